What follows belongs to an exercise in optimizing a design on an open flow for small area and a short achievable clock period; a production flow would make more cautious choices.
At most, simulation tests tie the RTL to the original design; equivalence was not proved.
Runs are listed by start time; runs that overlapped did not see each other's results, and the first one shown may already differ from the original design.
Some runs may be left out. An edit can pass the tests and still lose a function that they never use.
Only the layout flow was run in runs 1 to 9; the RTL was not checked for function there.
Power figures rest on the tool's default switching activity, not on a simulated workload.

**flow/config.mk**
```make
export PLATFORM = sky130hd
export DESIGN_NAME = pst_rx
export DESIGN_NICKNAME = pst_rx
export VERILOG_FILES = /design/flow/design.v
export SDC_FILE = /design/flow/constraint.sdc
export NUM_CORES = 4
export LEC_CHECK = 0
export CAP_MARGIN = 20
export CORE_MARGIN = 2
export CORE_UTILIZATION = 40
export PLACE_DENSITY = 0.6
export SLEW_MARGIN = 20
```
**flow/constraint.sdc**
```tcl
create_clock -name core_clock -period 13.0 [get_ports {clk}]
set_input_delay 2.6000 -clock core_clock [delete_from_list [all_inputs] [get_ports {clk}]]
set_output_delay 2.6000 -clock core_clock [all_outputs]
set_load 0.01 [all_outputs]
```
**flow/design.v**
```verilog
module pst_phy_rx (
    input  wire        clk,
    input  wire        rst,            
    input  wire        in_valid,       
    input  wire [65:0] in_data,        
    input  wire        inv_auto,       
    input  wire        restart,        
    input  wire        lockloss_clr,   
    output reg         out_valid,      
    output reg         out_ctrl,       
    output reg  [63:0] out_data,       
    output reg         locked,         
    output reg         rx_inv,         
    output reg         inv_event,      
    output reg  [31:0] blkerr,         
    output reg  [15:0] lockloss        
);
    localparam [6:0] HUNT_BLOCKS  = 7'd64;   
    localparam [6:0] DROP_ERRORS  = 7'd16;   
    localparam [5:0] INV_BLOCKS   = 6'd32;   
    reg  [65:0] prev_word;     
    reg  [6:0]  boundary;      
    reg  [6:0]  hunt_cnt;      
    reg  [63:0] err_hist;      
    reg  [5:0]  inv_run;       
    reg  [57:0] scr_state;     
    wire [65:0]  word      = in_data ^ {66{rx_inv}};
    wire [131:0] window    = {word, prev_word};
    wire [131:0] shifted   = window >> boundary;
    wire [65:0]  block     = shifted[65:0];
    wire [1:0]   hdr       = {block[0], block[1]};
    wire         hdr_valid = hdr[1] ^ hdr[0];
    wire [63:0]  scrambled = block[65:2];
    wire [121:0] scr_ext = {scrambled, scr_state};
    reg  [63:0]  payload;
    integer j;
    always @(*) begin
        for (j = 0; j < 64; j = j + 1)
            payload[j] = scr_ext[58 + j] ^ scr_ext[19 + j] ^ scr_ext[j];
    end
    wire [63:0] cpl = ~payload;
    wire is_train   = (cpl[7:0] == 8'h01) && (cpl[15:12] == 4'h0) &&
                      (cpl[63:16] == 48'h3C3C_3C3C_3C3C);
    wire is_losidle = (cpl[7:0] == 8'h02) && (cpl[8] == 1'b0);
    wire is_idle    = (cpl[7:0] == 8'h03) && (cpl[63:8] == 56'd0);
    wire is_cpl     = (hdr == 2'b01) && (is_train || is_losidle || is_idle);
    wire [63:0] hist_next = {err_hist[62:0], ~hdr_valid};
    reg  [6:0]  err_count;
    integer k;
    always @(*) begin
        err_count = 7'd0;
        for (k = 0; k < 64; k = k + 1)
            err_count = err_count + {6'd0, hist_next[k]};
    end
    wire [5:0] inv_run_next = (inv_run == INV_BLOCKS) ? INV_BLOCKS : inv_run + 6'd1;
    always @(posedge clk) begin
        if (rst) begin
            prev_word <= 66'd0;
            boundary  <= 7'd0;
            hunt_cnt  <= 7'd0;
            err_hist  <= 64'd0;
            inv_run   <= 6'd0;
            scr_state <= 58'd0;
            out_valid <= 1'b0;
            out_ctrl  <= 1'b0;
            out_data  <= 64'd0;
            locked    <= 1'b0;
            rx_inv    <= 1'b0;
            inv_event <= 1'b0;
            blkerr    <= 32'd0;
            lockloss  <= 16'd0;
        end else begin
            out_valid <= 1'b0;
            inv_event <= 1'b0;
            if (lockloss_clr)
                lockloss <= 16'd0;
            if (in_valid) begin
                prev_word <= word;
                scr_state <= scrambled[63:6];
            end
            if (restart) begin
                rx_inv   <= 1'b0;
                locked   <= 1'b0;
                hunt_cnt <= 7'd0;
                inv_run  <= 6'd0;
            end else if (in_valid) begin
                if (!locked) begin
                    if (hdr_valid) begin
                        if (hunt_cnt + 7'd1 == HUNT_BLOCKS) begin
                            locked   <= 1'b1;
                            hunt_cnt <= 7'd0;
                            err_hist <= 64'd0;
                            inv_run  <= 6'd0;
                        end else begin
                            hunt_cnt <= hunt_cnt + 7'd1;
                        end
                    end else begin
                        hunt_cnt <= 7'd0;
                        boundary <= (boundary == 7'd65) ? 7'd0 : boundary + 7'd1;
                    end
                end else begin
                    err_hist <= hist_next;
                    if (!hdr_valid)
                        blkerr <= blkerr + 32'd1;
                    if (hdr_valid) begin
                        out_valid <= 1'b1;
                        out_ctrl  <= hdr[1];
                        out_data  <= payload;
                    end
                    if (err_count >= DROP_ERRORS) begin
                        locked   <= 1'b0;
                        hunt_cnt <= 7'd0;
                        inv_run  <= 6'd0;
                        if (lockloss != 16'hFFFF || lockloss_clr)
                            lockloss <= lockloss_clr ? 16'd1 : lockloss + 16'd1;
                    end else if (is_cpl) begin
                        inv_run <= inv_run_next;
                        if (inv_auto && inv_run_next == INV_BLOCKS) begin
                            rx_inv    <= 1'b1;
                            inv_event <= 1'b1;
                            locked    <= 1'b0;
                            hunt_cnt  <= 7'd0;
                            inv_run   <= 6'd0;
                        end
                    end else begin
                        inv_run <= 6'd0;
                    end
                end
            end
        end
    end
endmodule
module pst_frame_rx (
    input  wire        clk,
    input  wire        rst,             
    input  wire        blk_valid,       
    input  wire        blk_ctrl,        
    input  wire [63:0] blk_data,        
    input  wire        locked,          
    output reg         fr_sof,          
    output reg         fr_valid,        
    output reg  [63:0] fr_data,
    output reg         fr_end,          
    output reg         fr_good,         
    output reg  [15:0] frame_ok,        
    output reg  [15:0] frame_err        
);
    localparam [7:0] T_OWN  = 8'h10;
    localparam [7:0] T_SOF  = 8'h11;
    localparam [7:0] T_EOF  = 8'h12;
    localparam [7:0] T_MARK = 8'h13;
    reg        run_active;
    reg        run_take;         
    reg [5:0]  run_left;         
    reg        in_frame;
    reg [7:0]  f_type;
    reg [4:0]  f_len;
    reg [5:0]  f_count;          
    reg [31:0] f_crc;            
    function [31:0] crc_bits64;
        input [31:0] crc_in;
        input [63:0] data;
        integer i;
        reg [31:0] c;
        begin
            c = crc_in;
            for (i = 0; i < 64; i = i + 1)
                c = (c[0] ^ data[i]) ? ((c >> 1) ^ 32'hEDB8_8320) : (c >> 1);
            crc_bits64 = c;
        end
    endfunction
    function [31:0] crc_bits56;
        input [31:0] crc_in;
        input [55:0] data;
        integer i;
        reg [31:0] c;
        begin
            c = crc_in;
            for (i = 0; i < 56; i = i + 1)
                c = (c[0] ^ data[i]) ? ((c >> 1) ^ 32'hEDB8_8320) : (c >> 1);
            crc_bits56 = c;
        end
    endfunction
    function type_len_ok;
        input [7:0] t;
        input [4:0] len;
        begin
            case (t)
                8'h01:   type_len_ok = (len == 5'd8);
                8'h02:   type_len_ok = (len == 5'd6);
                8'h03:   type_len_ok = (len == 5'd8);
                8'h04:   type_len_ok = (len >= 5'd1);
                8'h05:   type_len_ok = (len == 5'd3);
                8'h06:   type_len_ok = (len == 5'd0) || (len == 5'd4);
                8'h07:   type_len_ok = (len >= 5'd2);
                default: type_len_ok = 1'b0;
            endcase
        end
    endfunction
    wire [7:0] btype   = blk_data[7:0];
    wire       is_mark = blk_ctrl && (btype == T_MARK);
    wire       is_own  = blk_ctrl && (btype == T_OWN);
    wire       is_sof  = blk_ctrl && (btype == T_SOF);
    wire       is_eof  = blk_ctrl && (btype == T_EOF);
    wire       is_data = !blk_ctrl;
    wire [31:0] crc_sof  = crc_bits56(32'hFFFF_FFFF, blk_data[63:8]);
    wire [31:0] crc_data = crc_bits64(f_crc, blk_data);
    wire [31:0] fcs      = ~f_crc;
    wire        eof_good = (blk_data[39:8] == fcs) && (f_count == {1'b0, f_len}) &&
                           type_len_ok(f_type, f_len);
    wire        in_run_blk = blk_valid && run_active && !is_mark;
    wire        last_blk   = in_run_blk && (run_left == 6'd1);
    always @(posedge clk) begin
        if (rst) begin
            run_active <= 1'b0;
            run_take   <= 1'b0;
            run_left   <= 6'd0;
            in_frame   <= 1'b0;
            f_type     <= 8'd0;
            f_len      <= 5'd0;
            f_count    <= 6'd0;
            f_crc      <= 32'd0;
            fr_sof     <= 1'b0;
            fr_valid   <= 1'b0;
            fr_data    <= 64'd0;
            fr_end     <= 1'b0;
            fr_good    <= 1'b0;
            frame_ok   <= 16'd0;
            frame_err  <= 16'd0;
        end else begin
            fr_sof   <= 1'b0;
            fr_valid <= 1'b0;
            fr_end   <= 1'b0;
            fr_good  <= 1'b0;
            if (!locked) begin
                run_active <= 1'b0;
                run_take   <= 1'b0;
                run_left   <= 6'd0;
                in_frame   <= 1'b0;
                if (in_frame) begin
                    fr_end    <= 1'b1;
                    frame_err <= frame_err + 16'd1;
                end
            end else if (blk_valid && !is_mark) begin
                if (!run_active) begin
                    if (is_own) begin
                        run_active <= (blk_data[21:16] != 6'd0);
                        run_left   <= blk_data[21:16];
                        run_take   <= blk_data[24];
                    end
                end else begin
                    run_left <= run_left - 6'd1;
                    if (run_left == 6'd1)
                        run_active <= 1'b0;
                    if (run_take) begin
                        if (!in_frame) begin
                            if (is_sof) begin
                                fr_sof  <= 1'b1;
                                fr_data <= blk_data;
                                f_type  <= blk_data[15:8];
                                f_len   <= blk_data[20:16];
                                f_count <= 6'd0;
                                f_crc   <= crc_sof;
                                in_frame <= !last_blk;
                                if (last_blk) begin
                                    fr_end    <= 1'b1;
                                    frame_err <= frame_err + 16'd1;
                                end
                            end
                        end else begin
                            if (is_data) begin
                                fr_valid <= 1'b1;
                                fr_data  <= blk_data;
                                f_crc    <= crc_data;
                                if (f_count != 6'd32)
                                    f_count <= f_count + 6'd1;
                                if (last_blk) begin
                                    in_frame  <= 1'b0;
                                    fr_end    <= 1'b1;
                                    frame_err <= frame_err + 16'd1;
                                end
                            end else if (is_eof) begin
                                in_frame <= 1'b0;
                                fr_end   <= 1'b1;
                                fr_good  <= eof_good;
                                if (eof_good)
                                    frame_ok  <= frame_ok + 16'd1;
                                else
                                    frame_err <= frame_err + 16'd1;
                            end else begin
                                in_frame  <= 1'b0;
                                fr_end    <= 1'b1;
                                frame_err <= frame_err + 16'd1;
                            end
                        end
                    end
                end
            end
        end
    end
endmodule
module pst_rx (
    input  wire        clk,
    input  wire        rst,            
    input  wire        in_valid,       
    input  wire [65:0] in_data,        
    input  wire        inv_auto,       
    input  wire        restart,        
    input  wire        lockloss_clr,   
    output wire        blk_valid,
    output wire        blk_ctrl,
    output wire [63:0] blk_data,
    output wire        locked,
    output wire        rx_inv,
    output wire        inv_event,
    output wire [31:0] blkerr,
    output wire [15:0] lockloss,
    output wire        fr_sof,
    output wire        fr_valid,
    output wire [63:0] fr_data,
    output wire        fr_end,
    output wire        fr_good,
    output wire [15:0] frame_ok,
    output wire [15:0] frame_err
);
    pst_phy_rx u_phy (
        .clk(clk), .rst(rst), .in_valid(in_valid), .in_data(in_data),
        .inv_auto(inv_auto), .restart(restart), .lockloss_clr(lockloss_clr),
        .out_valid(blk_valid), .out_ctrl(blk_ctrl), .out_data(blk_data),
        .locked(locked), .rx_inv(rx_inv), .inv_event(inv_event),
        .blkerr(blkerr), .lockloss(lockloss));
    pst_frame_rx u_frame (
        .clk(clk), .rst(rst),
        .blk_valid(blk_valid), .blk_ctrl(blk_ctrl), .blk_data(blk_data),
        .locked(locked),
        .fr_sof(fr_sof), .fr_valid(fr_valid), .fr_data(fr_data),
        .fr_end(fr_end), .fr_good(fr_good),
        .frame_ok(frame_ok), .frame_err(frame_err));
endmodule
```
**flow/run.sh**
```bash
#!/bin/bash
# synth_recipe.tcl (not shown) runs the flow's synth.tcl, then flattens the netlist and writes it again
# the make line also repeats each setting of config.mk as NAME=value (left out here)
make -C /OpenROAD-flow-scripts/flow DESIGN_CONFIG=/design/flow/config.mk WORK_HOME=/design/flow/orfs CLKGATE_MAP_FILE= SYNTH_SCRIPT=/design/flow/synth_recipe.tcl finish
```
==> results.py, run 1 <==
metrics = {
    "cells_and_area": {
        "fin_area_um2": 51800,
        "layout_commonest_cell": "xnor2_1",
        "drive_above_1_share_pct": 11.5,
        "final_nets": 5102,
        "diodes": 0,
        "layout_common_cells": "xnor2_1 (760), nor2_1 (557), dfxtp_1 (476)",
        "area_growth_pct": 14.5,
    },
    "setup_path": {
        "worstSetupPathType": "input pin to flop",
        "slowest_delay_ns": 0.65,
        "cp_slowest_cell": "o21ai_0",
        "critical_path.n_buffers_inverters": 5,
        "path_delay_family": "adder cells",
        "rr_startpoint": "u_phy.boundary[0]$_SDFFE_PP0P_",
        "crit_path_end_kind": "flop",
        "cp_common_cell": "fa_1",
        "critPathLaunch": "in_data[59]",
        "start_kind": "input pin",
        "path_max_fanout": 5,
        "r2r_slack_ns": 1.63,
        "required_ns": 13.60,
        "arrival_ns": 12.87,
    },
    "logic_synthesis": {
        "syn_nets": 4965,
        "yosys.area_share.adder_pct": 3.22,
        "synth-seq-cells": 484,
        "syn_inst": 4809,
        "ys.flop_type": "dfxtp_1",
        "synthSimpleGateAreaFrac_pct": 12.1,
        "ys_types": 80,
        "synth_edf_count": 0,
        "seq_area_frac_synth_pct": 21.4,
        "netlist_area_um2": 45200,
        "synth_compound_area_share_pct": 10.8,
        "synth-xor-area-share_pct": 34.2,
        "synth-async-reset-ratio_pct": 0,
        "synth_comb_area_leader": "XOR/XNOR gates",
        "synth_warnings": 2,
        "synth_area_per_cell_um2": 9.40,
        "synth.area.mux_share_pct": 14.4,
    },
    "global_route": {
        "grt_first_pass_wirelength_um": 246000,
        "grt_use_met2_pct": 43.6,
        "busiest_layer": "met2",
        "antenna_found_initial": 7,
        "grt_util_met3_pct": 5.27,
        "grt_pass1_vias": 36000,
        "grt_usage_pct": 28.1,
        "grt_max_degree": 151,
        "overflow": 0,
        "grt_use_met1_pct": 38.2,
    },
    "clock_network": {
        "ctsHoldBuffers": 0,
        "cts_buffers": 57,
        "ctsHtreeMaxLevel": 2,
        "clk_latency_ns": 0.69,
        "cts-root-buf": "clkbuf_16",
        "cts_tree": "done",
        "cts_sinks": 484,
        "clk_pin_slew_ns": 0.06,
        "postCtsSetupBuffers": 0,
        "cts_resized": 0,
        "clk_path_buf_depth": 3,
    },
    "sta": {
        "tightest_slew_ns": 1.20,
        "finalSetupViolCount": 0,
        "fin_crit_sh_pct": 94.4,
        "clock_skew_ns": 0.0486,
        "finalHoldViolCount": 0,
        "fmax_mhz": 81.5,
        "fin_crit_ns": 12.28,
        "hold_ws_ns": 0.451,
        "drv_slew": 0,
        "maxSlewHeadroom_pct": 19.7,
        "rsz0062_at_grt": "false",
        "fin_ws_ns": 0.725,
        "tns_ns": 0,
    },
    "route": {
        "vias": 37400,
        "wl_per_cell_um": 25.7,
        "wl_um": 167000,
        "viasPerCell": 5.75,
        "drt_pre_antenna_iters": 6,
        "first_iter_violations": 4057,
        "drc": 0,
        "ant_nets": 0,
    },
    "floorplanning": {
        "dieArea_um2": 116000,
        "initial_core_util_pct": 40.2,
        "core_area_um2": 112000,
        "pin_count": 289,
        "die_h_um": 340,
        "die_x_um": 340,
        "rows": 123,
    },
    "place": {
        "dp_hpwl_um": 128000,
        "dpl_worst_slack_ns": 0.171,
        "io_buffers": 288,
        "gp_routability_congestion": 1.05,
        "placed_cell_area_um2": 49700,
    },
    "min_path": {
        "min_from": "u_frame.fr_data[32]$_SDFFE_PP0P_",
        "min_path_type": "flop to flop",
    },
    "run_status": {
        "status": "timing/DRC/antenna clean",
    },
    "job": {
        "cap_violations": 0,
    },
}
-- through the flow --
stage	cells	utilization, %
floorplan	4809	-
global placement	6387	44.2
detailed placement	6387	44.2
CTS	6494	46.1
global route	6494	46.1
finish	6494	46.1
-- flip-flops by register name (all words and copies together), names as in the netlist, 5 cells and up --
signal	cells
u_frame.frame_err	16
u_phy.prev_word	66
u_phy.boundary	7
u_frame.f_type	8
u_phy.inv_run	6
u_phy.lockloss	16
u_phy.out_data	64
u_frame.run_left	6
u_frame.f_len	5
u_phy.err_hist	63
u_frame.fr_data	64
u_frame.frame_ok	16
u_phy.hunt_cnt	7
u_phy.scr_state	58
u_phy.blkerr	32
u_frame.f_count	6
u_frame.f_crc	32
-- final timing paths --
| path | endpoint | cells past startpoint |
|---|---|---|
| setup / recovery | u_phy.lockloss[9]$_SDFF_PP0_ | 35 |
| hold / removal | u_frame.fr_data[32]$_SDFFE_PP0P_ | 2 |
| setup reg to reg | u_phy.lockloss[9]$_SDFF_PP0_ | 35 |
| hold reg to reg | u_frame.fr_data[32]$_SDFFE_PP0P_ | 2 |
-- worst reg2reg max path, delay by kind of cell (launching register included) --
family,cells,cell delay (ns)
adders and majority gates,12,5.28
and+or+nand+nor,9,1.68
AOI/OAI and AO/OA,5,1.26
DFF,1,0.88
muxes,3,0.73
buffers and inverters,5,1.14
xor gates and xnor gates,1,0.32
-- cells in the mapped netlist, types with 69 or more instances --
master      n  area [um^2]
xnor2_1   760         6660
a211oi_1  194         1460
clkbuf_1  225          845
o21ai_0    74          370
nor3_1     69          345
mux4_2    188         4230
dfxtp_1   484         9690
nor2_1    560         2100
xnor3_1   162         3650
mux2i_1   175         1750
nand2_1   414         1550
a21oi_1   276         1380
xor2_1    316         2770
inv_1     126          473
-- kinds of logic (layout without fill, tap and decap cells) --
family                     count (synthesis)  in the layout
muxes                                    409            409
buffers and inverters                    454            639
xor gates and xnor gates                1352           1352
AOI/OAI and AO/OA                        757            757
DFF                                      484            484
and+or+nand+nor                         1269           1269
adders and majority gates                 84             84
-- layout make-up --
| class | instances | area [um^2] |
|---|---|---|
| fill | 10800 | 60600 |
| multi-input combinational | 3871 | 33800 |
| sequential | 484 | 9710 |
| timing repair buffer | 401 | 3760 |
| tap | 1500 | 1880 |
| clock buffer | 78 | 1650 |
| inverter | 131 | 495 |
| clock inverter | 29 | 469 |
-- per-layer routing --
metal	share of wire, %	routed length, um
met2	44	73600
met5	0.039	65
met1	42	70600
met3	8.1	13500
met4	5.3	8910
Power of run 1 is not shown: default switching activity piles up to over one toggle a cycle in this logic, so the estimate is an artifact.
==> run 2: changes to the inputs <==
==> flow/design.v (replaced) <==
module pst_phy_rx (
    input  wire        clk,
    input  wire        rst,            
    input  wire        in_valid,       
    input  wire [65:0] in_data,        
    input  wire        inv_auto,       
    input  wire        restart,        
    input  wire        lockloss_clr,   
    output reg         out_valid,      
    output reg         out_ctrl,       
    output wire [63:0] out_data,       
    output wire        locked,         
    output wire        rx_inv,         
    output wire        inv_event,      
    output reg  [31:0] blkerr,         
    output reg  [15:0] lockloss        
);
    reg  [65:0] prev_word;     
    reg  [6:0]  boundary;      
    reg  [5:0]  hunt_cnt;      
    reg  [63:0] err_hist;      
    reg  [3:0]  err_cnt;       
    reg  [63:0] scr_blk;       
    reg         scr_new;       
    reg  [57:0] scr_state;     
    reg         locked_q;      
    reg         rx_inv_q;      
    reg         inv_pend;      
    reg         inv_cand;      
    reg  [5:0]  inv_run_q;     
    wire [121:0] scr_ext = {scr_blk, scr_state};
    reg  [63:0]  payload;
    integer j;
    always @(*) begin
        for (j = 0; j < 64; j = j + 1)
            payload[j] = scr_ext[58 + j] ^ scr_ext[19 + j] ^ scr_ext[j];
    end
    assign out_data = payload;
    wire [63:0] cpl = ~payload;
    wire is_train   = (cpl[7:0] == 8'h01) && (cpl[15:12] == 4'h0) &&
                      (cpl[63:16] == 48'h3C3C_3C3C_3C3C);
    wire is_losidle = (cpl[7:0] == 8'h02) && (cpl[8] == 1'b0);
    wire is_idle    = (cpl[7:0] == 8'h03) && (cpl[63:8] == 56'd0);
    wire is_cpl     = is_train || is_losidle || is_idle;
    wire fire = inv_cand & is_cpl;
    assign inv_event = fire;
    assign locked    = locked_q & ~fire;
    assign rx_inv    = rx_inv_q | fire;
    wire [5:0] inv_run = !inv_pend ? inv_run_q :
                         (is_cpl && !fire) ? (inv_run_q == 6'd32 ? 6'd32 : inv_run_q + 6'd1) :
                         6'd0;
    wire [65:0]  word    = in_data ^ {66{rx_inv}};
    wire [131:0] window  = {word, prev_word};
    wire [131:0] shifted = window >> boundary;
    wire [63:0]  scrambled = shifted[65:2];
    wire         h0 = prev_word[boundary];
    wire [66:0]  pw1 = {1'b0, prev_word} >> boundary;
    wire         h1 = (boundary == 7'd65) ? word[0] : pw1[1];
    wire         hdr_valid = h0 ^ h1;
    wire         hdr_data  = h1;           
    wire cut     = in_valid & ~restart;
    wire lk_cut  = cut & locked;
    wire drop    = lk_cut & ~hdr_valid & (err_cnt == 4'd15) & ~err_hist[63];
    always @(posedge clk) begin
        if (in_valid)
            prev_word[65:2] <= word[65:2];
        scr_blk <= scrambled;
        scr_new <= in_valid;
        if (scr_new)
            scr_state <= scr_blk[63:6];
        out_ctrl <= h0;
        if (cut)
            err_hist <= {err_hist[62:0], ~hdr_valid};
        if (!locked)
            err_cnt <= 4'd0;
        else if (cut)
            err_cnt <= err_cnt + {3'd0, ~hdr_valid} - {3'd0, err_hist[63]};
        if (rst) begin
            prev_word[1:0] <= 2'd0;
            boundary  <= 7'd0;
            hunt_cnt  <= 6'd0;
            out_valid <= 1'b0;
            locked_q  <= 1'b0;
            rx_inv_q  <= 1'b0;
            inv_pend  <= 1'b0;
            inv_cand  <= 1'b0;
            inv_run_q <= 6'd0;
            blkerr    <= 32'd0;
            lockloss  <= 16'd0;
        end else begin
            if (in_valid)
                prev_word[1:0] <= word[1:0];
            out_valid <= lk_cut & hdr_valid;
            inv_pend  <= lk_cut & hdr_valid & hdr_data & ~drop;
            inv_cand  <= lk_cut & hdr_valid & hdr_data & ~drop & inv_auto &
                         (inv_run[5] | (&inv_run[4:0]));
            rx_inv_q  <= rx_inv & ~restart;
            locked_q  <= locked;
            inv_run_q <= inv_run;
            if (lockloss_clr)
                lockloss <= 16'd0;
            if (lk_cut & ~hdr_valid)
                blkerr <= blkerr + 32'd1;
            if (drop && (lockloss != 16'hFFFF || lockloss_clr))
                lockloss <= lockloss_clr ? 16'd1 : lockloss + 16'd1;
            if (restart) begin
                locked_q  <= 1'b0;
                hunt_cnt  <= 6'd0;
                inv_run_q <= 6'd0;
            end else if (in_valid) begin
                if (!locked) begin
                    if (hdr_valid) begin
                        hunt_cnt <= hunt_cnt + 6'd1;
                        if (hunt_cnt == 6'd63)
                            locked_q <= 1'b1;
                    end else begin
                        hunt_cnt <= 6'd0;
                        boundary <= (boundary == 7'd65) ? 7'd0 : boundary + 7'd1;
                    end
                    inv_run_q <= 6'd0;
                end else begin
                    if (drop)
                        locked_q <= 1'b0;
                    if (!(hdr_valid & hdr_data) | drop)
                        inv_run_q <= 6'd0;
                end
            end
        end
    end
endmodule
module pst_frame_rx (
    input  wire        clk,
    input  wire        rst,             
    input  wire        blk_valid,       
    input  wire        blk_ctrl,        
    input  wire [63:0] blk_data,        
    input  wire        locked,          
    output reg         fr_sof,          
    output reg         fr_valid,        
    output reg  [63:0] fr_data,
    output reg         fr_end,          
    output reg         fr_good,         
    output reg  [15:0] frame_ok,        
    output reg  [15:0] frame_err        
);
    localparam [7:0] T_OWN  = 8'h10;
    localparam [7:0] T_SOF  = 8'h11;
    localparam [7:0] T_EOF  = 8'h12;
    localparam [7:0] T_MARK = 8'h13;
    localparam [31:0] CRC_IDLE = 32'hF0958FC8;
    reg        run_take;         
    reg [5:0]  run_left;         
    wire       run_active = |run_left;
    reg        in_frame;
    reg [5:0]  f_rem;            
    reg [31:0] f_crc;            
    function type_len_ok;
        input [7:0] t;
        input [4:0] len;
        begin
            case (t)
                8'h01:   type_len_ok = (len == 5'd8);
                8'h02:   type_len_ok = (len == 5'd6);
                8'h03:   type_len_ok = (len == 5'd8);
                8'h04:   type_len_ok = (len >= 5'd1);
                8'h05:   type_len_ok = (len == 5'd3);
                8'h06:   type_len_ok = (len == 5'd0) || (len == 5'd4);
                8'h07:   type_len_ok = (len >= 5'd2);
                default: type_len_ok = 1'b0;
            endcase
        end
    endfunction
    wire [7:0] btype   = blk_data[7:0];
    wire       is_mark = blk_ctrl && (btype == T_MARK);
    wire       is_own  = blk_ctrl && (btype == T_OWN);
    wire       is_sof  = blk_ctrl && (btype == T_SOF);
    wire       is_eof  = blk_ctrl && (btype == T_EOF);
    wire       is_data = !blk_ctrl;
    wire [31:0] crc_next;
    pst_crc64 u_crc (.c(f_crc), .d(blk_data), .q(crc_next));
    wire        eof_good = (blk_data[39:8] == ~f_crc) && (f_rem == 6'd0);
    wire        blk      = locked && blk_valid && !is_mark;
    wire        in_run   = blk && run_active;
    wire        last_blk = run_left == 6'd1;
    wire        take     = in_run && run_take;
    wire        open_sof = take && !in_frame && is_sof;
    wire        dat      = take && in_frame && is_data;
    wire        close    = take && in_frame && !is_data;        
    wire        good     = close && is_eof && eof_good;
    wire        end_bad  = (!locked && in_frame) ||
                           ((open_sof || dat) && last_blk) || (close && !good);
    wire        frame_nx = in_frame ? (locked && !(take && (close || (dat && last_blk))))
                                    : (open_sof && !last_blk);
    always @(posedge clk) begin
        fr_data <= blk_data;
        if (!frame_nx)
            f_crc <= CRC_IDLE;
        else if (open_sof || dat)
            f_crc <= crc_next;
        if (open_sof)
            f_rem <= type_len_ok(blk_data[15:8], blk_data[20:16]) ?
                     {1'b0, blk_data[20:16]} : 6'd63;
        else if (dat)
            f_rem <= f_rem - 6'd1;
        if (rst) begin
            run_take   <= 1'b0;
            run_left   <= 6'd0;
            in_frame   <= 1'b0;
            f_crc      <= CRC_IDLE;
            fr_sof     <= 1'b0;
            fr_valid   <= 1'b0;
            fr_end     <= 1'b0;
            fr_good    <= 1'b0;
            frame_ok   <= 16'd0;
            frame_err  <= 16'd0;
        end else begin
            fr_sof   <= open_sof;
            fr_valid <= dat;
            fr_end   <= end_bad || good;
            fr_good  <= good;
            in_frame <= frame_nx;
            if (good)
                frame_ok <= frame_ok + 16'd1;
            if (end_bad)
                frame_err <= frame_err + 16'd1;
            if (!locked) begin
                run_take <= 1'b0;
                run_left <= 6'd0;
            end else if (blk) begin
                if (!run_active) begin
                    if (is_own) begin
                        run_left <= blk_data[21:16];
                        run_take <= blk_data[24];
                    end
                end else begin
                    run_left <= run_left - 6'd1;
                end
            end
        end
    end
endmodule
module pst_crc64 (
    input  wire [31:0] c,
    input  wire [63:0] d,
    output wire [31:0] q
);
    wire [31:0] x = c ^ d[31:0];
    wire t64 = x[3] ^ x[13];
    wire t65 = x[4] ^ d[39];
    wire t66 = x[11] ^ d[32];
    wire t67 = x[6] ^ x[16];
    wire t68 = x[7] ^ x[12];
    wire t69 = d[36] ^ d[54];
    wire t70 = x[5] ^ x[15];
    wire t71 = x[8] ^ d[37];
    wire t72 = x[9] ^ d[38];
    wire t73 = x[19] ^ d[34];
    wire t74 = x[30] ^ d[55];
    wire t75 = x[10] ^ d[56];
    wire t76 = d[47] ^ t64;
    wire t77 = x[1] ^ x[14];
    wire t78 = x[0] ^ d[35];
    wire t79 = x[31] ^ d[61];
    wire t80 = d[45] ^ t66;
    wire t81 = x[20] ^ d[40];
    wire t82 = x[2] ^ d[59];
    wire t83 = x[21] ^ d[41];
    wire t84 = x[22] ^ d[42];
    wire t85 = d[50] ^ d[57];
    wire t86 = x[23] ^ d[43];
    wire t87 = x[24] ^ d[44];
    wire t88 = x[25] ^ d[52];
    wire t89 = x[26] ^ d[46];
    wire t90 = d[48] ^ d[60];
    wire t91 = x[17] ^ d[63];
    wire t92 = d[33] ^ d[58];
    wire t93 = x[27] ^ d[49];
    wire t94 = x[29] ^ d[51];
    wire t95 = x[18] ^ t70;
    wire t96 = d[62] ^ t85;
    wire t97 = t67 ^ t69;
    wire t98 = d[53] ^ t83;
    wire t99 = t65 ^ t75;
    wire t100 = d[63] ^ t71;
    wire t101 = t74 ^ t90;
    wire t102 = x[28] ^ t89;
    wire t103 = d[35] ^ t72;
    wire t104 = t68 ^ t84;
    wire t105 = x[5] ^ t79;
    wire t106 = x[28] ^ d[34];
    wire t107 = x[12] ^ d[60];
    wire t108 = x[13] ^ d[51];
    wire t109 = d[39] ^ d[58];
    wire t110 = t73 ^ t81;
    wire t111 = x[11] ^ t82;
    wire t112 = x[19] ^ t77;
    wire t113 = x[20] ^ t86;
    wire t114 = t65 ^ t108;
    wire t115 = x[7] ^ t87;
    wire t116 = x[9] ^ t91;
    wire t117 = t88 ^ t94;
    wire t118 = d[61] ^ t104;
    wire t119 = x[25] ^ t80;
    wire t120 = t68 ^ t102;
    wire t121 = t76 ^ t78;
    wire t122 = t93 ^ t100;
    wire t123 = x[17] ^ d[37];
    wire t124 = x[31] ^ d[36];
    wire t125 = x[18] ^ d[56];
    wire t126 = d[38] ^ d[40];
    wire t127 = x[3] ^ x[22];
    wire t128 = x[8] ^ d[45];
    wire t129 = x[24] ^ d[33];
    wire t130 = x[12] ^ d[54];
    wire t131 = x[26] ^ d[53];
    wire t132 = d[32] ^ d[57];
    wire t133 = d[59] ^ d[62];
    wire t134 = x[4] ^ x[23];
    wire t135 = x[27] ^ t77;
    wire t136 = t78 ^ t107;
    wire t137 = d[41] ^ t92;
    wire t138 = x[21] ^ t82;
    wire t139 = d[34] ^ t109;
    wire t140 = x[15] ^ t67;
    wire t141 = d[44] ^ t70;
    wire t142 = d[46] ^ t71;
    wire t143 = x[16] ^ t72;
    wire t144 = d[49] ^ t79;
    wire t145 = d[33] ^ t95;
    wire t146 = t81 ^ t98;
    wire t147 = x[2] ^ t80;
    wire t148 = t88 ^ t101;
    wire t149 = t96 ^ t116;
    wire t150 = t95 ^ t97;
    wire t151 = d[47] ^ t122;
    wire t152 = x[10] ^ x[17];
    wire t153 = d[49] ^ d[55];
    wire t154 = x[2] ^ d[36];
    wire t155 = x[0] ^ d[38];
    wire t156 = d[42] ^ d[62];
    wire t157 = d[43] ^ d[57];
    wire t158 = x[29] ^ d[48];
    wire t159 = d[39] ^ d[44];
    wire t160 = d[37] ^ d[50];
    wire t161 = x[13] ^ x[14];
    wire t162 = d[42] ^ d[59];
    wire t163 = x[6] ^ x[18];
    wire t164 = x[0] ^ x[14];
    wire t165 = x[1] ^ x[8];
    wire t166 = x[30] ^ d[50];
    wire t167 = d[48] ^ t92;
    wire t168 = t66 ^ t74;
    wire t169 = t78 ^ t123;
    wire t170 = t106 ^ t124;
    wire t171 = x[1] ^ t66;
    wire t172 = x[29] ^ t125;
    wire t173 = t64 ^ t71;
    wire t174 = t73 ^ t84;
    wire t175 = d[52] ^ t75;
    wire t176 = t86 ^ t155;
    wire t177 = d[40] ^ t87;
    wire t178 = d[53] ^ t93;
    wire t179 = x[16] ^ t69;
    wire t180 = x[21] ^ t106;
    wire t181 = x[28] ^ t127;
    wire t182 = x[27] ^ t130;
    wire t183 = t131 ^ t132;
    wire t184 = x[31] ^ t73;
    wire t185 = d[55] ^ t91;
    wire t186 = x[11] ^ t92;
    wire t187 = t64 ^ t133;
    wire t188 = t65 ^ t103;
    wire t189 = t97 ^ t167;
    wire t190 = t110 ^ t152;
    wire t191 = t68 ^ t111;
    wire t192 = t136 ^ t174;
    wire t193 = d[57] ^ t113;
    wire t194 = t77 ^ t139;
    wire t195 = x[4] ^ t142;
    wire t196 = d[43] ^ t76;
    wire t197 = t115 ^ t180;
    wire t198 = t117 ^ t181;
    wire t199 = t111 ^ t182;
    wire t200 = t99 ^ t161;
    wire t201 = x[30] ^ t96;
    wire t202 = x[9] ^ t101;
    wire t203 = t99 ^ t112;
    wire t204 = t141 ^ t144;
    wire t205 = t67 ^ t76;
    wire t206 = d[46] ^ t114;
    wire t207 = t90 ^ t103;
    wire t208 = t105 ^ t134;
    wire t209 = x[24] ^ t105;
    wire t210 = x[6] ^ t118;
    wire t211 = x[23] ^ t147;
    wire t212 = d[41] ^ t148;
    wire t213 = t120 ^ t121;
    wire t214 = t120 ^ t160;
    wire t215 = t138 ^ t149;
    wire t216 = d[54] ^ t121;
    wire t217 = t150 ^ t151;
    assign q[0] = ((t188 ^ t189) ^ (t190 ^ (t168 ^ ((d[52] ^ x[3]) ^ t135))));
    assign q[1] = ((t145 ^ t146) ^ (t191 ^ ((t153 ^ t169) ^ (t170 ^ t99))));
    assign q[2] = ((((t83 ^ t85) ^ (x[5] ^ t126)) ^ (t171 ^ t172)) ^ ((t173 ^ t97) ^ t192));
    assign q[3] = (t210 ^ (((t112 ^ t114) ^ (t137 ^ t169)) ^ ((t74 ^ (t154 ^ t72)) ^ t193)));
    assign q[4] = (((t176 ^ t95) ^ (t81 ^ (t124 ^ t156))) ^ (t194 ^ ((t115 ^ t138) ^ (t173 ^ t175))));
    assign q[5] = ((t98 ^ ((d[60] ^ t127) ^ (t157 ^ t82))) ^ (((t100 ^ t112) ^ (t140 ^ t177)) ^ (t119 ^ t188)));
    assign q[6] = ((((t135 ^ t141) ^ (t89 ^ (d[35] ^ t73))) ^ t210) ^ (t211 ^ t212));
    assign q[7] = (t213 ^ ((t140 ^ t178) ^ (((d[56] ^ t128) ^ (t129 ^ t154)) ^ ((t156 ^ t79) ^ t113))));
    assign q[8] = ((t196 ^ t197) ^ ((t149 ^ t195) ^ (t179 ^ (((d[32] ^ x[25]) ^ t158) ^ t135))));
    assign q[9] = ((t198 ^ ((((x[1] ^ x[26]) ^ t159) ^ t110) ^ t147)) ^ t217);
    assign q[10] = (t214 ^ (((((x[10] ^ x[29]) ^ t69) ^ t98) ^ t194) ^ t211));
    assign q[11] = ((((t84 ^ t94) ^ t142) ^ t199) ^ (t76 ^ (((d[35] ^ x[15]) ^ t126) ^ (t129 ^ t74))));
    assign q[12] = (t212 ^ ((t143 ^ t170) ^ (t76 ^ ((t65 ^ t86) ^ (x[14] ^ (d[56] ^ x[12]))))));
    assign q[13] = (((t144 ^ t177) ^ t200) ^ (t183 ^ (((d[35] ^ d[42]) ^ t123) ^ (t158 ^ t70))));
    assign q[14] = ((t137 ^ (t93 ^ ((d[43] ^ x[14]) ^ t126))) ^ (t201 ^ (t119 ^ t150)));
    assign q[15] = (t214 ^ ((t184 ^ t185) ^ ((t137 ^ t140) ^ (t162 ^ (d[51] ^ t159)))));
    assign q[16] = ((t196 ^ t202) ^ (t203 ^ (((t162 ^ t163) ^ (t69 ^ t94)) ^ ((x[7] ^ t128) ^ t186))));
    assign q[17] = ((t202 ^ t204) ^ ((t175 ^ ((t157 ^ t164) ^ t110)) ^ (t191 ^ t195)));
    assign q[18] = (((t96 ^ t98) ^ t204) ^ (t205 ^ ((((d[58] ^ x[20]) ^ t107) ^ (t165 ^ t75)) ^ (t103 ^ t80))));
    assign q[19] = (t215 ^ ((((x[10] ^ t164) ^ t80) ^ t118) ^ (t189 ^ t206)));
    assign q[20] = (((t113 ^ (((d[32] ^ x[19]) ^ (x[22] ^ x[30])) ^ (t133 ^ t68))) ^ (t206 ^ t207)) ^ t217);
    assign q[21] = (t216 ^ (((((d[58] ^ d[60]) ^ t166) ^ t171) ^ t122) ^ (t197 ^ t208)));
    assign q[22] = ((t198 ^ t199) ^ (t209 ^ ((((d[62] ^ x[16]) ^ t109) ^ (t128 ^ t166)) ^ t190)));
    assign q[23] = (((t163 ^ (x[31] ^ t134)) ^ (t168 ^ t187)) ^ (t146 ^ ((t102 ^ t116) ^ (t117 ^ t136))));
    assign q[24] = (((t185 ^ ((x[11] ^ x[26]) ^ t104)) ^ (t205 ^ t207)) ^ (t209 ^ ((t139 ^ t172) ^ t146)));
    assign q[25] = (((t186 ^ t187) ^ t118) ^ (t193 ^ (((d[34] ^ t125) ^ (t153 ^ t165)) ^ ((t83 ^ t88) ^ t143))));
    assign q[26] = (t215 ^ (t200 ^ ((((d[58] ^ x[8]) ^ t131) ^ (t86 ^ t87)) ^ t192)));
    assign q[27] = (((t91 ^ ((d[45] ^ d[59]) ^ (d[61] ^ x[22]))) ^ t145) ^ (t148 ^ (((t132 ^ t67) ^ (t73 ^ t87)) ^ (t114 ^ t176))));
    assign q[28] = (((t115 ^ t178) ^ t119) ^ (t208 ^ (((t69 ^ t72) ^ (t75 ^ t89)) ^ ((x[3] ^ (d[62] ^ x[18])) ^ t101))));
    assign q[29] = (t151 ^ ((((t129 ^ t130) ^ (x[6] ^ (d[55] ^ x[19]))) ^ (t102 ^ t105)) ^ ((t96 ^ t99) ^ t119)));
    assign q[30] = (t213 ^ ((t179 ^ ((x[5] ^ t91) ^ t117)) ^ (t201 ^ t203)));
    assign q[31] = (t216 ^ (((t100 ^ t143) ^ (t183 ^ t184)) ^ ((t94 ^ (x[2] ^ (d[39] ^ x[10]))) ^ t145)));
endmodule
module pst_rx (
    input  wire        clk,
    input  wire        rst,            
    input  wire        in_valid,       
    input  wire [65:0] in_data,        
    input  wire        inv_auto,       
    input  wire        restart,        
    input  wire        lockloss_clr,   
    output wire        blk_valid,
    output wire        blk_ctrl,
    output wire [63:0] blk_data,
    output wire        locked,
    output wire        rx_inv,
    output wire        inv_event,
    output wire [31:0] blkerr,
    output wire [15:0] lockloss,
    output wire        fr_sof,
    output wire        fr_valid,
    output wire [63:0] fr_data,
    output wire        fr_end,
    output wire        fr_good,
    output wire [15:0] frame_ok,
    output wire [15:0] frame_err
);
    pst_phy_rx u_phy (
        .clk(clk), .rst(rst), .in_valid(in_valid), .in_data(in_data),
        .inv_auto(inv_auto), .restart(restart), .lockloss_clr(lockloss_clr),
        .out_valid(blk_valid), .out_ctrl(blk_ctrl), .out_data(blk_data),
        .locked(locked), .rx_inv(rx_inv), .inv_event(inv_event),
        .blkerr(blkerr), .lockloss(lockloss));
    pst_frame_rx u_frame (
        .clk(clk), .rst(rst),
        .blk_valid(blk_valid), .blk_ctrl(blk_ctrl), .blk_data(blk_data),
        .locked(locked),
        .fr_sof(fr_sof), .fr_valid(fr_valid), .fr_data(fr_data),
        .fr_end(fr_end), .fr_good(fr_good),
        .frame_ok(frame_ok), .frame_err(frame_err));
endmodule
==> run 2 against run 1 <==
Still clean on timing, DRC and antenna. Wire length fell by 31%. Maximum frequency rose by 74%. Sequential share of layout area rose by 11 points. Via count fell by 30%. Flip-flop and latch count fell by 8. Critical path depth fell by 25. Design area fell by 26%. Highest routed layer unchanged.
==> results.py, run 2 <==
metrics = {
    "run_status": {
        "status": "timing/DRC/antenna clean",
    },
    "global_route": {
        "antenna_found_initial": 3,
        "grt_pass1_vias": 24800,
        "overflow": 0,
        "grt_first_pass_wirelength_um": 169000,
        "grt_max_degree": 136,
        "grt_usage_pct": 26.6,
    },
    "setup_path": {
        "worstSetupPathDepth": 10,
        "slowest_delay_ns": 0.76,
        "start_kind": "flop",
        "critical_path.n_buffers_inverters": 4,
        "rr_startpoint": "u_phy.boundary[1]$_SDFFE_PP0P_",
        "path_max_fanout": 57,
        "worstSetupPathType": "flop to output pin",
        "r2r_slack_ns": 6.87,
        "cp_slowest_cell": "buf_4",
        "crit_path_end_kind": "output pin",
        "required_ns": 10.40,
        "arrival_ns": 4.45,
        "path_delay_family": "buffers and inverters",
        "reg2reg_depth": 15,
        "cp_cell_sequence": "xor2_1 > xnor2_2 > inv_2 > nor4bb_1 > o2111ai_1 > o22ai_2 > a21oi_4 > clkinv_2 > buf_4 > clkdlybuf4s50_1",
        "reg2reg_to": "u_phy.lockloss[10]$_SDFFE_PP0P_",
    },
    "sta": {
        "tightest_slew_ns": 1.12,
        "drv_slew": 0,
        "clock_skew_ns": 0.0511,
        "finalSetupViolCount": 0,
        "fin_ws_ns": 5.95,
        "maxSlewHeadroom_pct": 24.7,
        "fin_crit_sh_pct": 54.2,
        "tns_ns": 0,
        "finalHoldViolCount": 0,
        "rsz0062_at_grt": "false",
        "fin_crit_ns": 7.05,
        "fmax_mhz": 142,
    },
    "clock_network": {
        "ctsHtreeMaxLevel": 2,
        "clk_path_buf_depth": 3,
        "ctsHoldBuffers": 0,
        "cts_sinks": 476,
        "cts-root-buf": "clkbuf_16",
        "cts_buffers": 53,
        "clk_pin_slew_ns": 0.06,
        "postCtsSetupBuffers": 0,
        "cts_tree": "done",
        "clk_latency_ns": 0.65,
        "cts_resized": 0,
    },
    "logic_synthesis": {
        "synth.area.top_cells": "edfxtp_1 (18%), dfxtp_1 (17%), xnor2_1 (15%), mux4_2 (7.6%), mux2i_1 (4.8%)",
        "synth_comb_area_leader": "XOR/XNOR gates",
        "synth-xor-area-share_pct": 24.3,
        "synth_warnings": 2,
        "seq_area_frac_synth_pct": 34.9,
        "syn_nets": 3392,
        "syn_inst": 3301,
        "synth-seq-cells": 476,
        "synth.area.mux_share_pct": 13.0,
        "synth.largest_area_cell": "edfxtp_1",
        "synthSimpleGateAreaFrac_pct": 13.1,
        "ys.flop_type": "dfxtp_1",
        "yosys.area_share.adder_pct": 0.746,
        "netlist_area_um2": 32900,
        "synth_compound_area_share_pct": 10.2,
        "synth-async-reset-ratio_pct": 0,
        "ys_types": 110,
        "synth_area_per_cell_um2": 9.95,
        "yosysTopAreaCellShare_pct": 17.5,
        "synth_edf_count": 192,
        "yosys-top-cells-count": "xnor2_1 (556), nand2_1 (355), nor2_1 (288), dfxtp_1 (284), edfxtp_1 (192)",
        "synth_most_common_cell": "xnor2_1",
    },
    "route": {
        "viasPerCell": 5.70,
        "wl_um": 116000,
        "ant_nets": 0,
        "drc": 0,
        "vias": 26200,
        "drt_pre_antenna_iters": 5,
        "wl_per_cell_um": 25.2,
        "first_iter_violations": 2355,
    },
    "cells_and_area": {
        "drive_above_1_share_pct": 9.78,
        "largest_reg_flops": 66,
        "final_nets": 3574,
        "layout_commonest_cell": "xnor2_1",
        "area_growth_pct": 16.6,
        "layout_common_cells": "xnor2_1 (556), nand2_1 (355), nor2_1 (288)",
        "top_register": "u_phy.prev_word",
    },
    "place": {
        "dp_hpwl_um": 89400,
        "dpl_worst_slack_ns": 6.45,
        "io_buffers": 288,
        "gp_routability_congestion": 1.02,
    },
    "min_path": {
        "whs_endpoint": "u_phy.scr_state[27]$_DFFE_PP_",
        "min_from": "u_phy.scr_blk[33]$_DFF_P_",
        "min_path_type": "flop to flop",
        "holdPathStages": 0,
    },
    "floorplanning": {
        "pin_count": 289,
        "initial_core_util_pct": 40.2,
        "dieArea_um2": 84400,
        "die_h_um": 291,
        "die_x_um": 291,
        "core_area_um2": 81700,
        "rows": 105,
    },
    "job": {
        "cap_violations": 0,
    },
    "power": {
        "powerDensity_nw_per_um2": 239,
        "power.leakage_nw": 14.1,
        "vdd_drop_max_mv": 0.245,
    },
}
[run 2: cell count changes in the layout (fill, tap and decap cells not counted), sizes merged, moves of 77 or more]
cell and change:
buf -78, xnor3 -123, xor2 -177, nor2 -270, a211oi -150, edfxtp +192, dfxtp -200, xnor2 -236
a21oi -136, mux4 -77
[run 2: worst max-delay path by stage]
stage                                        startpoint                              end
after floorplan                                in_valid        u_phy.inv_cand$_SDFF_PP0_
after global placement                       in_data[0]  u_phy.lockloss[10]$_SDFFE_PP0P_
after detailed placement                     in_data[0]  u_phy.lockloss[12]$_SDFFE_PP0P_
after CTS                     u_phy.scr_blk[21]$_DFF_P_                           rx_inv
after global routing      u_phy.scr_state[37]$_DFFE_PP_                           rx_inv
final                          u_phy.scr_blk[1]$_DFF_P_                           rx_inv
[run 2: kinds of logic (layout without fill, tap and decap cells)]
| family | count (synthesis) | after routing |
|---|---|---|
| DFF | 476 | 476 |
| xor gates and xnor gates | 790 | 790 |
| muxes | 287 | 287 |
| adders and majority gates | 19 | 19 |
| other | 0 | 4 |
| AOI/OAI and AO/OA | 499 | 499 |
| and+or+nand+nor | 944 | 944 |
| buffers and inverters | 286 | 512 |
[run 2: power breakdown]
| part | internal, mW | switching [mW] |
|---|---|---|
| Sequential | 1.69 | 0.0795 |
| Combinational | 2.47 | 3.37 |
| Clock | 0.883 | 0.651 |
| Total | 5.04 | 4.10 |
[run 2: area by class of cell]
class / instances / area [um^2]
fill: 7758 / 43400
clock buffer: 80 / 1600
clock inverter: 19 / 201
inverter: 90 / 340
antenna: 4 / 10.0
sequential: 476 / 11500
multi-input combinational: 2539 / 20200
tap: 1070 / 1340
timing repair buffer: 323 / 3170
[run 2: routing by layer]
layer  up-vias  global-route usage (%)  part of all wire, %
met2      1240                    43.1                   46
met5         -                       0                0.011
met3       277                    3.61                  7.2
met4         2                    13.4                  5.8
li1      12000                       -                    -
met1     12700                    35.0                   41
[run 2: per-stage QoR]
stage | hold slack (ns) | cells | utilization (%) | area (um^2) | total power, mW
floorplan | 0.400 | 3301 | - | 32900 | 5.77
global placement | 0.402 | 4498 | 44.7 | 36500 | 7.60
detailed placement | 0.405 | 4498 | 44.7 | 36500 | 7.58
CTS | 0.400 | 4597 | 46.9 | 38300 | 9.14
global route | 0.418 | 4598 | 46.9 | 38300 | 9.48
finish | 0.403 | 4601 | 46.9 | 38300 | 9.14
[run 2: worst reg2reg max path, delay by kind of cell (launching register included)]
kind                     cells  cell delay (ns)
AND/OR/NAND/NOR              7             2.06
AO/OA/AOI/OAI                3             0.47
flip-flops                   1             0.81
multiplexers                 3             1.40
buffers and inverters        1             0.80
adder cells (fa/ha/maj)      1             0.50
==> run 3: changes to the inputs <==
--- a/flow/design.v
+++ b/flow/design.v
@@ -28,6 +28,7 @@
     reg         inv_pend;      
     reg         inv_cand;      
     reg  [5:0]  inv_run_q;     
+    reg  [1:0]  hdr_q;         
     wire [121:0] scr_ext = {scr_blk, scr_state};
     reg  [63:0]  payload;
     integer j;
@@ -51,15 +52,49 @@
                          6'd0;
     wire [65:0]  word    = in_data ^ {66{rx_inv}};
     wire [131:0] window  = {word, prev_word};
-    wire [131:0] shifted = window >> boundary;
-    wire [63:0]  scrambled = shifted[65:2];
-    wire         h0 = prev_word[boundary];
-    wire [66:0]  pw1 = {1'b0, prev_word} >> boundary;
-    wire         h1 = (boundary == 7'd65) ? word[0] : pw1[1];
+    wire [129:0] st7 = window[131:2];
+    wire [129:0] st6;
+    wire [97:0]  st5;
+    wire [81:0]  st4;
+    wire [73:0]  st3;
+    wire [69:0]  st2;
+    wire [67:0]  st1;
+    wire [66:0]  sh;
+    genvar g;
+    generate
+        for (g = 0; g < 130; g = g + 1) begin : g_st6
+            if (g <= 65)      assign st6[g] = boundary[6] ? st7[g + 64] : st7[g];
+            else if (g <= 67) assign st6[g] = boundary[6] ? 1'b0 : st7[g];
+            else              assign st6[g] = st7[g];
+        end
+        for (g = 0; g < 98; g = g + 1) begin : g_st5
+            assign st5[g] = boundary[5] ? st6[g + 32] : st6[g];
+        end
+        for (g = 0; g < 82; g = g + 1) begin : g_st4
+            assign st4[g] = boundary[4] ? st5[g + 16] : st5[g];
+        end
+        for (g = 0; g < 74; g = g + 1) begin : g_st3
+            assign st3[g] = boundary[3] ? st4[g + 8] : st4[g];
+        end
+        for (g = 0; g < 70; g = g + 1) begin : g_st2
+            assign st2[g] = boundary[2] ? st3[g + 4] : st3[g];
+        end
+        for (g = 0; g < 68; g = g + 1) begin : g_st1
+            assign st1[g] = boundary[1] ? st2[g + 2] : st2[g];
+        end
+        for (g = 0; g < 67; g = g + 1) begin : g_st0
+            assign sh[g] = boundary[0] ? st1[g + 1] : st1[g];
+        end
+    endgenerate
+    wire [63:0]  scrambled = sh[63:0];
+    wire         b65 = (boundary == 7'd65);
+    wire         h0 = hdr_q[0];
+    wire         h1 = b65 ? word[0] : hdr_q[1];
     wire         hdr_valid = h0 ^ h1;
     wire         hdr_data  = h1;           
     wire cut     = in_valid & ~restart;
     wire lk_cut  = cut & locked;
+    wire slip    = cut & ~locked & ~hdr_valid;
     wire drop    = lk_cut & ~hdr_valid & (err_cnt == 4'd15) & ~err_hist[63];
     always @(posedge clk) begin
         if (in_valid)
@@ -77,6 +112,7 @@
             err_cnt <= err_cnt + {3'd0, ~hdr_valid} - {3'd0, err_hist[63]};
         if (rst) begin
             prev_word[1:0] <= 2'd0;
+            hdr_q     <= 2'd0;
             boundary  <= 7'd0;
             hunt_cnt  <= 6'd0;
             out_valid <= 1'b0;
@@ -88,8 +124,13 @@
             blkerr    <= 32'd0;
             lockloss  <= 16'd0;
         end else begin
-            if (in_valid)
+            if (in_valid) begin
                 prev_word[1:0] <= word[1:0];
+                if (slip)
+                    hdr_q <= b65 ? word[1:0] : sh[66:65];
+                else
+                    hdr_q <= sh[65:64];
+            end
             out_valid <= lk_cut & hdr_valid;
             inv_pend  <= lk_cut & hdr_valid & hdr_data & ~drop;
             inv_cand  <= lk_cut & hdr_valid & hdr_data & ~drop & inv_auto &
==> run 3 against run 2 <==
Power is 0.83% lower. Combinational power is 3% lower. Register-to-register slack got worse by 0.63 ns. Clock-buffer cell count shrank 11. Sequential share of layout area increased by 1.9 points. Non-clock buffer count increased by 14. Worst setup slack lost 0.56 ns. Core utilization rose by 1.3 points.
==> results.py, run 3 <==
metrics = {
    "cells_and_area": {
        "final_nets": 3446,
        "drive_above_1_share_pct": 7.62,
        "area_growth_pct": 18.7,
        "instances_no_fill": 4370,
        "layout_common_cells": "xnor2_1 (470), clkdlybuf4s50_1 (286), dfxtp_1 (276)",
        "layout_commonest_cell": "xnor2_1",
        "filler_cell_count": 6974,
        "fin_area_um2": 36000,
        "utilization_pct": 48.2,
    },
    "floorplanning": {
        "core_area_um2": 74700,
        "dieArea_um2": 78000,
        "die_x_um": 279,
        "die_h_um": 279,
        "rows": 100,
        "initial_core_util_pct": 40.6,
        "pin_count": 289,
    },
    "clock_network": {
        "cts_resized": 0,
        "cts_tree": "done",
        "ctsHoldBuffers": 0,
        "clk_pin_slew_ns": 0.06,
        "clk_latency_ns": 0.64,
        "ctsHtreeMaxLevel": 2,
        "clk_path_buf_depth": 3,
        "cts_buffers": 53,
        "cts-root-buf": "clkbuf_16",
        "postCtsSetupBuffers": 0,
        "cts_sinks": 476,
    },
    "job": {
        "cap_violations": 0,
    },
    "setup_path": {
        "path_max_fanout": 37,
        "crit_path_end_kind": "output pin",
        "arrival_ns": 5.01,
        "required_ns": 10.40,
        "worstSetupPathType": "flop to output pin",
        "start_kind": "flop",
    },
    "route": {
        "ant_nets": 0,
        "drc": 0,
        "vias": 25700,
        "first_iter_violations": 3255,
        "drt_pre_antenna_iters": 7,
        "viasPerCell": 5.89,
        "wl_per_cell_um": 26.6,
        "wl_um": 116000,
    },
    "logic_synthesis": {
        "synth_area_per_cell_um2": 9.69,
        "seq_area_frac_synth_pct": 37.8,
        "yosys-top-cells-count": "xnor2_1 (471), dfxtp_1 (284), nor2_1 (261), nand2_1 (232), edfxtp_1 (192)",
        "synth.largest_area_cell": "edfxtp_1",
        "synth_compound_area_share_pct": 13.6,
        "synth.area.top_cells": "edfxtp_1 (19%), dfxtp_1 (19%), xnor2_1 (14%), xor2_1 (4.5%), mux2i_1 (3.7%)",
        "yosysTopAreaCellShare_pct": 19.0,
        "syn_nets": 3220,
        "synth_warnings": 2,
        "synth-seq-cells": 476,
        "synth_most_common_cell": "xnor2_1",
        "synth_comb_area_leader": "XOR/XNOR gates",
        "synth-xor-area-share_pct": 22.7,
        "synth_edf_count": 192,
        "yosys.area_share.adder_pct": 0.809,
        "synthSimpleGateAreaFrac_pct": 14.0,
        "synth-async-reset-ratio_pct": 0,
        "synth.area.mux_share_pct": 7.44,
        "syn_inst": 3129,
        "netlist_area_um2": 30300,
        "ys_types": 85,
        "ys.flop_type": "dfxtp_1",
    },
    "place": {
        "gp_routability_congestion": 1.05,
        "dp_cells": 4269,
        "dpl_worst_slack_ns": 6.12,
        "dp_hpwl_um": 89000,
        "placed_cell_area_um2": 34100,
        "io_buffers": 288,
    },
    "power": {
        "power_mw": 9.06,
        "vdd_drop_max_mv": 0.242,
        "powerDensity_nw_per_um2": 252,
        "power.leakage_nw": 12.7,
    },
    "global_route": {
        "overflow": 0,
        "grt_pass1_vias": 23900,
        "grt_usage_pct": 29.0,
        "grt_first_pass_wirelength_um": 167000,
        "antenna_found_initial": 1,
        "grt_max_degree": 75,
    },
    "sta": {
        "finalHoldViolCount": 0,
        "fin_crit_ns": 7.61,
        "rsz0062_at_grt": "false",
        "fmax_mhz": 131,
        "tightest_slew_ns": 1.14,
        "clock_skew_ns": 0.0358,
        "fin_crit_sh_pct": 58.5,
        "drv_slew": 0,
        "fin_ws_ns": 5.39,
        "tns_ns": 0,
        "maxSlewHeadroom_pct": 23.6,
        "finalSetupViolCount": 0,
        "hold_ws_ns": 0.396,
    },
    "run_status": {
        "status": "timing/DRC/antenna clean",
    },
    "min_path": {
        "min_path_type": "flop to flop",
    },
}
## run 3: cell count changes after synthesis, moves of 17 or more
cell / change
nand2_1: -123
mux2i_1: -44
nor3_1: +35
buf_2: -17
a21boi_0: +17
nand3_1: +18
nor2_1: -27
xnor2_1: -85
mux4_2: -77
o211ai_1: +24
inv_1: +21
nor4_1: +19
## run 3: metal layers
layer | GRT usage [%] | vias to the layer above | share of wire [%]
li1 | - | 11700 | -
met3 | 5.17 | 275 | 9.2
met1 | 39.2 | 12300 | 41
met2 | 45.6 | 1458 | 44
met5 | 0 | - | 0.012
met4 | 12.6 | 2 | 5.5
## run 3: layout make-up
type	count	area, um^2	share of cell area (%)
Multi-Input combinational cell	2378	17800	49.4
Sequential cell	476	11500	31.9
Timing Repair Buffer	337	3240	9.01
Clock buffer	69	1480	4.11
Tap cell	969	1210	3.37
Inverter	109	410	1.14
Clock inverter	31	407	1.13
Antenna cell	1	2.50	0.00695
## run 3: path summary, 6_finish.rpt
check                                      from                             end  slack [ns]  depth (start not counted)
hold / removal      u_phy.hdr_q[0]$_SDFFE_PP0P_          u_phy.out_ctrl$_DFF_P_        0.40                          0
hold reg to reg     u_phy.hdr_q[0]$_SDFFE_PP0P_          u_phy.out_ctrl$_DFF_P_        0.40                          0
setup / recovery  u_phy.scr_state[35]$_DFFE_PP_                          rx_inv        5.39                          9
setup reg to reg  u_phy.scr_state[35]$_DFFE_PP_  u_phy.lockloss[7]$_SDFFE_PP0P_        6.24                         18
## run 3: critical path, stage by stage, from the launching register on
cell and delay, ns:
edfxtp_1 0.39, xor3_1 0.85, nor2b_1 0.25, nand3_1 0.09, or4_4 0.54, a211oi_4 0.59
nor2_4 0.06, buf_4 0.28, clkinv_2 0.60, clkdlybuf4s50_1 0.67
## run 3: cell families after synthesis
group                    after synthesis
AO/OA/AOI/OAI                        597
XOR/XNOR                             689
adder cells (fa/ha/maj)               19
buffers and inverters                275
flip-flops                           476
multiplexers                         179
AND/OR/NAND/NOR                      894
## run 3: where the power goes
| group | total, mW | leakage, nW | internal [mW] | switching (mW) |
|---|---|---|---|---|
| clock | 1.62 | 0.925 | 0.939 | 0.678 |
| combinational | 5.68 | 7.62 | 2.39 | 3.30 |
| sequential | 1.76 | 4.21 | 1.69 | 0.0741 |
| total | 9.06 | 12.7 | 5.01 | 4.05 |
==> run 4: changes to the inputs <==
==> flow/flow/run.sh (new file) <==
#!/bin/bash
set -euo pipefail
MARGIN=$(cat flow/margin.txt)
bash standard.sh SETUP_SLACK_MARGIN="$MARGIN" finish > standard_flow.log 2>&1
==> flow/flow/margin.txt (new file) <==
8
==> flow/standard.sh (new file) <==
#!/bin/bash
# synth_recipe.tcl (not shown) runs the flow's synth.tcl, then flattens the netlist and writes it again
# the make line also repeats each setting of config.mk as NAME=value (left out here)
make -C /OpenROAD-flow-scripts/flow DESIGN_CONFIG=/design/flow/config.mk WORK_HOME=/design/flow/orfs CLKGATE_MAP_FILE= SYNTH_SCRIPT=/design/flow/synth_recipe.tcl "${@:-finish}"
removed: flow/run.sh
==> run 4 against run 3 <==
Largest cell class unchanged. First-iteration DRC count decreased by 6.1%. Global-route usage increased by 0.67 points. Synthesized cell count unchanged. Critical path type unchanged. Sequential power about the same. Highest routed layer unchanged. Design area increased by 4.5%. Sequential share of layout area decreased by 1.4 points.
==> results.py, run 4 <==
metrics = {
    "sta": {
        "fmax_mhz": 170,
        "maxSlewHeadroom_pct": 19.9,
        "tightest_slew_ns": 1.20,
        "fin_crit_sh_pct": 45.3,
        "finalSetupViolCount": 0,
        "tns_ns": 0,
        "rsz0062_at_grt": "true",
        "fin_crit_ns": 5.88,
        "drv_slew": 0,
        "finalHoldViolCount": 0,
        "clock_skew_ns": 0.0388,
        "hold_ws_ns": 0.393,
    },
    "route": {
        "ant_nets": 0,
        "viasPerCell": 5.95,
        "drt_pre_antenna_iters": 8,
        "first_iter_violations": 3058,
        "wl_um": 120000,
        "vias": 26500,
        "wl_per_cell_um": 26.8,
        "drc": 0,
    },
    "cells_and_area": {
        "layout_commonest_cell": "xnor2_1",
        "instances_no_fill": 4462,
        "drive_above_1_share_pct": 14.4,
        "utilization_pct": 50.4,
        "final_nets": 3536,
        "filler_cell_count": 7000,
        "layout_common_cells": "xnor2_1 (467), dfxtp_1 (269), clkdlybuf4s50_1 (264)",
        "area_growth_pct": 24.1,
    },
    "min_path": {
        "min_from": "u_phy.hdr_q[0]$_SDFFE_PP0P_",
        "min_path_type": "flop to flop",
        "whs_endpoint": "u_phy.out_ctrl$_DFF_P_",
        "holdPathStages": 0,
    },
    "clock_network": {
        "cts_sinks": 476,
        "cts-root-buf": "clkbuf_16",
        "cts_tree": "done",
        "cts_buffers": 55,
        "clk_latency_ns": 0.66,
        "ctsHoldBuffers": 0,
        "ctsHtreeMaxLevel": 2,
        "clk_pin_slew_ns": 0.06,
        "clk_path_buf_depth": 3,
    },
    "setup_path": {
        "cp_cell_sequence": "buf_4 > xnor3_2 > nor4_2 > nand4_1 > or3_4 > a211oi_4 > nor2_4 > buf_12 > clkinv_4 > buf_6",
        "start_kind": "flop",
        "reg2reg_to": "u_phy.lockloss[15]$_SDFFE_PP0P_",
        "path_max_fanout": 3,
        "rr_startpoint": "u_phy.scr_state[48]$_DFFE_PP_",
        "crit_path_end_kind": "output pin",
        "cp_slowest_cell": "or3_4",
        "critPathLaunch": "u_phy.scr_state[48]$_DFFE_PP_",
        "arrival_ns": 3.28,
        "reg2reg_depth": 23,
        "slowest_delay_ns": 0.45,
        "r2r_slack_ns": 7.99,
        "required_ns": 10.40,
        "worstSetupPathType": "flop to output pin",
    },
    "global_route": {
        "grt_usage_pct": 29.7,
        "antenna_found_initial": 2,
        "grt_max_degree": 75,
        "grt_first_pass_wirelength_um": 172000,
        "overflow": 0,
        "grt_pass1_vias": 24600,
    },
    "power": {
        "power_mw": 9.32,
        "powerDensity_nw_per_um2": 248,
        "vdd_drop_max_mv": 0.357,
        "power.leakage_nw": 13.5,
    },
    "place": {
        "dp_hpwl_um": 87000,
        "dp_cells": 4263,
        "gp_routability_congestion": 1.05,
        "io_buffers": 288,
    },
    "logic_synthesis": {
        "synth_most_common_cell": "xnor2_1",
        "synth.largest_area_cell": "edfxtp_1",
        "synth-seq-cells": 476,
        "synth-async-reset-ratio_pct": 0,
        "syn_inst": 3129,
        "synth_warnings": 2,
        "synth.area.top_cells": "edfxtp_1 (19%), dfxtp_1 (19%), xnor2_1 (14%), xor2_1 (4.5%), mux2i_1 (3.7%)",
        "synth_area_per_cell_um2": 9.69,
        "netlist_area_um2": 30300,
        "seq_area_frac_synth_pct": 37.8,
        "syn_nets": 3220,
        "yosys-top-cells-count": "xnor2_1 (471), dfxtp_1 (284), nor2_1 (261), nand2_1 (232), edfxtp_1 (192)",
        "synth_edf_count": 192,
        "ys_types": 85,
        "ys.flop_type": "dfxtp_1",
        "yosysTopAreaCellShare_pct": 19.0,
    },
    "floorplanning": {
        "initial_core_util_pct": 40.6,
        "pin_count": 289,
        "core_area_um2": 74700,
        "dieArea_um2": 78000,
        "die_x_um": 279,
        "die_h_um": 279,
        "rows": 100,
    },
    "job": {
        "cap_violations": 0,
    },
    "run_status": {
        "status": "timing/DRC/antenna clean",
    },
}
-- run 4: cell counts after synthesis --
No cell type changed its count.
-- run 4: cell families after synthesis --
logic type,share of synthesized area (%)
multiplexers,7.44
AND/OR/NAND/NOR,14.0
adder cells (fa/ha/maj),0.809
buffers and inverters,3.68
flip-flops,37.8
AO/OA/AOI/OAI,13.6
XOR/XNOR,22.7
-- run 4: layout make-up --
| cell class | count | area (um^2) | area share (%) |
|---|---|---|---|
| sequential | 476 | 11500 | 30.5 |
| clock inverter | 26 | 313 | 0.831 |
| tap | 969 | 1210 | 3.22 |
| inverter | 109 | 497 | 1.32 |
| timing repair buffer | 425 | 4190 | 11.1 |
| multi-input combinational | 2378 | 18400 | 48.8 |
| antenna | 1 | 2.50 | 0.00665 |
| clock buffer | 78 | 1580 | 4.19 |
-- run 4: layer usage --
layer	global-route usage, %	up-vias	wire, um
li1	-	11900	-
met1	39.9	12900	49200
met2	46.4	1484	53000
met3	6.07	319	11200
met4	12.6	2	6180
met5	0	-	17
-- run 4: worst max-delay path: cells and delay by family (launching register included) --
| kind | cells | cell delay [ns] |
|---|---|---|
| compound gates | 1 | 0.39 |
| xor+xnor | 1 | 0.43 |
| buf+inv | 4 | 0.45 |
| flops | 1 | 0.41 |
| simple gates | 4 | 0.96 |
-- run 4: report_power, final --
| group | total (mW) | switching, mW | internal [mW] | leakage, nW |
|---|---|---|---|---|
| Combinational | 5.94 | 3.49 | 2.45 | 8.36 |
| Sequential | 1.77 | 0.0756 | 1.69 | 4.21 |
| Clock | 1.61 | 0.677 | 0.933 | 0.918 |
-- run 4: through the flow --
stage          worst slack [ns]  instance area, um^2
3_3_place_gp               6.81                34200
4_1_cts                    7.04                37000
5_1_grt                    7.05                37600
6_report                   7.12                37600
2_1_floorplan              7.78                30500
3_5_place_dp               6.73                34200
-- run 4: what timing repair did --
item                       CTS  global route
hold endpoints to repair     0             0
setup buffers               64            23
pin swaps                   53            29
gates cloned                 4             3
gates resized for setup    153            80
setup endpoints to repair  196           136
-- run 4: how the worst max path moves through the flow --
stage / endpoint / slack [ns]
2_1_floorplan: rx_inv / 7.78
6_report: rx_inv / 7.12
5_1_grt: locked / 7.05
3_3_place_gp: locked / 6.81
3_5_place_dp: locked / 6.73
4_1_cts: locked / 7.04
==> run 5: changes to the inputs <==
--- a/flow/design.v
+++ b/flow/design.v
@@ -8,7 +8,7 @@
     input  wire        lockloss_clr,   
     output reg         out_valid,      
     output reg         out_ctrl,       
-    output wire [63:0] out_data,       
+    output reg  [63:0] out_data,       
     output wire        locked,         
     output wire        rx_inv,         
     output wire        inv_event,      
@@ -20,8 +20,6 @@
     reg  [5:0]  hunt_cnt;      
     reg  [63:0] err_hist;      
     reg  [3:0]  err_cnt;       
-    reg  [63:0] scr_blk;       
-    reg         scr_new;       
     reg  [57:0] scr_state;     
     reg         locked_q;      
     reg         rx_inv_q;      
@@ -29,15 +27,7 @@
     reg         inv_cand;      
     reg  [5:0]  inv_run_q;     
     reg  [1:0]  hdr_q;         
-    wire [121:0] scr_ext = {scr_blk, scr_state};
-    reg  [63:0]  payload;
-    integer j;
-    always @(*) begin
-        for (j = 0; j < 64; j = j + 1)
-            payload[j] = scr_ext[58 + j] ^ scr_ext[19 + j] ^ scr_ext[j];
-    end
-    assign out_data = payload;
-    wire [63:0] cpl = ~payload;
+    wire [63:0] cpl = ~out_data;
     wire is_train   = (cpl[7:0] == 8'h01) && (cpl[15:12] == 4'h0) &&
                       (cpl[63:16] == 48'h3C3C_3C3C_3C3C);
     wire is_losidle = (cpl[7:0] == 8'h02) && (cpl[8] == 1'b0);
@@ -87,6 +77,13 @@
         end
     endgenerate
     wire [63:0]  scrambled = sh[63:0];
+    wire [121:0] scr_ext = {scrambled, scr_state};
+    reg  [63:0]  payload;
+    integer j;
+    always @(*) begin
+        for (j = 0; j < 64; j = j + 1)
+            payload[j] = scr_ext[58 + j] ^ scr_ext[19 + j] ^ scr_ext[j];
+    end
     wire         b65 = (boundary == 7'd65);
     wire         h0 = hdr_q[0];
     wire         h1 = b65 ? word[0] : hdr_q[1];
@@ -99,10 +96,9 @@
     always @(posedge clk) begin
         if (in_valid)
             prev_word[65:2] <= word[65:2];
-        scr_blk <= scrambled;
-        scr_new <= in_valid;
-        if (scr_new)
-            scr_state <= scr_blk[63:6];
+        out_data <= payload;
+        if (in_valid)
+            scr_state <= scrambled[63:6];
         out_ctrl <= h0;
         if (cut)
             err_hist <= {err_hist[62:0], ~hdr_valid};
==> run 5 against run 4 <==
Still clean on timing, DRC and antenna. Sequential power rose by 8%. Sequential share of layout area is 1.9 points lower. Design area grew 8.4%. Synthesized area rose by 4.9%. Via count rose by 12%. Largest power group unchanged.
==> results.py, run 5 <==
metrics = {
    "run_status": {
        "status": "timing/DRC/antenna clean",
    },
    "clock_network": {
        "cts_tree": "done",
        "clk_pin_slew_ns": 0.06,
        "cts-root-buf": "clkbuf_16",
        "clk_latency_ns": 0.66,
        "clk_path_buf_depth": 3,
        "ctsHoldBuffers": 0,
        "cts_buffers": 54,
        "cts_sinks": 475,
        "ctsHtreeMaxLevel": 2,
    },
    "cells_and_area": {
        "filler_cell_count": 7267,
        "area_growth_pct": 28.2,
        "layout_common_cells": "xnor2_1 (554), nor2_1 (284), clkdlybuf4s50_1 (234)",
        "layout_commonest_cell": "xnor2_1",
        "final_nets": 3876,
        "instances_no_fill": 4881,
        "drive_above_1_share_pct": 19.6,
        "utilization_pct": 51.7,
    },
    "setup_path": {
        "rr_startpoint": "u_phy.out_data[0]$_DFF_P_",
        "r2r_slack_ns": 8.09,
        "path_max_fanout": 9,
        "critPathCapture": "inv_event",
        "required_ns": 10.40,
        "reg2reg_to": "u_phy.out_data[45]$_DFF_P_",
        "worstSetupPathType": "flop to output pin",
        "reg2reg_depth": 15,
        "arrival_ns": 2.72,
        "critPathLaunch": "u_phy.out_data[61]$_DFF_P_",
        "start_kind": "flop",
        "crit_path_end_kind": "output pin",
    },
    "logic_synthesis": {
        "synth-async-reset-ratio_pct": 0,
        "yosysTopAreaCellShare_pct": 18.1,
        "synth.largest_area_cell": "edfxtp_1",
        "synth_edf_count": 192,
        "syn_inst": 3439,
        "synth_most_common_cell": "xnor2_1",
        "syn_nets": 3531,
        "synth_warnings": 2,
        "yosys-top-cells-count": "xnor2_1 (574), nor2_1 (287), dfxtp_1 (283), nand2_1 (220), edfxtp_1 (192)",
        "synth.area.top_cells": "edfxtp_1 (18%), dfxtp_1 (18%), xnor2_1 (16%), xor2_1 (5.3%), mux2i_1 (4.2%)",
        "netlist_area_um2": 31800,
        "ys.flop_type": "dfxtp_1",
        "synth-seq-cells": 475,
        "synth_area_per_cell_um2": 9.25,
        "seq_area_frac_synth_pct": 35.9,
        "ys_types": 108,
    },
    "sta": {
        "finalSetupViolCount": 0,
        "rsz0062_at_grt": "true",
        "clock_skew_ns": 0.0294,
        "fmax_mhz": 188,
        "finalHoldViolCount": 0,
        "fin_crit_ns": 5.32,
        "drv_slew": 0,
        "tightest_slew_ns": 1.24,
        "hold_ws_ns": 0.378,
        "maxSlewHeadroom_pct": 16.8,
        "tns_ns": 0,
        "fin_crit_sh_pct": 41.0,
    },
    "place": {
        "gp_routability_congestion": 1.06,
        "dp_cells": 4595,
        "dp_hpwl_um": 97700,
        "io_buffers": 288,
    },
    "route": {
        "drc": 0,
        "wl_um": 139000,
        "first_iter_violations": 3841,
        "ant_nets": 0,
        "viasPerCell": 6.09,
        "vias": 29700,
        "wl_per_cell_um": 28.5,
        "drt_pre_antenna_iters": 8,
    },
    "floorplanning": {
        "rows": 103,
        "core_area_um2": 78900,
        "pin_count": 289,
        "die_x_um": 286,
        "dieArea_um2": 81800,
        "die_h_um": 286,
        "initial_core_util_pct": 40.3,
    },
    "global_route": {
        "grt_usage_pct": 32.7,
        "grt_max_degree": 75,
        "overflow": 0,
        "grt_first_pass_wirelength_um": 197000,
        "antenna_found_initial": 5,
        "grt_pass1_vias": 27900,
    },
    "power": {
        "power_mw": 9.08,
        "power.leakage_nw": 14.2,
        "powerDensity_nw_per_um2": 223,
        "vdd_drop_max_mv": 0.275,
    },
    "job": {
        "cap_violations": 0,
    },
    "min_path": {
        "min_path_type": "flop to flop",
    },
}
-- run 5: cell count changes after synthesis, moves of 21 or more --
cell and change:
xnor2_1 +103, xnor3_1 -42, mux2_2 +22, buf_2 +42
or3_1 +22, mux2i_1 +21, xor2_1 +34, nor2_1 +26
-- run 5: worst min-delay path by stage --
stage / end / slack (ns) / cells after the start / from
finish: u_frame.fr_data[49]$_DFF_P_ / 0.38 / 0 / u_phy.out_data[49]$_DFF_P_
global route: u_frame.fr_data[49]$_DFF_P_ / 0.39 / 0 / u_phy.out_data[49]$_DFF_P_
CTS: u_phy.out_ctrl$_DFF_P_ / 0.39 / 0 / u_phy.hdr_q[0]$_SDFFE_PP0P_
detailed placement: u_phy.out_ctrl$_DFF_P_ / 0.37 / 0 / u_phy.hdr_q[0]$_SDFFE_PP0P_
global placement: u_phy.out_ctrl$_DFF_P_ / 0.36 / 0 / u_phy.hdr_q[0]$_SDFFE_PP0P_
floorplan: u_phy.out_ctrl$_DFF_P_ / 0.33 / 0 / u_phy.hdr_q[0]$_SDFFE_PP0P_
-- run 5: routing by layer --
layer | wire, um | GRT usage (%) | up-vias | share of wire (%)
li1 | - | - | 13100 | -
met1 | 53700 | 41.2 | 14300 | 39
met2 | 60200 | 50.4 | 1842 | 43
met3 | 13900 | 8.29 | 530 | 10
met4 | 11100 | 20.1 | 0 | 8.0
met5 | 0 | 0.0581 | - | 0
-- run 5: cell type report --
type,instances,area [um^2],area share (%)
Sequential cell,475,11700,28.6
Timing Repair inverter,3,26.3,0.0644
Tap cell,1050,1310,3.22
Clock inverter,29,375,0.920
Inverter,93,397,0.972
Timing Repair Buffer,523,4930,12.1
Antenna cell,3,7.51,0.0184
Multi-Input combinational cell,2634,20600,50.5
Clock buffer,71,1500,3.67
-- run 5: what timing repair did --
item,4_1_cts,5_1_grt
pin swaps,61,48
setup buffers,122,51
setup endpoints to repair,213,131
resized for setup,425,136
gates cloned,10,0
-- run 5: through the flow --
step	worst slack [ns]	cell area (um^2)
after floorplan	7.92	31900
after global placement	6.09	35500
after detailed placement	5.95	35500
after CTS	7.67	39900
after global routing	7.64	40800
final	7.68	40800
-- run 5: cells by family (layout without fill, tap and decap cells) --
kind of cell    after synthesis  after routing  synth area share, %
flops                       475            475                 35.9
other cells                   0              3                    0
fa+ha+maj                    20             20                0.810
buf+inv                     330            719                 4.44
mux                         211            211                 7.73
compound gates              679            679                 15.3
simple gates                954            954                 14.4
xor+xnor                    770            770                 21.4
-- run 5: critical path, stage by stage (launching register included) --
cell and delay, ns:
dfxtp_4 0.47, nand4_1 0.11, or4_4 0.54, o22a_4 0.27
buf_12 0.13, o21ai_4 0.16, buf_6 0.11, and3_4 0.17
buf_6 0.11
-- run 5: power by group --
group | total (mW) | internal (mW) | switching (mW)
Combinational | 5.55 | 2.53 | 3.01
Clock | 1.62 | 0.936 | 0.682
Sequential | 1.92 | 1.75 | 0.161
Total | 9.08 | 5.22 | 3.86
==> run 6: changes to the inputs <==
==> flow/flow/run.sh (replaced) <==
#!/bin/bash
set -euo pipefail
mapfile -t ARGS < <(grep -v '^#' flow/make_args.txt | sed '/^$/d')
bash standard.sh "${ARGS[@]}" finish > standard_flow.log 2>&1
==> flow/flow/make_args.txt (new file) <==
SETUP_SLACK_MARGIN=8.3
TNS_END_PERCENT=0
BUFFER_PORTS_ARGS=-buffer_cell sky130_fd_sc_hd__buf_1
removed: flow/flow/margin.txt
==> run 6 against run 5 <==
Still clean on timing, DRC and antenna. Global-route usage rose by 0.42 points. Combinational power decreased by 2%. Worst hold slack lost 0.0029 ns. Non-clock buffer count is 87 lower. Clock power is essentially flat. Clock-buffer cell count is 10 lower. Sequential power grew 3%. Critical endpoint is now u_phy.out_data[48]$_DFF_P_. Largest power group unchanged.
==> results.py, run 6 <==
metrics = {
    "run_status": {
        "status": "timing/DRC/antenna clean",
    },
    "route": {
        "drt_pre_antenna_iters": 7,
        "drc": 0,
        "ant_nets": 0,
        "wl_per_cell_um": 29.2,
        "viasPerCell": 6.13,
        "vias": 29400,
        "wl_um": 140000,
        "first_iter_violations": 4015,
    },
    "clock_network": {
        "ctsHtreeMaxLevel": 2,
        "clk_path_buf_depth": 3,
        "cts-root-buf": "clkbuf_16",
        "cts_tree": "done",
        "cts_sinks": 475,
        "clk_pin_slew_ns": 0.06,
        "cts_buffers": 55,
        "clk_latency_ns": 0.67,
    },
    "logic_synthesis": {
        "yosys.area_share.adder_pct": 0.810,
        "synth-seq-cells": 475,
        "synth_edf_count": 192,
        "synth_area_per_cell_um2": 9.25,
        "syn_nets": 3531,
        "synth-xor-area-share_pct": 21.4,
        "ys_types": 108,
        "synth_warnings": 2,
        "synth_compound_area_share_pct": 15.3,
        "netlist_area_um2": 31800,
        "synth-async-reset-ratio_pct": 0,
        "synth_most_common_cell": "xnor2_1",
        "ys.flop_type": "dfxtp_1",
        "seq_area_frac_synth_pct": 35.9,
        "yosys-top-cells-count": "xnor2_1 (574), nor2_1 (287), dfxtp_1 (283), nand2_1 (220), edfxtp_1 (192)",
        "synth.area.mux_share_pct": 7.73,
        "yosysTopAreaCellShare_pct": 18.1,
        "synth_comb_area_leader": "XOR/XNOR gates",
        "synth.largest_area_cell": "edfxtp_1",
        "synthSimpleGateAreaFrac_pct": 14.4,
        "synth.area.top_cells": "edfxtp_1 (18%), dfxtp_1 (18%), xnor2_1 (16%), xor2_1 (5.3%), mux2i_1 (4.2%)",
        "syn_inst": 3439,
    },
    "power": {
        "netSwitchingFraction_pct": 44.8,
        "p_switching_mw": 4.06,
        "power.share.combinational_pct": 60.1,
        "p_int_mw": 5.01,
        "powerDensity_nw_per_um2": 245,
        "vdd_drop_max_mv": 0.263,
        "power.leakage_nw": 12.5,
        "seqPwrFrac_pct": 21.7,
        "power_mw": 9.07,
        "clkPwrFrac_pct": 18.1,
    },
    "place": {
        "gp_routability_congestion": 1.05,
        "io_buffers": 288,
        "dp_hpwl_um": 102000,
    },
    "setup_path": {
        "path_max_fanout": 3,
        "crit_path_end_kind": "flop",
        "required_ns": 13.54,
        "r2r_slack_ns": 7.66,
        "start_kind": "input pin",
        "arrival_ns": 6.02,
        "worstSetupPathType": "input pin to flop",
    },
    "cells_and_area": {
        "filler_cell_count": 7671,
        "layout_commonest_cell": "xnor2_1",
        "final_nets": 3789,
        "area_growth_pct": 16.4,
        "drive_above_1_share_pct": 13.2,
        "layout_common_cells": "xnor2_1 (574), nor2_1 (285), buf_1 (279)",
    },
    "sta": {
        "rsz0062_at_grt": "true",
        "tightest_slew_ns": 1.22,
        "finalSetupViolCount": 0,
        "fin_crit_ns": 5.48,
        "drv_slew": 0,
        "finalHoldViolCount": 0,
        "fin_crit_sh_pct": 42.1,
        "clock_skew_ns": 0.0571,
        "fmax_mhz": 183,
        "hold_ws_ns": 0.375,
        "maxSlewHeadroom_pct": 18.0,
        "tns_ns": 0,
    },
    "job": {
        "cap_violations": 0,
    },
    "global_route": {
        "overflow": 0,
        "grt_max_degree": 75,
        "grt_first_pass_wirelength_um": 198000,
        "antenna_found_initial": 5,
        "grt_usage_pct": 33.1,
        "grt_pass1_vias": 27300,
    },
    "floorplanning": {
        "core_area_um2": 78900,
        "die_h_um": 286,
        "rows": 103,
        "initial_core_util_pct": 40.3,
        "die_x_um": 286,
        "dieArea_um2": 81800,
        "pin_count": 289,
    },
    "min_path": {
        "min_path_type": "flop to flop",
    },
}
-- run 6: per-layer routing --
metal  up-vias  wire length [um]  track usage (%)  share of wire [%]
met4         6              9310             18.4                6.6
met5         -                35                0              0.025
li1      12900                 -                -                  -
met2      1880             60800             50.6                 43
met1     14200             56400             44.0                 40
met3       403             13600             6.32                9.7
-- run 6: power groups by stage --
stage	Clock (mW)	Sequential [mW]	Combinational, mW
2_1_floorplan	0	1.91	3.69
3_3_place_gp	0	2.05	5.18
3_5_place_dp	0	2.05	5.15
4_1_cts	1.67	1.98	5.31
5_1_grt	1.73	1.98	5.66
6_report	1.64	1.97	5.46
-- run 6: through the flow --
step                      setup WS [ns]  instances  cell area, um^2  utilization (%)
final                              7.52       4795            37000             46.9
after global routing               7.58       4795            37000             46.9
after CTS                          7.62       4779            36800             46.7
after detailed placement           6.60       4614            33900             42.9
after global placement             6.63       4614            33800             42.9
after floorplan                    7.94       3439            31900                -
-- run 6: final timing paths --
check	start	to	cells past startpoint
setup / recovery	in_data[65]	u_phy.out_data[48]$_DFF_P_	12
hold / removal	u_phy.hdr_q[0]$_SDFFE_PP0P_	u_phy.out_ctrl$_DFF_P_	0
setup reg to reg	u_phy.out_data[23]$_DFF_P_	u_phy.scr_state[15]$_DFFE_PP_	15
hold reg to reg	u_phy.hdr_q[0]$_SDFFE_PP0P_	u_phy.out_ctrl$_DFF_P_	0
-- run 6: logic make-up after synthesis --
kind of cell	after synthesis
multiplexers	211
AO/OA/AOI/OAI	679
XOR/XNOR	770
flip-flops	475
buffers and inverters	330
adder cells (fa/ha/maj)	20
AND/OR/NAND/NOR	954
-- run 6: final cells by class --
class                           instances  area (um^2)  area share, %
Timing Repair inverter                  2         17.5         0.0473
Multi-Input combinational cell       2634        19300           52.1
Timing Repair Buffer                  436         2450           6.61
Sequential cell                       475        11600           31.4
Antenna cell                            1         2.50        0.00676
Inverter                               93          392           1.06
Clock buffer                           61         1460           3.95
Clock inverter                         43          455           1.23
Tap cell                             1050         1310           3.55
-- run 6: what timing repair did --
action | 4_1_cts | 5_1_grt
gates resized for setup | 162 | 25
hold buffers | 0 | 0
setup buffers | 54 | 15
pin swaps | 15 | 12
endpoints found under the setup margin | 220 | 169
gates cloned | 7 | 0
-- run 6: critical path: stages --
cell and delay, ns:
buf_1 0.31, mux2i_1 0.28, nand2_1 0.15, o21ai_0 0.17
xnor2_1 0.35, a32oi_1 0.22, a22oi_1 0.64, o22ai_1 0.15
or4_4 0.48, mux2i_4 0.23, xor2_1 0.27, xnor2_1 0.16
==> run 7: changes to the inputs <==
==> flow/flow/run.sh (replaced) <==
#!/bin/bash
# The standard ORFS layout (standard.sh, the standard flow's SDC and config), with:
# - synthesis by flow/lean_synth.tcl: the standard flow's synthesis script with an
#   area-oriented ABC mapping script (flow/lean.abc); same flip-flops/names;
set -euo pipefail
W=$(pwd)
export LEAN_ABC_SCRIPT="$W/flow/lean.abc"
mapfile -t ARGS < <(grep -v '^#' flow/make_args.txt | sed '/^$/d')
bash standard.sh "SYNTH_SCRIPT=$W/flow/lean_synth.tcl" "${ARGS[@]}" finish > standard_flow.log 2>&1
==> flow/flow/lean.abc (new file) <==
strash
dch
map -a
topo
stime -c
==> flow/flow/lean_synth.tcl (new file) <==
# The standard flow's synthesis script (synth_recipe.tcl) with one change: ABC maps the
# logic with flow/lean.abc (area-oriented mapping, no buffering or upsizing)
# instead of ORFS's speed script; the layout's timing repair sizes the gates.
# Flip-flops, yosys synth -nofsm -noshare, flattening and renaming as the standard flow's.
proc synth {args} { yosys synth -nofsm -noshare {*}$args }
proc abc {args} {
  set i [lsearch -exact $args -script]
  if {$i >= 0} { set args [lreplace $args [expr {$i+1}] [expr {$i+1}] $::env(LEAN_ABC_SCRIPT)] }
  yosys abc {*}$args
}
source $::env(SCRIPTS_DIR)/synth.tcl
# left out here: clear keep_hierarchy, flatten, clean up, hide names made inside functions, write 1_2_yosys.v
==> run 7 against run 6 <==
Clock skew down 0.023 ns. Via count is 16% lower. Critical path type is now flop to output pin. Highest routed layer unchanged. Critical endpoint is now rx_inv. Clock-buffer cell count is 12 higher. Maximum frequency shrank 0.21%. Core utilization is 1.0 points higher. Critical path depth up 1. Global-route usage shrank 5.8 points. Cell count shrank 1.6%. Sequential share of layout area increased by 4.1 points. Design area decreased by 13%.
==> results.py, run 7 <==
metrics = {
    "global_route": {
        "grt_usage_pct": 27.4,
        "grt_first_pass_wirelength_um": 146000,
        "grt_max_degree": 87,
        "antenna_found_initial": 1,
        "overflow": 0,
        "grt_pass1_vias": 22700,
    },
    "cells_and_area": {
        "drive_above_1_share_pct": 7.29,
        "layout_common_cells": "nand2_1 (717), xor2_1 (434), o21ai_0 (384)",
        "filler_cell_count": 6717,
        "area_growth_pct": 18.1,
        "instances_no_fill": 4717,
        "ff_latch_area_um2": 11500,
        "fin_area_um2": 32400,
        "final_nets": 3890,
        "multi_input_area_um2": 14800,
        "layout_commonest_cell": "nand2_1",
    },
    "setup_path": {
        "rr_startpoint": "u_phy.out_data[9]$_DFF_P_",
        "crit_path_end_kind": "output pin",
        "cp_cell_sequence": "clkinv_2 > nor2_1 > nand3_2 > nor4_4 > nand4_1 > o311ai_2 > nand3_2 > nor2_4 > nor2_4 > buf_12 > buf_16 > clkinv_4 > buf_6",
        "r2r_slack_ns": 7.72,
        "reg2reg_to": "u_phy.out_data[56]$_DFF_P_",
        "arrival_ns": 2.89,
        "path_max_fanout": 6,
        "start_kind": "flop",
        "cp_slowest_cell": "dfxtp_4",
        "required_ns": 10.40,
        "reg2reg_depth": 23,
        "worstSetupPathType": "flop to output pin",
        "slowest_delay_ns": 0.38,
    },
    "logic_synthesis": {
        "synth.area.top_cells": "edfxtp_1 (21%), dfxtp_1 (21%), xor2_1 (14%), nand2_1 (9.8%), o21ai_0 (7.1%)",
        "yosysTopAreaCellShare_pct": 21.0,
        "synth_area_per_cell_um2": 8.07,
        "ys_types": 40,
        "syn_inst": 3397,
        "synth-seq-cells": 475,
        "syn_nets": 3489,
        "synth_most_common_cell": "nand2_1",
        "seq_area_frac_synth_pct": 41.7,
        "synth-async-reset-ratio_pct": 0,
        "synth_warnings": 2,
        "ys.flop_type": "dfxtp_1",
        "synth_edf_count": 192,
        "synth.largest_area_cell": "edfxtp_1",
        "yosys-top-cells-count": "nand2_1 (718), xor2_1 (436), o21ai_0 (389), clkinv_1 (377), dfxtp_1 (283)",
        "netlist_area_um2": 27400,
    },
    "floorplanning": {
        "die_x_um": 266,
        "pin_count": 289,
        "initial_core_util_pct": 40.6,
        "rows": 95,
        "dieArea_um2": 70700,
        "core_area_um2": 67500,
        "die_h_um": 266,
    },
    "clock_network": {
        "cts_buffers": 53,
        "cts_sinks": 475,
        "cts-root-buf": "clkbuf_16",
        "clk_pin_slew_ns": 0.06,
        "ctsHtreeMaxLevel": 2,
        "cts_tree": "done",
        "clk_latency_ns": 0.63,
        "clk_path_buf_depth": 3,
    },
    "place": {
        "placed_cell_area_um2": 29900,
        "gp_routability_congestion": 1.03,
        "io_buffers": 288,
        "dp_cells": 4591,
        "dp_hpwl_um": 75400,
    },
    "route": {
        "wl_um": 99100,
        "viasPerCell": 5.25,
        "drt_pre_antenna_iters": 6,
        "first_iter_violations": 2300,
        "wl_per_cell_um": 21.0,
        "ant_nets": 0,
        "vias": 24800,
        "drc": 0,
    },
    "sta": {
        "rsz0062_at_grt": "true",
        "fmax_mhz": 182,
        "hold_ws_ns": 0.397,
        "finalSetupViolCount": 0,
        "fin_crit_sh_pct": 42.2,
        "clock_skew_ns": 0.0340,
        "drv_slew": 0,
        "fin_crit_ns": 5.49,
        "tightest_slew_ns": 1.11,
        "tns_ns": 0,
        "maxSlewHeadroom_pct": 25.1,
        "finalHoldViolCount": 0,
    },
    "min_path": {
        "min_from": "u_phy.out_data[3]$_DFF_P_",
        "holdPathStages": 0,
        "min_path_type": "flop to flop",
        "whs_endpoint": "u_frame.fr_data[3]$_DFF_P_",
    },
    "job": {
        "cap_violations": 0,
    },
    "run_status": {
        "status": "timing/DRC/antenna clean",
    },
}
==> run 7: changes by cell type after synthesis, sizes merged, moves of 31 or more <==
cell | before | now
nand2 | 220 | 718
xnor2 | 577 | 188
clkinv | 2 | 377
o21ai | 110 | 389
xor2 | 191 | 436
clkbuf | 130 | 0
mux2i | 138 | 19
buf | 107 | 0
inv | 91 | 0
mux2 | 55 | 0
or3 | 53 | 0
a211oi | 54 | 13
and3 | 36 | 5
==> run 7: layer usage <==
layer	part of all wire, %	global-route usage (%)
met1	43	36.9
met4	4.0	10.4
met3	6.0	3.23
met2	47	44.9
met5	0.020	0
==> run 7: critical path: cells and delay by family (launching register included) <==
family | cells | cell delay (ns)
simple gates | 7 | 1.26
buf+inv | 5 | 0.48
flops | 1 | 0.38
compound gates | 1 | 0.12
==> run 7: cells by family after synthesis <==
| kind of cell | synth area share, % |
|---|---|
| compound gates | 12.5 |
| mux | 0.694 |
| fa+ha+maj | 0.940 |
| simple gates | 19.1 |
| buf+inv | 5.16 |
| xor+xnor | 19.9 |
| flops | 41.7 |
==> run 7: stage by stage <==
stage               util [%]  worst slack (ns)
floorplan                  -              6.94
global placement        44.3              6.46
detailed placement      44.3              6.22
CTS                     47.7              7.43
global route            48.0              7.35
finish                  48.0              7.51
==> run 7: cell type report <==
class	count	area share, %
multi-input cells	2545	45.6
flip-flops and latches	475	35.5
repair buffers	346	5.09
clock buffers	73	4.71
inverters	377	4.49
well taps	873	3.37
clock inverters	27	1.13
diodes	1	0.00773
==> run 7: how the worst max path moves through the flow <==
stage	startpoint	end	slack [ns]
floorplan	in_valid	u_phy.blkerr[30]$_SDFFE_PP0N_	6.94
global placement	u_phy.out_data[8]$_DFF_P_	u_phy.lockloss[15]$_SDFFE_PP0P_	6.46
detailed placement	u_phy.out_data[8]$_DFF_P_	u_phy.lockloss[15]$_SDFFE_PP0P_	6.22
CTS	u_phy.out_data[45]$_DFF_P_	rx_inv	7.43
global route	in_data[0]	u_phy.blkerr[30]$_SDFFE_PP0N_	7.35
finish	u_phy.out_data[9]$_DFF_P_	rx_inv	7.51
==> run 7: repair_timing <==
item / 4_1_cts / 5_1_grt
gates resized for setup: 73 / 46
cloned: 3 / 0
endpoints found under the hold margin: 0 / 0
endpoints found under the setup margin: 260 / 228
pin swaps: 12 / 15
setup buffers: 12 / 10
hold buffers: 0 / 0
Power of run 7 is not shown: the default activity estimate is doubtful for this run.
==> run 8: changes to the inputs <==
==> flow/flow/lean.abc (replaced) <==
&get -n
&st
&dch
&nf
&put
topo
stime -c
==> run 8 against run 7 <==
Synthesized cell count decreased by 25%. First-iteration DRC count increased by 5.3%. Core utilization increased by 0.48 points. Worst setup slack improved by 0.33 ns. Clock-buffer cell count decreased by 7. Non-clock buffer count increased by 33. Synthesized area increased by 1.1%. Critical path type unchanged. Critical endpoint is now inv_event.
==> results.py, run 8 <==
metrics = {
    "logic_synthesis": {
        "synth_warnings": 2,
        "seq_area_frac_synth_pct": 41.2,
        "syn_nets": 2640,
        "synth-async-reset-ratio_pct": 0,
        "synth_area_per_cell_um2": 10.9,
        "yosysTopAreaCellShare_pct": 20.8,
        "ys.flop_type": "dfxtp_1",
        "yosys-top-cells-count": "xnor2_1 (481), dfxtp_1 (283), xor2_1 (198), edfxtp_1 (192), nor2_1 (179)",
        "synth.area.top_cells": "edfxtp_1 (21%), dfxtp_1 (20%), xnor2_1 (15%), mux4_2 (6.7%), xor2_1 (6.3%)",
        "synth_edf_count": 192,
        "syn_inst": 2548,
        "netlist_area_um2": 27700,
        "synth.largest_area_cell": "edfxtp_1",
        "synth_most_common_cell": "xnor2_1",
        "synth-seq-cells": 475,
        "ys_types": 62,
    },
    "global_route": {
        "antenna_found_initial": 1,
        "grt_util_met3_pct": 4.86,
        "overflow": 0,
        "grt_usage_pct": 26.8,
        "busiest_layer": "met2",
        "grt_max_degree": 73,
        "grt_pass1_vias": 21500,
        "grt_use_met2_pct": 42.4,
        "grt_use_met1_pct": 37.2,
        "grt_first_pass_wirelength_um": 142000,
    },
    "job": {
        "cap_violations": 0,
    },
    "floorplanning": {
        "core_area_um2": 68600,
        "pin_count": 289,
        "die_x_um": 267,
        "die_h_um": 267,
        "initial_core_util_pct": 40.4,
        "dieArea_um2": 71400,
        "rows": 96,
    },
    "cells_and_area": {
        "layout_commonest_cell": "xnor2_1",
        "diodes": 0,
        "layout_common_cells": "xnor2_1 (479), buf_1 (282), dfxtp_1 (214)",
        "area_growth_pct": 19.9,
        "instances_no_fill": 3956,
        "filler_cell_count": 6291,
        "final_nets": 3073,
        "drive_above_1_share_pct": 13.0,
    },
    "clock_network": {
        "ctsHtreeMaxLevel": 2,
        "cts-root-buf": "clkbuf_16",
        "cts_tree": "done",
        "clk_pin_slew_ns": 0.06,
        "clk_path_buf_depth": 3,
        "cts_buffers": 52,
        "cts_sinks": 475,
        "clk_latency_ns": 0.64,
    },
    "place": {
        "dp_hpwl_um": 72200,
        "dp_cells": 3796,
        "gp_routability_congestion": 0.977,
        "io_buffers": 288,
    },
    "sta": {
        "drv_slew": 0,
        "finalSetupViolCount": 0,
        "tightest_slew_ns": 1.05,
        "tns_ns": 0,
        "fin_crit_ns": 5.16,
        "fin_crit_sh_pct": 39.7,
        "clock_skew_ns": 0.0362,
        "fmax_mhz": 194,
        "rsz0062_at_grt": "true",
        "finalHoldViolCount": 0,
        "maxSlewHeadroom_pct": 29.6,
    },
    "setup_path": {
        "cp_slowest_cell": "dfxtp_4",
        "reg2reg_depth": 15,
        "cp_cell_sequence": "nand4_1 > nor4_2 > nand4_1 > nor2_1 > a21oi_1 > a21o_1 > nor2_1 > clkbuf_2",
        "crit_path_end_kind": "output pin",
        "r2r_slack_ns": 7.91,
        "slowest_delay_ns": 0.51,
        "critical_path.n_buffers_inverters": 1,
        "start_kind": "flop",
        "worstSetupPathType": "flop to output pin",
        "worstSetupPathDepth": 8,
        "path_max_fanout": 10,
        "path_delay_family": "simple AND/OR/NAND/NOR gates",
        "arrival_ns": 2.56,
        "required_ns": 10.40,
    },
    "route": {
        "drc": 0,
        "first_iter_violations": 2421,
        "vias": 22600,
        "wl_um": 98300,
        "wl_per_cell_um": 24.8,
        "viasPerCell": 5.72,
        "ant_nets": 0,
        "drt_pre_antenna_iters": 5,
    },
    "min_path": {
        "min_path_type": "flop to flop",
        "holdPathStages": 0,
    },
    "run_status": {
        "status": "timing/DRC/antenna clean",
    },
}
[run 8: changes by cell type in the layout (fill, tap and decap cells not counted), sizes merged, moves of 120 or more]
cell    change
xor2      -238
clkinv    -296
xnor2     +293
mux2i     +120
o21ai     -321
nand2     -589
[run 8: repair_timing]
item                                   CTS  global route
pin swaps                                9            11
resized for setup                       83            47
endpoints found under the hold margin    0             0
gates cloned                             2             1
setup endpoints to repair              201           154
setup buffers                           34            24
hold buffers                             0             0
[run 8: path summary, 6_finish.rpt]
path,endpoint,startpoint
worst max-delay path,inv_event,u_phy.out_data[33]$_DFF_P_
worst min register to register,u_phy.out_ctrl$_DFF_P_,u_phy.hdr_q[0]$_SDFFE_PP0P_
worst min-delay path,u_phy.out_ctrl$_DFF_P_,u_phy.hdr_q[0]$_SDFFE_PP0P_
worst max register to register,u_phy.out_data[10]$_DFF_P_,u_phy.out_data[25]$_DFF_P_
[run 8: cells by family after synthesis]
kind of cell / share of synthesized area (%)
compound gates: 8.66
mux: 15.5
xor+xnor: 21.8
buf+inv: 0.975
flops: 41.2
simple gates: 10.9
fa+ha+maj: 0.930
[run 8: through the flow]
stage	worst slack (ns)	instance area, um^2	hold WS (ns)	utilization, %
after floorplan	7.01	27900	0.355	-
after global placement	6.41	30400	0.407	44.3
after detailed placement	6.21	30400	0.405	44.3
after CTS	7.82	32800	0.417	47.9
after global routing	7.76	33200	0.422	48.5
final	7.84	33200	0.409	48.5
[run 8: metal layers]
layer / routed length, um / vias to the layer above
met3: 8100 / 182
met5: 0 / -
met4: 2920 / 0
met1: 43000 / 11200
met2: 44300 / 1075
li1: - / 10200
[run 8: worst register-to-register path, cell delays in order (launching register included)]
cell	delay, ns
dfxtp_2	0.52
nor4bb_1	0.29
nand4_1	0.16
nor4_1	0.29
a221o_2	0.25
a21oi_4	0.13
buf_4	0.21
bufbuf_16	0.35
xnor2_1	0.23
mux2_1	0.37
mux4_2	0.51
mux2i_1	0.23
mux2_1	0.27
mux2i_1	0.15
o21ai_0	0.60
xnor2_1	0.33
[run 8: final cells by class]
cell class,count,area (um^2),area share (%)
multi-input combinational,2001,16300,49.1
tap,931,1160,3.51
inverter,72,280,0.843
clock inverter,32,470,1.42
timing repair buffer,379,1890,5.68
clock buffer,66,1460,4.40
sequential,475,11700,35.1
Power of run 8 is not shown: the default activity estimate is doubtful for this run.
==> run 9: changes to the inputs <==
==> flow/flow/lean.abc (replaced) <==
strash
dch
map -a
topo
stime -c
--- a/flow/config.mk
+++ b/flow/config.mk
@@ -8,5 +8,6 @@
 export CAP_MARGIN = 20
 export CORE_MARGIN = 2
 export CORE_UTILIZATION = 40
+export CTS_BUF_LIST = sky130_fd_sc_hd__clkbuf_4 sky130_fd_sc_hd__clkbuf_8
 export PLACE_DENSITY = 0.6
 export SLEW_MARGIN = 20
==> run 9 against run 8 <==
Critical path depth is 3 higher. Global-route usage rose by 0.72 points. Worst hold slack lost 0.029 ns. Die area is 1.1% lower. Still clean. Largest cell class unchanged. Non-clock buffer count fell by 36. Synthesized area down 1.1%. Via count up 9.7%.
==> results.py, run 9 <==
metrics = {
    "sta": {
        "fin_crit_ns": 5.56,
        "finalHoldViolCount": 0,
        "maxSlewHeadroom_pct": 26.8,
        "clock_skew_ns": 0.0412,
        "tns_ns": 0,
        "drv_slew": 0,
        "tightest_slew_ns": 1.09,
        "rsz0062_at_grt": "true",
        "fin_crit_sh_pct": 42.8,
        "fmax_mhz": 180,
        "finalSetupViolCount": 0,
    },
    "clock_network": {
        "clk_path_buf_depth": 3,
        "cts_buffers": 84,
        "cts_tree": "done",
        "clk_latency_ns": 0.71,
        "ctsHtreeMaxLevel": 3,
        "clk_pin_slew_ns": 0.06,
        "cts_sinks": 475,
        "cts-root-buf": "clkbuf_8",
    },
    "logic_synthesis": {
        "synth_edf_count": 192,
        "synth_warnings": 2,
        "seq_area_frac_synth_pct": 41.7,
        "synth.area.top_cells": "edfxtp_1 (21%), dfxtp_1 (21%), xor2_1 (14%), nand2_1 (9.8%), o21ai_0 (7.1%)",
        "synth-async-reset-ratio_pct": 0,
        "syn_nets": 3489,
        "ys_types": 40,
        "synth_area_per_cell_um2": 8.07,
        "yosys-top-cells-count": "nand2_1 (718), xor2_1 (436), o21ai_0 (389), clkinv_1 (377), dfxtp_1 (283)",
        "ys.flop_type": "dfxtp_1",
        "synth_most_common_cell": "nand2_1",
        "syn_inst": 3397,
        "yosysTopAreaCellShare_pct": 21.0,
        "netlist_area_um2": 27400,
        "synth.largest_area_cell": "edfxtp_1",
        "synth-seq-cells": 475,
    },
    "route": {
        "ant_nets": 0,
        "vias": 24800,
        "first_iter_violations": 2161,
        "viasPerCell": 5.21,
        "drt_pre_antenna_iters": 6,
        "drc": 0,
        "wl_per_cell_um": 20.9,
        "wl_um": 99500,
    },
    "run_status": {
        "status": "timing/DRC/antenna clean",
    },
    "cells_and_area": {
        "layout_commonest_cell": "nand2_1",
        "layout_common_cells": "nand2_1 (717), xor2_1 (436), o21ai_0 (386)",
        "final_nets": 3918,
        "instances_no_fill": 4769,
        "filler_cell_count": 6747,
        "area_growth_pct": 18.2,
        "drive_above_1_share_pct": 8.68,
    },
    "global_route": {
        "antenna_found_initial": 3,
        "overflow": 0,
        "grt_first_pass_wirelength_um": 146000,
        "grt_pass1_vias": 23000,
        "grt_max_degree": 87,
        "grt_usage_pct": 27.6,
    },
    "job": {
        "cap_violations": 0,
    },
    "setup_path": {
        "rr_startpoint": "u_phy.out_data[0]$_DFF_P_",
        "crit_path_end_kind": "output pin",
        "reg2reg_to": "u_phy.out_data[40]$_DFF_P_",
        "path_max_fanout": 7,
        "required_ns": 10.40,
        "start_kind": "flop",
        "r2r_slack_ns": 7.69,
        "arrival_ns": 2.96,
        "reg2reg_depth": 20,
        "worstSetupPathType": "flop to output pin",
    },
    "place": {
        "dp_cells": 4591,
        "gp_routability_congestion": 1.03,
        "io_buffers": 288,
        "dp_hpwl_um": 75400,
    },
    "floorplanning": {
        "core_area_um2": 67500,
        "die_x_um": 266,
        "pin_count": 289,
        "initial_core_util_pct": 40.6,
        "die_h_um": 266,
        "dieArea_um2": 70700,
        "rows": 95,
    },
    "min_path": {
        "min_from": "u_phy.hdr_q[0]$_SDFFE_PP0P_",
        "min_path_type": "flop to flop",
        "whs_endpoint": "u_phy.out_ctrl$_DFF_P_",
        "holdPathStages": 0,
    },
}
## run 9: worst max path at each step
| stage | startpoint | end | depth (start not counted) |
|---|---|---|---|
| after global placement | u_phy.out_data[8]$_DFF_P_ | u_phy.lockloss[15]$_SDFFE_PP0P_ | 28 |
| after global routing | u_phy.out_data[27]$_DFF_P_ | rx_inv | 12 |
| after detailed placement | u_phy.out_data[8]$_DFF_P_ | u_phy.lockloss[15]$_SDFFE_PP0P_ | 28 |
| final | u_phy.out_data[0]$_DFF_P_ | rx_inv | 11 |
| after floorplan | in_valid | u_phy.blkerr[30]$_SDFFE_PP0N_ | 18 |
| after CTS | u_phy.out_data[43]$_DFF_P_ | rx_inv | 12 |
## run 9: cell type report
type | count | area, um^2 | area share (%)
Antenna cell | 1 | 2.50 | 0.00772
Clock buffer | 123 | 1570 | 4.84
Clock inverter | 32 | 390 | 1.20
Inverter | 377 | 1460 | 4.50
Multi-Input combinational cell | 2545 | 14800 | 45.5
Sequential cell | 475 | 11500 | 35.5
Tap cell | 873 | 1090 | 3.37
Timing Repair Buffer | 343 | 1630 | 5.02
## run 9: timing repair
| action | 4_1_cts | 5_1_grt |
|---|---|---|
| hold buffers | 0 | 0 |
| gates cloned | 3 | 0 |
| gates resized for setup | 74 | 43 |
| setup buffers | 11 | 8 |
| pin swaps | 11 | 11 |
| setup endpoints to repair | 261 | 232 |
## run 9: logic make-up after synthesis
kind of cell | synth area share (%)
compound gates | 12.5
xor+xnor | 19.9
fa+ha+maj | 0.940
buf+inv | 5.16
flops | 41.7
mux | 0.694
simple gates | 19.1
## run 9: through the flow
step / setup WS [ns] / cell area (um^2) / utilization [%] / hold WS (ns)
floorplan: 6.94 / 27500 / - / 0.352
global placement: 6.46 / 29900 / 44.3 / 0.395
detailed placement: 6.22 / 29900 / 44.3 / 0.405
CTS: 7.34 / 32200 / 47.8 / 0.382
global route: 7.36 / 32400 / 48.0 / 0.398
finish: 7.44 / 32400 / 48.0 / 0.380
## run 9: metal layers
layer	vias to the layer above	share of wire, %	track usage (%)
met5	-	0.034	0
met4	4	3.9	10.9
met3	200	6.5	4.30
met2	876	46	44.9
met1	11600	43	36.6
li1	12200	-	-
## run 9: critical path, stage by stage, from the launching register on
cell	delay [ns]
dfxtp_1	0.57
clkinv_1	0.15
nor2_1	0.23
clkinv_1	0.18
o311ai_2	0.32
nand3_2	0.16
nor2_4	0.19
nor2_4	0.06
buf_12	0.14
buf_16	0.13
clkinv_4	0.03
buf_6	0.08
Power of run 9 is not shown: the default activity estimate is doubtful for this run.
==> run 10: changes to the inputs <==
--- a/flow/design.v
+++ b/flow/design.v
@@ -27,6 +27,7 @@
     reg         inv_cand;      
     reg  [5:0]  inv_run_q;     
     reg  [1:0]  hdr_q;         
+    reg         hdr_inv;       
     wire [63:0] cpl = ~out_data;
     wire is_train   = (cpl[7:0] == 8'h01) && (cpl[15:12] == 4'h0) &&
                       (cpl[63:16] == 48'h3C3C_3C3C_3C3C);
@@ -40,7 +41,7 @@
     wire [5:0] inv_run = !inv_pend ? inv_run_q :
                          (is_cpl && !fire) ? (inv_run_q == 6'd32 ? 6'd32 : inv_run_q + 6'd1) :
                          6'd0;
-    wire [65:0]  word    = in_data ^ {66{rx_inv}};
+    wire [65:0]  word    = in_data ^ {66{rx_inv_q}};
     wire [131:0] window  = {word, prev_word};
     wire [129:0] st7 = window[131:2];
     wire [129:0] st6;
@@ -85,8 +86,8 @@
             payload[j] = scr_ext[58 + j] ^ scr_ext[19 + j] ^ scr_ext[j];
     end
     wire         b65 = (boundary == 7'd65);
-    wire         h0 = hdr_q[0];
-    wire         h1 = b65 ? word[0] : hdr_q[1];
+    wire         h0 = hdr_q[0] ^ hdr_inv;
+    wire         h1 = b65 ? (in_data[0] ^ rx_inv) : (hdr_q[1] ^ hdr_inv);
     wire         hdr_valid = h0 ^ h1;
     wire         hdr_data  = h1;           
     wire cut     = in_valid & ~restart;
@@ -109,6 +110,7 @@
         if (rst) begin
             prev_word[1:0] <= 2'd0;
             hdr_q     <= 2'd0;
+            hdr_inv   <= 1'b0;
             boundary  <= 7'd0;
             hunt_cnt  <= 6'd0;
             out_valid <= 1'b0;
@@ -122,6 +124,7 @@
         end else begin
             if (in_valid) begin
                 prev_word[1:0] <= word[1:0];
+                hdr_inv <= inv_event & ~rx_inv_q;
                 if (slip)
                     hdr_q <= b65 ? word[1:0] : sh[66:65];
                 else
==> flow/flow/lean.abc (replaced) <==
&get -n
&st
&dch
&nf
&put
topo
stime -c
--- a/flow/config.mk
+++ b/flow/config.mk
@@ -8,6 +8,7 @@
 export CAP_MARGIN = 20
 export CORE_MARGIN = 2
 export CORE_UTILIZATION = 40
-export CTS_BUF_LIST = sky130_fd_sc_hd__clkbuf_4 sky130_fd_sc_hd__clkbuf_8
+export CTS_CLUSTER_DIAMETER = 100
+export CTS_CLUSTER_SIZE = 22
 export PLACE_DENSITY = 0.6
 export SLEW_MARGIN = 20
==> run 10 against run 9 <==
Design area is 2.1% lower. Worst hold slack better by 0.037 ns. Core utilization shrank 1.7 points. Wire length fell by 4.1%. First-iteration DRC count up 8.4%. Non-clock buffer count is 32 higher. Synthesized area grew 0.56%. Critical path type unchanged. Largest cell class unchanged.
==> results.py, run 10 <==
metrics = {
    "run_status": {
        "status": "timing/DRC/antenna clean",
    },
    "floorplanning": {
        "core_area_um2": 68500,
        "initial_core_util_pct": 40.3,
        "die_x_um": 267,
        "dieArea_um2": 71000,
        "pin_count": 289,
        "die_h_um": 267,
        "rows": 96,
    },
    "route": {
        "drc": 0,
        "vias": 22300,
        "wl_um": 95400,
        "viasPerCell": 5.66,
        "first_iter_violations": 2343,
        "wl_per_cell_um": 24.2,
        "drt_pre_antenna_iters": 5,
        "ant_nets": 0,
    },
    "job": {
        "cap_violations": 0,
    },
    "place": {
        "io_buffers": 288,
        "dp_hpwl_um": 72100,
        "gp_routability_congestion": 1.03,
        "dp_cells": 3845,
    },
    "sta": {
        "tightest_slew_ns": 1.11,
        "finalHoldViolCount": 0,
        "finalSetupViolCount": 0,
        "fin_crit_sh_pct": 39.8,
        "fin_crit_ns": 5.17,
        "clock_skew_ns": 0.0264,
        "hold_ws_ns": 0.417,
        "tns_ns": 0,
        "drv_slew": 0,
        "maxSlewHeadroom_pct": 25.2,
        "fmax_mhz": 193,
        "rsz0062_at_grt": "true",
    },
    "cells_and_area": {
        "diodes": 0,
        "utilization_pct": 46.3,
        "drive_above_1_share_pct": 9.24,
        "layout_common_cells": "xnor2_1 (488), buf_1 (283), nor2_1 (227)",
        "instances_no_fill": 3945,
        "area_growth_pct": 15.1,
        "layout_commonest_cell": "xnor2_1",
        "final_nets": 3135,
    },
    "logic_synthesis": {
        "synth.largest_area_cell": "edfxtp_1",
        "syn_nets": 2730,
        "ys_types": 66,
        "synth.area.top_cells": "edfxtp_1 (21%), dfxtp_1 (21%), xnor2_1 (16%), xor2_1 (6.4%), mux2i_1 (6.0%)",
        "synth_warnings": 2,
        "yosys-top-cells-count": "xnor2_1 (489), dfxtp_1 (284), nor2_1 (228), xor2_1 (200), edfxtp_1 (192)",
        "syn_inst": 2638,
        "synth-async-reset-ratio_pct": 0,
        "yosysTopAreaCellShare_pct": 20.9,
        "synth_edf_count": 192,
        "ys.flop_type": "dfxtp_1",
        "synth_area_per_cell_um2": 10.5,
        "seq_area_frac_synth_pct": 41.5,
        "synth-seq-cells": 476,
        "synth_most_common_cell": "xnor2_1",
        "netlist_area_um2": 27600,
    },
    "clock_network": {
        "clk_pin_slew_ns": 0.10,
        "cts-root-buf": "clkbuf_16",
        "clk_latency_ns": 0.63,
        "ctsHoldBuffers": 0,
        "cts_tree": "done",
        "cts_buffers": 28,
        "cts_sinks": 476,
        "ctsHtreeMaxLevel": 1,
        "clk_path_buf_depth": 3,
    },
    "global_route": {
        "grt_max_degree": 127,
        "overflow": 0,
        "grt_pass1_vias": 21400,
        "grt_usage_pct": 26.1,
        "antenna_found_initial": 4,
        "grt_first_pass_wirelength_um": 139000,
    },
    "setup_path": {
        "arrival_ns": 2.57,
        "reg2reg_depth": 20,
        "cp_slowest_cell": "nor4_4",
        "path_max_fanout": 4,
        "required_ns": 10.40,
        "critPathLaunch": "u_phy.out_data[55]$_DFF_P_",
        "rr_startpoint": "u_phy.out_data[55]$_DFF_P_",
        "worstSetupPathType": "flop to output pin",
        "crit_path_end_kind": "output pin",
        "cp_cell_sequence": "buf_6 > nand4_1 > nor4_4 > nand4_1 > o211ai_1 > nand3_2 > clkinv_4 > nor2_4 > clkinv_2 > buf_6",
        "start_kind": "flop",
        "slowest_delay_ns": 0.35,
    },
    "power": {
        "power.leakage_nw": 10.7,
        "vdd_drop_max_mv": 0.270,
        "powerDensity_nw_per_um2": 273,
        "power_mw": 8.66,
    },
    "min_path": {
        "min_path_type": "flop to flop",
        "min_from": "u_phy.err_hist[41]$_DFFE_PP_",
        "holdPathStages": 0,
    },
}
run 10: worst max-delay path: cells and delay by family (launching register included):
family                 cells  cell delay, ns
AND/OR/NAND/NOR            5            0.91
flip-flops                 1            0.33
buffers and inverters      4            0.41
AO/OA/AOI/OAI              1            0.29
run 10: stage by stage:
stage / setup slack [ns] / cell area [um^2]
2_1_floorplan: 7.83 / 27600
3_3_place_gp: 7.19 / 30100
3_5_place_dp: 7.10 / 30100
4_1_cts: 7.88 / 31700
5_1_grt: 7.72 / 31700
6_report: 7.83 / 31700
run 10: power breakdown:
part / total, mW / internal, mW / switching (mW)
clock: 0.959 / 0.419 / 0.540
sequential: 1.96 / 1.75 / 0.202
combinational: 5.74 / 2.30 / 3.44
total: 8.66 / 4.47 / 4.18
run 10: what timing repair did:
item / in CTS / in global routing
resized for setup: 137 / 2
setup endpoints to repair: 147 / 153
gates cloned: 0 / 0
setup buffers: 50 / 0
pin swaps: 13 / 2
run 10: routing by layer:
layer  wire (um)  GRT usage [%]  vias up
met2       42400           40.9      923
li1            -              -    10300
met1       43100           37.8    11000
met3        7390           3.64      144
met4        2440           6.39        0
met5           0              0        -
run 10: logic make-up after synthesis:
family                   after synthesis  share of synthesized area (%)
AO/OA/AOI/OAI                        427                           9.55
XOR/XNOR                             693                           22.2
adder cells (fa/ha/maj)               20                          0.935
buffers and inverters                104                           1.42
flip-flops                           476                           41.5
multiplexers                         277                           13.3
AND/OR/NAND/NOR                      641                           11.0
run 10: final timing paths:
kind / end / slack, ns
max: rx_inv / 7.83
min: u_phy.err_hist[42]$_DFFE_PP_ / 0.42
max reg2reg: u_phy.blkerr[29]$_SDFFE_PP0N_ / 8.20
min reg2reg: u_phy.err_hist[42]$_DFFE_PP_ / 0.42
run 10: final cells by class:
class | count | area (um^2)
clock inverter | 9 | 123
sequential | 476 | 11600
inverter | 104 | 419
clock buffer | 41 | 749
tap | 882 | 1100
fill | 6464 | 36700
multi-input combinational | 2058 | 15900
timing repair buffer | 375 | 1850
==> run 11: changes to the inputs <==
--- a/flow/config.mk
+++ b/flow/config.mk
@@ -7,8 +7,6 @@
 export LEC_CHECK = 0
 export CAP_MARGIN = 20
 export CORE_MARGIN = 2
-export CORE_UTILIZATION = 40
-export CTS_CLUSTER_DIAMETER = 100
-export CTS_CLUSTER_SIZE = 22
-export PLACE_DENSITY = 0.6
+export CORE_UTILIZATION = 55
+export PLACE_DENSITY = 0.7
 export SLEW_MARGIN = 20
==> run 11 against run 10 <==
Clock power up about 60%. Global-route usage up 9.2 points. Core utilization up 18 points. Worst setup slack worse by 0.0056 ns. Sequential share of layout area down 0.56 points. Die area down 27%. Wire length down 1.8%. Critical path depth down 1. Highest routed layer unchanged. Flip-flop and latch count unchanged. Register-to-register slack worse by 0.02 ns.
==> results.py, run 11 <==
metrics = {
    "run_status": {
        "status": "timing/DRC/antenna clean",
    },
    "setup_path": {
        "worstSetupPathDepth": 9,
        "worstSetupPathType": "flop to output pin",
        "required_ns": 10.40,
        "reg2reg_to": "u_phy.blkerr[29]$_SDFFE_PP0N_",
        "path_max_fanout": 7,
        "start_kind": "flop",
        "cp_cell_sequence": "nand4_1 > nor4_4 > nand4_1 > o211ai_1 > nand3_2 > clkinv_4 > nor2_4 > clkinv_2 > buf_6",
        "crit_path_end_kind": "output pin",
        "arrival_ns": 2.58,
        "reg2reg_depth": 13,
        "path_delay_family": "simple AND/OR/NAND/NOR gates",
        "slowest_delay_ns": 0.46,
        "cp_slowest_cell": "dfxtp_2",
        "r2r_slack_ns": 8.18,
        "rr_startpoint": "u_phy.boundary[1]$_SDFFE_PP0P_",
        "cp_common_cell": "nand4_1",
        "critPathCapture": "rx_inv",
        "critical_path.n_buffers_inverters": 3,
        "critPathLaunch": "u_phy.out_data[31]$_DFF_P_",
    },
    "floorplanning": {
        "die_h_um": 228,
        "initial_core_util_pct": 55.3,
        "rows": 82,
        "die_x_um": 228,
        "core_area_um2": 49900,
        "pin_count": 289,
        "dieArea_um2": 51900,
    },
    "logic_synthesis": {
        "synth_most_common_cell": "xnor2_1",
        "synth-async-reset-ratio_pct": 0,
        "synth.area.top_cells": "edfxtp_1 (21%), dfxtp_1 (21%), xnor2_1 (16%), xor2_1 (6.4%), mux2i_1 (6.0%)",
        "synth.largest_area_cell": "edfxtp_1",
        "syn_nets": 2730,
        "seq_area_frac_synth_pct": 41.5,
        "ys_types": 66,
        "yosysTopAreaCellShare_pct": 20.9,
        "ys.flop_type": "dfxtp_1",
        "netlist_area_um2": 27600,
        "synth-seq-cells": 476,
        "syn_inst": 2638,
        "yosys-top-cells-count": "xnor2_1 (489), dfxtp_1 (284), nor2_1 (228), xor2_1 (200), edfxtp_1 (192)",
        "synth_warnings": 2,
        "synth_area_per_cell_um2": 10.5,
        "synth_edf_count": 192,
    },
    "route": {
        "ant_nets": 0,
        "first_iter_violations": 2561,
        "vias": 22800,
        "wl_per_cell_um": 25.0,
        "drt_pre_antenna_iters": 6,
        "wl_um": 93700,
        "drc": 0,
        "viasPerCell": 6.07,
    },
    "clock_network": {
        "ctsHoldBuffers": 0,
        "ctsHtreeMaxLevel": 2,
        "clk_pin_slew_ns": 0.06,
        "clk_latency_ns": 0.63,
        "cts_tree": "done",
        "clk_path_buf_depth": 3,
        "cts_sinks": 476,
        "cts_buffers": 51,
        "cts-root-buf": "clkbuf_16",
    },
    "global_route": {
        "overflow": 0,
        "grt_use_met1_pct": 50.1,
        "antenna_found_initial": 0,
        "grt_use_met2_pct": 54.8,
        "grt_max_degree": 92,
        "busiest_layer": "met2",
        "grt_usage_pct": 35.3,
        "grt_util_met3_pct": 6.79,
        "grt_pass1_vias": 21400,
        "grt_first_pass_wirelength_um": 138000,
    },
    "cells_and_area": {
        "area_growth_pct": 16.6,
        "layout_commonest_cell": "xnor2_1",
        "layout_common_cells": "xnor2_1 (485), buf_1 (284), dfxtp_1 (229)",
        "filler_cell_count": 4109,
        "drive_above_1_share_pct": 9.94,
        "final_nets": 3128,
    },
    "power": {
        "p_switching_mw": 4.23,
        "power.share.combinational_pct": 61.3,
        "clkPwrFrac_pct": 16.8,
        "vdd_drop_max_mv": 0.441,
        "power_mw": 9.13,
        "powerDensity_nw_per_um2": 284,
        "seqPwrFrac_pct": 21.9,
        "power.leakage_nw": 11.0,
        "p_int_mw": 4.90,
        "netSwitchingFraction_pct": 46.3,
    },
    "sta": {
        "fmax_mhz": 193,
        "tns_ns": 0,
        "clock_skew_ns": 0.0313,
        "fin_crit_ns": 5.18,
        "tightest_slew_ns": 1.12,
        "fin_crit_sh_pct": 39.8,
        "hold_ws_ns": 0.418,
        "rsz0062_at_grt": "true",
        "maxSlewHeadroom_pct": 24.7,
        "drv_slew": 0,
        "finalSetupViolCount": 0,
        "finalHoldViolCount": 0,
    },
    "place": {
        "gp_routability_congestion": 1.02,
        "io_buffers": 288,
        "dp_hpwl_um": 70400,
    },
    "min_path": {
        "min_from": "u_phy.err_hist[41]$_DFFE_PP_",
        "min_path_type": "flop to flop",
    },
    "job": {
        "cap_violations": 0,
    },
}
## run 11: changes by cell type in the layout (fill, tap and decap cells not counted), moves of 5 or more
| cell | change |
|---|---|
| dfxtp_4 | -9 |
| buf_4 | -22 |
| o21ai_0 | -6 |
| o21ai_1 | +6 |
| clkbuf_8 | +14 |
| dfxtp_1 | +5 |
| clkbuf_16 | +25 |
| clkinv_2 | +5 |
## run 11: cell type report
type                    count  area [um^2]  area share (%)
flip-flops and latches    476        11600            36.1
multi-input cells        2058        15900            49.6
clock inverters            18          221           0.689
well taps                 672          841            2.62
repair buffers            345         1550            4.82
clock buffers              78         1560            4.85
diodes                      1         2.50         0.00779
inverters                 104          435            1.35
## run 11: worst min-delay path by stage
stage	slack, ns	cells after the start	end
floorplan	0.40	0	u_phy.err_hist[10]$_DFFE_PP_
global placement	0.40	0	u_phy.err_hist[31]$_DFFE_PP_
detailed placement	0.40	0	u_phy.err_hist[39]$_DFFE_PP_
CTS	0.42	0	u_phy.err_hist[42]$_DFFE_PP_
global route	0.43	0	u_phy.err_hist[54]$_DFFE_PP_
finish	0.42	0	u_phy.err_hist[42]$_DFFE_PP_
## run 11: cells by family after synthesis
family | Yosys count | share of synthesized area (%)
buf+inv | 104 | 1.42
flops | 476 | 41.5
mux | 277 | 13.3
fa+ha+maj | 20 | 0.935
simple gates | 641 | 11.0
xor+xnor | 693 | 22.2
compound gates | 427 | 9.55
## run 11: what timing repair did
action	in CTS	in global routing
pin swaps	7	9
gates resized for setup	83	45
setup buffers	9	13
endpoints found under the setup margin	135	151
## run 11: power groups by stage
| stage | combinational [mW] | sequential [mW] | clock [mW] |
|---|---|---|---|
| floorplan | 3.61 | 1.99 | 0 |
| global placement | 5.38 | 2.00 | 0 |
| detailed placement | 5.34 | 2.01 | 0 |
| CTS | 5.38 | 1.99 | 1.55 |
| global route | 5.80 | 2.01 | 1.60 |
| finish | 5.60 | 2.00 | 1.53 |
## run 11: metal layers
layer / share of wire, % / routed length (um)
met2: 45 / 41900
met1: 43 / 39900
met4: 3.0 / 2770
met3: 9.6 / 9040
met5: 0 / 0
## run 11: per-stage QoR
step,util [%],setup slack [ns],std cells,instance area (um^2)
after global placement,59.8,7.11,3633,29800
after CTS,63.9,7.80,3738,31900
after floorplan,-,7.83,2638,27600
after detailed placement,59.8,7.08,3633,29800
final,64.5,7.82,3752,32100
after global routing,64.4,7.77,3751,32100
## run 11: worst reg2reg max path: stages (launching register included)
cell	delay (ns)
dfxtp_2	0.31
buf_4	0.64
clkinv_4	0.55
ha_1	0.35
and3_1	0.22
mux2i_1	0.17
ha_1	0.43
nand2_1	0.10
a311o_2	0.54
nor4_4	0.39
nor3b_2	0.35
nor4b_2	0.39
and3_1	0.21
nor3_1	0.04
==> run 12: changes to the inputs <==
--- a/flow/config.mk
+++ b/flow/config.mk
@@ -7,6 +7,6 @@
 export LEC_CHECK = 0
 export CAP_MARGIN = 20
 export CORE_MARGIN = 2
-export CORE_UTILIZATION = 55
-export PLACE_DENSITY = 0.7
+export CORE_UTILIZATION = 40
+export PLACE_DENSITY = 0.6
 export SLEW_MARGIN = 20
==> run 12 against run 11 <==
Core utilization down 17 points. Worst hold slack got worse by 0.0017 ns. Cell count up 6.4%. Maximum frequency down 0.90%. Sequential power about the same. Sequential share of layout area shrank 0.60 points. Worst setup slack worse by 0.047 ns. Synthesized cell count did not move. Clock-buffer cell count fell by 8. Largest cell class unchanged.
==> results.py, run 12 <==
metrics = {
    "run_status": {
        "status": "timing/DRC/antenna clean",
    },
    "cells_and_area": {
        "drive_above_1_share_pct": 10.7,
        "diodes": 0,
        "layout_common_cells": "xnor2_1 (488), buf_1 (283), nor2_1 (227)",
        "final_nets": 3160,
        "layout_commonest_cell": "xnor2_1",
        "area_growth_pct": 18.7,
    },
    "floorplanning": {
        "die_h_um": 267,
        "rows": 96,
        "dieArea_um2": 71000,
        "core_area_um2": 68500,
        "pin_count": 289,
        "die_x_um": 267,
        "initial_core_util_pct": 40.3,
    },
    "power": {
        "powerDensity_nw_per_um2": 285,
        "power.leakage_nw": 11.2,
        "vdd_drop_max_mv": 0.284,
    },
    "clock_network": {
        "clk_path_buf_depth": 3,
        "ctsHoldBuffers": 0,
        "ctsHtreeMaxLevel": 2,
        "cts_buffers": 53,
        "clk_pin_slew_ns": 0.06,
        "cts_tree": "done",
        "cts_sinks": 476,
        "clk_latency_ns": 0.63,
        "cts-root-buf": "clkbuf_16",
    },
    "logic_synthesis": {
        "seq_area_frac_synth_pct": 41.5,
        "ys_types": 66,
        "synth_most_common_cell": "xnor2_1",
        "synth-seq-cells": 476,
        "syn_nets": 2730,
        "synth_warnings": 2,
        "netlist_area_um2": 27600,
        "synth.largest_area_cell": "edfxtp_1",
        "synth-async-reset-ratio_pct": 0,
        "yosysTopAreaCellShare_pct": 20.9,
        "ys.flop_type": "dfxtp_1",
        "synth.area.top_cells": "edfxtp_1 (21%), dfxtp_1 (21%), xnor2_1 (16%), xor2_1 (6.4%), mux2i_1 (6.0%)",
        "yosys-top-cells-count": "xnor2_1 (489), dfxtp_1 (284), nor2_1 (228), xor2_1 (200), edfxtp_1 (192)",
        "syn_inst": 2638,
        "synth_edf_count": 192,
        "synth_area_per_cell_um2": 10.5,
    },
    "setup_path": {
        "crit_path_end_kind": "output pin",
        "slowest_delay_ns": 0.42,
        "cp_cell_sequence": "nor4_1 > and3_4 > nand4_1 > o211ai_1 > nand3_2 > clkinv_4 > nor2_4 > inv_4 > buf_6",
        "critPathLaunch": "u_phy.out_data[50]$_DFF_P_",
        "path_max_fanout": 7,
        "r2r_slack_ns": 8.14,
        "arrival_ns": 2.62,
        "reg2reg_to": "u_phy.blkerr[29]$_SDFFE_PP0N_",
        "worstSetupPathType": "flop to output pin",
        "rr_startpoint": "u_phy.out_data[50]$_DFF_P_",
        "reg2reg_depth": 19,
        "required_ns": 10.40,
        "cp_slowest_cell": "dfxtp_4",
        "start_kind": "flop",
    },
    "min_path": {
        "min_path_type": "flop to flop",
        "holdPathStages": 0,
        "min_from": "u_phy.err_hist[17]$_DFFE_PP_",
        "whs_endpoint": "u_phy.err_hist[18]$_DFFE_PP_",
    },
    "place": {
        "gp_routability_congestion": 1.03,
        "io_buffers": 288,
        "dp_hpwl_um": 72100,
        "dpl_worst_slack_ns": 7.10,
    },
    "route": {
        "drt_pre_antenna_iters": 6,
        "wl_per_cell_um": 24.1,
        "drc": 0,
        "wl_um": 96400,
        "viasPerCell": 5.63,
        "ant_nets": 0,
        "first_iter_violations": 2216,
        "vias": 22500,
    },
    "global_route": {
        "grt_usage_pct": 26.4,
        "grt_first_pass_wirelength_um": 140000,
        "grt_pass1_vias": 21700,
        "grt_max_degree": 127,
        "overflow": 0,
        "antenna_found_initial": 5,
    },
    "sta": {
        "rsz0062_at_grt": "true",
        "fin_crit_sh_pct": 40.2,
        "finalHoldViolCount": 0,
        "fin_crit_ns": 5.22,
        "finalSetupViolCount": 0,
        "clock_skew_ns": 0.0281,
        "tightest_slew_ns": 1.08,
        "tns_ns": 0,
        "maxSlewHeadroom_pct": 27.2,
        "fmax_mhz": 191,
        "fin_ws_ns": 7.78,
        "drv_slew": 0,
    },
    "job": {
        "cap_violations": 0,
    },
}
run 12: cell types whose count changed in the layout (fill, tap and decap cells not counted), sizes merged:
cell	before	now
buf	344	374
clkbuf	79	71
clkinv	111	118
bufinv	4	7
inv	3	6
clkinvlp	4	2
diode	1	0
run 12: repair_timing:
action / in CTS / in global routing
pin swaps: 10 / 7
gates resized for setup: 131 / 11
setup endpoints to repair: 152 / 157
hold endpoints to repair: 0 / 0
cloned: 0 / 0
setup buffers: 40 / 10
run 12: layer usage:
metal | routed length (um) | track usage, % | share of wire, % | up-vias
li1 | - | - | - | 10400
met1 | 42900 | 37.4 | 44 | 11000
met2 | 43100 | 41.3 | 45 | 995
met3 | 7850 | 4.34 | 8.1 | 157
met4 | 2540 | 7.97 | 2.6 | 0
met5 | 0 | 0 | 0 | -
run 12: worst max-delay path, delay by kind of cell (launching register included):
family | cells | cell delay, ns
buffers and inverters | 3 | 0.30
and+or+nand+nor | 5 | 1.00
DFF | 1 | 0.42
AOI/OAI and AO/OA | 1 | 0.29
run 12: where the power goes:
group	internal (mW)	switching, mW
clock network	0.930	0.647
logic	2.30	3.46
registers	1.76	0.226
total	4.99	4.33
run 12: layout make-up:
class | instances | area [um^2]
fillers | 6382 | 35700
multi-input cells | 2058 | 15900
flip-flops and latches | 476 | 11600
repair buffers | 375 | 1850
clock buffers | 70 | 1440
well taps | 882 | 1100
inverters | 104 | 420
clock inverters | 29 | 399
run 12: worst max path at each step:
stage,endpoint,slack (ns)
4_1_cts,rx_inv,7.88
5_1_grt,rx_inv,7.73
3_5_place_dp,u_phy.blkerr[29]$_SDFFE_PP0N_,7.10
6_report,rx_inv,7.78
2_1_floorplan,u_phy.out_data[56]$_DFF_P_,7.83
3_3_place_gp,u_phy.lockloss[13]$_SDFFE_PP0P_,7.19
run 12: kinds of logic (layout without fill, tap and decap cells):
family	Yosys count	count (layout)	share of synthesized area [%]
adder cells (fa/ha/maj)	20	20	0.935
buffers and inverters	104	578	1.42
XOR/XNOR	693	693	22.2
flip-flops	476	476	41.5
AND/OR/NAND/NOR	641	641	11.0
AO/OA/AOI/OAI	427	427	9.55
multiplexers	277	277	13.3
run 12: stage by stage:
stage	hold slack [ns]	area (um^2)	power, mW	util, %	std cells
after floorplan	0.400	27600	5.60	-	2638
after global placement	0.404	30100	7.44	44.0	3845
after detailed placement	0.405	30100	7.41	44.0	3845
after CTS	0.420	32600	9.11	47.6	3984
after global routing	0.426	32700	9.59	47.8	3994
final	0.416	32700	9.31	47.8	3994
==> run 13: changes to the inputs <==
--- a/flow/config.mk
+++ b/flow/config.mk
@@ -7,6 +7,8 @@
 export LEC_CHECK = 0
 export CAP_MARGIN = 20
 export CORE_MARGIN = 2
-export CORE_UTILIZATION = 40
-export PLACE_DENSITY = 0.6
+export CORE_UTILIZATION = 55
+export CTS_CLUSTER_DIAMETER = 100
+export CTS_CLUSTER_SIZE = 22
+export PLACE_DENSITY = 0.7
 export SLEW_MARGIN = 20
==> run 13 against run 12 <==
Still clean. Clock power is 42% lower. Worst hold slack better by 0.0026 ns. Power is 8.6% lower.
==> results.py, run 13 <==
metrics = {
    "min_path": {
        "min_path_type": "flop to flop",
        "min_from": "u_phy.err_hist[4]$_DFFE_PP_",
    },
    "global_route": {
        "grt_first_pass_wirelength_um": 137000,
        "antenna_found_initial": 0,
        "grt_pass1_vias": 21100,
        "grt_usage_pct": 34.7,
        "grt_util_met3_pct": 5.19,
        "grt_max_degree": 92,
        "grt_use_met2_pct": 53.7,
        "busiest_layer": "met2",
        "grt_use_met1_pct": 50.7,
        "overflow": 0,
    },
    "logic_synthesis": {
        "synth.largest_area_cell": "edfxtp_1",
        "syn_inst": 2638,
        "syn_nets": 2730,
        "yosys-top-cells-count": "xnor2_1 (489), dfxtp_1 (284), nor2_1 (228), xor2_1 (200), edfxtp_1 (192)",
        "seq_area_frac_synth_pct": 41.5,
        "synth-async-reset-ratio_pct": 0,
        "ys.flop_type": "dfxtp_1",
        "synth_warnings": 2,
        "yosysTopAreaCellShare_pct": 20.9,
        "netlist_area_um2": 27600,
        "synth_area_per_cell_um2": 10.5,
        "ys_types": 66,
        "synth.area.top_cells": "edfxtp_1 (21%), dfxtp_1 (21%), xnor2_1 (16%), xor2_1 (6.4%), mux2i_1 (6.0%)",
        "synth_edf_count": 192,
        "synth-seq-cells": 476,
        "synth_most_common_cell": "xnor2_1",
    },
    "floorplanning": {
        "dieArea_um2": 51900,
        "rows": 82,
        "pin_count": 289,
        "die_x_um": 228,
        "initial_core_util_pct": 55.3,
        "die_h_um": 228,
        "core_area_um2": 49900,
    },
    "place": {
        "io_buffers": 288,
        "dpl_worst_slack_ns": 7.08,
        "placed_cell_area_um2": 29800,
        "gp_routability_congestion": 1.02,
        "dp_cells": 3633,
        "dp_hpwl_um": 70400,
    },
    "cells_and_area": {
        "fin_area_um2": 31100,
        "filler_cell_count": 4241,
        "instances_no_fill": 3691,
        "ff_latch_area_um2": 11600,
        "utilization_pct": 62.3,
        "final_nets": 3091,
        "drive_above_1_share_pct": 8.12,
        "layout_common_cells": "xnor2_1 (485), buf_1 (283), dfxtp_1 (230)",
        "layout_commonest_cell": "xnor2_1",
        "multi_input_area_um2": 15900,
        "area_growth_pct": 12.7,
    },
    "sta": {
        "fmax_mhz": 192,
        "fin_crit_sh_pct": 40.0,
        "fin_ws_ns": 7.80,
        "tns_ns": 0,
        "clock_skew_ns": 0.0293,
        "fin_crit_ns": 5.20,
        "hold_ws_ns": 0.419,
        "maxSlewHeadroom_pct": 20.3,
        "tightest_slew_ns": 1.19,
        "drv_slew": 0,
        "finalHoldViolCount": 0,
        "finalSetupViolCount": 0,
        "rsz0062_at_grt": "true",
    },
    "route": {
        "viasPerCell": 6.10,
        "ant_nets": 0,
        "drt_pre_antenna_iters": 6,
        "wl_per_cell_um": 25.1,
        "drc": 0,
        "vias": 22500,
        "wl_um": 92500,
        "first_iter_violations": 2631,
    },
    "clock_network": {
        "cts-root-buf": "clkbuf_16",
        "clk_path_buf_depth": 3,
        "ctsHoldBuffers": 0,
        "cts_sinks": 476,
        "cts_tree": "done",
        "cts_buffers": 26,
        "clk_latency_ns": 0.61,
        "clk_pin_slew_ns": 0.09,
        "ctsHtreeMaxLevel": 1,
    },
    "setup_path": {
        "required_ns": 13.45,
        "path_delay_family": "multiplexers",
        "rr_startpoint": "u_phy.boundary[1]$_SDFFE_PP0P_",
        "cp_common_cell": "mux2_1",
        "critical_path.n_buffers_inverters": 1,
        "slowest_delay_ns": 0.47,
        "worstSetupPathType": "input pin to flop",
        "cp_slowest_cell": "xor2_1",
        "crit_path_end_kind": "flop",
        "start_kind": "input pin",
        "path_max_fanout": 6,
        "critPathLaunch": "in_data[26]",
        "arrival_ns": 5.65,
        "cp_cell_sequence": "buf_1 > xor2_1 > mux2i_1 > mux2_1 > o21ai_0 > o21a_1 > mux2i_1 > mux2_1 > mux2_1 > xnor2_1 > xnor2_1",
    },
    "job": {
        "cap_violations": 0,
    },
    "run_status": {
        "status": "timing/DRC/antenna clean",
    },
    "power": {
        "power.leakage_nw": 10.5,
        "netSwitchingFraction_pct": 48.4,
        "power_mw": 8.51,
        "p_switching_mw": 4.11,
        "seqPwrFrac_pct": 23.6,
        "powerDensity_nw_per_um2": 274,
        "clkPwrFrac_pct": 10.8,
        "vdd_drop_max_mv": 0.423,
        "p_int_mw": 4.39,
        "power.share.combinational_pct": 65.7,
    },
}
[run 13: cell counts after synthesis]
No cell type changed its count.
[run 13: power by group through the flow]
stage	logic [mW]	registers (mW)	clock network (mW)
floorplan	3.61	1.99	0
global placement	5.38	2.00	0
detailed placement	5.34	2.01	0
CTS	5.38	1.99	0.926
global route	5.75	2.02	0.979
finish	5.59	2.01	0.916
[run 13: cells by family after synthesis]
family                     count (synthesis)  synth area share, %
buffers and inverters                    104                 1.42
muxes                                    277                 13.3
and+or+nand+nor                          641                 11.0
adders and majority gates                 20                0.935
DFF                                      476                 41.5
AOI/OAI and AO/OA                        427                 9.55
xor gates and xnor gates                 693                 22.2
[run 13: final timing paths]
| path | slack [ns] | cells past startpoint | to |
|---|---|---|---|
| worst max-delay path | 7.80 | 11 | u_phy.out_data[62]$_DFF_P_ |
| worst min-delay path | 0.42 | 0 | u_phy.err_hist[5]$_DFFE_PP_ |
| worst max register to register | 8.16 | 13 | u_phy.blkerr[29]$_SDFFE_PP0N_ |
| worst min register to register | 0.42 | 0 | u_phy.err_hist[5]$_DFFE_PP_ |
[run 13: metal layers]
metal,vias up,share of wire (%)
met3,186,9.0
met2,1156,45
met5,-,0
met4,0,3.1
met1,11000,43
li1,10200,-
[run 13: repair_timing]
item                                    4_1_cts  5_1_grt
gates resized for setup                      87       42
hold endpoints to repair                      0        0
setup buffers                                 9        1
pin swaps                                     7        5
endpoints found under the setup margin      146      152
[run 13: area by class of cell]
cell class	count	share of cell area [%]
tap	672	2.71
clock buffer	43	2.44
antenna	1	0.00805
clock inverter	4	0.109
inverter	104	1.40
timing repair buffer	333	4.73
multi-input combinational	2058	51.3
sequential	476	37.3
==> run 14: changes to the inputs <==
--- a/flow/config.mk
+++ b/flow/config.mk
@@ -7,8 +7,8 @@
 export LEC_CHECK = 0
 export CAP_MARGIN = 20
 export CORE_MARGIN = 2
-export CORE_UTILIZATION = 55
+export CORE_UTILIZATION = 40
 export CTS_CLUSTER_DIAMETER = 100
-export CTS_CLUSTER_SIZE = 22
-export PLACE_DENSITY = 0.7
+export CTS_CLUSTER_SIZE = 28
+export PLACE_DENSITY = 0.6
 export SLEW_MARGIN = 20
==> run 14 against run 13 <==
Flip-flop and latch count unchanged. Clock power shrank 0.7%. Global-route usage shrank 8.7 points. Worst hold slack got worse by 0.0052 ns. Critical path depth unchanged. Core utilization shrank 16 points.
==> results.py, run 14 <==
metrics = {
    "run_status": {
        "status": "timing/DRC/antenna clean",
    },
    "route": {
        "wl_um": 95600,
        "routed-wl-met2_um": 42700,
        "drt_pre_antenna_iters": 6,
        "top_layer": "met4",
        "vias": 22300,
        "wl_per_cell_um": 24.3,
        "viasPerCell": 5.67,
        "ant_nets": 0,
        "drc": 0,
        "first_iter_violations": 2191,
        "wl_met1_um": 42700,
        "dr_wl_met3_um": 7920,
    },
    "min_path": {
        "min_from": "u_phy.err_hist[41]$_DFFE_PP_",
        "min_path_type": "flop to flop",
        "holdPathStages": 0,
        "whs_endpoint": "u_phy.err_hist[42]$_DFFE_PP_",
    },
    "clock_network": {
        "clk_latency_ns": 0.62,
        "cts_buffers": 24,
        "cts_sinks": 476,
        "cts_tree": "done",
        "cts-root-buf": "clkbuf_16",
        "clk_pin_slew_ns": 0.11,
        "ctsHtreeMaxLevel": 1,
        "ctsHoldBuffers": 0,
        "clk_path_buf_depth": 3,
    },
    "cells_and_area": {
        "layout_commonest_cell": "xnor2_1",
        "final_nets": 3131,
        "area_growth_pct": 14.9,
        "filler_cell_count": 6478,
        "diodes": 0,
        "drive_above_1_share_pct": 9.32,
        "instances_no_fill": 3939,
        "layout_common_cells": "xnor2_1 (488), buf_1 (283), nor2_1 (227)",
    },
    "setup_path": {
        "r2r_slack_ns": 8.26,
        "reg2reg_to": "u_phy.blkerr[29]$_SDFFE_PP0N_",
        "start_kind": "input pin",
        "path_max_fanout": 4,
        "reg2reg_depth": 20,
        "arrival_ns": 5.65,
        "required_ns": 13.49,
        "crit_path_end_kind": "flop",
        "worstSetupPathType": "input pin to flop",
        "rr_startpoint": "u_phy.out_data[42]$_DFF_P_",
    },
    "floorplanning": {
        "die_x_um": 267,
        "pin_count": 289,
        "rows": 96,
        "initial_core_util_pct": 40.3,
        "dieArea_um2": 71000,
        "die_h_um": 267,
        "core_area_um2": 68500,
    },
    "sta": {
        "rsz0062_at_grt": "true",
        "clock_skew_ns": 0.0367,
        "tns_ns": 0,
        "tightest_slew_ns": 1.12,
        "maxSlewHeadroom_pct": 25.0,
        "fin_crit_ns": 5.15,
        "fin_crit_sh_pct": 39.6,
        "finalHoldViolCount": 0,
        "drv_slew": 0,
        "fmax_mhz": 194,
        "finalSetupViolCount": 0,
    },
    "power": {
        "powerDensity_nw_per_um2": 272,
        "power.leakage_nw": 10.7,
        "vdd_drop_max_mv": 0.261,
    },
    "logic_synthesis": {
        "synth-async-reset-ratio_pct": 0,
        "ys.flop_type": "dfxtp_1",
        "synth_edf_count": 192,
        "seq_area_frac_synth_pct": 41.5,
        "synth_warnings": 2,
        "syn_nets": 2730,
        "synth.largest_area_cell": "edfxtp_1",
        "synth.area.top_cells": "edfxtp_1 (21%), dfxtp_1 (21%), xnor2_1 (16%), xor2_1 (6.4%), mux2i_1 (6.0%)",
        "syn_inst": 2638,
        "synth_area_per_cell_um2": 10.5,
        "ys_types": 66,
        "yosysTopAreaCellShare_pct": 20.9,
        "yosys-top-cells-count": "xnor2_1 (489), dfxtp_1 (284), nor2_1 (228), xor2_1 (200), edfxtp_1 (192)",
        "synth-seq-cells": 476,
        "netlist_area_um2": 27600,
        "synth_most_common_cell": "xnor2_1",
    },
    "global_route": {
        "overflow": 0,
        "grt_first_pass_wirelength_um": 139000,
        "grt_usage_pct": 26.1,
        "antenna_found_initial": 4,
        "grt_pass1_vias": 21300,
        "grt_max_degree": 127,
    },
    "place": {
        "io_buffers": 288,
        "dp_cells": 3845,
        "dp_hpwl_um": 72100,
        "gp_routability_congestion": 1.03,
    },
    "job": {
        "cap_violations": 0,
    },
}
run 14: how the worst max path moves through the flow:
stage | start | end | slack, ns | cells past startpoint
final | in_data[16] | u_phy.out_data[54]$_DFF_P_ | 7.85 | 11
after floorplan | in_data[61] | u_phy.out_data[56]$_DFF_P_ | 7.83 | 10
after detailed placement | in_data[0] | u_phy.blkerr[29]$_SDFFE_PP0N_ | 7.10 | 11
after CTS | u_phy.out_data[42]$_DFF_P_ | rx_inv | 7.90 | 10
after global placement | in_data[0] | u_phy.lockloss[13]$_SDFFE_PP0P_ | 7.19 | 11
after global routing | in_data[0] | u_phy.blkerr[29]$_SDFFE_PP0N_ | 7.74 | 11
run 14: repair_timing:
action                     CTS  global route
cloned                       0             0
gates resized for setup    140             9
setup buffers               49             1
setup endpoints to repair  153           156
pin swaps                   12             2
run 14: per-stage QoR:
step	hold slack [ns]	util, %	setup slack [ns]	instance area [um^2]	power [mW]
after CTS	0.423	46.2	7.90	31600	8.45
after global routing	0.436	46.3	7.74	31700	8.89
after global placement	0.404	44.0	7.19	30100	7.44
final	0.414	46.3	7.85	31700	8.63
after floorplan	0.400	-	7.83	27600	5.60
after detailed placement	0.405	44.0	7.10	30100	7.41
run 14: kinds of logic after synthesis:
group	after synthesis	synth area share, %
and+or+nand+nor	641	11.0
muxes	277	13.3
AOI/OAI and AO/OA	427	9.55
xor gates and xnor gates	693	22.2
buffers and inverters	104	1.42
DFF	476	41.5
adders and majority gates	20	0.935
run 14: area by class of cell:
type                            count  area, um^2  share of cell area (%)
Inverter                          104         419                    1.32
Timing Repair Buffer              375        1860                    5.86
Clock buffer                       33         634                    2.00
Multi-Input combinational cell   2058       15900                    50.1
Sequential cell                   476       11600                    36.7
Clock inverter                     11         149                   0.470
Tap cell                          882        1100                    3.48
run 14: worst max-delay path: stages:
cell and delay (ns):
buf_1 0.08, xnor2_1 0.43, clkinv_1 0.23, mux4_2 0.53
mux2i_1 0.21, mux2_1 0.19, mux2i_1 0.09, mux2_1 0.38
o21ai_0 0.58, xor2_1 0.17, xnor2_1 0.16
run 14: routing by layer:
layer,vias to the layer above,track usage [%]
met1,10900,37.9
li1,10300,-
met4,0,5.89
met2,1019,41.1
met3,140,3.54
met5,-,0
run 14: where the power goes:
group          internal (mW)  leakage [nW]  switching [mW]  total (mW)
combinational           2.30          6.11            3.45        5.75
sequential              1.75          4.22           0.206        1.96
clock                  0.371         0.380           0.540       0.910
==> run 15: changes to the inputs <==
==> flow/flow/lean.abc (replaced) <==
&get -n
&st
&dch
&nf -R 25 -p
&put
topo
stime -c
--- a/flow/config.mk
+++ b/flow/config.mk
@@ -7,8 +7,8 @@
 export LEC_CHECK = 0
 export CAP_MARGIN = 20
 export CORE_MARGIN = 2
-export CORE_UTILIZATION = 40
+export CORE_UTILIZATION = 55
 export CTS_CLUSTER_DIAMETER = 100
-export CTS_CLUSTER_SIZE = 28
-export PLACE_DENSITY = 0.6
+export CTS_CLUSTER_SIZE = 22
+export PLACE_DENSITY = 0.7
 export SLEW_MARGIN = 20
==> run 15 against run 14 <==
Still clean on timing, DRC and antenna. Worst setup slack got worse by 0.21 ns. Non-clock buffer count decreased by 46. Flip-flop and latch count is the same. Maximum frequency decreased by 3.9%. Design area down 3.8%. Clock-buffer cell count up 8. Clock skew grew 0.0059 ns. Worst hold slack worse by 0.0056 ns. Critical path type is now flop to output pin. Highest routed layer unchanged.
==> results.py, run 15 <==
metrics = {
    "route": {
        "drc": 0,
        "vias": 22800,
        "wl_um": 95200,
        "drt_pre_antenna_iters": 6,
        "ant_nets": 0,
        "first_iter_violations": 2364,
        "viasPerCell": 6.08,
        "wl_per_cell_um": 25.4,
    },
    "sta": {
        "fmax_mhz": 186,
        "finalSetupViolCount": 0,
        "hold_ws_ns": 0.408,
        "tns_ns": 0,
        "finalHoldViolCount": 0,
        "clock_skew_ns": 0.0426,
        "fin_crit_ns": 5.36,
        "maxSlewHeadroom_pct": 25.9,
        "tightest_slew_ns": 1.10,
        "rsz0062_at_grt": "true",
        "drv_slew": 0,
        "fin_crit_sh_pct": 41.3,
    },
    "setup_path": {
        "worstSetupPathType": "flop to output pin",
        "path_delay_family": "simple AND/OR/NAND/NOR gates",
        "cp_cell_sequence": "nand2_1 > or4_1 > nor3_2 > nand4_1 > a21o_1 > nand2b_4 > nor2b_4 > clkinv_2 > buf_6",
        "arrival_ns": 2.76,
        "path_max_fanout": 8,
        "rr_startpoint": "u_phy.out_data[46]$_DFF_P_",
        "required_ns": 10.40,
        "reg2reg_to": "u_phy.blkerr[29]$_SDFFE_PP0N_",
        "critPathCapture": "rx_inv",
        "worstSetupPathDepth": 9,
        "crit_path_end_kind": "output pin",
        "r2r_slack_ns": 7.93,
        "slowest_delay_ns": 0.52,
        "cp_slowest_cell": "or4_1",
        "reg2reg_depth": 21,
        "critPathLaunch": "u_phy.out_data[46]$_DFF_P_",
        "start_kind": "flop",
        "critical_path.n_buffers_inverters": 2,
    },
    "logic_synthesis": {
        "ys.flop_type": "dfxtp_1",
        "synth_most_common_cell": "xnor2_1",
        "yosys-top-cells-count": "xnor2_1 (450), dfxtp_1 (284), nor2_1 (238), xor2_1 (237), a21oi_1 (219)",
        "synth.area.top_cells": "edfxtp_1 (21%), dfxtp_1 (21%), xnor2_1 (15%), xor2_1 (7.7%), mux2i_1 (4.4%)",
        "ys_types": 59,
        "synth-async-reset-ratio_pct": 0,
        "syn_nets": 2802,
        "synth_area_per_cell_um2": 10.0,
        "syn_inst": 2710,
        "seq_area_frac_synth_pct": 42.2,
        "yosysTopAreaCellShare_pct": 21.3,
        "synth-seq-cells": 476,
        "netlist_area_um2": 27100,
        "synth_warnings": 2,
        "synth.largest_area_cell": "edfxtp_1",
        "synth_edf_count": 192,
    },
    "cells_and_area": {
        "layout_common_cells": "xnor2_1 (449), buf_1 (285), nor2_1 (237), xor2_1 (237), dfxtp_1 (229)",
        "layout_commonest_cell": "xnor2_1",
        "final_nets": 3160,
        "filler_cell_count": 4182,
        "diodes": 0,
        "drive_above_1_share_pct": 6.03,
        "area_growth_pct": 12.4,
        "utilization_pct": 62.4,
    },
    "floorplanning": {
        "die_x_um": 226,
        "core_area_um2": 48800,
        "initial_core_util_pct": 55.5,
        "dieArea_um2": 51100,
        "die_h_um": 226,
        "pin_count": 289,
        "rows": 81,
    },
    "min_path": {
        "min_from": "u_phy.out_data[4]$_DFF_P_",
        "min_path_type": "flop to flop",
    },
    "clock_network": {
        "ctsHtreeMaxLevel": 1,
        "cts_buffers": 26,
        "clk_pin_slew_ns": 0.10,
        "clk_latency_ns": 0.61,
        "clk_path_buf_depth": 3,
        "cts-root-buf": "clkbuf_16",
        "cts_sinks": 476,
        "cts_tree": "done",
    },
    "place": {
        "dp_hpwl_um": 73900,
        "io_buffers": 288,
        "gp_routability_congestion": 1.05,
    },
    "global_route": {
        "antenna_found_initial": 0,
        "grt_pass1_vias": 21500,
        "grt_usage_pct": 36.5,
        "overflow": 0,
        "grt_first_pass_wirelength_um": 139000,
        "grt_max_degree": 115,
    },
    "run_status": {
        "status": "timing/DRC/antenna clean",
    },
    "job": {
        "cap_violations": 0,
    },
}
-- run 15: cell count changes after synthesis, sizes merged, moves of 28 or more --
cell / previous run / this run
nand2: 143 / 171
xor2: 200 / 237
and3: 56 / 25
xnor2: 489 / 450
clkinv: 104 / 61
mux4: 68 / 25
a21oi: 164 / 219
mux2i: 164 / 118
o21ai: 87 / 141
-- run 15: area by class of cell --
type	count	area [um^2]	share of cell area, %
sequential	476	11600	38.0
inverter	61	262	0.858
timing repair buffer	329	1410	4.64
multi-input combinational	2173	15600	51.2
tap	664	831	2.73
timing repair inverter	1	8.76	0.0287
clock inverter	4	43.8	0.144
clock buffer	41	738	2.42
-- run 15: cell families (layout without fill, tap and decap cells) --
logic type | after synthesis | count (layout) | synth area share [%]
AOI/OAI and AO/OA | 557 | 557 | 12.2
xor gates and xnor gates | 691 | 691 | 22.5
buffers and inverters | 61 | 436 | 0.845
and+or+nand+nor | 711 | 711 | 12.7
DFF | 476 | 476 | 42.2
muxes | 194 | 194 | 8.55
adders and majority gates | 20 | 20 | 0.951
-- run 15: worst register-to-register path, delay by kind of cell, from the launching register on --
kind	cells	cell delay, ns
flip-flops	1	0.44
buffers and inverters	2	0.27
XOR/XNOR	1	0.12
AO/OA/AOI/OAI	5	0.88
adder cells (fa/ha/maj)	1	0.45
AND/OR/NAND/NOR	12	2.81
-- run 15: how the worst min path moves through the flow --
stage / end / slack [ns] / depth (start not counted)
2_1_floorplan: u_phy.err_hist[10]$_DFFE_PP_ / 0.40 / 0
3_3_place_gp: u_frame.fr_data[7]$_DFF_P_ / 0.40 / 0
3_5_place_dp: u_phy.err_hist[16]$_DFFE_PP_ / 0.41 / 0
4_1_cts: u_phy.err_hist[11]$_DFFE_PP_ / 0.42 / 0
5_1_grt: u_frame.fr_data[4]$_DFF_P_ / 0.42 / 0
6_report: u_frame.fr_data[4]$_DFF_P_ / 0.41 / 0
-- run 15: metal layers --
metal  wire (um)  up-vias  global-route usage (%)
met5           0        -                       0
met4        5040        0                    15.8
met3        7680      244                    5.59
met2       43700     1193                    59.5
met1       38800    10900                    48.2
li1            -    10500                       -
-- run 15: timing repair --
| action | in CTS | in global routing |
|---|---|---|
| setup buffers | 7 | 5 |
| cloned | 0 | 1 |
| gates resized for setup | 64 | 35 |
| endpoints found under the setup margin | 211 | 179 |
| pin swaps | 7 | 7 |
| hold buffers | 0 | 0 |
-- run 15: through the flow --
step / instances / area (um^2) / worst slack (ns)
after CTS: 3743 / 30300 / 7.61
final: 3749 / 30500 / 7.64
after global routing: 3749 / 30500 / 7.57
after detailed placement: 3691 / 29300 / 6.45
after global placement: 3691 / 29300 / 6.59
after floorplan: 2710 / 27200 / 7.97
Power of run 15 is not shown: the default activity estimate is doubtful for this run.
==> run 16: changes to the inputs <==
==> flow/flow/lean.abc (replaced) <==
&get -n
&st
&dch
&nf
&put
topo
stime -c
--- a/flow/config.mk
+++ b/flow/config.mk
@@ -7,8 +7,8 @@
 export LEC_CHECK = 0
 export CAP_MARGIN = 20
 export CORE_MARGIN = 2
-export CORE_UTILIZATION = 55
+export CORE_UTILIZATION = 65
 export CTS_CLUSTER_DIAMETER = 100
 export CTS_CLUSTER_SIZE = 22
-export PLACE_DENSITY = 0.7
+export PLACE_DENSITY = 0.8
 export SLEW_MARGIN = 20
==> run 16 against run 15 <==
Still clean on timing, DRC and antenna. Cell count fell by 3.9%. Register-to-register slack improved by 0.28 ns. Die area fell by 14%. Synthesized cell count fell by 2.7%. Core utilization rose by 12 points. Critical path type unchanged. Critical endpoint unchanged. Largest cell class unchanged. Highest routed layer unchanged.
==> results.py, run 16 <==
metrics = {
    "run_status": {
        "status": "timing/DRC/antenna clean",
    },
    "floorplanning": {
        "dieArea_um2": 44100,
        "pin_count": 289,
        "core_area_um2": 41900,
        "die_h_um": 210,
        "initial_core_util_pct": 65.7,
        "rows": 75,
        "die_x_um": 210,
    },
    "route": {
        "ant_nets": 0,
        "wl_per_cell_um": 25.6,
        "drt_pre_antenna_iters": 6,
        "drc": 0,
        "viasPerCell": 6.47,
        "vias": 23300,
        "wl_um": 92100,
        "first_iter_violations": 2700,
    },
    "power": {
        "powerDensity_nw_per_um2": 266,
        "power.leakage_nw": 10.7,
        "power_mw": 8.34,
        "vdd_drop_max_mv": 0.298,
    },
    "setup_path": {
        "cp_cell_sequence": "buf_6 > nand4_1 > nor4_2 > nand4_1 > o211ai_1 > nand3_2 > clkinv_2 > nor2_2 > clkinv_2 > buf_6",
        "worstSetupPathType": "flop to output pin",
        "path_delay_family": "simple AND/OR/NAND/NOR gates",
        "start_kind": "flop",
        "reg2reg_depth": 13,
        "worstSetupPathDepth": 10,
        "cp_slowest_cell": "dfxtp_2",
        "crit_path_end_kind": "output pin",
        "required_ns": 10.40,
        "critical_path.n_buffers_inverters": 4,
        "slowest_delay_ns": 0.34,
        "path_max_fanout": 4,
        "arrival_ns": 2.48,
    },
    "clock_network": {
        "cts-root-buf": "clkbuf_16",
        "ctsHoldBuffers": 0,
        "ctsHtreeMaxLevel": 1,
        "cts_sinks": 476,
        "cts_tree": "done",
        "cts_buffers": 26,
        "clk_path_buf_depth": 3,
        "clk_pin_slew_ns": 0.09,
        "clk_latency_ns": 0.61,
    },
    "logic_synthesis": {
        "synth_area_per_cell_um2": 10.5,
        "synth_most_common_cell": "xnor2_1",
        "yosys-top-cells-count": "xnor2_1 (489), dfxtp_1 (284), nor2_1 (228), xor2_1 (200), edfxtp_1 (192)",
        "synth.largest_area_cell": "edfxtp_1",
        "syn_nets": 2730,
        "synth_edf_count": 192,
        "synth-seq-cells": 476,
        "yosysTopAreaCellShare_pct": 20.9,
        "synth_warnings": 2,
        "seq_area_frac_synth_pct": 41.5,
        "netlist_area_um2": 27600,
        "syn_inst": 2638,
        "ys_types": 66,
        "synth-async-reset-ratio_pct": 0,
        "synth.area.top_cells": "edfxtp_1 (21%), dfxtp_1 (21%), xnor2_1 (16%), xor2_1 (6.4%), mux2i_1 (6.0%)",
        "ys.flop_type": "dfxtp_1",
    },
    "global_route": {
        "grt_first_pass_wirelength_um": 136000,
        "grt_usage_pct": 40.8,
        "grt_pass1_vias": 22100,
        "overflow": 0,
        "antenna_found_initial": 1,
        "grt_max_degree": 103,
    },
    "sta": {
        "fmax_mhz": 197,
        "tightest_slew_ns": 1.18,
        "clock_skew_ns": 0.0433,
        "rsz0062_at_grt": "true",
        "finalHoldViolCount": 0,
        "drv_slew": 0,
        "tns_ns": 0,
        "fin_crit_ns": 5.08,
        "finalSetupViolCount": 0,
        "maxSlewHeadroom_pct": 20.2,
        "fin_crit_sh_pct": 39.1,
    },
    "place": {
        "gp_routability_congestion": 1.10,
        "dp_cells": 3496,
        "dp_hpwl_um": 67500,
        "io_buffers": 288,
    },
    "cells_and_area": {
        "layout_commonest_cell": "xnor2_1",
        "instances_no_fill": 3604,
        "layout_common_cells": "xnor2_1 (488), buf_1 (283), nor2_1 (226)",
        "final_nets": 3137,
        "area_growth_pct": 13.8,
        "filler_cell_count": 2921,
        "drive_above_1_share_pct": 9.79,
    },
    "job": {
        "cap_violations": 0,
    },
    "min_path": {
        "holdPathStages": 0,
        "min_path_type": "flop to flop",
    },
}
[run 16: cell families after synthesis]
kind of cell | synth area share, %
simple gates | 11.0
mux | 13.3
xor+xnor | 22.2
fa+ha+maj | 0.935
compound gates | 9.55
buf+inv | 1.42
flops | 41.5
[run 16: what timing repair did]
item	in CTS	in global routing
setup buffers	55	2
resized for setup	154	9
endpoints found under the setup margin	121	150
pin swaps	16	5
gates cloned	0	1
[run 16: path summary, 6_finish.rpt]
kind	from	slack [ns]	to
worst min register to register	u_phy.err_hist[38]$_DFFE_PP_	0.41	u_phy.err_hist[39]$_DFFE_PP_
worst min-delay path	u_phy.err_hist[38]$_DFFE_PP_	0.41	u_phy.err_hist[39]$_DFFE_PP_
worst max register to register	u_phy.boundary[1]$_SDFFE_PP0P_	8.21	u_phy.blkerr[29]$_SDFFE_PP0N_
worst max-delay path	u_phy.out_data[56]$_DFF_P_	7.92	rx_inv
[run 16: where the power goes]
group | internal (mW) | switching, mW | total (mW)
logic | 2.29 | 3.16 | 5.45
clock network | 0.404 | 0.497 | 0.902
registers | 1.76 | 0.227 | 1.99
[run 16: routing by layer]
metal / vias up / share of wire (%) / GRT usage (%)
met5: - / 0 / 0
met3: 341 / 9.3 / 6.56
met1: 11200 / 38 / 52.6
met4: 0 / 6.7 / 22.7
met2: 1522 / 46 / 66.3
li1: 10300 / - / -
[run 16: cell type report]
class | count | area, um^2 | area share (%)
well taps | 539 | 674 | 2.15
inverters | 104 | 418 | 1.33
clock buffers | 43 | 757 | 2.41
clock inverters | 3 | 37.5 | 0.120
repair buffers | 378 | 1840 | 5.86
diodes | 2 | 5.00 | 0.0160
multi-input cells | 2059 | 16000 | 50.9
flip-flops and latches | 476 | 11700 | 37.2
[run 16: stage by stage]
| step | hold slack, ns | instance area [um^2] | util (%) | worst slack [ns] |
|---|---|---|---|---|
| 2_1_floorplan | 0.400 | 27600 | - | 7.83 |
| 4_1_cts | 0.419 | 31200 | 74.5 | 8.06 |
| 3_5_place_dp | 0.405 | 29600 | 70.7 | 7.10 |
| 3_3_place_gp | 0.403 | 29600 | 70.6 | 7.31 |
| 5_1_grt | 0.423 | 31400 | 74.8 | 7.83 |
| 6_report | 0.414 | 31400 | 74.8 | 7.92 |
==> run 17: changes to the inputs <==
==> flow/flow/make_args.txt (replaced) <==
SETUP_SLACK_MARGIN=7.9
TNS_END_PERCENT=0
BUFFER_PORTS_ARGS=-buffer_cell sky130_fd_sc_hd__buf_1
==> run 17 against run 16 <==
Still clean on timing, DRC and antenna. Sequential share of layout area grew 0.33 points. Cell count shrank 0.86%. Via count shrank 1.8%. Synthesized cell count is the same. Worst hold slack gained 0.0081 ns. Clock-buffer cell count shrank 4. Maximum frequency shrank 3.0%. Flip-flop and latch count is the same. Non-clock buffer count shrank 28. Worst setup slack lost 0.16 ns. Largest cell class unchanged. Largest power group unchanged.
==> results.py, run 17 <==
metrics = {
    "floorplanning": {
        "pin_count": 289,
        "die_x_um": 210,
        "dieArea_um2": 44100,
        "initial_core_util_pct": 65.7,
        "rows": 75,
        "core_area_um2": 41900,
        "die_h_um": 210,
    },
    "setup_path": {
        "reg2reg_to": "u_phy.blkerr[29]$_SDFFE_PP0N_",
        "arrival_ns": 2.63,
        "worstSetupPathType": "flop to output pin",
        "crit_path_end_kind": "output pin",
        "path_max_fanout": 8,
        "rr_startpoint": "u_phy.out_data[10]$_DFF_P_",
        "start_kind": "flop",
        "critPathCapture": "locked",
        "critPathLaunch": "u_phy.out_data[10]$_DFF_P_",
        "required_ns": 10.40,
        "reg2reg_depth": 19,
        "r2r_slack_ns": 8.22,
    },
    "global_route": {
        "overflow": 0,
        "grt_pass1_vias": 21800,
        "grt_max_degree": 103,
        "grt_first_pass_wirelength_um": 132000,
        "antenna_found_initial": 3,
        "grt_usage_pct": 39.5,
    },
    "sta": {
        "drv_slew": 0,
        "maxSlewHeadroom_pct": 26.5,
        "finalHoldViolCount": 0,
        "fmax_mhz": 191,
        "fin_ws_ns": 7.77,
        "hold_ws_ns": 0.422,
        "finalSetupViolCount": 0,
        "fin_crit_sh_pct": 40.3,
        "tns_ns": 0,
        "rsz0062_at_grt": "true",
        "fin_crit_ns": 5.23,
        "tightest_slew_ns": 1.09,
        "clock_skew_ns": 0.0338,
    },
    "cells_and_area": {
        "ff_latch_area_um2": 11600,
        "layout_common_cells": "xnor2_1 (488), buf_1 (284), nor2_1 (228)",
        "layout_commonest_cell": "xnor2_1",
        "area_growth_pct": 12.2,
        "fin_area_um2": 30900,
        "filler_cell_count": 3011,
        "final_nets": 3109,
        "utilization_pct": 73.7,
        "multi_input_area_um2": 15900,
        "drive_above_1_share_pct": 8.34,
    },
    "logic_synthesis": {
        "synth-async-reset-ratio_pct": 0,
        "netlist_area_um2": 27600,
        "synth_edf_count": 192,
        "seq_area_frac_synth_pct": 41.5,
        "synth.largest_area_cell": "edfxtp_1",
        "synth_warnings": 2,
        "synth-seq-cells": 476,
        "syn_nets": 2730,
        "syn_inst": 2638,
        "ys_types": 66,
        "synth_most_common_cell": "xnor2_1",
        "ys.flop_type": "dfxtp_1",
        "synth_area_per_cell_um2": 10.5,
        "synth.area.top_cells": "edfxtp_1 (21%), dfxtp_1 (21%), xnor2_1 (16%), xor2_1 (6.4%), mux2i_1 (6.0%)",
        "yosysTopAreaCellShare_pct": 20.9,
        "yosys-top-cells-count": "xnor2_1 (489), dfxtp_1 (284), nor2_1 (228), xor2_1 (200), edfxtp_1 (192)",
    },
    "power": {
        "powerDensity_nw_per_um2": 274,
        "vdd_drop_max_mv": 0.314,
        "power.leakage_nw": 10.5,
    },
    "route": {
        "ant_nets": 0,
        "drt_pre_antenna_iters": 6,
        "wl_um": 88500,
        "vias": 22900,
        "wl_per_cell_um": 24.8,
        "first_iter_violations": 2668,
        "viasPerCell": 6.41,
        "drc": 0,
    },
    "run_status": {
        "status": "timing/DRC/antenna clean",
    },
    "clock_network": {
        "cts_tree": "done",
        "cts-root-buf": "clkbuf_16",
        "clk_path_buf_depth": 3,
        "cts_buffers": 26,
        "clk_latency_ns": 0.62,
        "ctsHoldBuffers": 0,
        "ctsHtreeMaxLevel": 1,
        "clk_pin_slew_ns": 0.10,
        "cts_sinks": 476,
    },
    "place": {
        "io_buffers": 288,
        "placed_cell_area_um2": 29600,
        "dp_hpwl_um": 65700,
        "dpl_worst_slack_ns": 5.75,
        "gp_routability_congestion": 1.06,
    },
    "min_path": {
        "min_path_type": "flop to flop",
    },
    "job": {
        "cap_violations": 0,
    },
}
-- run 17: cell families (layout without fill, tap and decap cells) --
logic type,after synthesis,after routing,synth area share (%)
buffers and inverters,104,499,1.42
and+or+nand+nor,641,641,11.0
other,0,1,0
xor gates and xnor gates,693,693,22.2
DFF,476,476,41.5
AOI/OAI and AO/OA,427,427,9.55
muxes,277,277,13.3
adders and majority gates,20,20,0.935
-- run 17: layout make-up --
cell class | count | area share [%]
flip-flops and latches | 476 | 37.5
clock inverters | 5 | 0.186
multi-input cells | 2058 | 51.4
diodes | 1 | 0.00809
well taps | 539 | 2.18
clock buffers | 39 | 2.26
inverters | 104 | 1.34
repair buffers | 350 | 5.14
repair inverters | 1 | 0.0283
-- run 17: how the worst min path moves through the flow --
| stage | start | endpoint | slack (ns) | depth (start not counted) |
|---|---|---|---|---|
| 2_1_floorplan | u_phy.err_hist[9]$_DFFE_PP_ | u_phy.err_hist[10]$_DFFE_PP_ | 0.40 | 0 |
| 3_3_place_gp | u_phy.err_hist[60]$_DFFE_PP_ | u_phy.err_hist[61]$_DFFE_PP_ | 0.40 | 0 |
| 3_5_place_dp | u_phy.err_hist[20]$_DFFE_PP_ | u_phy.err_hist[21]$_DFFE_PP_ | 0.40 | 0 |
| 4_1_cts | u_phy.err_hist[26]$_DFFE_PP_ | u_phy.err_hist[27]$_DFFE_PP_ | 0.43 | 0 |
| 5_1_grt | u_phy.out_data[56]$_DFF_P_ | u_frame.fr_data[56]$_DFF_P_ | 0.43 | 0 |
| 6_report | u_phy.out_data[56]$_DFF_P_ | u_frame.fr_data[56]$_DFF_P_ | 0.42 | 0 |
-- run 17: per-stage QoR --
step                      cells  power (mW)
after floorplan            2638        5.60
after global placement     3500        7.36
after detailed placement   3500        7.35
after CTS                  3547        8.25
after global routing       3572        8.67
final                      3573        8.49
-- run 17: timing repair --
item	in CTS	in global routing
endpoints found under the hold margin	0	0
pin swaps	5	8
cloned	1	0
resized for setup	68	59
setup endpoints to repair	83	64
setup buffers	2	25
-- run 17: power by group --
part / total (mW) / switching [mW] / internal, mW / leakage [nW]
Sequential: 2.03 / 0.282 / 1.75 / 4.22
Combinational: 5.58 / 3.32 / 2.25 / 5.95
Clock: 0.877 / 0.497 / 0.380 / 0.364
Total: 8.49 / 4.10 / 4.38 / 10.5
-- run 17: layer usage --
layer / track usage, % / part of all wire, %
met5: 0 / 0.015
met3: 5.02 / 8.9
met4: 22.7 / 6.5
met1: 51.1 / 38
met2: 64.5 / 47
-- run 17: worst max-delay path, cell delays in order, from the launching register on --
cell and delay, ns:
dfxtp_4 0.49, nand4_1 0.29, nor4_4 0.32, nand4_1 0.14
o211ai_1 0.23, nand3_2 0.20, nand2_4 0.16, inv_8 0.04
buf_4 0.14
==> run 18: changes to the inputs <==
==> flow/flow/make_args.txt (replaced) <==
SETUP_SLACK_MARGIN=8.7
TNS_END_PERCENT=0
BUFFER_PORTS_ARGS=-buffer_cell sky130_fd_sc_hd__buf_1
==> run 18 against run 17 <==
Still clean. First-iteration DRC count rose by 1.2%. Die area unchanged. Synthesized cell count did not move. Critical path type unchanged. Global-route usage up 1.4 points. Power fell by 1.7%.
==> results.py, run 18 <==
metrics = {
    "logic_synthesis": {
        "synth_compound_area_share_pct": 9.55,
        "syn_inst": 2638,
        "ys_types": 66,
        "synthSimpleGateAreaFrac_pct": 11.0,
        "yosysTopAreaCellShare_pct": 20.9,
        "seq_area_frac_synth_pct": 41.5,
        "synth_area_per_cell_um2": 10.5,
        "ys.flop_type": "dfxtp_1",
        "synth.largest_area_cell": "edfxtp_1",
        "synth.area.top_cells": "edfxtp_1 (21%), dfxtp_1 (21%), xnor2_1 (16%), xor2_1 (6.4%), mux2i_1 (6.0%)",
        "synth-xor-area-share_pct": 22.2,
        "synth-async-reset-ratio_pct": 0,
        "synth_warnings": 2,
        "yosys.area_share.adder_pct": 0.935,
        "synth_comb_area_leader": "XOR/XNOR gates",
        "synth-seq-cells": 476,
        "synth_edf_count": 192,
        "syn_nets": 2730,
        "netlist_area_um2": 27600,
        "yosys-top-cells-count": "xnor2_1 (489), dfxtp_1 (284), nor2_1 (228), xor2_1 (200), edfxtp_1 (192)",
        "synth.area.mux_share_pct": 13.3,
        "synth_most_common_cell": "xnor2_1",
    },
    "route": {
        "top_layer": "met4",
        "wl_met1_um": 34800,
        "first_iter_violations": 2700,
        "wl_um": 92100,
        "wl_per_cell_um": 25.6,
        "viasPerCell": 6.47,
        "drc": 0,
        "vias": 23300,
        "dr_wl_met3_um": 8600,
        "ant_nets": 0,
        "drt_pre_antenna_iters": 6,
        "routed-wl-met2_um": 42500,
    },
    "setup_path": {
        "slowest_delay_ns": 0.34,
        "required_ns": 10.40,
        "r2r_slack_ns": 8.21,
        "path_max_fanout": 4,
        "cp_cell_sequence": "buf_6 > nand4_1 > nor4_2 > nand4_1 > o211ai_1 > nand3_2 > clkinv_2 > nor2_2 > clkinv_2 > buf_6",
        "rr_startpoint": "u_phy.boundary[1]$_SDFFE_PP0P_",
        "cp_slowest_cell": "dfxtp_2",
        "reg2reg_to": "u_phy.blkerr[29]$_SDFFE_PP0N_",
        "start_kind": "flop",
        "critical_path.n_buffers_inverters": 4,
        "critPathLaunch": "u_phy.out_data[56]$_DFF_P_",
        "worstSetupPathDepth": 10,
        "crit_path_end_kind": "output pin",
        "reg2reg_depth": 13,
        "arrival_ns": 2.48,
        "path_delay_family": "simple AND/OR/NAND/NOR gates",
        "critPathCapture": "rx_inv",
        "worstSetupPathType": "flop to output pin",
    },
    "run_status": {
        "status": "timing/DRC/antenna clean",
    },
    "place": {
        "dp_cells": 3496,
        "io_buffers": 288,
        "gp_routability_congestion": 1.10,
        "placed_cell_area_um2": 29600,
        "dp_hpwl_um": 67500,
    },
    "power": {
        "power.leakage_nw": 10.7,
        "vdd_drop_max_mv": 0.298,
        "powerDensity_nw_per_um2": 266,
    },
    "cells_and_area": {
        "final_nets": 3137,
        "filler_cell_count": 2921,
        "multi_input_area_um2": 16000,
        "instances_no_fill": 3604,
        "layout_common_cells": "xnor2_1 (488), buf_1 (283), nor2_1 (226)",
        "layout_commonest_cell": "xnor2_1",
        "utilization_pct": 74.8,
        "ff_latch_area_um2": 11700,
        "drive_above_1_share_pct": 9.79,
        "fin_area_um2": 31400,
        "area_growth_pct": 13.8,
    },
    "global_route": {
        "grt_max_degree": 103,
        "overflow": 0,
        "grt_pass1_vias": 22100,
        "grt_first_pass_wirelength_um": 136000,
        "grt_usage_pct": 40.8,
        "antenna_found_initial": 1,
    },
    "sta": {
        "rsz0062_at_grt": "true",
        "fmax_mhz": 197,
        "clock_skew_ns": 0.0433,
        "finalSetupViolCount": 0,
        "hold_ws_ns": 0.414,
        "fin_crit_ns": 5.08,
        "tightest_slew_ns": 1.18,
        "finalHoldViolCount": 0,
        "maxSlewHeadroom_pct": 20.2,
        "drv_slew": 0,
        "fin_crit_sh_pct": 39.1,
        "tns_ns": 0,
    },
    "floorplanning": {
        "die_x_um": 210,
        "initial_core_util_pct": 65.7,
        "pin_count": 289,
        "core_area_um2": 41900,
        "rows": 75,
        "die_h_um": 210,
        "dieArea_um2": 44100,
    },
    "clock_network": {
        "clk_pin_slew_ns": 0.09,
        "cts_sinks": 476,
        "ctsHtreeMaxLevel": 1,
        "clk_latency_ns": 0.61,
        "cts_buffers": 26,
        "cts-root-buf": "clkbuf_16",
        "clk_path_buf_depth": 3,
        "ctsHoldBuffers": 0,
        "cts_tree": "done",
    },
    "min_path": {
        "min_path_type": "flop to flop",
    },
    "job": {
        "cap_violations": 0,
    },
}
run 18: cells by family after synthesis:
family / after synthesis
compound gates: 427
mux: 277
xor+xnor: 693
simple gates: 641
fa+ha+maj: 20
flops: 476
buf+inv: 104
run 18: worst reg2reg max path, cell delays in order (launching register included):
cell      delay, ns
dfxtp_2        0.32
buf_4          0.64
clkinv_4       0.54
ha_1           0.36
and3_1         0.23
mux2i_1        0.20
ha_2           0.43
nand2_1        0.15
a311o_2        0.53
nor4_4         0.39
nor3b_4        0.28
nor4b_4        0.29
and3_1         0.21
nor3_1         0.05
run 18: layer usage:
layer	vias to the layer above	track usage (%)
met5	-	0
li1	10300	-
met3	341	6.56
met4	0	22.7
met2	1522	66.3
met1	11200	52.6
run 18: area by class of cell:
cell class	count	share of cell area [%]
Timing Repair Buffer	378	5.86
Sequential cell	476	37.2
Antenna cell	2	0.0160
Tap cell	539	2.15
Clock inverter	3	0.120
Multi-Input combinational cell	2059	50.9
Clock buffer	43	2.41
Inverter	104	1.33
run 18: report_power, final:
| group | internal [mW] | switching (mW) |
|---|---|---|
| registers | 1.76 | 0.227 |
| logic | 2.29 | 3.16 |
| clock network | 0.404 | 0.497 |
| total | 4.46 | 3.89 |
run 18: what timing repair did:
item / in CTS / in global routing
setup endpoints to repair: 198 / 201
setup buffers: 55 / 2
resized for setup: 154 / 9
cloned: 0 / 1
pin swaps: 16 / 5
run 18: how the worst min path moves through the flow:
stage | to | startpoint | cells past startpoint | slack, ns
floorplan | u_phy.err_hist[10]$_DFFE_PP_ | u_phy.err_hist[9]$_DFFE_PP_ | 0 | 0.40
global placement | u_phy.err_hist[58]$_DFFE_PP_ | u_phy.err_hist[57]$_DFFE_PP_ | 0 | 0.40
detailed placement | u_phy.err_hist[45]$_DFFE_PP_ | u_phy.err_hist[44]$_DFFE_PP_ | 0 | 0.40
CTS | u_phy.err_hist[39]$_DFFE_PP_ | u_phy.err_hist[38]$_DFFE_PP_ | 0 | 0.42
global route | u_phy.err_hist[58]$_DFFE_PP_ | u_phy.err_hist[57]$_DFFE_PP_ | 0 | 0.42
finish | u_phy.err_hist[39]$_DFFE_PP_ | u_phy.err_hist[38]$_DFFE_PP_ | 0 | 0.41
run 18: per-stage QoR:
step                total power, mW  worst slack (ns)
finish                         8.34              7.92
global placement               7.15              7.31
floorplan                      5.60              7.83
CTS                            8.17              8.06
detailed placement             7.15              7.10
global route                   8.62              7.83
==> run 19: changes to the inputs <==
--- a/flow/design.v
+++ b/flow/design.v
@@ -27,7 +27,7 @@
     reg         inv_cand;      
     reg  [5:0]  inv_run_q;     
     reg  [1:0]  hdr_q;         
-    reg         hdr_inv;       
+    reg         hdr_pol;       
     wire [63:0] cpl = ~out_data;
     wire is_train   = (cpl[7:0] == 8'h01) && (cpl[15:12] == 4'h0) &&
                       (cpl[63:16] == 48'h3C3C_3C3C_3C3C);
@@ -41,7 +41,7 @@
     wire [5:0] inv_run = !inv_pend ? inv_run_q :
                          (is_cpl && !fire) ? (inv_run_q == 6'd32 ? 6'd32 : inv_run_q + 6'd1) :
                          6'd0;
-    wire [65:0]  word    = in_data ^ {66{rx_inv_q}};
+    wire [65:0]  word    = in_data;
     wire [131:0] window  = {word, prev_word};
     wire [129:0] st7 = window[131:2];
     wire [129:0] st6;
@@ -83,11 +83,11 @@
     integer j;
     always @(*) begin
         for (j = 0; j < 64; j = j + 1)
-            payload[j] = scr_ext[58 + j] ^ scr_ext[19 + j] ^ scr_ext[j];
+            payload[j] = scr_ext[58 + j] ^ scr_ext[19 + j] ^ scr_ext[j] ^ rx_inv_q;
     end
     wire         b65 = (boundary == 7'd65);
-    wire         h0 = hdr_q[0] ^ hdr_inv;
-    wire         h1 = b65 ? (in_data[0] ^ rx_inv) : (hdr_q[1] ^ hdr_inv);
+    wire         h0 = hdr_q[0] ^ hdr_pol;
+    wire         h1 = b65 ? (in_data[0] ^ rx_inv) : (hdr_q[1] ^ hdr_pol);
     wire         hdr_valid = h0 ^ h1;
     wire         hdr_data  = h1;           
     wire cut     = in_valid & ~restart;
@@ -110,7 +110,7 @@
         if (rst) begin
             prev_word[1:0] <= 2'd0;
             hdr_q     <= 2'd0;
-            hdr_inv   <= 1'b0;
+            hdr_pol   <= 1'b0;
             boundary  <= 7'd0;
             hunt_cnt  <= 6'd0;
             out_valid <= 1'b0;
@@ -124,7 +124,7 @@
         end else begin
             if (in_valid) begin
                 prev_word[1:0] <= word[1:0];
-                hdr_inv <= inv_event & ~rx_inv_q;
+                hdr_pol <= rx_inv;
                 if (slip)
                     hdr_q <= b65 ? word[1:0] : sh[66:65];
                 else
==> flow/flow/make_args.txt (replaced) <==
SETUP_SLACK_MARGIN=7.9
TNS_END_PERCENT=0
BUFFER_PORTS_ARGS=-buffer_cell sky130_fd_sc_hd__buf_1
==> run 19 against run 18 <==
Design area down 4.4%. Sequential share of layout area up 1.3 points. Via count down 3.7%. Clock skew down 0.017 ns. Critical endpoint is now locked.
==> results.py, run 19 <==
metrics = {
    "logic_synthesis": {
        "synth.area.top_cells": "edfxtp_1 (21%), dfxtp_1 (21%), xnor2_1 (16%), xor2_1 (6.3%), mux4_2 (5.8%)",
        "syn_nets": 2640,
        "yosysTopAreaCellShare_pct": 21.4,
        "synth-seq-cells": 476,
        "synth_warnings": 2,
        "yosys-top-cells-count": "xnor2_1 (489), dfxtp_1 (284), nor2_1 (202), xor2_1 (194)",
        "synth_edf_count": 192,
        "netlist_area_um2": 26900,
        "ys_types": 65,
        "synth.largest_area_cell": "edfxtp_1",
        "synth_area_per_cell_um2": 10.6,
        "ys.flop_type": "dfxtp_1",
        "synth_most_common_cell": "xnor2_1",
        "synth-async-reset-ratio_pct": 0,
        "syn_inst": 2548,
        "seq_area_frac_synth_pct": 42.5,
    },
    "place": {
        "gp_routability_congestion": 1.06,
        "io_buffers": 288,
        "dp_hpwl_um": 68600,
    },
    "setup_path": {
        "path_delay_family": "simple AND/OR/NAND/NOR gates",
        "path_max_fanout": 4,
        "start_kind": "flop",
        "worstSetupPathDepth": 7,
        "critical_path.n_buffers_inverters": 2,
        "cp_cell_sequence": "nand4_1 > nor4_4 > nand4_1 > and3_4 > o31ai_4 > clkinv_2 > buf_6",
        "arrival_ns": 2.72,
        "cp_common_cell": "nand4_1",
        "cp_slowest_cell": "nor4_4",
        "crit_path_end_kind": "output pin",
        "required_ns": 10.40,
        "worstSetupPathType": "flop to output pin",
        "reg2reg_depth": 14,
        "slowest_delay_ns": 0.51,
    },
    "cells_and_area": {
        "multi_input_area_um2": 15500,
        "layout_commonest_cell": "xnor2_1",
        "ff_latch_area_um2": 11500,
        "layout_common_cells": "xnor2_1 (489), buf_1 (284), dfxtp_1 (241)",
        "filler_cell_count": 2904,
        "area_growth_pct": 11.3,
        "drive_above_1_share_pct": 7.06,
        "final_nets": 2996,
        "diodes": 0,
    },
    "sta": {
        "finalSetupViolCount": 0,
        "fmax_mhz": 188,
        "tns_ns": 0,
        "clock_skew_ns": 0.0258,
        "fin_crit_sh_pct": 40.9,
        "maxSlewHeadroom_pct": 21.0,
        "fin_crit_ns": 5.32,
        "rsz0062_at_grt": "true",
        "drv_slew": 0,
        "finalHoldViolCount": 0,
        "tightest_slew_ns": 1.18,
    },
    "floorplanning": {
        "die_h_um": 208,
        "die_x_um": 208,
        "initial_core_util_pct": 66.0,
        "rows": 74,
        "pin_count": 289,
        "dieArea_um2": 43100,
        "core_area_um2": 40800,
    },
    "route": {
        "viasPerCell": 6.51,
        "drt_pre_antenna_iters": 7,
        "ant_nets": 0,
        "first_iter_violations": 3496,
        "wl_per_cell_um": 26.1,
        "wl_um": 90100,
        "drc": 0,
        "vias": 22500,
    },
    "min_path": {
        "min_path_type": "flop to flop",
        "holdPathStages": 0,
    },
    "clock_network": {
        "cts_buffers": 25,
        "ctsHtreeMaxLevel": 1,
        "cts-root-buf": "clkbuf_16",
        "cts_sinks": 476,
        "clk_latency_ns": 0.61,
        "clk_path_buf_depth": 3,
        "cts_tree": "done",
        "clk_pin_slew_ns": 0.10,
    },
    "global_route": {
        "grt_first_pass_wirelength_um": 134000,
        "overflow": 0,
        "grt_pass1_vias": 21100,
        "antenna_found_initial": 2,
        "grt_usage_pct": 40.6,
        "grt_max_degree": 119,
    },
    "job": {
        "cap_violations": 0,
    },
    "run_status": {
        "status": "timing/DRC/antenna clean",
    },
}
## run 19: cell types whose count changed after synthesis, moves of 10 or more
cell,previous run,this run
o21ai_0,87,110
a21oi_1,164,146
o211ai_1,11,23
clkinv_1,104,43
nor2_1,228,202
mux2i_1,164,133
a211oi_1,41,26
nand2_1,143,192
o22ai_1,11,1
## run 19: stage by stage
step           utilization (%)  hold slack, ns  instances  area, um^2  setup slack (ns)
2_1_floorplan                -           0.400       2548       27000              7.55
5_1_grt                   73.4           0.418       3451       30000              7.66
4_1_cts                   73.1           0.417       3443       29900              7.71
3_5_place_dp              70.8           0.405       3392       28900              6.43
6_report                  73.4           0.414       3451       30000              7.68
3_3_place_gp              70.8           0.403       3392       28900              6.66
## run 19: worst register-to-register path: cells and delay by family, from the launching register on
family,cells,cell delay (ns)
buffers and inverters,4,0.80
AND/OR/NAND/NOR,7,2.19
AO/OA/AOI/OAI,3,1.64
flip-flops,1,0.37
## run 19: area by class of cell
class                      count  area share, %
clock buffer                  39           2.29
clock inverter                 3          0.150
inverter                      43          0.563
multi-input combinational   2030           51.6
sequential                   476           38.5
tap                          532           2.22
timing repair buffer         328           4.66
## run 19: worst paths after layout
check,slack (ns),start,end
min,0.41,u_phy.out_data[2]$_DFF_P_,u_frame.fr_data[2]$_DFF_P_
max reg2reg,7.90,u_phy.out_data[16]$_DFF_P_,u_frame.frame_err[4]$_SDFFE_PP0P_
min reg2reg,0.41,u_phy.out_data[2]$_DFF_P_,u_frame.fr_data[2]$_DFF_P_
max,7.68,u_phy.out_data[16]$_DFF_P_,locked
## run 19: layer usage
metal	vias to the layer above	global-route usage (%)	wire [um]
li1	9926	-	-
met1	10800	55.8	35400
met2	1559	64.3	40700
met3	224	7.37	9660
met4	4	15.9	4280
met5	-	0	27
## run 19: cell families after synthesis
group	after synthesis	share of synthesized area, %
AO/OA/AOI/OAI	409	9.24
XOR/XNOR	683	22.2
adder cells (fa/ha/maj)	20	0.957
buffers and inverters	43	0.599
flip-flops	476	42.5
multiplexers	253	12.8
AND/OR/NAND/NOR	664	11.7
## run 19: timing repair
action / 4_1_cts / 5_1_grt
gates resized for setup: 57 / 19
setup buffers: 9 / 7
endpoints found under the setup margin: 69 / 53
pin swaps: 4 / 6
cloned: 0 / 1
hold buffers: 0 / 0
Power of run 19 is left out: the tool's default activity adds up to more than one toggle a clock period on the data nets, which glitch-free logic cannot reach.
==> run 20: changes to the inputs <==
==> flow/flow/make_args.txt (replaced) <==
SETUP_SLACK_MARGIN=8.3
TNS_END_PERCENT=10
BUFFER_PORTS_ARGS=-buffer_cell sky130_fd_sc_hd__buf_1
==> run 20 against run 19 <==
Clock skew is 0.0063 ns higher. Register-to-register slack better by 0.41 ns. Core utilization is 1.2 points higher. Maximum frequency is 0.53% lower. Via count is 0.76% higher. Critical path depth stayed put. Design area is 1.6% higher. Synthesized cell count stayed put. Critical path type unchanged. Largest cell class unchanged. Highest routed layer unchanged.
==> results.py, run 20 <==
metrics = {
    "sta": {
        "maxSlewHeadroom_pct": 20.6,
        "rsz0062_at_grt": "true",
        "fin_crit_sh_pct": 41.1,
        "fmax_mhz": 187,
        "finalHoldViolCount": 0,
        "clock_skew_ns": 0.0321,
        "finalSetupViolCount": 0,
        "fin_crit_ns": 5.35,
        "tightest_slew_ns": 1.17,
        "drv_slew": 0,
        "tns_ns": 0,
    },
    "setup_path": {
        "reg2reg_to": "u_phy.lockloss[13]$_SDFFE_PP0P_",
        "path_max_fanout": 6,
        "reg2reg_depth": 16,
        "worstSetupPathType": "flop to output pin",
        "crit_path_end_kind": "output pin",
        "rr_startpoint": "u_phy.out_data[4]$_DFF_P_",
        "r2r_slack_ns": 8.31,
        "start_kind": "flop",
        "required_ns": 10.40,
        "arrival_ns": 2.75,
    },
    "global_route": {
        "grt_max_degree": 120,
        "grt_first_pass_wirelength_um": 132000,
        "grt_usage_pct": 40.0,
        "grt_pass1_vias": 21400,
        "antenna_found_initial": 2,
        "overflow": 0,
    },
    "route": {
        "wl_um": 89900,
        "viasPerCell": 6.50,
        "first_iter_violations": 2739,
        "wl_per_cell_um": 25.8,
        "vias": 22600,
        "drc": 0,
        "ant_nets": 0,
        "drt_pre_antenna_iters": 6,
    },
    "clock_network": {
        "clk_latency_ns": 0.61,
        "clk_path_buf_depth": 3,
        "cts_tree": "done",
        "cts-root-buf": "clkbuf_16",
        "ctsHoldBuffers": 0,
        "clk_pin_slew_ns": 0.09,
        "ctsHtreeMaxLevel": 1,
        "cts_buffers": 26,
        "cts_sinks": 476,
    },
    "logic_synthesis": {
        "ys.flop_type": "dfxtp_1",
        "synth_most_common_cell": "xnor2_1",
        "synth-async-reset-ratio_pct": 0,
        "yosys.area_share.adder_pct": 0.957,
        "netlist_area_um2": 26900,
        "synth_warnings": 2,
        "yosys-top-cells-count": "xnor2_1 (489), dfxtp_1 (284), nor2_1 (202), xor2_1 (194)",
        "synth_edf_count": 192,
        "synthSimpleGateAreaFrac_pct": 11.7,
        "synth-xor-area-share_pct": 22.2,
        "synth_compound_area_share_pct": 9.24,
        "synth.area.top_cells": "edfxtp_1 (21%), dfxtp_1 (21%), xnor2_1 (16%), xor2_1 (6.3%), mux4_2 (5.8%)",
        "synth.area.mux_share_pct": 12.8,
        "yosysTopAreaCellShare_pct": 21.4,
        "synth-seq-cells": 476,
        "ys_types": 65,
        "seq_area_frac_synth_pct": 42.5,
        "syn_nets": 2640,
        "syn_inst": 2548,
        "synth_comb_area_leader": "XOR/XNOR gates",
        "synth.largest_area_cell": "edfxtp_1",
        "synth_area_per_cell_um2": 10.6,
    },
    "min_path": {
        "holdPathStages": 0,
        "whs_endpoint": "u_phy.err_hist[63]$_DFFE_PP_",
        "min_from": "u_phy.err_hist[62]$_DFFE_PP_",
        "min_path_type": "flop to flop",
    },
    "job": {
        "cap_violations": 0,
    },
    "place": {
        "gp_routability_congestion": 1.04,
        "io_buffers": 288,
        "dp_hpwl_um": 66700,
    },
    "cells_and_area": {
        "area_growth_pct": 13.1,
        "layout_commonest_cell": "xnor2_1",
        "drive_above_1_share_pct": 9.16,
        "layout_common_cells": "xnor2_1 (489), buf_1 (282), dfxtp_1 (227)",
        "final_nets": 3020,
        "filler_cell_count": 2790,
    },
    "floorplanning": {
        "dieArea_um2": 43100,
        "pin_count": 289,
        "core_area_um2": 40800,
        "die_x_um": 208,
        "die_h_um": 208,
        "rows": 74,
        "initial_core_util_pct": 66.0,
    },
    "run_status": {
        "status": "timing/DRC/antenna clean",
    },
}
[run 20: worst max-delay path by stage]
stage,to,start,slack [ns],cells after the start
2_1_floorplan,locked,u_phy.out_data[19]$_DFF_P_,8.11,6
3_3_place_gp,locked,u_phy.out_data[17]$_DFF_P_,7.33,7
3_5_place_dp,u_frame.frame_err[12]$_SDFFE_PP0P_,u_phy.out_data[17]$_DFF_P_,7.03,12
4_1_cts,locked,u_phy.out_data[19]$_DFF_P_,7.67,7
5_1_grt,locked,u_phy.out_data[19]$_DFF_P_,7.66,7
6_report,locked,u_phy.out_data[2]$_DFF_P_,7.65,7
[run 20: what timing repair did]
item                       4_1_cts  5_1_grt
setup endpoints to repair      114       94
setup buffers                   12       23
pin swaps                        4       15
cloned                           1        0
gates resized for setup         62       55
[run 20: final cells by class]
type                            count  area (um^2)  share of cell area (%)
Antenna cell                        3         7.51                  0.0246
Clock buffer                       44          739                    2.43
Clock inverter                      2         36.3                   0.119
Inverter                           43          179                   0.587
Multi-Input combinational cell   2030        15700                    51.4
Sequential cell                   476        11600                    37.9
Tap cell                          532          666                    2.18
Timing Repair Buffer              351         1610                    5.29
[run 20: cell families (layout without fill, tap and decap cells)]
family / count (synthesis) / after routing
buffers and inverters: 43 / 440
xor gates and xnor gates: 683 / 683
adders and majority gates: 20 / 20
AOI/OAI and AO/OA: 409 / 410
DFF: 476 / 476
muxes: 253 / 253
other: 0 / 3
and+or+nand+nor: 664 / 664
[run 20: metrics by stage]
step / util, % / hold slack (ns) / area, um^2 / setup WS [ns] / instances
4_1_cts: 73.8 / 0.426 / 30100 / 7.67 / 3455
2_1_floorplan: - / 0.400 / 27100 / 8.11 / 2548
3_3_place_gp: 71.3 / 0.401 / 29100 / 7.33 / 3396
3_5_place_dp: 71.3 / 0.405 / 29100 / 7.03 / 3396
6_report: 74.6 / 0.425 / 30500 / 7.65 / 3481
5_1_grt: 74.6 / 0.431 / 30500 / 7.66 / 3478
[run 20: critical path, cell delays in order, from the launching register on]
cell and delay [ns]:
dfxtp_4 0.39, nand4_1 0.31, nor4_4 0.52, nand4_1 0.15, and3_4 0.26, o31ai_4 0.22, clkinv_2 0.13, buf_2 0.17
[run 20: per-layer routing]
metal | track usage, % | share of wire [%] | vias up
li1 | - | - | 9985
met3 | 5.28 | 9.1 | 342
met2 | 66.0 | 48 | 1526
met1 | 51.4 | 37 | 10800
met5 | 0 | 0.016 | -
met4 | 21.5 | 6.1 | 2
Power of run 20 is not shown: the default activity estimate is doubtful for this run.
==> run 21: changes to the inputs <==
==> flow/flow/make_args.txt (replaced) <==
SETUP_SLACK_MARGIN=8.3
TNS_END_PERCENT=40
BUFFER_PORTS_ARGS=-buffer_cell sky130_fd_sc_hd__buf_1
==> run 21 against run 20 <==
Critical endpoint unchanged. Wire length is 1.0% lower. Clock skew is 0.0056 ns lower. Cell count is 0.26% lower. Global-route usage hardly changed. Synthesized area stayed put. Still clean. Sequential share of layout area is 0.056 points lower. Highest routed layer is now met4.
==> results.py, run 21 <==
metrics = {
    "sta": {
        "finalHoldViolCount": 0,
        "rsz0062_at_grt": "true",
        "tns_ns": 0,
        "fin_ws_ns": 7.68,
        "fin_crit_ns": 5.32,
        "fin_crit_sh_pct": 40.9,
        "maxSlewHeadroom_pct": 26.7,
        "drv_slew": 0,
        "tightest_slew_ns": 1.10,
        "finalSetupViolCount": 0,
        "fmax_mhz": 188,
        "clock_skew_ns": 0.0265,
    },
    "global_route": {
        "grt_use_met1_pct": 51.1,
        "grt_pass1_vias": 21300,
        "grt_first_pass_wirelength_um": 132000,
        "busiest_layer": "met2",
        "grt_usage_pct": 39.9,
        "antenna_found_initial": 1,
        "grt_use_met2_pct": 67.5,
        "grt_max_degree": 122,
        "grt_util_met3_pct": 5.07,
        "overflow": 0,
    },
    "place": {
        "dp_cells": 3394,
        "placed_cell_area_um2": 29100,
        "io_buffers": 288,
        "dp_hpwl_um": 66000,
        "gp_routability_congestion": 1.01,
        "dpl_worst_slack_ns": 7.27,
    },
    "cells_and_area": {
        "layout_commonest_cell": "xnor2_1",
        "final_nets": 3013,
        "fin_area_um2": 30400,
        "area_growth_pct": 12.9,
        "filler_cell_count": 2807,
        "drive_above_1_share_pct": 8.85,
        "layout_common_cells": "xnor2_1 (488), buf_1 (282), dfxtp_1 (245)",
        "instances_no_fill": 3472,
    },
    "clock_network": {
        "clk_pin_slew_ns": 0.10,
        "clk_latency_ns": 0.60,
        "clk_path_buf_depth": 3,
        "cts-root-buf": "clkbuf_16",
        "cts_tree": "done",
        "ctsHtreeMaxLevel": 1,
        "cts_buffers": 26,
        "cts_sinks": 476,
    },
    "route": {
        "vias": 22600,
        "drc": 0,
        "drt_pre_antenna_iters": 6,
        "ant_nets": 0,
        "wl_um": 89000,
        "first_iter_violations": 2757,
        "viasPerCell": 6.50,
        "wl_per_cell_um": 25.6,
    },
    "setup_path": {
        "reg2reg_to": "u_phy.hdr_q[0]$_SDFFE_PP0P_",
        "worstSetupPathType": "flop to output pin",
        "required_ns": 10.40,
        "path_max_fanout": 5,
        "arrival_ns": 2.72,
        "critPathCapture": "locked",
        "critPathLaunch": "u_phy.out_data[4]$_DFF_P_",
        "crit_path_end_kind": "output pin",
        "reg2reg_depth": 11,
        "rr_startpoint": "u_phy.boundary[2]$_SDFFE_PP0P_",
        "r2r_slack_ns": 8.50,
        "start_kind": "flop",
    },
    "logic_synthesis": {
        "ys.flop_type": "dfxtp_1",
        "synth-async-reset-ratio_pct": 0,
        "yosys-top-cells-count": "xnor2_1 (489), dfxtp_1 (284), nor2_1 (202), xor2_1 (194)",
        "synth_most_common_cell": "xnor2_1",
        "syn_inst": 2548,
        "synth_warnings": 2,
        "synth_edf_count": 192,
        "seq_area_frac_synth_pct": 42.5,
        "netlist_area_um2": 26900,
        "ys_types": 65,
        "syn_nets": 2640,
        "yosysTopAreaCellShare_pct": 21.4,
        "synth.area.top_cells": "edfxtp_1 (21%), dfxtp_1 (21%), xnor2_1 (16%), xor2_1 (6.3%), mux4_2 (5.8%)",
        "synth_area_per_cell_um2": 10.6,
        "synth-seq-cells": 476,
        "synth.largest_area_cell": "edfxtp_1",
    },
    "min_path": {
        "holdPathStages": 0,
        "min_path_type": "flop to flop",
    },
    "floorplanning": {
        "pin_count": 289,
        "die_x_um": 208,
        "dieArea_um2": 43100,
        "rows": 74,
        "die_h_um": 208,
        "core_area_um2": 40800,
        "initial_core_util_pct": 66.0,
    },
    "job": {
        "cap_violations": 0,
    },
    "run_status": {
        "status": "timing/DRC/antenna clean",
    },
}
[run 21: cell types whose count changed in the layout (fill, tap and decap cells not counted), moves of 4 or more]
cell	change
o21ai_1	+5
dfxtp_4	-6
mux2_4	+6
o21ai_0	-8
a21oi_1	-4
dfxtp_1	+18
a21oi_2	+4
buf_4	-8
mux2_1	-6
dfxtp_2	-12
[run 21: cell families (layout without fill, tap and decap cells)]
| family | Yosys count | after routing | synth area share, % |
|---|---|---|---|
| buffers and inverters | 43 | 433 | 0.599 |
| adders and majority gates | 20 | 20 | 0.957 |
| DFF | 476 | 476 | 42.5 |
| muxes | 253 | 253 | 12.8 |
| and+or+nand+nor | 664 | 664 | 11.7 |
| xor gates and xnor gates | 683 | 683 | 22.2 |
| other | 0 | 1 | 0 |
| AOI/OAI and AO/OA | 409 | 410 | 9.24 |
[run 21: cell type report]
| class | count | area, um^2 | share of cell area, % |
|---|---|---|---|
| well taps | 532 | 666 | 2.19 |
| flip-flops and latches | 476 | 11500 | 37.9 |
| multi-input cells | 2030 | 15700 | 51.7 |
| clock buffers | 43 | 736 | 2.42 |
| inverters | 43 | 178 | 0.584 |
| clock inverters | 3 | 35.0 | 0.115 |
| repair buffers | 344 | 1560 | 5.12 |
| diodes | 1 | 2.50 | 0.00822 |
[run 21: timing repair]
item,4_1_cts,5_1_grt
gates cloned,1,0
endpoints found under the setup margin,79,63
setup buffers,20,10
pin swaps,5,10
hold buffers,0,0
resized for setup,59,40
[run 21: worst min-delay path by stage]
| stage | start | end |
|---|---|---|
| 2_1_floorplan | u_phy.err_hist[9]$_DFFE_PP_ | u_phy.err_hist[10]$_DFFE_PP_ |
| 3_3_place_gp | u_phy.err_hist[3]$_DFFE_PP_ | u_phy.err_hist[4]$_DFFE_PP_ |
| 3_5_place_dp | u_phy.err_hist[10]$_DFFE_PP_ | u_phy.err_hist[11]$_DFFE_PP_ |
| 4_1_cts | u_phy.err_hist[1]$_DFFE_PP_ | u_phy.err_hist[2]$_DFFE_PP_ |
| 5_1_grt | u_phy.err_hist[39]$_DFFE_PP_ | u_phy.err_hist[40]$_DFFE_PP_ |
| 6_report | u_phy.err_hist[1]$_DFFE_PP_ | u_phy.err_hist[2]$_DFFE_PP_ |
[run 21: worst max-delay path, cell delays in order, from the launching register on]
cell and delay [ns]:
dfxtp_1 0.86, nand4_1 0.57, o31ai_4 0.42, clkinv_2 0.12
buf_2 0.16
[run 21: metal layers]
layer,share of wire (%),vias up
met1,37,10800
met2,48,1430
met5,0,-
li1,-,9971
met3,8.9,340
met4,6.2,0
[run 21: per-stage QoR]
stage	utilization, %	hold WS [ns]
final	74.5	0.416
after global routing	74.5	0.436
after CTS	73.9	0.420
after detailed placement	71.3	0.405
after global placement	71.3	0.401
after floorplan	-	0.400
Power of run 21 is not shown: default switching activity piles up to over one toggle a cycle in this logic, so the estimate is an artifact.
==> run 22: changes to the inputs <==
==> flow/flow/make_args.txt (replaced) <==
SETUP_SLACK_MARGIN=8.3
TNS_END_PERCENT=0
BUFFER_PORTS_ARGS=-buffer_cell sky130_fd_sc_hd__buf_1
==> run 22 against run 21 <==
Still clean. Sequential share of layout area grew 0.44 points. Via count increased by 1.8%. Worst setup slack improved by 0.020 ns. Maximum frequency up 0.37%. Wire length rose by 3.6%. Core utilization decreased by 0.74 points. Synthesized area stayed put. Clock skew fell by 0.0030 ns. Clock-buffer cell count shrank 3. Critical path depth grew 3. Register-to-register slack worse by 0.47 ns. Design area shrank 0.99%. Largest cell class unchanged.
==> results.py, run 22 <==
metrics = {
    "run_status": {
        "status": "timing/DRC/antenna clean",
    },
    "cells_and_area": {
        "drive_above_1_share_pct": 7.59,
        "layout_common_cells": "xnor2_1 (488), buf_1 (284), dfxtp_1 (239)",
        "diodes": 0,
        "layout_commonest_cell": "xnor2_1",
        "utilization_pct": 73.8,
        "final_nets": 3000,
        "fin_area_um2": 30100,
        "area_growth_pct": 11.8,
    },
    "global_route": {
        "grt_pass1_vias": 21500,
        "grt_max_degree": 128,
        "antenna_found_initial": 1,
        "grt_first_pass_wirelength_um": 136000,
        "grt_usage_pct": 41.4,
        "overflow": 0,
    },
    "logic_synthesis": {
        "syn_nets": 2640,
        "synth_area_per_cell_um2": 10.6,
        "synth-xor-area-share_pct": 22.2,
        "synth.area.top_cells": "edfxtp_1 (21%), dfxtp_1 (21%), xnor2_1 (16%), xor2_1 (6.3%), mux4_2 (5.8%)",
        "seq_area_frac_synth_pct": 42.5,
        "synth_most_common_cell": "xnor2_1",
        "yosys-top-cells-count": "xnor2_1 (489), dfxtp_1 (284), nor2_1 (202), xor2_1 (194)",
        "synth-async-reset-ratio_pct": 0,
        "synth-seq-cells": 476,
        "yosysTopAreaCellShare_pct": 21.4,
        "synth_warnings": 2,
        "synth.area.mux_share_pct": 12.8,
        "netlist_area_um2": 26900,
        "synth_edf_count": 192,
        "synth_comb_area_leader": "XOR/XNOR gates",
        "ys.flop_type": "dfxtp_1",
        "synth.largest_area_cell": "edfxtp_1",
        "ys_types": 65,
        "synth_compound_area_share_pct": 9.24,
        "syn_inst": 2548,
        "synthSimpleGateAreaFrac_pct": 11.7,
        "yosys.area_share.adder_pct": 0.957,
    },
    "clock_network": {
        "ctsHoldBuffers": 0,
        "ctsHtreeMaxLevel": 1,
        "cts_sinks": 476,
        "clk_path_buf_depth": 3,
        "cts_tree": "done",
        "clk_pin_slew_ns": 0.10,
        "cts_buffers": 26,
        "cts-root-buf": "clkbuf_16",
        "clk_latency_ns": 0.62,
    },
    "floorplanning": {
        "rows": 74,
        "initial_core_util_pct": 66.0,
        "die_h_um": 208,
        "core_area_um2": 40800,
        "pin_count": 289,
        "dieArea_um2": 43100,
        "die_x_um": 208,
    },
    "route": {
        "vias": 23000,
        "ant_nets": 0,
        "first_iter_violations": 3610,
        "wl_um": 92200,
        "drt_pre_antenna_iters": 8,
        "viasPerCell": 6.64,
        "wl_per_cell_um": 26.7,
        "drc": 0,
    },
    "sta": {
        "tns_ns": 0,
        "finalHoldViolCount": 0,
        "fin_crit_ns": 5.30,
        "clock_skew_ns": 0.0235,
        "fin_crit_sh_pct": 40.7,
        "fmax_mhz": 189,
        "tightest_slew_ns": 1.34,
        "finalSetupViolCount": 0,
        "hold_ws_ns": 0.425,
        "maxSlewHeadroom_pct": 9.55,
        "rsz0062_at_grt": "true",
        "drv_slew": 0,
    },
    "setup_path": {
        "required_ns": 10.40,
        "crit_path_end_kind": "output pin",
        "arrival_ns": 2.70,
        "worstSetupPathType": "flop to output pin",
        "path_max_fanout": 3,
        "start_kind": "flop",
    },
    "place": {
        "io_buffers": 288,
        "dp_hpwl_um": 69000,
        "placed_cell_area_um2": 28900,
        "gp_routability_congestion": 1.04,
    },
    "job": {
        "cap_violations": 0,
    },
    "min_path": {
        "min_path_type": "flop to flop",
    },
}
run 22: cell counts after synthesis:
Identical to the previous run, type by type.
run 22: logic make-up (layout without fill, tap and decap cells):
kind of cell / count (synthesis) / count (layout)
flip-flops: 476 / 476
buffers and inverters: 43 / 418
AND/OR/NAND/NOR: 664 / 664
multiplexers: 253 / 253
XOR/XNOR: 683 / 683
AO/OA/AOI/OAI: 409 / 410
adder cells (fa/ha/maj): 20 / 20
run 22: final cells by class:
type	instances	area, um^2
timing repair buffer	331	1420
sequential	476	11500
clock buffer	40	703
fill	2886	10700
inverter	43	173
tap	532	666
clock inverter	4	52.6
multi-input combinational	2030	15600
run 22: layer usage:
layer  track usage, %  share of wire, %  vias up
li1                 -                 -     9920
met1             56.9                39    11100
met2             65.7                45     1684
met4             15.7               4.8        2
met3             7.53                11      287
met5                0             0.014        -
run 22: what timing repair did:
item	CTS	global route
endpoints found under the setup margin	138	146
endpoints found under the hold margin	0	0
setup buffers	13	10
gates cloned	1	0
resized for setup	59	32
pin swaps	3	8
run 22: critical path: stages (launching register included):
cell and delay [ns]:
dfxtp_4 0.36, or4_4 0.54, nor4_4 0.30, nand4_1 0.12, and3_4 0.25, o31ai_4 0.24
clkinv_2 0.13, buf_6 0.14
run 22: path summary, 6_finish.rpt:
kind / end / cells past startpoint / slack, ns / start
setup / recovery: locked / 7 / 7.70 / u_phy.out_data[26]$_DFF_P_
hold / removal: u_frame.fr_data[3]$_DFF_P_ / 0 / 0.42 / u_phy.out_data[3]$_DFF_P_
setup reg to reg: u_frame.frame_err[2]$_SDFFE_PP0P_ / 15 / 8.03 / u_phy.out_data[26]$_DFF_P_
hold reg to reg: u_frame.fr_data[3]$_DFF_P_ / 0 / 0.42 / u_phy.out_data[3]$_DFF_P_
run 22: through the flow:
step,cells,setup WS (ns)
2_1_floorplan,2548,7.85
3_3_place_gp,3388,6.81
3_5_place_dp,3388,6.55
4_1_cts,3446,7.73
5_1_grt,3456,7.64
6_report,3456,7.70
Power of run 22 is left out for the same reason.
==> run 23: changes to the inputs <==
==> flow/flow/run.sh (replaced) <==
#!/bin/bash
# The standard ORFS layout (standard.sh, the standard flow's SDC and config), with:
# - synthesis by flow/lean_synth.tcl: the standard flow's synthesis script with another
#   ABC mapping script (flow/lean.abc) and without the slow 4-input AND/OR
#   cells (flow/abc_dont_use.txt); same flip-flops and names;
set -euo pipefail
W=$(pwd)
export LEAN_ABC_SCRIPT="$W/flow/lean.abc"
export LEAN_ABC_DONT_USE="$(cat flow/abc_dont_use.txt)"
mapfile -t ARGS < <(grep -v '^#' flow/make_args.txt | sed '/^$/d')
bash standard.sh "SYNTH_SCRIPT=$W/flow/lean_synth.tcl" "${ARGS[@]}" finish > standard_flow.log 2>&1
==> flow/flow/abc_dont_use.txt (new file) <==

==> flow/flow/lean_synth.tcl (replaced) <==
# The standard flow's synthesis script (synth_recipe.tcl) with one change: ABC maps the
# logic with flow/lean.abc (delay-oriented mapping with area recovery, no
# buffering or upsizing) instead of ORFS's speed script, and without the cells
# listed in flow/abc_dont_use.txt; the layout's timing repair sizes the gates.
# Flip-flops, yosys synth -nofsm -noshare, flattening and renaming as the standard flow's.
proc synth {args} { yosys synth -nofsm -noshare {*}$args }
proc abc {args} {
  set i [lsearch -exact $args -script]
  if {$i >= 0} { set args [lreplace $args [expr {$i+1}] [expr {$i+1}] $::env(LEAN_ABC_SCRIPT)] }
  if {[info exists ::env(LEAN_ABC_DONT_USE)]} {
    foreach c $::env(LEAN_ABC_DONT_USE) { lappend args -dont_use $c }
  }
  yosys abc {*}$args
}
source $::env(SCRIPTS_DIR)/synth.tcl
# left out here: clear keep_hierarchy, flatten, clean up, hide names made inside functions, write 1_2_yosys.v
==> run 23 against run 22 <==
Synthesized area unchanged. Cell count unchanged. Synthesized cell count unchanged. Global-route usage unchanged. Critical path type unchanged. Via count unchanged. Sequential share of layout area unchanged. Clock skew unchanged. Worst hold slack unchanged. Core utilization unchanged. Highest routed layer unchanged.
==> results.py, run 23 <==
metrics = {
    "sta": {
        "maxSlewHeadroom_pct": 9.55,
        "finalHoldViolCount": 0,
        "rsz0062_at_grt": "true",
        "fmax_mhz": 189,
        "clock_skew_ns": 0.0235,
        "tightest_slew_ns": 1.34,
        "fin_crit_ns": 5.30,
        "tns_ns": 0,
        "drv_slew": 0,
        "fin_crit_sh_pct": 40.7,
        "finalSetupViolCount": 0,
    },
    "floorplanning": {
        "dieArea_um2": 43100,
        "pin_count": 289,
        "rows": 74,
        "die_h_um": 208,
        "die_x_um": 208,
        "initial_core_util_pct": 66.0,
        "core_area_um2": 40800,
    },
    "place": {
        "dp_hpwl_um": 69000,
        "io_buffers": 288,
        "placed_cell_area_um2": 28900,
        "dp_cells": 3388,
        "gp_routability_congestion": 1.04,
    },
    "setup_path": {
        "start_kind": "flop",
        "arrival_ns": 2.70,
        "path_max_fanout": 3,
        "required_ns": 10.40,
        "crit_path_end_kind": "output pin",
        "cp_cell_sequence": "or4_4 > nor4_4 > nand4_1 > and3_4 > o31ai_4 > clkinv_2 > buf_6",
        "slowest_delay_ns": 0.54,
        "worstSetupPathType": "flop to output pin",
        "cp_slowest_cell": "or4_4",
    },
    "logic_synthesis": {
        "synth_edf_count": 192,
        "ys_types": 65,
        "synth-async-reset-ratio_pct": 0,
        "synth-seq-cells": 476,
        "yosysTopAreaCellShare_pct": 21.4,
        "synth_warnings": 2,
        "yosys-top-cells-count": "xnor2_1 (489), dfxtp_1 (284), nor2_1 (202), xor2_1 (194)",
        "synth_most_common_cell": "xnor2_1",
        "synth.largest_area_cell": "edfxtp_1",
        "netlist_area_um2": 26900,
        "synth_area_per_cell_um2": 10.6,
        "syn_nets": 2640,
        "seq_area_frac_synth_pct": 42.5,
        "syn_inst": 2548,
        "synth.area.top_cells": "edfxtp_1 (21%), dfxtp_1 (21%), xnor2_1 (16%), xor2_1 (6.3%), mux4_2 (5.8%)",
        "ys.flop_type": "dfxtp_1",
    },
    "clock_network": {
        "cts_sinks": 476,
        "clk_latency_ns": 0.62,
        "cts_buffers": 26,
        "clk_pin_slew_ns": 0.10,
        "clk_path_buf_depth": 3,
        "cts-root-buf": "clkbuf_16",
        "ctsHtreeMaxLevel": 1,
        "cts_tree": "done",
    },
    "route": {
        "drc": 0,
        "wl_um": 92200,
        "drt_pre_antenna_iters": 8,
        "first_iter_violations": 3610,
        "vias": 23000,
        "viasPerCell": 6.64,
        "ant_nets": 0,
        "wl_per_cell_um": 26.7,
    },
    "cells_and_area": {
        "final_nets": 3000,
        "area_growth_pct": 11.8,
        "layout_common_cells": "xnor2_1 (488), buf_1 (284), dfxtp_1 (239)",
        "diodes": 0,
        "layout_commonest_cell": "xnor2_1",
        "fin_area_um2": 30100,
        "drive_above_1_share_pct": 7.59,
        "instances_no_fill": 3456,
    },
    "min_path": {
        "min_path_type": "flop to flop",
    },
    "global_route": {
        "grt_usage_pct": 41.4,
        "grt_max_degree": 128,
        "grt_first_pass_wirelength_um": 136000,
        "overflow": 0,
        "grt_pass1_vias": 21500,
        "antenna_found_initial": 1,
    },
    "job": {
        "cap_violations": 0,
    },
    "run_status": {
        "status": "timing/DRC/antenna clean",
    },
}
==> run 23: layout make-up <==
class                           count  area (um^2)
Fill cell                        2886        10700
Sequential cell                   476        11500
Tap cell                          532          666
Clock buffer                       40          703
Timing Repair Buffer              331         1420
Multi-Input combinational cell   2030        15600
Clock inverter                      4         52.6
Inverter                           43          173
==> run 23: cell families (layout without fill, tap and decap cells) <==
logic type / count (synthesis) / after routing / share of synthesized area, %
xor gates and xnor gates: 683 / 683 / 22.2
muxes: 253 / 253 / 12.8
and+or+nand+nor: 664 / 664 / 11.7
DFF: 476 / 476 / 42.5
adders and majority gates: 20 / 20 / 0.957
AOI/OAI and AO/OA: 409 / 410 / 9.24
buffers and inverters: 43 / 418 / 0.599
==> run 23: metal layers <==
layer,GRT usage [%],vias up,share of wire [%]
li1,-,9920,-
met1,56.9,11100,39
met2,65.7,1684,45
met3,7.53,287,11
met4,15.7,2,4.8
met5,0,-,0.014
==> run 23: stage by stage <==
| stage | setup WS, ns | hold WS, ns | utilization [%] |
|---|---|---|---|
| global route | 7.64 | 0.426 | 73.8 |
| global placement | 6.81 | 0.404 | 70.8 |
| finish | 7.70 | 0.425 | 73.8 |
| detailed placement | 6.55 | 0.405 | 70.8 |
| floorplan | 7.85 | 0.400 | - |
| CTS | 7.73 | 0.423 | 73.3 |
==> run 23: what timing repair did <==
action / CTS / global route
hold buffers: 0 / 0
pin swaps: 3 / 8
setup endpoints to repair: 138 / 146
resized for setup: 59 / 32
setup buffers: 13 / 10
gates cloned: 1 / 0
==> run 23: final timing paths <==
kind | slack (ns) | start | cells past startpoint | end
max reg2reg | 8.03 | u_phy.out_data[26]$_DFF_P_ | 15 | u_frame.frame_err[2]$_SDFFE_PP0P_
min reg2reg | 0.42 | u_phy.out_data[3]$_DFF_P_ | 0 | u_frame.fr_data[3]$_DFF_P_
min | 0.42 | u_phy.out_data[3]$_DFF_P_ | 0 | u_frame.fr_data[3]$_DFF_P_
max | 7.70 | u_phy.out_data[26]$_DFF_P_ | 7 | locked
==> run 23: worst max-delay path, delay by kind of cell (launching register included) <==
| kind | cells | cell delay [ns] |
|---|---|---|
| DFF | 1 | 0.36 |
| buffers and inverters | 2 | 0.27 |
| AOI/OAI and AO/OA | 1 | 0.24 |
| and+or+nand+nor | 4 | 1.21 |
Power of run 23 is left out for the same reason.
==> run 24: changes to the inputs <==
==> flow/flow/abc_dont_use.txt (replaced) <==
sky130_fd_sc_hd__and4_1 sky130_fd_sc_hd__and4_2 sky130_fd_sc_hd__and4_4 sky130_fd_sc_hd__and4b_1 sky130_fd_sc_hd__and4b_2 sky130_fd_sc_hd__and4b_4 sky130_fd_sc_hd__and4bb_1 sky130_fd_sc_hd__and4bb_2 sky130_fd_sc_hd__and4bb_4 sky130_fd_sc_hd__or4_1 sky130_fd_sc_hd__or4_2 sky130_fd_sc_hd__or4_4 sky130_fd_sc_hd__or4b_1 sky130_fd_sc_hd__or4b_2 sky130_fd_sc_hd__or4b_4 sky130_fd_sc_hd__or4bb_1 sky130_fd_sc_hd__or4bb_2 sky130_fd_sc_hd__or4bb_4 
==> run 24 against run 23 <==
Wire length decreased by 1.5%. Synthesized area grew 1.2%. Cell count rose by 3.5%. Clock skew grew 0.0093 ns. Non-clock buffer count increased by 55. Critical path depth up 2. Design area grew 2.6%. Clock-buffer cell count grew 1. Critical endpoint unchanged. Largest cell class unchanged. Worst hold slack about the same.
==> results.py, run 24 <==
metrics = {
    "route": {
        "drt_pre_antenna_iters": 8,
        "wl_per_cell_um": 25.4,
        "drc": 0,
        "viasPerCell": 6.48,
        "first_iter_violations": 3405,
        "wl_um": 90800,
        "ant_nets": 0,
        "vias": 23200,
    },
    "setup_path": {
        "crit_path_end_kind": "output pin",
        "required_ns": 10.40,
        "cp_slowest_cell": "a211oi_4",
        "start_kind": "flop",
        "worstSetupPathType": "flop to output pin",
        "path_max_fanout": 2,
        "arrival_ns": 2.78,
        "path_delay_family": "simple AND/OR/NAND/NOR gates",
        "slowest_delay_ns": 0.36,
        "critical_path.n_buffers_inverters": 3,
        "cp_cell_sequence": "buf_6 > nand4_1 > nor3_2 > nand4_1 > o21a_1 > a211oi_4 > nand2b_4 > clkinv_4 > buf_6",
    },
    "logic_synthesis": {
        "yosys-top-cells-count": "xnor2_1 (497), dfxtp_1 (284), nand2_1 (198), nor2_1 (195), xor2_1 (195)",
        "synth.largest_area_cell": "edfxtp_1",
        "syn_inst": 2606,
        "yosysTopAreaCellShare_pct": 21.1,
        "synth_most_common_cell": "xnor2_1",
        "ys_types": 61,
        "synth_warnings": 2,
        "synth_area_per_cell_um2": 10.5,
        "seq_area_frac_synth_pct": 42.0,
        "netlist_area_um2": 27300,
        "ys.flop_type": "dfxtp_1",
        "synth-seq-cells": 476,
        "synth-async-reset-ratio_pct": 0,
        "syn_nets": 2698,
        "synth.area.top_cells": "edfxtp_1 (21%), dfxtp_1 (21%), xnor2_1 (16%), xor2_1 (6.3%), mux4_2 (5.7%)",
        "synth_edf_count": 192,
    },
    "cells_and_area": {
        "instances_no_fill": 3576,
        "area_growth_pct": 13.3,
        "drive_above_1_share_pct": 9.35,
        "filler_cell_count": 2994,
        "final_nets": 3112,
        "fin_area_um2": 30900,
        "layout_common_cells": "xnor2_1 (497), buf_1 (283), dfxtp_1 (224)",
        "layout_commonest_cell": "xnor2_1",
    },
    "floorplanning": {
        "die_h_um": 209,
        "pin_count": 289,
        "dieArea_um2": 43600,
        "core_area_um2": 41700,
        "initial_core_util_pct": 65.5,
        "die_x_um": 209,
        "rows": 75,
    },
    "place": {
        "dp_cells": 3465,
        "dp_hpwl_um": 67600,
        "placed_cell_area_um2": 29400,
        "io_buffers": 288,
        "gp_routability_congestion": 1.03,
        "dpl_worst_slack_ns": 7.24,
    },
    "global_route": {
        "grt_usage_pct": 40.6,
        "grt_max_degree": 120,
        "overflow": 0,
        "grt_first_pass_wirelength_um": 134000,
        "antenna_found_initial": 2,
        "grt_pass1_vias": 21600,
    },
    "sta": {
        "drv_slew": 0,
        "finalSetupViolCount": 0,
        "fin_crit_sh_pct": 41.4,
        "fin_ws_ns": 7.62,
        "fin_crit_ns": 5.38,
        "rsz0062_at_grt": "true",
        "maxSlewHeadroom_pct": 12.0,
        "finalHoldViolCount": 0,
        "tightest_slew_ns": 1.31,
        "fmax_mhz": 186,
        "tns_ns": 0,
        "clock_skew_ns": 0.0328,
    },
    "clock_network": {
        "cts-root-buf": "clkbuf_16",
        "clk_pin_slew_ns": 0.09,
        "clk_latency_ns": 0.62,
        "cts_sinks": 476,
        "clk_path_buf_depth": 3,
        "ctsHtreeMaxLevel": 1,
        "cts_tree": "done",
        "cts_buffers": 26,
    },
    "min_path": {
        "min_path_type": "flop to flop",
    },
    "run_status": {
        "status": "timing/DRC/antenna clean",
    },
    "job": {
        "cap_violations": 0,
    },
}
-- run 24: cell types whose count changed in the layout (fill, tap and decap cells not counted), moves of 15 or more --
cell	before	now
dfxtp_1	239	224
dfxtp_4	15	48
nand3_1	28	48
dfxtp_2	30	12
and3_1	47	26
buf_4	42	94
-- run 24: layout make-up --
type	instances	area (um^2)	share of cell area, %
diodes	1	2.50	0.00809
well taps	539	674	2.18
multi-input cells	2077	15800	51.0
clock buffers	41	717	2.32
inverters	53	211	0.684
clock inverters	3	48.8	0.158
repair buffers	386	1860	6.01
flip-flops and latches	476	11600	37.7
-- run 24: kinds of logic after synthesis --
logic type / count (synthesis) / share of synthesized area, %
mux: 256 / 12.8
simple gates: 664 / 11.3
fa+ha+maj: 20 / 0.945
xor+xnor: 693 / 22.3
buf+inv: 53 / 0.729
compound gates: 444 / 9.92
flops: 476 / 42.0
-- run 24: through the flow --
step	utilization [%]	hold slack (ns)
5_1_grt	74.2	0.431
2_1_floorplan	-	0.400
4_1_cts	73.3	0.425
3_5_place_dp	70.5	0.405
3_3_place_gp	70.5	0.403
6_report	74.2	0.424
-- run 24: path summary, 6_finish.rpt --
| kind | slack, ns | end | startpoint | cells after the start |
|---|---|---|---|---|
| worst max-delay path | 7.62 | locked | u_phy.out_data[38]$_DFF_P_ | 9 |
| worst max register to register | 8.04 | u_phy.lockloss[15]$_SDFFE_PP0P_ | u_phy.out_data[38]$_DFF_P_ | 18 |
| worst min-delay path | 0.42 | u_phy.err_hist[62]$_DFFE_PP_ | u_phy.err_hist[61]$_DFFE_PP_ | 0 |
| worst min register to register | 0.42 | u_phy.err_hist[62]$_DFFE_PP_ | u_phy.err_hist[61]$_DFFE_PP_ | 0 |
-- run 24: timing repair --
action,CTS,global route
hold buffers,0,0
gates resized for setup,97,23
endpoints found under the setup margin,118,106
setup buffers,25,41
pin swaps,9,6
endpoints found under the hold margin,0,0
-- run 24: layer usage --
| layer | GRT usage (%) | wire length (um) | part of all wire (%) | vias to the layer above |
|---|---|---|---|---|
| li1 | - | - | - | 10200 |
| met1 | 56.6 | 35500 | 39 | 11200 |
| met2 | 63.6 | 40900 | 45 | 1516 |
| met3 | 8.21 | 10600 | 12 | 239 |
| met4 | 13.9 | 3700 | 4.1 | 2 |
| met5 | 0 | 7 | 0.0077 | - |
Power of run 24 is not shown: the default activity estimate is doubtful for this run.
==> run 25: changes to the inputs <==
==> flow/flow/run.sh (replaced) <==
#!/bin/bash
# The standard ORFS layout (standard.sh, the standard flow's SDC and config), with:
# - synthesis by flow/lean_synth.tcl: the standard flow's synthesis script with an
#   area-oriented ABC mapping script (flow/lean.abc); same flip-flops/names;
set -euo pipefail
W=$(pwd)
export LEAN_ABC_SCRIPT="$W/flow/lean.abc"
mapfile -t ARGS < <(grep -v '^#' flow/make_args.txt | sed '/^$/d')
bash standard.sh "SYNTH_SCRIPT=$W/flow/lean_synth.tcl" "${ARGS[@]}" finish > standard_flow.log 2>&1
==> flow/flow/lean_synth.tcl (replaced) <==
# The standard flow's synthesis script (synth_recipe.tcl) with one change: ABC maps the
# logic with flow/lean.abc (area-oriented mapping, no buffering or upsizing)
# instead of ORFS's speed script; the layout's timing repair sizes the gates.
# Flip-flops, yosys synth -nofsm -noshare, flattening and renaming as the standard flow's.
proc synth {args} { yosys synth -nofsm -noshare {*}$args }
proc abc {args} {
  set i [lsearch -exact $args -script]
  if {$i >= 0} { set args [lreplace $args [expr {$i+1}] [expr {$i+1}] $::env(LEAN_ABC_SCRIPT)] }
  yosys abc {*}$args
}
source $::env(SCRIPTS_DIR)/synth.tcl
# left out here: clear keep_hierarchy, flatten, clean up, hide names made inside functions, write 1_2_yosys.v
==> flow/flow/make_args.txt (replaced) <==
SETUP_SLACK_MARGIN=8.3
TNS_END_PERCENT=100
BUFFER_PORTS_ARGS=-buffer_cell sky130_fd_sc_hd__buf_1
removed: flow/flow/abc_dont_use.txt
==> run 25 against run 24 <==
Critical path depth shrank 2. Synthesized cell count shrank 2.2%. Worst setup slack got worse by 0.025 ns. Register-to-register slack improved by 0.33 ns. Worst hold slack lost 0.00072 ns. Wire length grew 1.3%. Synthesized area is 1.2% lower. Via count is 1.0% lower. Non-clock buffer count fell by 37. Flip-flop and latch count stayed put. Core utilization grew 0.74 points. Global-route usage is 0.10 points lower. Critical endpoint unchanged.
==> results.py, run 25 <==
metrics = {
    "run_status": {
        "status": "timing/DRC/antenna clean",
    },
    "logic_synthesis": {
        "syn_inst": 2548,
        "synth.area.top_cells": "edfxtp_1 (21%), dfxtp_1 (21%), xnor2_1 (16%), xor2_1 (6.3%), mux4_2 (5.8%)",
        "synth-async-reset-ratio_pct": 0,
        "synth_warnings": 2,
        "synth_area_per_cell_um2": 10.6,
        "yosys-top-cells-count": "xnor2_1 (489), dfxtp_1 (284), nor2_1 (202), xor2_1 (194)",
        "synth.largest_area_cell": "edfxtp_1",
        "seq_area_frac_synth_pct": 42.5,
        "syn_nets": 2640,
        "synth-seq-cells": 476,
        "synth_most_common_cell": "xnor2_1",
        "netlist_area_um2": 26900,
        "synth_edf_count": 192,
        "ys.flop_type": "dfxtp_1",
        "yosysTopAreaCellShare_pct": 21.4,
        "ys_types": 65,
    },
    "setup_path": {
        "reg2reg_depth": 20,
        "path_max_fanout": 8,
        "start_kind": "flop",
        "required_ns": 10.40,
        "arrival_ns": 2.81,
        "cp_common_cell": "nand4_1",
        "rr_startpoint": "u_phy.out_data[29]$_DFF_P_",
        "reg2reg_to": "u_phy.blkerr[26]$_SDFFE_PP0N_",
        "worstSetupPathType": "flop to output pin",
        "critPathLaunch": "u_phy.out_data[29]$_DFF_P_",
        "critPathCapture": "locked",
        "cp_cell_sequence": "nand4_1 > nor4_2 > nand4_1 > and3_4 > o31ai_4 > clkinv_2 > buf_2",
        "crit_path_end_kind": "output pin",
        "cp_slowest_cell": "dfxtp_2",
        "slowest_delay_ns": 0.57,
        "r2r_slack_ns": 8.37,
    },
    "sta": {
        "drv_slew": 0,
        "rsz0062_at_grt": "true",
        "fin_crit_ns": 5.41,
        "finalHoldViolCount": 0,
        "tns_ns": 0,
        "clock_skew_ns": 0.0228,
        "hold_ws_ns": 0.424,
        "fmax_mhz": 185,
        "fin_crit_sh_pct": 41.6,
        "maxSlewHeadroom_pct": 27.0,
        "finalSetupViolCount": 0,
        "tightest_slew_ns": 1.09,
    },
    "route": {
        "viasPerCell": 6.60,
        "drc": 0,
        "drt_pre_antenna_iters": 7,
        "first_iter_violations": 3052,
        "vias": 22900,
        "wl_um": 92000,
        "ant_nets": 0,
        "wl_per_cell_um": 26.5,
    },
    "floorplanning": {
        "pin_count": 289,
        "die_h_um": 208,
        "initial_core_util_pct": 66.0,
        "core_area_um2": 40800,
        "die_x_um": 208,
        "dieArea_um2": 43100,
        "rows": 74,
    },
    "job": {
        "cap_violations": 0,
    },
    "cells_and_area": {
        "filler_cell_count": 2754,
        "utilization_pct": 75.0,
        "diodes": 0,
        "layout_common_cells": "xnor2_1 (487), buf_1 (281), dfxtp_1 (242)",
        "final_nets": 3018,
        "drive_above_1_share_pct": 9.75,
        "area_growth_pct": 13.6,
        "layout_commonest_cell": "xnor2_1",
        "instances_no_fill": 3475,
    },
    "clock_network": {
        "cts_buffers": 26,
        "cts-root-buf": "clkbuf_16",
        "clk_latency_ns": 0.60,
        "clk_path_buf_depth": 3,
        "ctsHtreeMaxLevel": 1,
        "ctsHoldBuffers": 0,
        "clk_pin_slew_ns": 0.09,
        "cts_tree": "done",
        "cts_sinks": 476,
    },
    "global_route": {
        "grt_usage_pct": 40.5,
        "grt_pass1_vias": 21600,
        "antenna_found_initial": 2,
        "overflow": 0,
        "grt_first_pass_wirelength_um": 134000,
        "grt_max_degree": 116,
    },
    "min_path": {
        "min_path_type": "flop to flop",
    },
    "place": {
        "gp_routability_congestion": 1.08,
        "dp_hpwl_um": 67100,
        "io_buffers": 288,
        "dp_cells": 3394,
    },
}
## run 25: layout make-up
type                       count  area (um^2)  share of cell area, %
timing repair buffer         349         1630                   5.31
multi-input combinational   2030        15800                   51.7
clock inverter                 3         36.3                  0.119
inverter                      43          181                  0.593
clock buffer                  42          732                   2.39
tap                          532          666                   2.17
sequential                   476        11500                   37.7
## run 25: repair_timing
| action | CTS | global route |
|---|---|---|
| gates resized for setup | 68 | 65 |
| gates cloned | 1 | 0 |
| pin swaps | 7 | 18 |
| endpoints found under the hold margin | 0 | 0 |
| setup buffers | 18 | 17 |
| endpoints found under the setup margin | 115 | 56 |
## run 25: kinds of logic (layout without fill, tap and decap cells)
logic type                 Yosys count  in the layout  synth area share [%]
AOI/OAI and AO/OA                  409            410                  9.24
xor gates and xnor gates           683            683                  22.2
adders and majority gates           20             20                 0.957
buffers and inverters               43            437                 0.599
DFF                                476            476                  42.5
muxes                              253            253                  12.8
and+or+nand+nor                    664            664                  11.7
## run 25: worst min-delay path by stage
stage                            startpoint                      endpoint  slack, ns  cells after the start
2_1_floorplan   u_phy.err_hist[9]$_DFFE_PP_  u_phy.err_hist[10]$_DFFE_PP_       0.40                      0
3_3_place_gp   u_phy.err_hist[47]$_DFFE_PP_  u_phy.err_hist[48]$_DFFE_PP_       0.40                      0
3_5_place_dp   u_phy.err_hist[45]$_DFFE_PP_  u_phy.err_hist[46]$_DFFE_PP_       0.40                      0
4_1_cts        u_phy.err_hist[18]$_DFFE_PP_  u_phy.err_hist[19]$_DFFE_PP_       0.42                      0
5_1_grt         u_phy.err_hist[3]$_DFFE_PP_   u_phy.err_hist[4]$_DFFE_PP_       0.43                      0
6_report       u_phy.err_hist[39]$_DFFE_PP_  u_phy.err_hist[40]$_DFFE_PP_       0.42                      0
## run 25: critical path: cells and delay by family, from the launching register on
family / cells / cell delay [ns]
and+or+nand+nor: 4 / 1.04
DFF: 1 / 0.57
buffers and inverters: 2 / 0.31
AOI/OAI and AO/OA: 1 / 0.28
## run 25: metrics by stage
stage / area [um^2] / setup WS, ns
after floorplan: 27100 / 8.18
after detailed placement: 29100 / 7.11
after global routing: 30600 / 7.55
after global placement: 29100 / 7.21
after CTS: 30200 / 7.64
final: 30600 / 7.59
## run 25: per-layer routing
metal	global-route usage, %	share of wire (%)	vias to the layer above
met3	5.36	9.2	388
met5	0	0	-
li1	-	-	9984
met2	66.9	47	1690
met1	51.4	36	10900
met4	23.6	7.5	0
Power of run 25 is not shown: default switching activity piles up to over one toggle a cycle in this logic, so the estimate is an artifact.
==> run 26: changes to the inputs <==
==> flow/flow/make_args.txt (replaced) <==
SETUP_SLACK_MARGIN=8.3
TNS_END_PERCENT=0
BUFFER_PORTS_ARGS=-buffer_cell sky130_fd_sc_hd__buf_1
--- a/flow/config.mk
+++ b/flow/config.mk
@@ -7,8 +7,8 @@
 export LEC_CHECK = 0
 export CAP_MARGIN = 20
 export CORE_MARGIN = 2
-export CORE_UTILIZATION = 65
+export CORE_UTILIZATION = 70
 export CTS_CLUSTER_DIAMETER = 100
 export CTS_CLUSTER_SIZE = 22
-export PLACE_DENSITY = 0.8
+export PLACE_DENSITY = 0.85
 export SLEW_MARGIN = 20
==> run 26 against run 25 <==
Maximum frequency is 0.65% lower. Critical path type unchanged. Via count is 6.3% higher. Design area down 1.6%. Still clean. Flip-flop and latch count stayed put. Global-route usage increased by 6.8 points. Wire length is 8.4% higher. Critical endpoint unchanged. Sequential share of layout area rose by 0.69 points. First-iteration DRC count grew 51%.
==> results.py, run 26 <==
metrics = {
    "run_status": {
        "status": "timing/DRC/antenna clean",
    },
    "sta": {
        "finalSetupViolCount": 0,
        "hold_ws_ns": 0.388,
        "tightest_slew_ns": 1.30,
        "finalHoldViolCount": 0,
        "drv_slew": 0,
        "fin_ws_ns": 7.56,
        "rsz0062_at_grt": "true",
        "maxSlewHeadroom_pct": 12.0,
        "clock_skew_ns": 0.0215,
        "tns_ns": 0,
        "fin_crit_sh_pct": 41.9,
        "fmax_mhz": 184,
        "fin_crit_ns": 5.44,
    },
    "clock_network": {
        "clk_latency_ns": 0.61,
        "ctsHtreeMaxLevel": 1,
        "cts-root-buf": "clkbuf_16",
        "cts_buffers": 26,
        "cts_sinks": 476,
        "clk_pin_slew_ns": 0.10,
        "clk_path_buf_depth": 3,
        "cts_tree": "done",
        "ctsHoldBuffers": 0,
    },
    "global_route": {
        "overflow": 0,
        "grt_max_degree": 119,
        "grt_usage_pct": 47.4,
        "grt_pass1_vias": 22700,
        "antenna_found_initial": 4,
        "grt_first_pass_wirelength_um": 144000,
    },
    "floorplanning": {
        "initial_core_util_pct": 71.4,
        "core_area_um2": 37800,
        "die_h_um": 200,
        "die_x_um": 200,
        "rows": 71,
        "pin_count": 289,
        "dieArea_um2": 40100,
    },
    "place": {
        "dp_hpwl_um": 71300,
        "gp_routability_congestion": 1.04,
        "io_buffers": 288,
        "placed_cell_area_um2": 28900,
        "dpl_worst_slack_ns": 6.25,
    },
    "logic_synthesis": {
        "synth.area.top_cells": "edfxtp_1 (21%), dfxtp_1 (21%), xnor2_1 (16%), xor2_1 (6.3%), mux4_2 (5.8%)",
        "synth_warnings": 2,
        "synth_most_common_cell": "xnor2_1",
        "syn_inst": 2548,
        "syn_nets": 2640,
        "ys.flop_type": "dfxtp_1",
        "synth.largest_area_cell": "edfxtp_1",
        "synth-async-reset-ratio_pct": 0,
        "yosys-top-cells-count": "xnor2_1 (489), dfxtp_1 (284), nor2_1 (202), xor2_1 (194)",
        "ys_types": 65,
        "yosysTopAreaCellShare_pct": 21.4,
        "synth-seq-cells": 476,
        "synth_edf_count": 192,
        "synth_area_per_cell_um2": 10.6,
        "seq_area_frac_synth_pct": 42.5,
        "netlist_area_um2": 26900,
    },
    "route": {
        "wl_um": 99800,
        "ant_nets": 0,
        "drc": 0,
        "first_iter_violations": 4606,
        "wl_per_cell_um": 29.0,
        "drt_pre_antenna_iters": 9,
        "vias": 24400,
        "viasPerCell": 7.07,
    },
    "cells_and_area": {
        "fin_area_um2": 30100,
        "multi_input_area_um2": 15500,
        "area_growth_pct": 11.8,
        "ff_latch_area_um2": 11600,
        "drive_above_1_share_pct": 7.78,
        "layout_common_cells": "xnor2_1 (489), buf_1 (284), dfxtp_1 (236)",
        "layout_commonest_cell": "xnor2_1",
        "final_nets": 3004,
        "filler_cell_count": 2278,
    },
    "setup_path": {
        "reg2reg_to": "u_frame.frame_err[4]$_SDFFE_PP0P_",
        "cp_slowest_cell": "dfxtp_1",
        "crit_path_end_kind": "output pin",
        "rr_startpoint": "u_phy.out_data[1]$_DFF_P_",
        "r2r_slack_ns": 7.84,
        "critical_path.n_buffers_inverters": 2,
        "arrival_ns": 2.84,
        "worstSetupPathType": "flop to output pin",
        "required_ns": 10.40,
        "slowest_delay_ns": 0.68,
        "reg2reg_depth": 13,
        "path_delay_family": "simple AND/OR/NAND/NOR gates",
        "cp_cell_sequence": "nand4b_1 > nor4_4 > nand4_1 > and3_4 > o31ai_4 > inv_4 > buf_6",
        "path_max_fanout": 9,
        "start_kind": "flop",
    },
    "min_path": {
        "min_from": "u_phy.out_data[3]$_DFF_P_",
        "whs_endpoint": "u_frame.fr_data[3]$_DFF_P_",
        "holdPathStages": 0,
        "min_path_type": "flop to flop",
    },
    "job": {
        "cap_violations": 0,
    },
}
run 26: cell types whose count changed in the layout (fill, tap and decap cells not counted), sizes merged:
cell      change
a21boi        -1
buf          -14
bufinv        +1
clkinv        +1
clkinvlp      -2
diode         +4
inv           +1
run 26: area by class of cell:
class	count	share of cell area (%)
Antenna cell	4	0.0332
Clock buffer	41	2.35
Clock inverter	4	0.220
Inverter	43	0.561
Multi-Input combinational cell	2029	51.5
Sequential cell	476	38.4
Tap cell	511	2.12
Timing Repair Buffer	336	4.84
run 26: stage by stage:
stage               instances  util, %
finish                   3444     79.8
global route             3442     79.8
CTS                      3432     79.3
detailed placement       3376     76.6
global placement         3376     76.6
floorplan                2548        -
run 26: cells by family (layout without fill, tap and decap cells):
group                    Yosys count  count (layout)  synth area share [%]
XOR/XNOR                         683             683                  22.2
AND/OR/NAND/NOR                  664             664                  11.7
flip-flops                       476             476                  42.5
AO/OA/AOI/OAI                    409             409                  9.24
multiplexers                     253             253                  12.8
buffers and inverters             43             424                 0.599
adder cells (fa/ha/maj)           20              20                 0.957
other                              0               4                     0
run 26: how the worst max path moves through the flow:
stage,slack [ns],startpoint,cells past startpoint,endpoint
2_1_floorplan,7.85,in_data[0],12,u_phy.lockloss[15]$_SDFFE_PP0P_
3_3_place_gp,6.66,u_phy.out_data[17]$_DFF_P_,12,u_frame.frame_err[2]$_SDFFE_PP0P_
3_5_place_dp,6.25,u_phy.out_data[17]$_DFF_P_,12,u_frame.frame_err[2]$_SDFFE_PP0P_
4_1_cts,7.64,u_phy.out_data[35]$_DFF_P_,7,locked
5_1_grt,7.52,u_phy.out_data[1]$_DFF_P_,7,locked
6_report,7.56,u_phy.out_data[1]$_DFF_P_,7,locked
run 26: routing by layer:
| layer | track usage [%] | routed length, um | part of all wire, % | vias to the layer above |
|---|---|---|---|---|
| met5 | 0 | 0 | 0 | - |
| met4 | 27.0 | 8090 | 8.1 | 0 |
| met3 | 11.7 | 13700 | 14 | 702 |
| met2 | 74.0 | 43600 | 44 | 2413 |
| met1 | 60.5 | 34400 | 34 | 11300 |
| li1 | - | - | - | 9951 |
run 26: timing repair:
| item | 4_1_cts | 5_1_grt |
|---|---|---|
| resized for setup | 55 | 41 |
| setup buffers | 11 | 8 |
| endpoints found under the setup margin | 144 | 167 |
| pin swaps | 7 | 9 |
Power of run 26 is not shown: the default activity estimate is doubtful for this run.

## separate check: timing with driven ports
No port has a modelled driver above. Below, the same layouts with a new extraction and two added sets of constraints. Step 1 sets driving cells, clkbuf_16 on the clock port and buf_2 on the other inputs (assumed; they add their load-dependent delay and slew). Step 2 adds t to the input delays and takes it off the output delays; t is the mean of the earliest and latest rising clock arrival at the registers after step 1. Input paths then give back, and output paths get back, about the clock's delay inside the block. a / b / c = ideal / step 1 / step 2; a / b = the first two.
run | shift t [ns] | setup slack, ns | hold WS [ns] | worst setup path after step 2 | worst slew at a driven data input, ns
run 1 | 0.725 | 0.725 / 0.772 / 0.047 | 0.451 / 0.451 / 0.451 | input to register | 0.14
run 2 | 0.691 | 5.952 / 5.887 / 6.348 | 0.403 / 0.403 / 0.403 | input to register | 0.07
run 3 | 0.688 | 5.394 / 5.329 / 6.017 | 0.396 / 0.396 / 0.396 | register to output | 0.06
run 4 | 0.710 | 7.117 / 7.050 / 7.350 | 0.393 / 0.393 / 0.393 | input to register | 0.05
run 5 | 0.712 | 7.676 / 7.606 / 7.192 | 0.378 / 0.378 / 0.378 | input to register | 0.07
run 6 | 0.716 | 7.521 / 7.559 / 6.858 | 0.375 / 0.375 / 0.375 | input to register | 0.11
run 7 | 0.676 | 7.510 / 7.445 / 7.057 | 0.397 / 0.397 / 0.397 | input to register | 0.08
run 8 | 0.690 | 7.844 / 7.775 / 7.294 | 0.409 / 0.409 / 0.409 | input to register | 0.10
run 9 | 0.753 | 7.439 / 7.379 / 7.075 | 0.380 / 0.380 / 0.380 | input to register | 0.09
run 10 | 0.681 | 7.829 / 7.767 / 7.208 | 0.417 / 0.417 / 0.417 | input to register | 0.09
run 11 | 0.676 | 7.823 / 7.760 / 7.193 | 0.418 / 0.418 / 0.418 | input to register | 0.08
run 12 | 0.679 | 7.776 / 7.708 / 7.202 | 0.416 / 0.416 / 0.416 | input to register | 0.08
run 13 | 0.659 | 7.800 / 7.760 / 7.177 | 0.419 / 0.419 / 0.419 | input to register | 0.09
run 14 | 0.661 | 7.846 / 7.796 / 7.223 | 0.414 / 0.414 / 0.414 | input to register | 0.09
run 15 | 0.657 | 7.636 / 7.574 / 7.045 | 0.408 / 0.408 / 0.408 | input to register | 0.06
run 16 | 0.648 | 7.921 / 7.861 / 7.324 | 0.414 / 0.414 / 0.414 | input to register | 0.05
run 17 | 0.664 | 7.766 / 7.705 / 7.238 | 0.422 / 0.422 / 0.422 | input to register | 0.06
run 18 | 0.648 | 7.921 / 7.861 / 7.324 | 0.414 / 0.414 / 0.414 | input to register | 0.05
run 19 | 0.655 | 7.679 / 7.619 / 7.203 | 0.414 / 0.414 / 0.414 | input to register | 0.06
run 20 | 0.656 | 7.651 / 7.591 / 7.338 | 0.425 / 0.425 / 0.425 | input to register | 0.06
run 21 | 0.648 | 7.684 / 7.622 / 7.536 | 0.416 / 0.416 / 0.416 | input to register | 0.06
run 22 | 0.667 | 7.704 / 7.643 / 7.126 | 0.425 / 0.425 / 0.425 | input to register | 0.06
run 23 | 0.667 | 7.704 / 7.643 / 7.126 | 0.425 / 0.425 / 0.425 | input to register | 0.06
run 24 | 0.657 | 7.619 / 7.565 / 7.124 | 0.424 / 0.424 / 0.424 | input to register | 0.08
run 25 | 0.651 | 7.593 / 7.535 / 7.630 | 0.424 / 0.424 / 0.424 | input to register | 0.06
run 26 | 0.659 | 7.558 / 7.501 / 7.075 | 0.388 / 0.388 / 0.388 | input to register | 0.08
After both steps every run listed still meets setup and hold. For run 1, which loses most, drivers alone change the setup slack by +0.047 ns; drivers and shift together by -0.678 ns.
